Source: an optimization exercise on an open RTL-to-GDS flow (aim: small area, a short achievable clock period and few clock cycles). Production flows keep margins and buffers that such runs may drop. Only simulation tests tie the RTL to the original design; equivalence was not proved. Order is by start time. A run may have started before the one above it ended, and the first run may already hold edits. Not every run is shown, and edits may drop behaviour that the tests do not exercise.

<file path="flow/design.v">
module cle_div (
    input  wire [30:0] rem,
    input  wire        bit_in,
    input  wire [30:0] d,
    output wire [30:0] rem_next,
    output wire        q
);
    wire [32:0] trial = {1'b0, rem, bit_in} - {2'b00, d};
    assign q        = ~trial[32];
    assign rem_next = q ? trial[30:0] : {rem[29:0], bit_in};
endmodule
module cle_exec (
    input  wire               clk,
    input  wire               rst,
    input  wire               start,
    output wire               ready,
    output reg                done,
    input  wire signed [31:0] x,
    input  wire signed [31:0] s,
    input  wire signed [31:0] r_in,
    input  wire        [30:0] slew,
    input  wire        [30:0] in_fs,
    input  wire               reverse,
    input  wire signed [15:0] kp,
    input  wire signed [15:0] ki,
    input  wire signed [15:0] kff,
    input  wire signed [15:0] u0,
    input  wire        [3:0]  kp_sh,
    input  wire        [3:0]  ki_sh,
    input  wire        [3:0]  kff_sh,
    input  wire signed [15:0] out_min,
    input  wire signed [15:0] out_max,
    input  wire signed [39:0] i_in,
    output reg                tbl_rd,
    output reg         [4:0]  tbl_k,
    input  wire        [31:0] tbl_lo,
    input  wire        [31:0] tbl_hi,
    output wire signed [31:0] r_out,
    output wire signed [39:0] i_out,
    output reg  signed [15:0] out,
    output reg                sat,
    output reg                clamped,
    output reg                ramping
);
    localparam [5:0] C_Q1 = 6'd22, C_Q2 = 6'd23, C_A0 = 6'd24, C_B0 = 6'd32,
                     C_F1 = 6'd41, C_F2 = 6'd42, C_F3 = 6'd43, C_F4 = 6'd44,
                     C_F5 = 6'd45, C_F6 = 6'd46;
    reg        busy;
    reg  [5:0] cyc;
    assign ready = ~busy;
    reg        [30:0] fs;
    reg               rev;
    reg  signed [15:0] omin, omax, u0r;
    reg         [3:0] psh, ish, fsh;
    reg  signed [39:0] ir;           
    assign i_out = ir;
    reg  signed [32:0] rr;           
    reg  signed [31:0] sr;           
    reg         [30:0] slr;
    reg                up;
    assign r_out = rr[31:0];
    reg  [30:0] remx;                
    reg  [17:0] qx, qr;              
    reg         xs, rs;              
    reg  [1:0]  xb, rb;              
    wire [30:0] remr = sr[30:0];
    wire        bx = xb[1];
    wire        br = rb[1];
    wire [30:0] remx_n, remr_n;
    wire        qbx, qbr;
    cle_div u_dx (.rem(remx), .bit_in(bx), .d(fs), .rem_next(remx_n), .q(qbx));
    cle_div u_dr (.rem(remr), .bit_in(br), .d(fs), .rem_next(remr_n), .q(qbr));
    reg  signed [15:0] xq, rq, e;
    reg         [11:0] fr;           
    reg  [17:0] pacc, iacc;          
    reg  [23:0] facc;                
    reg  [15:0] kpr, kir, kffr;
    reg         pb, ib, fb, gb;      
    reg  [18:0] gpa, gia;            
    reg  [37:0] Pacc, Iacc;          
    reg  dipos, dineg, satpi, ilo, ihi, dlo, dhi, tnz;
    wire signed [32:0] s33   = {sr[31], sr};
    wire signed [32:0] sl33  = {2'b00, slr};
    wire signed [32:0] rstep = up ? (rr + sl33) : (rr - sl33);
    wire               s_gt_r = $signed(sr) > $signed(rr[31:0]);
    wire               take_s = (slr == 31'd0) | (up ? (rr >= s33) : (rr <= s33));
    wire signed [31:0] r_new  = take_s ? sr : rr[31:0];
    wire        [31:0] r_abs  = r_new ^ {32{r_new[31]}};
    function [15:0] qfix(input [17:0] q, input sg);
        reg signed [17:0] v;
        begin
            v = $signed({sg, q[16:1] ^ {16{sg}}}) + $signed({17'd0, q[0] ^ sg});
            if (q[17])
                qfix = sg ? 16'h8000 : 16'h7FFF;
            else if (v > 18'sd32767)
                qfix = 16'h7FFF;
            else if (v < -18'sd32768)
                qfix = 16'h8000;
            else
                qfix = v[15:0];
        end
    endfunction
    wire signed [16:0] d_rx  = {rq[15], rq} - {xq[15], xq};
    wire signed [16:0] d_xr  = {xq[15], xq} - {rq[15], rq};
    wire signed [16:0] ep    = rev ? d_xr : d_rx;
    wire signed [16:0] en    = rev ? d_rx : d_xr;
    wire signed [15:0] e_new = (ep > 17'sd32767) ? 16'sh7FFF :
                               (ep < -17'sd32768) ? 16'sh8000 : ep[15:0];
    wire        [15:0] a_new = ep[16] ? ((en > 17'sd32768) ? 16'h8000 : en[15:0])
                                      : ((ep > 17'sd32767) ? 16'h7FFF : ep[15:0]);
    wire        [4:0]  k_new = a_new[15] ? 5'd31 : a_new[14:10];
    wire        [10:0] f_new = a_new[15] ? 11'd1024 : {1'b0, a_new[9:0]};
    wire [17:0] pacc_n, iacc_n;
    wire [23:0] facc_n;
    wire [18:0] gpa_n, gia_n;
    wire [37:0] Pacc_n, Iacc_n;
    wire signed [16:0] dgp = $signed({1'b0, tbl_hi[15:0]})  - $signed({1'b0, tbl_lo[15:0]});
    wire signed [16:0] dgi = $signed({1'b0, tbl_hi[31:16]}) - $signed({1'b0, tbl_lo[31:16]});
    cle_booth #(.W(18), .MW(16)) u_bp (.acc(pacc), .m(e),  .bits({kpr[1:0], pb}),  .sum(pacc_n));
    cle_booth #(.W(18), .MW(16)) u_bi (.acc(iacc), .m(e),  .bits({kir[1:0], ib}),  .sum(iacc_n));
    cle_booth #(.W(24), .MW(16)) u_bf (.acc(facc), .m(rq), .bits({kffr[1:0], fb}), .sum(facc_n));
    cle_booth #(.W(19), .MW(17)) u_gp (.acc(gpa),  .m(dgp), .bits({fr[1:0], gb}),  .sum(gpa_n));
    cle_booth #(.W(19), .MW(17)) u_gi (.acc(gia),  .m(dgi), .bits({fr[1:0], gb}),  .sum(gia_n));
    cle_booth #(.W(38), .MW(32)) u_bP (.acc(Pacc), .m({pacc[15:0], kpr}), .bits({gpa[1:0], pb}), .sum(Pacc_n));
    cle_booth #(.W(38), .MW(32)) u_bI (.acc(Iacc), .m({iacc[15:0], kir}), .bits({gia[1:0], ib}), .sum(Iacc_n));
    wire signed [43:0] Pv   = {Pacc[37:0], gpa[17:12]};      
    wire signed [43:0] Dv   = {Iacc[37:0], gia[17:12]};      
    wire signed [43:0] FFv  = {{4{facc[23]}}, facc, kffr};
    wire signed [43:0] Iin  = {{4{ir[39]}}, ir};
    wire signed [44:0] S_n  = {Pv[43], Pv} + {FFv[43], FFv};
    wire signed [44:0] D1_n = {Dv[43], Dv} + {Iin[43], Iin};
    wire signed [44:0] t_n  = {Pv[43], Pv} + {Dv[43], Dv};   
    wire signed [44:0] a_n  = {Pv[43], Pv} + {Iin[43], Iin};  
    function [1:0] lohi(input signed [43:0] c, input signed [15:0] mn, input signed [15:0] mx);
        reg signed [28:0] ch;
        begin
            ch = c[43:15];
            lohi[0] = ch < $signed({{13{mn[15]}}, mn});
            lohi[1] = (ch > $signed({{13{mx[15]}}, mx})) |
                      ((ch == $signed({{13{mx[15]}}, mx})) & (c[14:0] != 15'd0));
        end
    endfunction
    wire [1:0] fl_i = lohi(Iin, omin, omax);
    wire [1:0] fl_d = lohi(Dv, omin, omax);
    wire signed [29:0] th  = {facc, kffr[15:10]};
    wire signed [29:0] omn30 = {{14{omin[15]}}, omin};
    wire signed [29:0] omx30 = {{14{omax[15]}}, omax};
    wire t_lt = th < omn30;
    wire t_gt = (th > omx30) | ((th == omx30) & tnz);
    wire keep = (dipos & t_gt) | (dineg & t_lt);
    wire lo_gt_hi = omin > omax;
    wire signed [43:0] lo44 = {{13{omin[15]}}, omin, 15'd0};
    wire signed [43:0] hi44 = {{13{omax[15]}}, omax, 15'd0};
    wire        c_lo = keep ? ilo : dlo;
    wire        c_hi = keep ? ihi : dhi;
    wire signed [43:0] c_v = keep ? Iin : Dv;
    wire signed [43:0] I_n = c_lo ? (lo_gt_hi ? hi44 : lo44) : (c_hi ? hi44 : c_v);
    wire signed [28:0] uh   = $signed(Dv[43:15]) + $signed({28'd0, Dv[14]});
    wire signed [15:0] u_n  = (uh > 29'sd32767) ? 16'sh7FFF : (uh < -29'sd32768) ? 16'sh8000 : uh[15:0];
    wire signed [28:0] ah   = Dv[43:15];
    wire        sat_acc = (ah < -29'sd32768) | (ah > 29'sd32767) |
                          ((ah == 29'sd32767) & (Dv[14:0] != 15'd0));
    wire signed [15:0] uq   = kffr;
    wire signed [15:0] o_n  = (uq < omin) ? ((omin > omax) ? omax : omin) : ((uq > omax) ? omax : uq);
    wire p_out  = ~((&Pv[43:39]) | ~(|Pv[43:39]));
    wire di_out = ~((&Dv[43:39]) | ~(|Dv[43:39]));
    wire in_a = (cyc >= C_A0) && (cyc < C_B0);
    wire in_b = (cyc >= C_B0) && (cyc < C_F1);
    always @(posedge clk) begin
        if (rst) begin
            busy   <= 1'b0;
            done   <= 1'b0;
            tbl_rd <= 1'b0;
            cyc    <= 6'd0;
        end else begin
            done <= 1'b0;
            if (!busy) begin
                if (start) begin
                    busy    <= 1'b1;
                    cyc     <= 6'd1;
                    fs      <= in_fs;
                    rev     <= reverse;
                    omin    <= out_min;
                    omax    <= out_max;
                    u0r     <= u0;
                    psh     <= kp_sh;
                    ish     <= ki_sh;
                    fsh     <= kff_sh;
                    ir      <= i_in;
                    rr      <= {r_in[31], r_in};
                    sr      <= s;
                    slr     <= slew;
                    kpr     <= kp;
                    kir     <= ki;
                    kffr    <= kff;
                    xs      <= x[31];
                    remx    <= {2'b00, x[30:2] ^ {29{x[31]}}};
                    xb      <= x[1:0] ^ {2{x[31]}};
                end
            end else begin
                cyc <= cyc + 6'd1;
                if (cyc == 6'd1) up <= s_gt_r;
                if (cyc == 6'd2) rr <= rstep;
                if (cyc == 6'd3) begin
                    rr      <= {r_new[31], r_new};
                    ramping <= ~take_s;
                    rs      <= r_new[31];
                    sr      <= {3'd0, r_abs[30:2]};
                    rb      <= r_abs[1:0];
                end
                if (cyc <= 6'd18) begin
                    remx <= remx_n;
                    qx <= {qx[16:0], qbx};
                    xb <= {xb[0], xs};
                end
                if (cyc >= 6'd4 && cyc <= 6'd21) begin
                    sr[30:0] <= remr_n;
                    qr <= {qr[16:0], qbr};
                    rb <= {rb[0], rs};
                end
                if (cyc == C_Q1) begin
                    xq <= qfix(qx, xs);
                    rq <= qfix(qr, rs);
                end
                if (cyc == C_Q2) begin
                    e      <= e_new;
                    fr     <= {1'b0, f_new};
                    tbl_k  <= k_new;
                    tbl_rd <= 1'b1;
                    pacc   <= 18'd0;
                    iacc   <= 18'd0;
                    facc   <= 24'd0;
                    gpa    <= 19'd0;
                    gia    <= 19'd0;
                    pb     <= 1'b0;
                    ib     <= 1'b0;
                    fb     <= 1'b0;
                    gb     <= 1'b0;
                end
                if (in_a) begin
                    pacc <= {{2{pacc_n[17]}}, pacc_n[17:2]};
                    kpr  <= {pacc_n[1:0], kpr[15:2]};
                    pb   <= kpr[1];
                    iacc <= {{2{iacc_n[17]}}, iacc_n[17:2]};
                    kir  <= {iacc_n[1:0], kir[15:2]};
                    ib   <= kir[1];
                    facc <= {{2{facc_n[23]}}, facc_n[23:2]};
                    kffr <= {facc_n[1:0], kffr[15:2]};
                    fb   <= kffr[1];
                    if (cyc < C_A0 + 6'd5) begin
                        gpa <= {{2{gpa_n[18]}}, gpa_n[18:2]};
                        gia <= {{2{gia_n[18]}}, gia_n[18:2]};
                        fr  <= {2'b00, fr[11:2]};
                        gb  <= fr[1];
                    end else if (cyc == C_A0 + 6'd5) begin
                        gpa <= gpa_n;
                        gia <= gia_n;
                    end else if (cyc == C_A0 + 6'd6) begin
                        gpa <= {3'd0, gpa[15:0] + tbl_lo[15:0]};
                        gia <= {3'd0, gia[15:0] + tbl_lo[31:16]};
                        tbl_rd <= 1'b0;
                    end
                    if (cyc == C_B0 - 6'd1) begin
                        Pacc <= 38'd2048;
                        Iacc <= 38'd2048;
                        pb   <= 1'b0;
                        ib   <= 1'b0;
                    end
                end
                if (in_b) begin
                    Pacc <= {{2{Pacc_n[37]}}, Pacc_n[37:2]};
                    gpa  <= {1'b0, Pacc_n[1:0], gpa[17:2]};
                    pb   <= gpa[1];
                    Iacc <= {{2{Iacc_n[37]}}, Iacc_n[37:2]};
                    gia  <= {1'b0, Iacc_n[1:0], gia[17:2]};
                    ib   <= gia[1];
                    if (fsh != 4'd0) begin
                        {facc, kffr} <= {facc[22:0], kffr, 1'b0};
                        fsh <= fsh - 4'd1;
                    end else if (cyc == C_F1 - 6'd1) begin
                        {facc, kffr[15]} <= {facc, kffr[15]} + {{9{u0r[15]}}, u0r};
                    end
                end
                if (cyc == C_F1) begin
                    if (psh != 4'd0 || ish != 4'd0) begin
                        cyc <= cyc;
                        if (psh != 4'd0) begin
                            {Pacc, gpa[17:12]} <= {Pacc[36:0], gpa[17:12], 1'b0};
                            psh <= psh - 4'd1;
                        end
                        if (ish != 4'd0) begin
                            {Iacc, gia[17:12]} <= {Iacc[36:0], gia[17:12], 1'b0};
                            ish <= ish - 4'd1;
                        end
                    end else begin
                        {Pacc, gpa[17:12]} <= S_n[43:0];
                        {Iacc, gia[17:12]} <= D1_n[43:0];
                        dipos <= ~Dv[43] & (|Dv);
                        dineg <= Dv[43];
                        satpi <= p_out | di_out;
                        ilo   <= fl_i[0];
                        ihi   <= fl_i[1];
                    end
                end
                if (cyc == C_F2) begin
                    {facc, kffr[15:10]} <= t_n[44:15];
                    tnz <= t_n[14:0] != 15'd0;
                    dlo <= fl_d[0];
                    dhi <= fl_d[1];
                end
                if (cyc == C_F3) ir <= I_n[39:0];
                if (cyc == C_F4) {Iacc, gia[17:12]} <= a_n[43:0];
                if (cyc == C_F5) begin
                    kffr  <= u_n;
                    satpi <= satpi | sat_acc;
                end
                if (cyc == C_F6) begin
                    out     <= o_n;
                    clamped <= (o_n != uq);
                    sat     <= satpi;
                    done    <= 1'b1;
                    busy    <= 1'b0;
                    cyc     <= 6'd0;
                end
            end
        end
    end
endmodule
module cle_booth #(parameter W = 18, parameter MW = 16) (
    input  wire [W-1:0]  acc,
    input  wire [MW-1:0] m,
    input  wire [2:0]    bits,
    output wire [W-1:0]  sum
);
    wire         neg  = bits[2] & ~(bits[1] & bits[0]);
    wire         two  = (bits == 3'b011) | (bits == 3'b100);
    wire         zero = (bits == 3'b000) | (bits == 3'b111);
    wire [W-1:0] mx   = {{(W-MW){m[MW-1]}}, m};
    wire [W-1:0] mm   = two ? {mx[W-2:0], 1'b0} : mx;
    wire [W-1:0] add  = zero ? {W{1'b0}} : (neg ? ~mm : mm);
    assign sum = acc + add + {{(W-1){1'b0}}, neg & ~zero};
endmodule
</file>
<file path="flow/run.sh">
#!/bin/bash
# synth_recipe.tcl (not shown) runs the flow's synth.tcl, then flattens the netlist and writes it again
# the make line also repeats each setting of config.mk as NAME=value (left out here)
make -C /OpenROAD-flow-scripts/flow DESIGN_CONFIG=/design/flow/config.mk WORK_HOME=/design/flow/orfs CLKGATE_MAP_FILE= SYNTH_SCRIPT=/design/flow/synth_recipe.tcl finish
</file>
<file path="flow/config.mk">
export PLATFORM = sky130hd
export DESIGN_NAME = cle_exec
export DESIGN_NICKNAME = cle_exec
export VERILOG_FILES = /design/flow/design.v
export SDC_FILE = /design/flow/constraint.sdc
export NUM_CORES = 4
export LEC_CHECK = 0
export CAP_MARGIN = 20
export CORE_MARGIN = 2
export CORE_UTILIZATION = 40
export PLACE_DENSITY = 0.6
export SLEW_MARGIN = 20
</file>
<file path="flow/constraint.sdc">
create_clock -name core_clock -period 16.5 [get_ports {clk}]
set_input_delay 3.3000 -clock core_clock [delete_from_list [all_inputs] [get_ports {clk}]]
set_output_delay 3.3000 -clock core_clock [all_outputs]
set_load 0.01 [all_outputs]
</file>
==> results of run 1 <==
## critical path, cell delays in order
cell and delay (ps):
clkdlybuf4s50_1 540, inv_1 110, ha_1 290, nor2b_1 120, o21ai_0 240, a21boi_0 170
o21ai_0 200, nand2b_1 120, a21oi_1 220, o21ai_0 170, a21oi_1 340, nor2b_1 210
xnor2_1 220, xnor2_1 160, o21ai_0 110, ha_1 360, and3_1 170, a211oi_1 550
o21ai_0 260, a21oi_1 220, xnor2_1 150, xnor2_1 150, nor2_1 70, a2111oi_0 380
o21ai_0 140
## layer usage
layer,wire length (um),global-route usage,vias to the layer above
li1,-,-,31920
met1,115400,0.3821,32930
met2,129200,0.4916,2894
met3,23450,0.05773,638
met4,16900,0.1636,46
met5,288,0,-
## how the worst max path moves through the flow
stage	slack [ps]	startpoint	to
6_report	8020	tbl_lo[17]	gia[16]$_DFFE_PP_
5_1_grt	7490	tbl_lo[17]	gia[16]$_DFFE_PP_
4_1_cts	8190	tbl_lo[17]	gia[16]$_DFFE_PP_
3_5_place_dp	7460	tbl_lo[17]	gia[16]$_DFFE_PP_
3_3_place_gp	7340	tbl_lo[17]	gia[16]$_DFFE_PP_
2_1_floorplan	7030	start	remx[0]$_DFFE_PP_
## flip-flops by register name, indices dropped and copies added (netlist names), 19 cells and up
signal	flops
rr	33
slr	31
fs	31
Iacc	38
sr	32
gia	19
remx	31
Pacc	38
ir	40
facc	24
gpa	19
## logic make-up after synthesis
| logic type | after synthesis | synth area share |
|---|---|---|
| XOR/XNOR | 796 | 0.09863 |
| multiplexers | 140 | 0.02086 |
| AND/OR/NAND/NOR | 2237 | 0.1482 |
| flip-flops | 625 | 0.2637 |
| AO/OA/AOI/OAI | 2903 | 0.2648 |
| adder cells (fa/ha/maj) | 870 | 0.1566 |
| buffers and inverters | 841 | 0.04714 |
## placed cells by master (no fill, tap or decap), types with 51 or more instances in the layout
| cell | netlist | routed |
|---|---|---|
| nor2b_1 | 104 | 104 |
| mux2_2 | 51 | 51 |
| xnor2_1 | 394 | 393 |
| mux2i_1 | 88 | 88 |
| nand3_1 | 174 | 174 |
| a221oi_1 | 67 | 67 |
| nand4_1 | 87 | 87 |
| o22ai_1 | 80 | 80 |
| clkbuf_16 | 0 | 86 |
| nor2_1 | 723 | 709 |
| buf_4 | 35 | 137 |
| nor3_1 | 123 | 122 |
| a21o_1 | 318 | 316 |
| xor2_1 | 401 | 397 |
| a22oi_1 | 148 | 148 |
| o21a_1 | 104 | 104 |
| and3_1 | 69 | 69 |
| o221ai_1 | 66 | 66 |
| o21ai_0 | 641 | 640 |
| ha_1 | 840 | 840 |
| o211ai_1 | 61 | 61 |
| a211oi_1 | 91 | 90 |
| nand2b_1 | 113 | 113 |
| clkdlybuf4s50_1 | 0 | 471 |
| inv_1 | 417 | 416 |
| a31oi_1 | 94 | 92 |
| o21bai_1 | 69 | 69 |
| edfxtp_1 | 616 | 616 |
| nand2_1 | 601 | 598 |
| a21oi_1 | 797 | 792 |
## per-stage QoR
step                utilization  cell area, sq um  setup WS, ps  instances
floorplan                     -             70820          7030       8412
global placement         0.4428             77980          7340      10940
detailed placement       0.4429             78010          7461      10940
CTS                      0.4594             80900          8194      11100
global route             0.4602             81050          7491      11130
finish                   0.4602             81050          8020      11130
## layout make-up
type / count / area, sq um / area share
diodes: 28 / 70.07 / 0.0008645
clock buffers: 94 / 2182 / 0.02692
clock inverters: 63 / 709.4 / 0.008753
inverters: 421 / 1588 / 0.01959
multi-input cells: 6946 / 49050 / 0.6052
flip-flops and latches: 625 / 18680 / 0.2305
well taps: 2340 / 2928 / 0.03612
repair buffers: 613 / 5843 / 0.07209
==> impl_metrics.json, run 1 <==
{
  "final_nets": 9934,
  "h-tree-depth": 3,
  "r2r_setup_slack_ps": 10290,
  "synth.largest_area_cell": "edfxtp_1",
  "r2r_cells": 17,
  "drv_cap": 0,
  "cp.required_ps": 16990,
  "r2r-end": "Pacc[36]$_DFFE_PP_",
  "grt_pass1_vias": 65350,
  "min_period_ps": 8480,
  "postRouteAntennaNets": 0,
  "finalSetupViolCount": 0,
  "hold_viol_final": 0,
  "area_growth_pct": 14.44,
  "cts_tree": "built",
  "fin_tns_setup_ps": 0,
  "synth.distinct_cells": 108,
  "relSlewSlack": 0.2158,
  "critPathCaptureType": "flip-flop",
  "syn_inst": 8412,
  "grt-ovfl-total": 0,
  "hpwl_um": 222600,
  "netlist_top_cells_area": "edfxtp_1 26%, ha_1 15%, a21oi_1 5.6%",
  "outcome": "complete, no violations",
  "io_buffers": 472,
  "die_y_um": 424.8,
  "maxSlewViolCount": 0,
  "synthesis.nets": 9654,
  "dieArea_sq_um": 180400,
  "rsz0062_at_grt": "false",
  "ys_ff_latch": 625,
  "first_pass_iters": 9,
  "yosys_warnings": 1,
  "row_count": 154,
  "numClockSinks": 625,
  "grt.total_usage": 0.3039,
  "async_flop_share": 0,
  "root_buffer": "clkbuf_16",
  "wl_per_cell_um": 25.63,
  "synth.top_cell.area_share": 0.2612,
  "fin_crit_sh": 0.5139,
  "grt_max_degree": 115,
  "critPathMaxFanout": 5,
  "grt_pass1_wl_um": 416300,
  "min-delay-start": "qr[16]$_DFFE_PP_",
  "route.detailed.drc": 0,
  "r2r_start": "gpa[1]$_DFFE_PP_",
  "critPathLaunchType": "input port",
  "first_iter_violations": 6944,
  "drive_gt1_frac": 0.04873,
  "cts_resized": 0,
  "holdPathEnd": "qr[17]$_DFFE_PP_",
  "synthMostInstantiatedCell": "ha_1",
  "synth_commonest_cells": "840 x ha_1, 797 x a21oi_1, 723 x nor2_1",
  "syn_area_sq_um": 70820,
  "crit_arrival_ps": 8970,
  "syn_area_per_cell_sq_um": 8.419,
  "fmaxAchievable_ghz": 0.1179,
  "cts_buffers": 85,
  "cts_hold_buf": 0,
  "viasPerCell": 6.148,
  "die_width_um": 424.8,
  "worstSetupPathType": "input port to flip-flop",
  "antenna_found_initial": 55,
  "wl_um": 285200,
  "hold_slack_ps": 459.8,
  "holdCritPathClass": "flip-flop to flip-flop",
  "worst_slew_pin_slew_ps": 1169,
  "cts_setup_buffers": 0,
  "gp_congestion": 0.9752,
  "coreArea_sq_um": 176100,
  "ios": 473,
  "cts_buffer_depth": 3,
  "ys.flop_type": "edfxtp_1",
  "yosysSeqAreaShare": 0.2637,
  "skew_ps": 41.93,
  "clk_latency_ps": 750,
  "nFillCells": 17270,
  "start_util": 0.4021,
  "synth_edf_count": 616,
  "holdPathStages": 0,
  "vias": 68420,
  "clk_pin_slew_ps": 60
}
Testbench counts, summed over its fixed seeds: cycles 131,208.
Power of run 1 is not shown: the default activity estimate is doubtful for this run.
==> run 2: changes to the inputs <==
==> flow/design.v (replaced) <==
module cle_div (
    input  wire [30:0] rem,
    input  wire [1:0]  bits_in,
    input  wire [30:0] d,
    input  wire [32:0] d3,           
    output wire [30:0] rem_next,
    output wire [1:0]  q
);
    wire [32:0] n  = {rem, bits_in};
    wire [33:0] t1 = {1'b0, n} - {3'b000, d};
    wire [33:0] t2 = {1'b0, n} - {2'b00, d, 1'b0};
    wire [33:0] t3 = {1'b0, n} - {1'b0, d3};
    wire        g1 = ~t1[33];
    wire        g2 = ~t2[33];
    wire        g3 = ~t3[33];
    assign q        = g3 ? 2'd3 : g2 ? 2'd2 : g1 ? 2'd1 : 2'd0;
    assign rem_next = g3 ? t3[30:0] : g2 ? t2[30:0] : g1 ? t1[30:0] : n[30:0];
endmodule
module cle_exec (
    input  wire               clk,
    input  wire               rst,
    input  wire               start,
    output wire               ready,
    output reg                done,
    input  wire signed [31:0] x,
    input  wire signed [31:0] s,
    input  wire signed [31:0] r_in,
    input  wire        [30:0] slew,
    input  wire        [30:0] in_fs,
    input  wire               reverse,
    input  wire signed [15:0] kp,
    input  wire signed [15:0] ki,
    input  wire signed [15:0] kff,
    input  wire signed [15:0] u0,
    input  wire        [3:0]  kp_sh,
    input  wire        [3:0]  ki_sh,
    input  wire        [3:0]  kff_sh,
    input  wire signed [15:0] out_min,
    input  wire signed [15:0] out_max,
    input  wire signed [39:0] i_in,
    output reg                tbl_rd,
    output reg         [4:0]  tbl_k,
    input  wire        [31:0] tbl_lo,
    input  wire        [31:0] tbl_hi,
    output wire signed [31:0] r_out,
    output wire signed [39:0] i_out,
    output reg  signed [15:0] out,
    output reg                sat,
    output reg                clamped,
    output reg                ramping
);
    reg         busy;
    reg  [31:1] st;
    reg         ph_dx, ph_dr, ph_a, ph_g, ph_b;
    assign ready = ~busy;
    reg        [30:0] fs;
    reg        [32:0] fs3;
    reg               rev;
    reg  signed [15:0] omin, omax, u0r;
    reg         [3:0] psh, ish, fsh;
    reg  signed [39:0] ir;           
    assign i_out = ir;
    reg  signed [32:0] rr;           
    reg  signed [31:0] sr;           
    reg         [30:0] slr;
    reg                up;
    assign r_out = rr[31:0];
    reg  [30:0] remx;
    reg  [17:0] qx, qr;              
    reg         xs, rs;
    reg  [1:0]  xb, rb;
    wire [30:0] remr = sr[30:0];
    wire [30:0] remx_n, remr_n;
    wire [1:0]  qdx, qdr;
    cle_div u_dx (.rem(remx), .bits_in(xb), .d(fs), .d3(fs3), .rem_next(remx_n), .q(qdx));
    cle_div u_dr (.rem(remr), .bits_in(rb), .d(fs), .d3(fs3), .rem_next(remr_n), .q(qdr));
    wire signed [15:0] xq = qx[15:0];
    wire signed [15:0] e  = qx[15:0];
    wire signed [15:0] rq = qr[15:0];
    wire        [11:0] fr = remx[11:0];
    wire        [31:0] tl = sr;
    wire        [31:0] th = {slr, up};
    reg  [24:0] facc;                
    reg  [15:0] kpr, kir, kffr;
    reg         pb, ib, fb, gb;
    reg  [21:0] gpa, gia;            
    reg  [37:0] Pacc, Iacc;          
    reg  dipos, dineg, satpi, tnz;
    wire signed [32:0] s33   = {sr[31], sr};
    wire signed [33:0] dsr   = {rr[32], rr} - {s33[32], s33};
    wire               up_n  = dsr[33];                        
    wire signed [32:0] rstep = rr + ({2'b00, slr} ^ {33{~up_n}}) + {32'd0, ~up_n};
    wire               dz    = (dsr == 34'd0);
    wire               take_s = (slr == 31'd0) | (up ? ~dsr[33] : (dsr[33] | dz));
    wire signed [31:0] r_new  = take_s ? sr : rr[31:0];
    wire        [31:0] r_abs  = r_new ^ {32{r_new[31]}};
    function [15:0] qfix(input [17:0] q, input sg);
        reg signed [17:0] v;
        begin
            v = $signed({sg, q[16:1] ^ {16{sg}}}) + $signed({17'd0, q[0] ^ sg});
            if (q[17])
                qfix = sg ? 16'h8000 : 16'h7FFF;
            else if (v > 18'sd32767)
                qfix = 16'h7FFF;
            else if (v < -18'sd32768)
                qfix = 16'h8000;
            else
                qfix = v[15:0];
        end
    endfunction
    wire               q_r   = st[12];
    wire signed [15:0] q_n   = qfix(q_r ? qr : qx, q_r ? rs : xs);
    wire signed [16:0] d_rx  = {rq[15], rq} - {xq[15], xq};
    wire signed [16:0] d_xr  = {xq[15], xq} - {rq[15], rq};
    wire signed [16:0] ep    = rev ? d_xr : d_rx;
    wire signed [16:0] en    = rev ? d_rx : d_xr;
    wire signed [15:0] e_new = (ep > 17'sd32767) ? 16'sh7FFF :
                               (ep < -17'sd32768) ? 16'sh8000 : ep[15:0];
    wire        [15:0] a_new = ep[16] ? ((en > 17'sd32768) ? 16'h8000 : en[15:0])
                                      : ((ep > 17'sd32767) ? 16'h7FFF : ep[15:0]);
    wire        [4:0]  k_new = a_new[15] ? 5'd31 : a_new[14:10];
    wire        [10:0] f_new = a_new[15] ? 11'd1024 : {1'b0, a_new[9:0]};
    wire [24:0] facc_n;
    wire [21:0] gpa_n, gia_n;
    wire [37:0] Pacc_n, Iacc_n;
    wire signed [16:0] dgp = $signed({1'b0, th[15:0]})  - $signed({1'b0, tl[15:0]});
    wire signed [16:0] dgi = $signed({1'b0, th[31:16]}) - $signed({1'b0, tl[31:16]});
    wire [31:0] e32 = {{16{e[15]}}, e};
    cle_booth #(.W(25), .MW(16)) u_bf (.acc(facc), .m(rq),  .bits({kffr[3:0], fb}), .sum(facc_n));
    cle_booth #(.W(22), .MW(17)) u_gp (.acc(gpa),  .m(dgp), .bits({fr[3:0], gb}),   .sum(gpa_n));
    cle_booth #(.W(22), .MW(17)) u_gi (.acc(gia),  .m(dgi), .bits({fr[3:0], gb}),   .sum(gia_n));
    cle_booth #(.W(38), .MW(32)) u_bP (.acc(Pacc), .m(ph_b ? th : e32),
                                       .bits({ph_b ? gpa[3:0] : kpr[3:0], pb}), .sum(Pacc_n));
    cle_booth #(.W(38), .MW(32)) u_bI (.acc(Iacc), .m(ph_b ? tl : e32),
                                       .bits({ph_b ? gia[3:0] : kir[3:0], ib}), .sum(Iacc_n));
    wire signed [43:0] Sv = {Pacc[35:0], gpa[19:12]};      
    wire signed [43:0] Dv = {Iacc[35:0], gia[19:12]};      
    wire signed [40:0] Xv = {facc, kffr};                  
    wire signed [43:0] Iv = {{4{ir[39]}}, ir};
    wire signed [35:0] sh_in  = st[19] ? {{4{facc[15]}}, facc[15:0], kffr} :
                                st[24] ? {Pacc[27:0], gpa[19:12]} : {Iacc[27:0], gia[19:12]};
    wire        [3:0]  sh_amt = st[19] ? fsh : st[24] ? psh : ish;
    wire signed [43:0] sh_ext = {{8{sh_in[35]}}, sh_in};
    wire signed [43:0] sh_out = sh_ext <<< sh_amt;
    wire signed [43:0] add_a = st[20] ? {{13{u0r[15]}}, u0r, 15'd0} :
                               st[26] ? Dv : Sv;
    wire signed [43:0] add_b = (st[20] | st[25]) ? {{3{Xv[40]}}, Xv} :
                               st[27] ? Dv : Iv;
    wire signed [44:0] add_y = {add_a[43], add_a} + {add_b[43], add_b};
    wire s_out40 = ~((&Sv[43:39]) | ~(|Sv[43:39]));
    wire d_out40 = ~((&Dv[43:39]) | ~(|Dv[43:39]));
    function [1:0] lim(input signed [29:0] ch, input c_nz, input signed [15:0] m);
        reg inr;
        reg lt, eq;
        begin
            inr = (&ch[29:15]) | ~(|ch[29:15]);
            lt  = $signed(ch[15:0]) < m;
            eq  = ch[15:0] == m;
            if (!inr) lim = ch[29] ? 2'b01 : 2'b10;
            else      lim = {~lt & ~(eq & ~c_nz), lt};
        end
    endfunction
    wire signed [29:0] tq = {facc[23:0], kffr[15:10]};     
    wire [1:0] fl_t = lim(tq, tnz, omin);
    wire [1:0] fh_t = lim(tq, tnz, omax);
    wire [1:0] fl_i = lim({{5{ir[39]}}, ir[39:15]}, |ir[14:0], omin);
    wire [1:0] fh_i = lim({{5{ir[39]}}, ir[39:15]}, |ir[14:0], omax);
    wire [1:0] fl_d = lim({Dv[43], Dv[43:15]}, |Dv[14:0], omin);
    wire [1:0] fh_d = lim({Dv[43], Dv[43:15]}, |Dv[14:0], omax);
    wire keep = (dipos & fh_t[1]) | (dineg & fl_t[0]);
    wire lo_gt_hi = omin > omax;
    wire signed [39:0] lo40 = {{9{omin[15]}}, omin, 15'd0};
    wire signed [39:0] hi40 = {{9{omax[15]}}, omax, 15'd0};
    wire        c_lo = keep ? fl_i[0] : fl_d[0];
    wire        c_hi = keep ? fh_i[1] : fh_d[1];
    wire signed [39:0] c_v = keep ? ir : Dv[39:0];
    wire signed [39:0] I_n = c_lo ? (lo_gt_hi ? hi40 : lo40) : (c_hi ? hi40 : c_v);
    wire signed [28:0] ah   = Dv[43:15];
    wire signed [28:0] uh   = ah + $signed({28'd0, Dv[14]});
    wire signed [15:0] u_n  = (uh > 29'sd32767) ? 16'sh7FFF : (uh < -29'sd32768) ? 16'sh8000 : uh[15:0];
    wire        sat_acc = (ah < -29'sd32768) | (ah > 29'sd32767) |
                          ((ah == 29'sd32767) & (Dv[14:0] != 15'd0));
    wire signed [15:0] uq   = kffr;
    wire signed [15:0] o_n  = (uq < omin) ? (lo_gt_hi ? omax : omin) : ((uq > omax) ? omax : uq);
    always @(posedge clk) begin
        if (rst) begin
            busy   <= 1'b0;
            done   <= 1'b0;
            tbl_rd <= 1'b0;
            st     <= 31'd0;
            ph_dx  <= 1'b0;
            ph_dr  <= 1'b0;
            ph_a   <= 1'b0;
            ph_g   <= 1'b0;
            ph_b   <= 1'b0;
        end else begin
            done <= 1'b0;
            st   <= {st[30:1], 1'b0};
            if (!busy) begin
                fs      <= in_fs;
                rev     <= reverse;
                omin    <= out_min;
                omax    <= out_max;
                u0r     <= u0;
                psh     <= kp_sh;
                ish     <= ki_sh;
                fsh     <= kff_sh;
                ir      <= i_in;
                rr      <= {r_in[31], r_in};
                sr      <= s;
                slr     <= slew;
                kpr     <= kp;
                kir     <= ki;
                kffr    <= kff;
                xs      <= x[31];
                remx    <= {2'b00, x[30:2] ^ {29{x[31]}}};
                xb      <= x[1:0] ^ {2{x[31]}};
                if (start) begin
                    busy <= 1'b1;
                    st   <= 31'd1;
                end
            end else begin
                if (st[1])  ph_dx <= 1'b1;
                if (st[10]) ph_dx <= 1'b0;
                if (st[2])  ph_dr <= 1'b1;
                if (st[11]) ph_dr <= 1'b0;
                if (st[13]) ph_a  <= 1'b1;
                if (st[17]) ph_a  <= 1'b0;
                if (st[14]) ph_g  <= 1'b1;
                if (st[17]) ph_g  <= 1'b0;
                if (st[18]) ph_b  <= 1'b1;
                if (st[23]) ph_b  <= 1'b0;
                if (st[1]) begin
                    up  <= up_n;
                    rr  <= rstep;
                    fs3 <= {2'b00, fs} + {1'b0, fs, 1'b0};
                end
                if (st[2]) begin
                    rr      <= {r_new[31], r_new};
                    ramping <= ~take_s;
                    rs      <= r_new[31];
                    sr      <= {3'd0, r_abs[30:2]};
                    rb      <= r_abs[1:0];
                end
                if (ph_dx) begin
                    remx <= remx_n;
                    qx   <= {qx[15:0], qdx};
                    xb   <= {xs, xs};
                end
                if (ph_dr) begin
                    sr[30:0] <= remr_n;
                    qr <= {qr[15:0], qdr};
                    rb <= {rs, rs};
                end
                if (st[11]) qx[15:0] <= q_n;
                if (st[12]) qr[15:0] <= q_n;
                if (st[13]) begin
                    qx[15:0]   <= e_new;
                    remx[11:0] <= {1'b0, f_new};
                    tbl_k  <= k_new;
                    tbl_rd <= 1'b1;
                    Pacc   <= 38'd0;
                    Iacc   <= 38'd0;
                    facc   <= 25'd0;
                    gpa    <= 22'd0;
                    gia    <= 22'd0;
                    pb     <= 1'b0;
                    ib     <= 1'b0;
                    fb     <= 1'b0;
                    gb     <= 1'b0;
                end
                if (st[14]) begin
                    sr        <= tbl_lo;
                    {slr, up} <= tbl_hi;
                    tbl_rd    <= 1'b0;
                end
                if (ph_a) begin
                    Pacc <= {{4{Pacc_n[37]}}, Pacc_n[37:4]};
                    kpr  <= {Pacc_n[3:0], kpr[15:4]};
                    pb   <= kpr[3];
                    Iacc <= {{4{Iacc_n[37]}}, Iacc_n[37:4]};
                    kir  <= {Iacc_n[3:0], kir[15:4]};
                    ib   <= kir[3];
                    facc <= {{4{facc_n[24]}}, facc_n[24:4]};
                    kffr <= {facc_n[3:0], kffr[15:4]};
                    fb   <= kffr[3];
                end
                if (ph_g) begin
                    if (st[17]) begin
                        gpa <= {{2{gpa_n[21]}}, gpa_n[21:2]};
                        gia <= {{2{gia_n[21]}}, gia_n[21:2]};
                    end else begin
                        gpa <= {{4{gpa_n[21]}}, gpa_n[21:4]};
                        gia <= {{4{gia_n[21]}}, gia_n[21:4]};
                    end
                    remx[11:0] <= {4'd0, fr[11:4]};
                    gb <= fr[3];
                end
                if (st[18]) begin
                    gpa  <= {6'd0, gpa[15:0] + tl[15:0]};
                    gia  <= {6'd0, gia[15:0] + tl[31:16]};
                    {slr, up} <= {Pacc[15:0], kpr};
                    sr   <= {Iacc[15:0], kir};
                    Pacc <= 38'd2048;
                    Iacc <= 38'd2048;
                    pb   <= 1'b0;
                    ib   <= 1'b0;
                end
                if (ph_b) begin
                    Pacc <= {{4{Pacc_n[37]}}, Pacc_n[37:4]};
                    gpa  <= {2'b00, Pacc_n[3:0], gpa[19:4]};
                    pb   <= gpa[3];
                    Iacc <= {{4{Iacc_n[37]}}, Iacc_n[37:4]};
                    gia  <= {2'b00, Iacc_n[3:0], gia[19:4]};
                    ib   <= gia[3];
                end
                if (st[19]) {facc, kffr} <= sh_out[40:0];
                if (st[20]) {facc, kffr} <= add_y[40:0];
                if (st[24]) {Pacc[35:0], gpa[19:12]} <= sh_out;
                if (st[25]) begin
                    {Pacc[35:0], gpa[19:12]} <= add_y[43:0];
                    {Iacc[35:0], gia[19:12]} <= sh_out;
                    satpi <= s_out40;
                end
                if (st[26]) begin
                    {Iacc[35:0], gia[19:12]} <= add_y[43:0];
                    satpi <= satpi | d_out40;
                    dipos <= ~Dv[43] & (|Dv);
                    dineg <= Dv[43];
                end
                if (st[27]) begin
                    {facc[23:0], kffr[15:10]} <= add_y[44:15];
                    tnz <= |add_y[14:0];
                end
                if (st[28]) ir <= I_n;
                if (st[29]) {Iacc[35:0], gia[19:12]} <= add_y[43:0];
                if (st[30]) begin
                    kffr  <= u_n;
                    satpi <= satpi | sat_acc;
                end
                if (st[31]) begin
                    out     <= o_n;
                    clamped <= (o_n != uq);
                    sat     <= satpi;
                    done    <= 1'b1;
                    busy    <= 1'b0;
                end
            end
        end
    end
endmodule
module cle_booth #(parameter W = 20, parameter MW = 16) (
    input  wire [W-1:0]  acc,
    input  wire [MW-1:0] m,
    input  wire [4:0]    bits,
    output wire [W-1:0]  sum
);
    wire [W-1:0] mx = {{(W-MW){m[MW-1]}}, m};
    wire         n0 = bits[2] & ~(bits[1] & bits[0]);
    wire         t0 = (bits[2:0] == 3'b011) | (bits[2:0] == 3'b100);
    wire         z0 = (bits[2:0] == 3'b000) | (bits[2:0] == 3'b111);
    wire         n1 = bits[4] & ~(bits[3] & bits[2]);
    wire         t1 = (bits[4:2] == 3'b011) | (bits[4:2] == 3'b100);
    wire         z1 = (bits[4:2] == 3'b000) | (bits[4:2] == 3'b111);
    wire [W-1:0] m0 = t0 ? {mx[W-2:0], 1'b0} : mx;
    wire [W-1:0] m1 = t1 ? {mx[W-2:0], 1'b0} : mx;
    wire [W-1:0] a0 = z0 ? {W{1'b0}} : (n0 ? ~m0 : m0);
    wire [W-1:0] a1 = z1 ? {W{1'b0}} : (n1 ? ~m1 : m1);
    wire         c0 = n0 & ~z0;
    wire         c1 = n1 & ~z1;
    assign sum = acc + a0 + {a1[W-3:0], 2'b00} + {{(W-3){1'b0}}, c1, 1'b0, c0};
endmodule
==> run 2 against run 1 <==
Flip-flop and latch count shrank 30. Largest cell class unchanged. Die area grew 11%. Utilization shrank 0.52 points. Still clean. Critical path depth shrank 2. First-iteration DRC count grew 44%. Worst setup slack gained 560 ps. Final cell count grew 11%. Cell area grew 10%.
==> impl_metrics.json, run 2 <==
{
  "holdCritPathClass": "flip-flop to flip-flop",
  "dieArea_sq_um": 201000,
  "skew_ps": 53.34,
  "cts_buffers": 83,
  "min_period_ps": 7919,
  "start_util": 0.4013,
  "critPathCaptureType": "flip-flop",
  "top_regs": "ir (40), Iacc (37), Pacc (37)",
  "drive_gt1_frac": 0.05950,
  "synth_edf_count": 556,
  "hold_viol_final": 0,
  "die_width_um": 448.4,
  "hpwl_um": 310400,
  "syn_area_sq_um": 78990,
  "row_count": 163,
  "fin_crit_sh": 0.4799,
  "synth.largest_area_cell": "edfxtp_1",
  "worst_slew_pin_slew_ps": 1127,
  "outcome": "complete, no violations",
  "syn_inst": 9464,
  "io_buffers": 472,
  "relSlewSlack": 0.2390,
  "nFillCells": 19440,
  "gp_congestion": 1.051,
  "postRouteAntennaNets": 0,
  "rsz0062_at_grt": "false",
  "grt_pass1_vias": 74770,
  "largest_register_ffs": 40,
  "ios": 473,
  "ys_ff_latch": 595,
  "synth_commonest_cells": "889 x nor2_1, 874 x a21oi_1, 835 x ha_1",
  "hold_slack_ps": 425.4,
  "viasPerCell": 6.499,
  "clk_pin_slew_ps": 60,
  "cts_resized": 0,
  "critPathLaunchType": "flip-flop",
  "route.detailed.drc": 0,
  "dp_slack_ps": 8685,
  "coreArea_sq_um": 196800,
  "critPathMaxFanout": 47,
  "die_y_um": 448.4,
  "synth.top_cell.area_share": 0.2114,
  "cts_setup_buffers": 0,
  "setup_slack_ps": 8581,
  "area_growth_pct": 13.38,
  "first_pass_iters": 8,
  "crit_arrival_ps": 8510,
  "grt.total_usage": 0.3752,
  "cts_buffer_depth": 3,
  "async_flop_share": 0,
  "cp.required_ps": 17090,
  "wl_um": 391100,
  "worstSetupPathType": "flip-flop to flip-flop",
  "netlist_top_cells_area": "edfxtp_1 21%, ha_1 13%, xnor2_1 5.6%",
  "synthMostInstantiatedCell": "nor2_1",
  "drv_cap": 0,
  "finalSetupViolCount": 0,
  "ys.flop_type": "edfxtp_1",
  "grt_pass1_wl_um": 547300,
  "root_buffer": "clkbuf_16",
  "numClockSinks": 595,
  "vias": 80530,
  "yosys_warnings": 1,
  "maxSlewViolCount": 0,
  "yosysSeqAreaShare": 0.2213,
  "r2r_cells": 23,
  "antenna_found_initial": 28,
  "cts_hold_buf": 0,
  "cts_tree": "built",
  "fin_tns_setup_ps": 0,
  "syn_area_per_cell_sq_um": 8.346,
  "synth.distinct_cells": 93,
  "holdPathStages": 1,
  "wl_per_cell_um": 31.57,
  "grt-ovfl-total": 0,
  "final_util": 0.4551,
  "grt_max_degree": 85,
  "clk_latency_ps": 760,
  "first_iter_violations": 9986,
  "synthesis.nets": 10830,
  "h-tree-depth": 3,
  "final_nets": 11030,
  "largest-register": "ir",
  "layout_common_cells": "883 x nor2_1, 867 x a21oi_1, 835 x ha_1, 621 x nand2_1, 561 x o21ai_0",
  "fmaxAchievable_ghz": 0.1263,
  "layout_commonest_cell": "nor2_1"
}
[run 2: changes by cell type after synthesis, moves of 50 or more]
cell and change:
a21oi_1 +77, edfxtp_1 -60, a211oi_1 +52, nor2_1 +166, mux2i_1 +231, a22oi_1 -81, nor3_1 +50, clkbuf_1 +105
a221oi_1 +104, xnor2_1 +109, o21ai_0 -75, fa_1 +131, a21o_1 -55
[run 2: critical path, stage by stage, from the launching register on]
cell	delay, ps
dfxtp_4	680
buf_4	630
mux2i_4	320
buf_4	550
and2_1	300
nor2b_2	150
buf_4	350
nand2_1	90
o221ai_1	120
fa_1	460
ha_1	330
ha_1	370
a21o_1	200
o2bb2ai_1	170
a2111oi_0	670
a21boi_0	420
nor3_1	150
a311o_1	410
a211o_1	330
a31oi_1	210
xnor2_1	120
o21ai_0	490
a21oi_1	80
a21oi_1	140
[run 2: logic make-up after synthesis]
family | count (synthesis) | synth area share
compound gates | 3056 | 0.2571
fa+ha+maj | 994 | 0.1726
xor+xnor | 880 | 0.09796
mux | 399 | 0.05183
buf+inv | 1031 | 0.05162
flops | 595 | 0.2213
simple gates | 2509 | 0.1477
[run 2: through the flow]
step           std cells  instance area [sq um]
4_1_cts            12370                  89500
5_1_grt            12380                  89530
6_report           12390                  89560
2_1_floorplan       9464                  78990
3_5_place_dp       12220                  86640
3_3_place_gp       12210                  86570
[run 2: layout make-up]
class | instances | area (sq um) | area share
repair buffers | 683 | 6329 | 0.07066
inverters | 460 | 1729 | 0.01931
diodes | 19 | 47.55 | 0.0005309
flip-flops and latches | 595 | 17510 | 0.1955
well taps | 2640 | 3303 | 0.03688
clock inverters | 49 | 558.0 | 0.006231
multi-input cells | 7838 | 57780 | 0.6452
clock buffers | 106 | 2297 | 0.02565
[run 2: path summary, 6_finish.rpt]
kind                     start                  to  slack [ps]
max          ph_b$_SDFFE_PP0P_  Iacc[33]$_DFFE_PP_        8580
min          st[16]$_SDFF_PP0_   st[17]$_SDFF_PP0_         430
max reg2reg  ph_b$_SDFFE_PP0P_  Iacc[33]$_DFFE_PP_        8580
min reg2reg  st[16]$_SDFF_PP0_   st[17]$_SDFF_PP0_         430
[run 2: metal layers]
layer,GRT usage,vias to the layer above,part of all wire
li1,-,35590,-
met1,0.5043,39620,0.41
met2,0.5656,4492,0.43
met3,0.07097,811,0.097
met4,0.2057,12,0.063
met5,0,-,0.00020
Testbench counts for the RTL of run 2, summed over its fixed seeds: cycles 81,984.
Power of run 2 is not shown: the default activity estimate is doubtful for this run.
==> run 3: changes to the inputs <==
--- a/flow/design.v
+++ b/flow/design.v
@@ -87,3 +87,3 @@
     reg  [37:0] Pacc, Iacc;          
-    reg  dipos, dineg, satpi, tnz;
+    reg  dipos, dineg, satpi, tnz, ilo, ihi, dlo, dhi;
     wire signed [32:0] s33   = {sr[31], sr};
@@ -102,5 +102,5 @@
                 qfix = sg ? 16'h8000 : 16'h7FFF;
-            else if (v > 18'sd32767)
+            else if (~v[17] & (v[16] | v[15]))
                 qfix = 16'h7FFF;
-            else if (v < -18'sd32768)
+            else if (v[17] & ~(v[16] & v[15]))
                 qfix = 16'h8000;
@@ -116,6 +116,8 @@
     wire signed [16:0] en    = rev ? d_rx : d_xr;
-    wire signed [15:0] e_new = (ep > 17'sd32767) ? 16'sh7FFF :
-                               (ep < -17'sd32768) ? 16'sh8000 : ep[15:0];
-    wire        [15:0] a_new = ep[16] ? ((en > 17'sd32768) ? 16'h8000 : en[15:0])
-                                      : ((ep > 17'sd32767) ? 16'h7FFF : ep[15:0]);
+    wire        ep_hi = ~ep[16] & ep[15];                     
+    wire        ep_lo = ep[16] & ~ep[15];                     
+    wire        en_hi = ~en[16] & en[15] & (|en[14:0]);       
+    wire signed [15:0] e_new = ep_hi ? 16'sh7FFF : ep_lo ? 16'sh8000 : ep[15:0];
+    wire        [15:0] a_new = ep[16] ? (en_hi ? 16'h8000 : en[15:0])
+                                      : (ep_hi ? 16'h7FFF : ep[15:0]);
     wire        [4:0]  k_new = a_new[15] ? 5'd31 : a_new[14:10];
@@ -162,9 +164,8 @@
     endfunction
-    wire signed [29:0] tq = {facc[23:0], kffr[15:10]};     
-    wire [1:0] fl_t = lim(tq, tnz, omin);
-    wire [1:0] fh_t = lim(tq, tnz, omax);
-    wire [1:0] fl_i = lim({{5{ir[39]}}, ir[39:15]}, |ir[14:0], omin);
-    wire [1:0] fh_i = lim({{5{ir[39]}}, ir[39:15]}, |ir[14:0], omax);
-    wire [1:0] fl_d = lim({Dv[43], Dv[43:15]}, |Dv[14:0], omin);
-    wire [1:0] fh_d = lim({Dv[43], Dv[43:15]}, |Dv[14:0], omax);
+    wire signed [29:0] tq  = {facc[23:0], kffr[15:10]};    
+    wire signed [29:0] l_c = st[26] ? {{5{ir[39]}}, ir[39:15]} :
+                             st[27] ? {Dv[43], Dv[43:15]} : tq;
+    wire               l_z = st[26] ? |ir[14:0] : st[27] ? |Dv[14:0] : tnz;
+    wire [1:0] fl_t = lim(l_c, l_z, omin);
+    wire [1:0] fh_t = lim(l_c, l_z, omax);
     wire keep = (dipos & fh_t[1]) | (dineg & fl_t[0]);
@@ -173,4 +174,4 @@
     wire signed [39:0] hi40 = {{9{omax[15]}}, omax, 15'd0};
-    wire        c_lo = keep ? fl_i[0] : fl_d[0];
-    wire        c_hi = keep ? fh_i[1] : fh_d[1];
+    wire        c_lo = keep ? ilo : dlo;
+    wire        c_hi = keep ? ihi : dhi;
     wire signed [39:0] c_v = keep ? ir : Dv[39:0];
@@ -178,6 +179,9 @@
     wire signed [28:0] ah   = Dv[43:15];
-    wire signed [28:0] uh   = ah + $signed({28'd0, Dv[14]});
-    wire signed [15:0] u_n  = (uh > 29'sd32767) ? 16'sh7FFF : (uh < -29'sd32768) ? 16'sh8000 : uh[15:0];
-    wire        sat_acc = (ah < -29'sd32768) | (ah > 29'sd32767) |
-                          ((ah == 29'sd32767) & (Dv[14:0] != 15'd0));
+    wire        ah_ok   = (&ah[28:15]) | ~(|ah[28:15]);       
+    wire        ah_top  = ah_ok & ~ah[15] & (&ah[14:0]);      
+    wire        ah_hi   = ~ah_ok & ~ah[28];                   
+    wire        ah_lo   = ~ah_ok & ah[28];                    
+    wire signed [15:0] u_inc = ah[15:0] + {15'd0, Dv[14]};
+    wire signed [15:0] u_n  = (ah_hi | (ah_top & Dv[14])) ? 16'sh7FFF : ah_lo ? 16'sh8000 : u_inc;
+    wire        sat_acc = ah_lo | ah_hi | (ah_top & (Dv[14:0] != 15'd0));
     wire signed [15:0] uq   = kffr;
@@ -325,2 +329,4 @@
                 if (st[26]) begin
+                    ilo   <= fl_t[0];
+                    ihi   <= fh_t[1];
                     {Iacc[35:0], gia[19:12]} <= add_y[43:0];
@@ -331,2 +337,4 @@
                 if (st[27]) begin
+                    dlo <= fl_t[0];
+                    dhi <= fh_t[1];
                     {facc[23:0], kffr[15:10]} <= add_y[44:15];
==> run 3 against run 2 <==
Register-to-register slack worse by 580 ps. Via count down 3.4%. Area after synthesis is 1.3% lower. Critical endpoint is now Pacc[34]$_DFFE_PP_. Synthesized cell count fell by 1.4%.
==> impl_metrics.json, run 3 <==
{
  "outcome": "complete, no violations",
  "wl_per_cell_um": 30.37,
  "fin_tns_setup_ps": 0,
  "synth.top_cell.area_share": 0.2158,
  "cts_buffers": 81,
  "grt_pass1_vias": 73750,
  "layout_commonest_cell": "a21oi_1",
  "synthMostInstantiatedCell": "a21oi_1",
  "final_nets": 10840,
  "hold_slack_ps": 425.7,
  "clk_pin_slew_ps": 60,
  "fin_crit_sh": 0.5150,
  "yosys_warnings": 1,
  "synth.distinct_cells": 98,
  "critPathLaunchType": "flip-flop",
  "syn_area_per_cell_sq_um": 8.348,
  "gp_congestion": 1.009,
  "synth_edf_count": 560,
  "cp.required_ps": 16940,
  "skew_ps": 45.19,
  "relSlewSlack": 0.1978,
  "first_iter_violations": 9349,
  "io_buffers": 472,
  "min_period_ps": 8498,
  "h-tree-depth": 3,
  "coreArea_sq_um": 194200,
  "start_util": 0.4013,
  "syn_area_sq_um": 77930,
  "fmaxAchievable_ghz": 0.1177,
  "area_growth_pct": 13.43,
  "critPathMaxFanout": 109,
  "hpwl_um": 294200,
  "dieArea_sq_um": 198400,
  "clk_latency_ps": 760,
  "worst_slew_pin_slew_ps": 1203,
  "crit_arrival_ps": 8940,
  "numClockSinks": 599,
  "async_flop_share": 0,
  "drv_cap": 0,
  "syn_inst": 9335,
  "synthesis.nets": 10640,
  "ys_ff_latch": 599,
  "dpl_cell_area_sq_um": 85490,
  "vias": 77760,
  "critPathCaptureType": "flip-flop",
  "ios": 473,
  "finalSetupViolCount": 0,
  "wl_um": 368900,
  "antenna_found_initial": 17,
  "synth.largest_area_cell": "edfxtp_1",
  "route.detailed.drc": 0,
  "grt_max_degree": 124,
  "die_width_um": 445.4,
  "grt.total_usage": 0.3586,
  "cts_setup_buffers": 0,
  "drive_gt1_frac": 0.05907,
  "root_buffer": "clkbuf_16",
  "synth_commonest_cells": "885 x a21oi_1, 858 x nor2_1, 773 x ha_1",
  "netlist_top_cells_area": "edfxtp_1 22%, ha_1 12%, xnor2_1 5.8%",
  "cts_resized": 0,
  "ys.flop_type": "edfxtp_1",
  "row_count": 162,
  "viasPerCell": 6.401,
  "die_y_um": 445.4,
  "grt-ovfl-total": 0,
  "grt_pass1_wl_um": 522200,
  "layout_common_cells": "881 x a21oi_1, 847 x nor2_1, 773 x ha_1, 677 x nand2_1, 560 x edfxtp_1",
  "largest_register_ffs": 40,
  "rsz0062_at_grt": "false",
  "cts_hold_buf": 0,
  "final_cell_area_sq_um": 88400,
  "worstSetupPathType": "flip-flop to flip-flop",
  "first_pass_iters": 7,
  "largest-register": "ir",
  "yosysSeqAreaShare": 0.2258,
  "top_regs": "ir (40), Iacc (37), Pacc (37)",
  "maxSlewViolCount": 0,
  "postRouteAntennaNets": 0,
  "hold_viol_final": 0,
  "holdCritPathClass": "flip-flop to flip-flop",
  "cts_buffer_depth": 3,
  "cts_tree": "built"
}
-- run 3: cell count changes in the layout (fill, tap and decap cells not counted), sizes merged, moves of 20 or more --
cell | before | now
ha | 835 | 773
nand2 | 623 | 679
xor2 | 375 | 307
nor2 | 889 | 858
o22ai | 52 | 88
o21ai | 585 | 525
mux2i | 319 | 391
a311oi | 11 | 31
nand4 | 81 | 60
-- run 3: cell type report --
cell class / count / area [sq um]
clock buffers: 101 / 2197
well taps: 2542 / 3181
flip-flops and latches: 599 / 17630
diodes: 9 / 22.52
repair buffers: 686 / 6364
clock inverters: 48 / 621.8
multi-input cells: 7698 / 56630
fillers: 19070 / 105800
inverters: 466 / 1754
-- run 3: logic make-up (layout without fill, tap and decap cells) --
kind of cell | after synthesis | after routing | synth area share
muxes | 481 | 481 | 0.06453
other | 0 | 9 | 0
and+or+nand+nor | 2461 | 2461 | 0.1449
adders and majority gates | 932 | 932 | 0.1650
buffers and inverters | 1038 | 1301 | 0.05201
DFF | 599 | 599 | 0.2258
xor gates and xnor gates | 825 | 825 | 0.09343
AOI/OAI and AO/OA | 2999 | 2999 | 0.2544
-- run 3: final timing paths --
path | startpoint | end | slack, ps | cells past startpoint
worst min-delay path | st[15]$_SDFF_PP0_ | st[16]$_SDFF_PP0_ | 430 | 1
worst min register to register | st[15]$_SDFF_PP0_ | st[16]$_SDFF_PP0_ | 430 | 1
worst max register to register | ph_b$_SDFFE_PP0P_ | Pacc[34]$_DFFE_PP_ | 8000 | 19
worst max-delay path | ph_b$_SDFFE_PP0P_ | Pacc[34]$_DFFE_PP_ | 8000 | 19
-- run 3: worst max-delay path, cell delays in order, from the launching register on --
cell	delay [ps]
dfxtp_4	930
buf_12	470
mux2i_1	800
nand2_1	670
o21ai_0	440
fa_1	470
ha_1	310
ha_1	280
a21o_1	190
a21o_1	210
a2111oi_0	910
nor4_1	180
o41a_1	470
o21ai_0	430
a21oi_1	260
a31oi_1	270
o21ai_0	150
xnor2_1	320
a2bb2oi_1	220
o21ai_0	90
-- run 3: metrics by stage --
stage	worst slack [ps]	utilization	instances
floorplan	8372	-	9335
global placement	8327	0.4402	11990
detailed placement	8214	0.4403	11990
CTS	8214	0.4548	12140
global route	7390	0.4551	12140
finish	8002	0.4552	12150
-- run 3: routing by layer --
metal	wire, um	track usage	share of wire
met1	139800	0.4342	0.38
met2	162500	0.5620	0.44
met3	30260	0.05886	0.082
met4	36260	0.2921	0.098
met5	29	0	0.000079
Testbench counts for the RTL of run 3, summed over its fixed seeds: cycles 81,984.
Power of run 3 is not shown: the default activity estimate is doubtful for this run.
==> run 4: changes to the inputs <==
--- a/flow/design.v
+++ b/flow/design.v
@@ -52,3 +52,3 @@
     reg         busy;
-    reg  [31:1] st;
+    reg  [30:1] st;
     reg         ph_dx, ph_dr, ph_a, ph_g, ph_b;
@@ -79,5 +79,8 @@
     wire signed [15:0] rq = qr[15:0];
-    wire        [11:0] fr = remx[11:0];
-    wire        [31:0] tl = sr;
-    wire        [31:0] th = {slr, up};
+    wire        [11:0] fr  = remx[11:0];
+    wire        [31:0] mI  = sr;
+    wire        [31:0] mP  = {slr, up};
+    wire        [31:0] tl  = {qx[16], fs};
+    wire signed [16:0] dgp = fs3[16:0];
+    wire signed [16:0] dgi = {qx[17], fs3[32:17]};
     reg  [24:0] facc;                
@@ -91,3 +94,5 @@
     wire               up_n  = dsr[33];                        
-    wire signed [32:0] rstep = rr + ({2'b00, slr} ^ {33{~up_n}}) + {32'd0, ~up_n};
+    wire signed [32:0] r_up  = rr + {2'b00, slr};
+    wire signed [32:0] r_dn  = rr - {2'b00, slr};
+    wire signed [32:0] rstep = up_n ? r_up : r_dn;
     wire               dz    = (dsr == 34'd0);
@@ -127,5 +132,5 @@
     wire [37:0] Pacc_n, Iacc_n;
-    wire signed [16:0] dgp = $signed({1'b0, th[15:0]})  - $signed({1'b0, tl[15:0]});
-    wire signed [16:0] dgi = $signed({1'b0, th[31:16]}) - $signed({1'b0, tl[31:16]});
-    wire [31:0] e32 = {{16{e[15]}}, e};
+    wire signed [16:0] dgp_n = $signed({1'b0, tbl_hi[15:0]})  - $signed({1'b0, tbl_lo[15:0]});
+    wire signed [16:0] dgi_n = $signed({1'b0, tbl_hi[31:16]}) - $signed({1'b0, tbl_lo[31:16]});
+    wire [31:0] e32 = {{16{e_new[15]}}, e_new};
     cle_booth #(.W(25), .MW(16)) u_bf (.acc(facc), .m(rq),  .bits({kffr[3:0], fb}), .sum(facc_n));
@@ -133,5 +138,5 @@
     cle_booth #(.W(22), .MW(17)) u_gi (.acc(gia),  .m(dgi), .bits({fr[3:0], gb}),   .sum(gia_n));
-    cle_booth #(.W(38), .MW(32)) u_bP (.acc(Pacc), .m(ph_b ? th : e32),
+    cle_booth #(.W(38), .MW(32)) u_bP (.acc(Pacc), .m(mP),
                                        .bits({ph_b ? gpa[3:0] : kpr[3:0], pb}), .sum(Pacc_n));
-    cle_booth #(.W(38), .MW(32)) u_bI (.acc(Iacc), .m(ph_b ? tl : e32),
+    cle_booth #(.W(38), .MW(32)) u_bI (.acc(Iacc), .m(mI),
                                        .bits({ph_b ? gia[3:0] : kir[3:0], ib}), .sum(Iacc_n));
@@ -186,4 +191,10 @@
     wire        sat_acc = ah_lo | ah_hi | (ah_top & (Dv[14:0] != 15'd0));
-    wire signed [15:0] uq   = kffr;
-    wire signed [15:0] o_n  = (uq < omin) ? (lo_gt_hi ? omax : omin) : ((uq > omax) ? omax : uq);
+    wire        u_max   = ah_hi | (ah_top & Dv[14]);
+    wire signed [17:0] ul_d = $signed({ah[15], ah[15], ah[15:0]}) + $signed({17'd0, Dv[14]}) -
+                              $signed({omin[15], omin[15], omin});
+    wire signed [17:0] uh_d = $signed({ah[15], ah[15], ah[15:0]}) + $signed({17'd0, Dv[14]}) -
+                              $signed({omax[15], omax[15], omax});
+    wire        u_lt    = u_max ? 1'b0 : ah_lo ? (omin != 16'sh8000) : ul_d[17];
+    wire        u_gt    = u_max ? (omax != 16'sh7FFF) : ah_lo ? 1'b0 : (~uh_d[17] & (|uh_d));
+    wire signed [15:0] o_n  = u_lt ? (lo_gt_hi ? omax : omin) : (u_gt ? omax : u_n);
     always @(posedge clk) begin
@@ -193,3 +204,3 @@
             tbl_rd <= 1'b0;
-            st     <= 31'd0;
+            st     <= 30'd0;
             ph_dx  <= 1'b0;
@@ -201,3 +212,3 @@
             done <= 1'b0;
-            st   <= {st[30:1], 1'b0};
+            st   <= {st[29:1], 1'b0};
             if (!busy) begin
@@ -223,3 +234,3 @@
                     busy <= 1'b1;
-                    st   <= 31'd1;
+                    st   <= 30'd1;
                 end
@@ -261,3 +272,4 @@
                 if (st[13]) begin
-                    qx[15:0]   <= e_new;
+                    {slr, up}  <= e32;
+                    sr         <= e32;
                     remx[11:0] <= {1'b0, f_new};
@@ -276,4 +288,4 @@
                 if (st[14]) begin
-                    sr        <= tbl_lo;
-                    {slr, up} <= tbl_hi;
+                    {qx[16], fs} <= tbl_lo;
+                    {qx[17], fs3} <= {dgi_n, dgp_n};
                     tbl_rd    <= 1'b0;
@@ -345,9 +357,5 @@
                 if (st[30]) begin
-                    kffr  <= u_n;
-                    satpi <= satpi | sat_acc;
-                end
-                if (st[31]) begin
                     out     <= o_n;
-                    clamped <= (o_n != uq);
-                    sat     <= satpi;
+                    clamped <= (o_n != u_n);
+                    sat     <= satpi | sat_acc;
                     done    <= 1'b1;
==> run 4 against run 3 <==
First-iteration DRC count rose by 15%. Highest routed layer unchanged. Critical path type unchanged. Critical endpoint is now Iacc[35]$_DFFE_PP_. Via count grew 2.6%. Still clean on timing, DRC and antenna. Register-to-register slack improved by 1000 ps.
==> impl_metrics.json, run 4 <==
{
  "start_util": 0.4034,
  "wl_um": 377700,
  "relSlewSlack": 0.08182,
  "syn_inst": 9601,
  "synth.largest_area_cell": "edfxtp_1",
  "holdCritPathClass": "flip-flop to flip-flop",
  "skew_ps": 45.02,
  "top_regs": "ir (40), Iacc (37), Pacc (37)",
  "rsz0062_at_grt": "false",
  "viasPerCell": 6.424,
  "cp.required_ps": 16960,
  "wl_per_cell_um": 30.42,
  "postRouteAntennaNets": 0,
  "row_count": 162,
  "largest-register": "ir",
  "crit_family": "compound AO/OA/AOI/OAI gates",
  "crit_buf_inv": 3,
  "dp_slack_ps": 9241,
  "cts_setup_buffers": 0,
  "synth_commonest_cells": "896 x nor2_1, 790 x a21oi_1, 777 x ha_1",
  "finalSetupViolCount": 0,
  "crit_slowest_cell": "and2_0",
  "cts_buffer_depth": 3,
  "outcome": "complete, no violations",
  "io_buffers": 472,
  "netlist_top_cells_area": "edfxtp_1 21%, ha_1 12%, xnor2_1 5.8%",
  "ys.flop_type": "edfxtp_1",
  "setup_slack_ps": 9028,
  "cts_buffers": 86,
  "layout_commonest_cell": "nor2_1",
  "fin_crit_sh": 0.4529,
  "vias": 79750,
  "path_cells": "buf_4 > mux2i_4 > buf_4 > and2_0 > a221oi_1 > fa_1 > inv_1 > ha_1 > ha_1 > a21o_1 > a21o_1 > a2111oi_0 > o31a_1 > or4_1 > a21oi_1 > a211o_1 > a31o_2 > a21oi_1 > xnor2_1 > o21a_1 > a22oi_1",
  "critPathLaunchType": "flip-flop",
  "maxSlewViolCount": 0,
  "first_pass_iters": 10,
  "cpPeakStageDelay_ps": 960,
  "grt_pass1_vias": 73990,
  "dieArea_sq_um": 200600,
  "dpl_cell_area_sq_um": 86000,
  "fin_tns_setup_ps": 0,
  "drv_cap": 0,
  "synth-simple-area-share": 0.1427,
  "yosysSeqAreaShare": 0.2230,
  "area_growth_pct": 13.05,
  "gp_congestion": 1.067,
  "critPathMaxFanout": 42,
  "synth_comb_area_leader": "compound AO/OA/AOI/OAI gates",
  "synthMostInstantiatedCell": "nor2_1",
  "grt.total_usage": 0.3626,
  "final_cell_area_sq_um": 89100,
  "grt_max_degree": 91,
  "synthesis.nets": 10910,
  "min_period_ps": 7472,
  "critPathCaptureType": "flip-flop",
  "drive_gt1_frac": 0.06184,
  "numClockSinks": 598,
  "synth.distinct_cells": 100,
  "cts_tree": "built",
  "first_iter_violations": 10760,
  "worst_slew_pin_slew_ps": 1362,
  "clk_latency_ps": 770,
  "yosys_warnings": 1,
  "cts_resized": 0,
  "async_flop_share": 0,
  "ys_ff_latch": 598,
  "grt-ovfl-total": 0,
  "synth_mux_area_frac": 0.05494,
  "cts_hold_buf": 0,
  "ios": 473,
  "antenna_found_initial": 24,
  "layout_common_cells": "883 x nor2_1, 783 x a21oi_1, 777 x ha_1, 650 x o21ai_0, 645 x inv_1",
  "die_width_um": 447.9,
  "final_nets": 11020,
  "syn_area_per_cell_sq_um": 8.209,
  "fmaxAchievable_ghz": 0.1338,
  "crit_arrival_ps": 7930,
  "clk_pin_slew_ps": 60,
  "hpwl_um": 302200,
  "worstSetupPathType": "flip-flop to flip-flop",
  "coreArea_sq_um": 195400,
  "route.detailed.drc": 0,
  "synth.top_cell.area_share": 0.2134,
  "largest_register_ffs": 40,
  "synth_edf_count": 560,
  "hold_viol_final": 0,
  "h-tree-depth": 3,
  "root_buffer": "clkbuf_16",
  "synth_adder_area_share": 0.1640,
  "synthXorXnorAreaFrac": 0.09323,
  "grt_pass1_wl_um": 529500,
  "synth_compound_area_frac": 0.2580,
  "die_y_um": 447.9,
  "syn_area_sq_um": 78820
}
## run 4: worst paths after layout
check | start | endpoint | slack [ps] | cells past startpoint
hold / removal | st[4]$_SDFF_PP0_ | st[5]$_SDFF_PP0_ | 420 | 1
hold reg to reg | st[4]$_SDFF_PP0_ | st[5]$_SDFF_PP0_ | 420 | 1
setup / recovery | ph_b$_SDFFE_PP0P_ | Iacc[35]$_DFFE_PP_ | 9030 | 21
setup reg to reg | ph_b$_SDFFE_PP0P_ | Iacc[35]$_DFFE_PP_ | 9030 | 21
## run 4: area by class of cell
class                   instances  area [sq um]
repair buffers                661          6198
diodes                          7         17.52
clock inverters                66         767.0
clock buffers                  95          2217
multi-input cells            7710         56550
inverters                     653          2456
flip-flops and latches        598         17610
fillers                     19390        106300
well taps                    2624          3283
## run 4: per-stage QoR
stage            util  std cells  hold slack (ps)
6_report       0.4560      12410            422.7
5_1_grt        0.4559      12410            446.4
4_1_cts        0.4554      12400            424.4
3_5_place_dp   0.4401      12240            410.9
3_3_place_gp   0.4400      12240            411.9
2_1_floorplan       -       9601            405.7
## run 4: per-layer routing
metal | track usage | vias to the layer above | part of all wire
met4 | 0.1701 | 18 | 0.055
met2 | 0.5264 | 4824 | 0.41
li1 | - | 35410 | -
met5 | 0.003907 | - | 0.00055
met1 | 0.4953 | 38720 | 0.41
met3 | 0.09870 | 781 | 0.12
## run 4: kinds of logic (layout without fill, tap and decap cells)
kind of cell | after synthesis | after routing
AND/OR/NAND/NOR | 2441 | 2441
adder cells (fa/ha/maj) | 937 | 937
XOR/XNOR | 839 | 839
flip-flops | 598 | 598
other | 0 | 7
multiplexers | 420 | 420
AO/OA/AOI/OAI | 3073 | 3073
buffers and inverters | 1293 | 1475
## run 4: worst reg2reg max path: stages (launching register included)
cell and delay (ps):
dfxtp_2 310, buf_4 560, mux2i_4 340, buf_4 520
and2_0 970, a221oi_1 280, fa_1 560, inv_1 40
ha_1 330, ha_1 310, a21o_1 150, a21o_1 210
a2111oi_0 700, o31a_1 330, or4_1 160, a21oi_1 190
a211o_1 350, a31o_2 250, a21oi_1 180, xnor2_1 160
o21a_1 220, a22oi_1 90
Testbench counts for the RTL of run 4, summed over its fixed seeds: cycles 79,424.
Power of run 4 is not shown: the default activity estimate is doubtful for this run.
==> run 5: changes to the inputs <==
--- a/flow/design.v
+++ b/flow/design.v
@@ -52,4 +52,4 @@
     reg         busy;
-    reg  [30:1] st;
-    reg         ph_dx, ph_dr, ph_a, ph_g, ph_b;
+    reg  [25:1] st;
+    reg         ph_dx, ph_a, ph_f, ph_g, ph_b;
     assign ready = ~busy;
@@ -86,5 +86,6 @@
     reg  [24:0] facc;                
-    reg  [15:0] kpr, kir, kffr;
+    reg  [17:0] kpr, kir;
+    reg  [15:0] kffr;
     reg         pb, ib, fb, gb;
-    reg  [21:0] gpa, gia;            
+    reg  [23:0] gpa, gia;            
     reg  [37:0] Pacc, Iacc;          
@@ -92,10 +93,13 @@
     wire signed [32:0] s33   = {sr[31], sr};
+    wire signed [34:0] rr35  = {{2{rr[32]}}, rr};
+    wire signed [34:0] s35   = {{3{sr[31]}}, sr};
+    wire signed [34:0] sl35  = {4'd0, slr};
     wire signed [33:0] dsr   = {rr[32], rr} - {s33[32], s33};
     wire               up_n  = dsr[33];                        
+    wire signed [34:0] ov_up = rr35 + sl35 - s35;              
+    wire signed [34:0] ov_dn = rr35 + ~sl35 + ~s35 + 35'sd1;   
     wire signed [32:0] r_up  = rr + {2'b00, slr};
     wire signed [32:0] r_dn  = rr - {2'b00, slr};
-    wire signed [32:0] rstep = up_n ? r_up : r_dn;
-    wire               dz    = (dsr == 34'd0);
-    wire               take_s = (slr == 31'd0) | (up ? ~dsr[33] : (dsr[33] | dz));
-    wire signed [31:0] r_new  = take_s ? sr : rr[31:0];
+    wire               take_s = (slr == 31'd0) | (up_n ? ~ov_up[34] : ov_dn[34]);
+    wire signed [31:0] r_new  = take_s ? sr : up_n ? r_up[31:0] : r_dn[31:0];
     wire        [31:0] r_abs  = r_new ^ {32{r_new[31]}};
@@ -115,4 +119,4 @@
     endfunction
-    wire               q_r   = st[12];
-    wire signed [15:0] q_n   = qfix(q_r ? qr : qx, q_r ? rs : xs);
+    wire signed [15:0] xq_n  = qfix(qx, xs);
+    wire signed [15:0] rq_n  = qfix(qr, rs);
     wire signed [16:0] d_rx  = {rq[15], rq} - {xq[15], xq};
@@ -130,3 +134,3 @@
     wire [24:0] facc_n;
-    wire [21:0] gpa_n, gia_n;
+    wire [23:0] gpa_n, gia_n;
     wire [37:0] Pacc_n, Iacc_n;
@@ -136,21 +140,23 @@
     cle_booth #(.W(25), .MW(16)) u_bf (.acc(facc), .m(rq),  .bits({kffr[3:0], fb}), .sum(facc_n));
-    cle_booth #(.W(22), .MW(17)) u_gp (.acc(gpa),  .m(dgp), .bits({fr[3:0], gb}),   .sum(gpa_n));
-    cle_booth #(.W(22), .MW(17)) u_gi (.acc(gia),  .m(dgi), .bits({fr[3:0], gb}),   .sum(gia_n));
-    cle_booth #(.W(38), .MW(32)) u_bP (.acc(Pacc), .m(mP),
-                                       .bits({ph_b ? gpa[3:0] : kpr[3:0], pb}), .sum(Pacc_n));
-    cle_booth #(.W(38), .MW(32)) u_bI (.acc(Iacc), .m(mI),
-                                       .bits({ph_b ? gia[3:0] : kir[3:0], ib}), .sum(Iacc_n));
-    wire signed [43:0] Sv = {Pacc[35:0], gpa[19:12]};      
-    wire signed [43:0] Dv = {Iacc[35:0], gia[19:12]};      
+    wire [23:0] g0p = st[15] ? {4'd0, tl[15:0], 4'd0}  : 24'd0;
+    wire [23:0] g0i = st[15] ? {4'd0, tl[31:16], 4'd0} : 24'd0;
+    cle_booth3 #(.W(24), .MW(17)) u_gp (.acc(gpa), .ext(g0p), .m(dgp), .bits({fr[5:0], gb}), .sum(gpa_n));
+    cle_booth3 #(.W(24), .MW(17)) u_gi (.acc(gia), .ext(g0i), .m(dgi), .bits({fr[5:0], gb}), .sum(gia_n));
+    cle_booth3 #(.W(38), .MW(32)) u_bP (.acc(Pacc), .ext(38'd0), .m(mP),
+                                        .bits({kpr[5:0], pb}), .sum(Pacc_n));
+    cle_booth3 #(.W(38), .MW(32)) u_bI (.acc(Iacc), .ext(38'd0), .m(mI),
+                                        .bits({kir[5:0], ib}), .sum(Iacc_n));
+    wire signed [43:0] Sv = {Pacc, kpr[17:12]};            
+    wire signed [43:0] Dv = {Iacc, kir[17:12]};            
     wire signed [40:0] Xv = {facc, kffr};                  
     wire signed [43:0] Iv = {{4{ir[39]}}, ir};
-    wire signed [35:0] sh_in  = st[19] ? {{4{facc[15]}}, facc[15:0], kffr} :
-                                st[24] ? {Pacc[27:0], gpa[19:12]} : {Iacc[27:0], gia[19:12]};
-    wire        [3:0]  sh_amt = st[19] ? fsh : st[24] ? psh : ish;
+    wire signed [35:0] sh_in  = st[17] ? {{4{facc[15]}}, facc[15:0], kffr} :
+                                st[19] ? {Pacc[29:0], kpr[17:12]} : {Iacc[29:0], kir[17:12]};
+    wire        [3:0]  sh_amt = st[17] ? fsh : st[19] ? psh : ish;
     wire signed [43:0] sh_ext = {{8{sh_in[35]}}, sh_in};
     wire signed [43:0] sh_out = sh_ext <<< sh_amt;
-    wire signed [43:0] add_a = st[20] ? {{13{u0r[15]}}, u0r, 15'd0} :
-                               st[26] ? Dv : Sv;
-    wire signed [43:0] add_b = (st[20] | st[25]) ? {{3{Xv[40]}}, Xv} :
-                               st[27] ? Dv : Iv;
+    wire signed [43:0] add_a = st[18] ? {{13{u0r[15]}}, u0r, 15'd0} :
+                               st[21] ? Dv : Sv;
+    wire signed [43:0] add_b = (st[18] | st[20]) ? {{3{Xv[40]}}, Xv} :
+                               st[22] ? Dv : Iv;
     wire signed [44:0] add_y = {add_a[43], add_a} + {add_b[43], add_b};
@@ -170,5 +176,5 @@
     wire signed [29:0] tq  = {facc[23:0], kffr[15:10]};    
-    wire signed [29:0] l_c = st[26] ? {{5{ir[39]}}, ir[39:15]} :
-                             st[27] ? {Dv[43], Dv[43:15]} : tq;
-    wire               l_z = st[26] ? |ir[14:0] : st[27] ? |Dv[14:0] : tnz;
+    wire signed [29:0] l_c = st[21] ? {{5{ir[39]}}, ir[39:15]} :
+                             st[22] ? {Dv[43], Dv[43:15]} : tq;
+    wire               l_z = st[21] ? |ir[14:0] : st[22] ? |Dv[14:0] : tnz;
     wire [1:0] fl_t = lim(l_c, l_z, omin);
@@ -204,6 +210,6 @@
             tbl_rd <= 1'b0;
-            st     <= 30'd0;
+            st     <= 25'd0;
             ph_dx  <= 1'b0;
-            ph_dr  <= 1'b0;
             ph_a   <= 1'b0;
+            ph_f   <= 1'b0;
             ph_g   <= 1'b0;
@@ -212,3 +218,3 @@
             done <= 1'b0;
-            st   <= {st[29:1], 1'b0};
+            st   <= {st[24:1], 1'b0};
             if (!busy) begin
@@ -226,4 +232,4 @@
                 slr     <= slew;
-                kpr     <= kp;
-                kir     <= ki;
+                kpr     <= {{2{kp[15]}}, kp};
+                kir     <= {{2{ki[15]}}, ki};
                 kffr    <= kff;
@@ -234,3 +240,3 @@
                     busy <= 1'b1;
-                    st   <= 30'd1;
+                    st   <= 25'd1;
                 end
@@ -239,16 +245,12 @@
                 if (st[10]) ph_dx <= 1'b0;
-                if (st[2])  ph_dr <= 1'b1;
-                if (st[11]) ph_dr <= 1'b0;
-                if (st[13]) ph_a  <= 1'b1;
-                if (st[17]) ph_a  <= 1'b0;
-                if (st[14]) ph_g  <= 1'b1;
-                if (st[17]) ph_g  <= 1'b0;
-                if (st[18]) ph_b  <= 1'b1;
-                if (st[23]) ph_b  <= 1'b0;
+                if (st[12]) ph_a  <= 1'b1;
+                if (st[15]) ph_a  <= 1'b0;
+                if (st[12]) ph_f  <= 1'b1;
+                if (st[16]) ph_f  <= 1'b0;
+                if (st[13]) ph_g  <= 1'b1;
+                if (st[15]) ph_g  <= 1'b0;
+                if (st[15]) ph_b  <= 1'b1;
+                if (st[18]) ph_b  <= 1'b0;
                 if (st[1]) begin
-                    up  <= up_n;
-                    rr  <= rstep;
-                    fs3 <= {2'b00, fs} + {1'b0, fs, 1'b0};
-                end
-                if (st[2]) begin
+                    fs3     <= {2'b00, fs} + {1'b0, fs, 1'b0};
                     rr      <= {r_new[31], r_new};
@@ -264,3 +266,3 @@
                 end
-                if (ph_dr) begin
+                if (ph_dx) begin
                     sr[30:0] <= remr_n;
@@ -269,5 +271,7 @@
                 end
-                if (st[11]) qx[15:0] <= q_n;
-                if (st[12]) qr[15:0] <= q_n;
-                if (st[13]) begin
+                if (st[11]) begin
+                    qx[15:0] <= xq_n;
+                    qr[15:0] <= rq_n;
+                end
+                if (st[12]) begin
                     {slr, up}  <= e32;
@@ -280,4 +284,4 @@
                     facc   <= 25'd0;
-                    gpa    <= 22'd0;
-                    gia    <= 22'd0;
+                    gpa    <= 24'd0;
+                    gia    <= 24'd0;
                     pb     <= 1'b0;
@@ -287,3 +291,3 @@
                 end
-                if (st[14]) begin
+                if (st[13]) begin
                     {qx[16], fs} <= tbl_lo;
@@ -293,8 +297,21 @@
                 if (ph_a) begin
-                    Pacc <= {{4{Pacc_n[37]}}, Pacc_n[37:4]};
-                    kpr  <= {Pacc_n[3:0], kpr[15:4]};
-                    pb   <= kpr[3];
-                    Iacc <= {{4{Iacc_n[37]}}, Iacc_n[37:4]};
-                    kir  <= {Iacc_n[3:0], kir[15:4]};
-                    ib   <= kir[3];
+                    if (st[15]) begin
+                        {slr, up} <= {Pacc_n[19:0], kpr[17:6]};
+                        sr   <= {Iacc_n[19:0], kir[17:6]};
+                        kpr  <= {2'b00, gpa_n[19:4]};
+                        kir  <= {2'b00, gia_n[19:4]};
+                        Pacc <= 38'd2048;
+                        Iacc <= 38'd2048;
+                        pb   <= 1'b0;
+                        ib   <= 1'b0;
+                    end else begin
+                        Pacc <= {{6{Pacc_n[37]}}, Pacc_n[37:6]};
+                        kpr  <= {Pacc_n[5:0], kpr[17:6]};
+                        pb   <= kpr[5];
+                        Iacc <= {{6{Iacc_n[37]}}, Iacc_n[37:6]};
+                        kir  <= {Iacc_n[5:0], kir[17:6]};
+                        ib   <= kir[5];
+                    end
+                end
+                if (ph_f) begin
                     facc <= {{4{facc_n[24]}}, facc_n[24:4]};
@@ -304,42 +321,27 @@
                 if (ph_g) begin
-                    if (st[17]) begin
-                        gpa <= {{2{gpa_n[21]}}, gpa_n[21:2]};
-                        gia <= {{2{gia_n[21]}}, gia_n[21:2]};
-                    end else begin
-                        gpa <= {{4{gpa_n[21]}}, gpa_n[21:4]};
-                        gia <= {{4{gia_n[21]}}, gia_n[21:4]};
-                    end
-                    remx[11:0] <= {4'd0, fr[11:4]};
-                    gb <= fr[3];
-                end
-                if (st[18]) begin
-                    gpa  <= {6'd0, gpa[15:0] + tl[15:0]};
-                    gia  <= {6'd0, gia[15:0] + tl[31:16]};
-                    {slr, up} <= {Pacc[15:0], kpr};
-                    sr   <= {Iacc[15:0], kir};
-                    Pacc <= 38'd2048;
-                    Iacc <= 38'd2048;
-                    pb   <= 1'b0;
-                    ib   <= 1'b0;
+                    gpa <= {{6{gpa_n[23]}}, gpa_n[23:6]};
+                    gia <= {{6{gia_n[23]}}, gia_n[23:6]};
+                    remx[11:0] <= {6'd0, fr[11:6]};
+                    gb <= fr[5];
                 end
                 if (ph_b) begin
-                    Pacc <= {{4{Pacc_n[37]}}, Pacc_n[37:4]};
-                    gpa  <= {2'b00, Pacc_n[3:0], gpa[19:4]};
-                    pb   <= gpa[3];
-                    Iacc <= {{4{Iacc_n[37]}}, Iacc_n[37:4]};
-                    gia  <= {2'b00, Iacc_n[3:0], gia[19:4]};
-                    ib   <= gia[3];
-                end
-                if (st[19]) {facc, kffr} <= sh_out[40:0];
-                if (st[20]) {facc, kffr} <= add_y[40:0];
-                if (st[24]) {Pacc[35:0], gpa[19:12]} <= sh_out;
-                if (st[25]) begin
-                    {Pacc[35:0], gpa[19:12]} <= add_y[43:0];
-                    {Iacc[35:0], gia[19:12]} <= sh_out;
+                    Pacc <= {{6{Pacc_n[37]}}, Pacc_n[37:6]};
+                    kpr  <= {Pacc_n[5:0], kpr[17:6]};
+                    pb   <= kpr[5];
+                    Iacc <= {{6{Iacc_n[37]}}, Iacc_n[37:6]};
+                    kir  <= {Iacc_n[5:0], kir[17:6]};
+                    ib   <= kir[5];
+                end
+                if (st[17]) {facc, kffr} <= sh_out[40:0];
+                if (st[18]) {facc, kffr} <= add_y[40:0];
+                if (st[19]) {Pacc, kpr[17:12]} <= sh_out;
+                if (st[20]) begin
+                    {Pacc, kpr[17:12]} <= add_y[43:0];
+                    {Iacc, kir[17:12]} <= sh_out;
                     satpi <= s_out40;
                 end
-                if (st[26]) begin
+                if (st[21]) begin
                     ilo   <= fl_t[0];
                     ihi   <= fh_t[1];
-                    {Iacc[35:0], gia[19:12]} <= add_y[43:0];
+                    {Iacc, kir[17:12]} <= add_y[43:0];
                     satpi <= satpi | d_out40;
@@ -348,3 +350,3 @@
                 end
-                if (st[27]) begin
+                if (st[22]) begin
                     dlo <= fl_t[0];
@@ -354,5 +356,5 @@
                 end
-                if (st[28]) ir <= I_n;
-                if (st[29]) {Iacc[35:0], gia[19:12]} <= add_y[43:0];
-                if (st[30]) begin
+                if (st[23]) ir <= I_n;
+                if (st[24]) {Iacc, kir[17:12]} <= add_y[43:0];
+                if (st[25]) begin
                     out     <= o_n;
@@ -388 +390,31 @@
 endmodule
+module cle_booth3 #(parameter W = 24, parameter MW = 17) (
+    input  wire [W-1:0]  acc,
+    input  wire [W-1:0]  ext,
+    input  wire [MW-1:0] m,
+    input  wire [6:0]    bits,
+    output wire [W-1:0]  sum
+);
+    wire [W-1:0] mx = {{(W-MW){m[MW-1]}}, m};
+    wire [W-1:0] m2 = {mx[W-2:0], 1'b0};
+    wire [2:0]   b0 = bits[2:0];
+    wire [2:0]   b1 = bits[4:2];
+    wire [2:0]   b2 = bits[6:4];
+    wire         n0 = b0[2] & ~(b0[1] & b0[0]);
+    wire         n1 = b1[2] & ~(b1[1] & b1[0]);
+    wire         n2 = b2[2] & ~(b2[1] & b2[0]);
+    wire         z0 = (b0 == 3'b000) | (b0 == 3'b111);
+    wire         z1 = (b1 == 3'b000) | (b1 == 3'b111);
+    wire         z2 = (b2 == 3'b000) | (b2 == 3'b111);
+    wire         t0 = (b0 == 3'b011) | (b0 == 3'b100);
+    wire         t1 = (b1 == 3'b011) | (b1 == 3'b100);
+    wire         t2 = (b2 == 3'b011) | (b2 == 3'b100);
+    wire [W-1:0] a0 = z0 ? {W{1'b0}} : ((t0 ? m2 : mx) ^ {W{n0}});
+    wire [W-1:0] a1 = z1 ? {W{1'b0}} : ((t1 ? m2 : mx) ^ {W{n1}});
+    wire [W-1:0] a2 = z2 ? {W{1'b0}} : ((t2 ? m2 : mx) ^ {W{n2}});
+    wire         c0 = n0 & ~z0;
+    wire         c1 = n1 & ~z1;
+    wire         c2 = n2 & ~z2;
+    assign sum = acc + ext + a0 + {a1[W-3:0], 2'b00} + {a2[W-5:0], 4'b0000} +
+                 {{(W-5){1'b0}}, c2, 1'b0, c1, 1'b0, c0};
+endmodule
==> run 5 against run 4 <==
Flip-flop and latch count is 6 lower. Non-clock buffer count shrank 2. Synthesized cell count increased by 7.4%. Hold slack better by 27 ps. Critical path depth rose by 2. Utilization shrank 0.45 points. Wire length rose by 3.1%. Via count up 5.7%. Die area rose by 8.4%. First-iteration DRC count is 4.5% higher. Highest routed layer unchanged.
==> impl_metrics.json, run 5 <==
{
  "worstSetupPathType": "flip-flop to flip-flop",
  "fin_crit_sh": 0.4631,
  "cts_buffers": 82,
  "antenna_found_initial": 16,
  "min_period_ps": 7641,
  "netlist_top_cells_area": "edfxtp_1 20%, ha_1 12%, fa_1 8.4%",
  "nFillCells": 20810,
  "async_flop_share": 0,
  "cts_setup_buffers": 0,
  "h-tree-depth": 3,
  "first_iter_violations": 11250,
  "worst_slew_pin_slew_ps": 1276,
  "top_regs": "ir (40), Iacc (38), Pacc (38)",
  "yosysSeqAreaShare": 0.2041,
  "crit_buf_inv": 3,
  "layout_common_cells": "871 x nor2_1, 826 x inv_1, 816 x ha_1, 717 x a21oi_1, 692 x o21ai_0",
  "syn_area_per_cell_sq_um": 8.291,
  "hold_viol_final": 0,
  "rsz0062_at_grt": "false",
  "postRouteAntennaNets": 0,
  "drv_cap": 0,
  "cts_buffer_depth": 3,
  "hpwl_um": 309900,
  "io_buffers": 472,
  "first_pass_iters": 6,
  "cts_tree": "built",
  "critPathMaxFanout": 33,
  "synth.distinct_cells": 104,
  "dieArea_sq_um": 217400,
  "cts_resized": 0,
  "crit_family": "compound AO/OA/AOI/OAI gates",
  "row_count": 169,
  "die_width_um": 466.2,
  "critPathLaunchType": "flip-flop",
  "ys.flop_type": "edfxtp_1",
  "finalSetupViolCount": 0,
  "yosys_warnings": 1,
  "synth.largest_area_cell": "edfxtp_1",
  "fmaxAchievable_ghz": 0.1309,
  "fin_tns_setup_ps": 0,
  "synthesis.nets": 11860,
  "relSlewSlack": 0.1434,
  "syn_inst": 10310,
  "critPathCaptureType": "flip-flop",
  "synth.top_cell.area_share": 0.1964,
  "final_nets": 11950,
  "path_cells": "buf_4 > inv_1 > ha_1 > nand4_1 > nor4_1 > nand2_1 > a311oi_1 > nor3_2 > buf_4 > nor2_1 > xnor2_1 > ha_1 > nor2b_1 > o31a_1 > o21ai_0 > a21o_1 > a21oi_1 > o21a_1 > o311ai_1 > xnor3_1 > o221ai_1 > o31ai_1 > a22oi_1",
  "grt_max_degree": 133,
  "vias": 84300,
  "clk_pin_slew_ps": 70,
  "layout_commonest_cell": "nor2_1",
  "start_util": 0.4026,
  "ys_ff_latch": 592,
  "crit_arrival_ps": 8140,
  "synth_edf_count": 559,
  "cpPeakStageDelay_ps": 640,
  "clk_latency_ps": 770,
  "grt_pass1_wl_um": 557300,
  "coreArea_sq_um": 212300,
  "largest-register": "ir",
  "root_buffer": "clkbuf_16",
  "ios": 473,
  "drive_gt1_frac": 0.05522,
  "grt_pass1_vias": 80020,
  "numClockSinks": 592,
  "area_growth_pct": 12.16,
  "synth_commonest_cells": "888 x nor2_1, 827 x inv_1, 816 x ha_1",
  "viasPerCell": 6.341,
  "wl_per_cell_um": 29.30,
  "crit_slowest_cell": "xnor3_1",
  "cts_hold_buf": 0,
  "cp.required_ps": 17000,
  "die_y_um": 466.2,
  "route.detailed.drc": 0,
  "wl_um": 389500,
  "maxSlewViolCount": 0,
  "largest_register_ffs": 40,
  "outcome": "complete, no violations",
  "synthMostInstantiatedCell": "nor2_1",
  "grt.total_usage": 0.3458,
  "syn_area_sq_um": 85460,
  "holdCritPathClass": "flip-flop to flip-flop",
  "gp_congestion": 1.038,
  "skew_ps": 56.49,
  "grt-ovfl-total": 0
}
run 5: routing by layer:
| layer | up-vias | global-route usage | wire length [um] |
|---|---|---|---|
| met5 | - | 0 | 100 |
| li1 | 37630 | - | - |
| met2 | 4948 | 0.5192 | 164800 |
| met4 | 14 | 0.2408 | 32180 |
| met1 | 40700 | 0.4425 | 153600 |
| met3 | 1011 | 0.07352 | 38800 |
run 5: final timing paths:
kind / cells past startpoint / start / to / slack [ps]
hold reg to reg: 1 / st[10]$_SDFF_PP0_ / ph_dx$_SDFFE_PP0P_ / 450
setup / recovery: 23 / sr[20]$_DFFE_PN_ / sr[22]$_DFFE_PN_ / 8860
setup reg to reg: 23 / sr[20]$_DFFE_PN_ / sr[22]$_DFFE_PN_ / 8860
hold / removal: 1 / st[10]$_SDFF_PP0_ / ph_dx$_SDFFE_PP0P_ / 450
run 5: stage by stage:
stage / instances / utilization / setup WS, ps / hold WS [ps] / cell area (sq um)
2_1_floorplan: 10310 / - / 9714 / 408.6 / 85460
4_1_cts: 13290 / 0.4512 / 9308 / 445.9 / 95790
3_5_place_dp: 13140 / 0.4382 / 9328 / 437.5 / 93020
3_3_place_gp: 13140 / 0.4380 / 9279 / 428.6 / 92980
6_report: 13300 / 0.4515 / 8859 / 449.8 / 95850
5_1_grt: 13290 / 0.4514 / 8656 / 467.4 / 95840
run 5: worst register-to-register path, delay by kind of cell, from the launching register on:
kind | cells | cell delay (ps)
AO/OA/AOI/OAI | 10 | 3290
XOR/XNOR | 2 | 770
adder cells (fa/ha/maj) | 2 | 660
buffers and inverters | 3 | 790
flip-flops | 1 | 580
AND/OR/NAND/NOR | 6 | 1300
run 5: logic make-up (layout without fill, tap and decap cells):
| logic type | count (synthesis) | count (layout) | share of synthesized area |
|---|---|---|---|
| flip-flops | 592 | 592 | 0.2041 |
| adder cells (fa/ha/maj) | 1177 | 1177 | 0.2038 |
| AND/OR/NAND/NOR | 2512 | 2512 | 0.1357 |
| XOR/XNOR | 888 | 888 | 0.09166 |
| multiplexers | 422 | 422 | 0.05127 |
| other | 0 | 6 | 0 |
| buffers and inverters | 1488 | 1648 | 0.06604 |
| AO/OA/AOI/OAI | 3229 | 3229 | 0.2474 |
run 5: final cells by class:
type,instances,area [sq um],share of cell area
Sequential cell,592,17470,0.1823
Tap cell,2821,3530,0.03682
Inverter,839,3156,0.03292
Clock buffer,106,2253,0.02351
Antenna cell,6,15.01,0.0001566
Clock inverter,44,510.5,0.005326
Timing Repair Buffer,659,6151,0.06417
Multi-Input combinational cell,8228,62770,0.6548
Testbench counts for the RTL of run 5, summed over its fixed seeds: cycles 66,624.
Power of run 5 is not shown: the default activity estimate is doubtful for this run.
==> run 6: changes to the inputs <==
--- a/flow/config.mk
+++ b/flow/config.mk
@@ -9,4 +9,4 @@
 export CORE_MARGIN = 2
-export CORE_UTILIZATION = 40
-export PLACE_DENSITY = 0.6
+export CORE_UTILIZATION = 60
+export PLACE_DENSITY = 0.75
 export SLEW_MARGIN = 20
==> run 6 against run 5 <==
Die area decreased by 33%. First-iteration DRC count increased by 44%. Hold slack improved by 3.2 ps. Synthesized cell count unchanged. Global-route usage increased by 15 points. Critical path depth decreased by 3. Final cell count decreased by 7.2%. Cell area decreased by 1.4%. Utilization increased by 22 points. Sequential share of layout area increased by 0.26 points. Highest routed layer unchanged.
==> impl_metrics.json, run 6 <==
{
  "coreArea_sq_um": 141400,
  "syn_area_sq_um": 85460,
  "syn_inst": 10310,
  "maxSlewViolCount": 0,
  "cts_resized": 0,
  "layout_commonest_cell": "nor2_1",
  "numClockSinks": 592,
  "syn_area_per_cell_sq_um": 8.291,
  "grt_pass1_vias": 81160,
  "fin_tns_setup_ps": 0,
  "netlist_top_cells_area": "edfxtp_1 20%, ha_1 12%, fa_1 8.4%",
  "wl_um": 373400,
  "wl_met1_um": 137800,
  "synthMostInstantiatedCell": "nor2_1",
  "crit_buf_inv": 2,
  "row_count": 138,
  "cts_hold_buf": 0,
  "die_width_um": 381.4,
  "grt-ovfl-total": 0,
  "crit_family": "compound AO/OA/AOI/OAI gates",
  "skew_ps": 38.32,
  "path_cells": "buf_4 > nand2_1 > nor2_1 > a221oi_1 > fa_1 > fa_1 > inv_1 > fa_1 > fa_1 > a21o_1 > a21oi_1 > o21a_1 > o21ai_1 > a311oi_1 > a31o_2 > a2bb2oi_1 > a311oi_1 > mux2i_1 > and3_1 > a221oi_1",
  "hpwl_um": 293200,
  "postRouteAntennaNets": 0,
  "finalSetupViolCount": 0,
  "synth.distinct_cells": 104,
  "viasPerCell": 7.129,
  "synth.top_cell.area_share": 0.1964,
  "h-tree-depth": 3,
  "cts_setup_buffers": 0,
  "critPathCaptureType": "flip-flop",
  "ys_ff_latch": 592,
  "setup_slack_ps": 8841,
  "holdCritPathClass": "flip-flop to flip-flop",
  "cpPeakStageDelay_ps": 790,
  "dp_slack_ps": 9182,
  "async_flop_share": 0,
  "clk_pin_slew_ps": 70,
  "met2_wirelength_um": 144100,
  "first_iter_violations": 16150,
  "worst_slew_pin_slew_ps": 1300,
  "grt_max_degree": 82,
  "relSlewSlack": 0.1332,
  "vias": 88000,
  "crit_arrival_ps": 8070,
  "cts_buffer_depth": 3,
  "synthesis.nets": 11860,
  "hold_viol_final": 0,
  "die_y_um": 381.4,
  "first_pass_iters": 10,
  "ys.flop_type": "edfxtp_1",
  "yosys_warnings": 1,
  "synth.largest_area_cell": "edfxtp_1",
  "wl_met3_um": 69120,
  "dieArea_sq_um": 145500,
  "crit_slowest_cell": "nand2_1",
  "fin_crit_sh": 0.4642,
  "synth_commonest_cells": "888 x nor2_1, 827 x inv_1, 816 x ha_1",
  "root_buffer": "clkbuf_16",
  "layout_common_cells": "873 x nor2_1, 826 x inv_1, 816 x ha_1, 715 x a21oi_1, 690 x o21ai_0",
  "drive_gt1_frac": 0.05247,
  "crit_path_frequent_cell": "fa_1",
  "grt.total_usage": 0.4930,
  "synth_edf_count": 559,
  "grt_pass1_wl_um": 535300,
  "largest_register_ffs": 40,
  "clk_latency_ps": 720,
  "antenna_found_initial": 21,
  "gp_congestion": 1.112,
  "cp.required_ps": 16910,
  "fmaxAchievable_ghz": 0.1306,
  "io_buffers": 472,
  "critPathLaunchType": "flip-flop",
  "top_regs": "ir (40), Iacc (38), Pacc (38)",
  "worstSetupPathType": "flip-flop to flip-flop",
  "critPathMaxFanout": 45,
  "cts_buffers": 79,
  "min_period_ps": 7659,
  "hold_slack_ps": 453.0,
  "cts_tree": "built",
  "final_nets": 11930,
  "highest_layer": "met5",
  "area_growth_pct": 10.60,
  "largest-register": "ir",
  "route.detailed.drc": 0,
  "outcome": "complete, no violations",
  "yosysSeqAreaShare": 0.2041,
  "ios": 473,
  "rsz0062_at_grt": "false",
  "drv_cap": 0,
  "wl_per_cell_um": 30.25,
  "start_util": 0.6044
}
run 6: cell counts after synthesis:
No cell type changed its count.
run 6: routing by layer:
layer | global-route usage | up-vias
li1 | - | 37580
met1 | 0.6548 | 41710
met2 | 0.6716 | 7337
met3 | 0.2269 | 1351
met4 | 0.2355 | 16
met5 | 0 | -
run 6: per-stage QoR:
stage               instances  instance area [sq um]  utilization
detailed placement      12190                  91690       0.6484
floorplan               10310                  85460            -
global placement        12190                  91630       0.6480
CTS                     12330                  94360       0.6673
global route            12340                  94500       0.6683
finish                  12340                  94520       0.6684
run 6: cells by family after synthesis:
family | synth area share
multiplexers | 0.05127
AO/OA/AOI/OAI | 0.2474
AND/OR/NAND/NOR | 0.1357
adder cells (fa/ha/maj) | 0.2038
buffers and inverters | 0.06604
XOR/XNOR | 0.09166
flip-flops | 0.2041
run 6: final cells by class:
class / count / area [sq um]
flip-flops and latches: 592 / 17470
diodes: 10 / 25.02
repair buffers: 641 / 6058
clock inverters: 45 / 486.7
fillers: 11760 / 46890
well taps: 1890 / 2365
inverters: 839 / 3156
clock buffers: 99 / 2178
multi-input cells: 8228 / 62780
run 6: final timing paths:
kind         cells after the start  slack, ps                  to        startpoint
max                             20       8840  Pacc[34]$_DFFE_PP_  kpr[1]$_DFFE_PP_
min                              1        450    st[5]$_SDFF_PP0_  st[4]$_SDFF_PP0_
max reg2reg                     20       8840  Pacc[34]$_DFFE_PP_  kpr[1]$_DFFE_PP_
min reg2reg                      1        450    st[5]$_SDFF_PP0_  st[4]$_SDFF_PP0_
Power of run 6 is not shown: the default activity estimate is doubtful for this run.
==> run 7: changes to the inputs <==
--- a/flow/design.v
+++ b/flow/design.v
@@ -83,9 +83,9 @@
     wire        [31:0] tl  = {qx[16], fs};
-    wire signed [16:0] dgp = fs3[16:0];
-    wire signed [16:0] dgi = {qx[17], fs3[32:17]};
-    reg  [24:0] facc;                
+    wire signed [23:0] mG  = fs3[23:0];
+    wire signed [16:0] dgi = remx[30:14];
     reg  [17:0] kpr, kir;
     reg  [15:0] kffr;
-    reg         pb, ib, fb, gb;
-    reg  [23:0] gpa, gia;            
+    reg         pb, ib, gb;
+    reg  [29:0] gpa;                 
+    reg  [23:0] gia;                 
     reg  [37:0] Pacc, Iacc;          
@@ -133,4 +133,4 @@
     wire        [10:0] f_new = a_new[15] ? 11'd1024 : {1'b0, a_new[9:0]};
-    wire [24:0] facc_n;
-    wire [23:0] gpa_n, gia_n;
+    wire [29:0] gpa_n;
+    wire [23:0] gia_n;
     wire [37:0] Pacc_n, Iacc_n;
@@ -139,6 +139,5 @@
     wire [31:0] e32 = {{16{e_new[15]}}, e_new};
-    cle_booth #(.W(25), .MW(16)) u_bf (.acc(facc), .m(rq),  .bits({kffr[3:0], fb}), .sum(facc_n));
-    wire [23:0] g0p = st[15] ? {4'd0, tl[15:0], 4'd0}  : 24'd0;
+    wire [29:0] g0p = st[15] ? {10'd0, tl[15:0], 4'd0} : 30'd0;
     wire [23:0] g0i = st[15] ? {4'd0, tl[31:16], 4'd0} : 24'd0;
-    cle_booth3 #(.W(24), .MW(17)) u_gp (.acc(gpa), .ext(g0p), .m(dgp), .bits({fr[5:0], gb}), .sum(gpa_n));
+    cle_booth3 #(.W(30), .MW(24)) u_gp (.acc(gpa), .ext(g0p), .m(mG),  .bits({fr[5:0], gb}), .sum(gpa_n));
     cle_booth3 #(.W(24), .MW(17)) u_gi (.acc(gia), .ext(g0i), .m(dgi), .bits({fr[5:0], gb}), .sum(gia_n));
@@ -150,12 +149,12 @@
     wire signed [43:0] Dv = {Iacc, kir[17:12]};            
-    wire signed [40:0] Xv = {facc, kffr};                  
+    wire signed [40:0] Xv = {gpa[22:0], remx[17:0]};       
     wire signed [43:0] Iv = {{4{ir[39]}}, ir};
-    wire signed [35:0] sh_in  = st[17] ? {{4{facc[15]}}, facc[15:0], kffr} :
+    wire signed [35:0] sh_in  = st[15] ? {{20{rq[15]}}, rq} :
                                 st[19] ? {Pacc[29:0], kpr[17:12]} : {Iacc[29:0], kir[17:12]};
-    wire        [3:0]  sh_amt = st[17] ? fsh : st[19] ? psh : ish;
+    wire        [3:0]  sh_amt = st[15] ? fsh : st[19] ? psh : ish;
     wire signed [43:0] sh_ext = {{8{sh_in[35]}}, sh_in};
     wire signed [43:0] sh_out = sh_ext <<< sh_amt;
-    wire signed [43:0] add_a = st[18] ? {{13{u0r[15]}}, u0r, 15'd0} :
+    wire signed [43:0] add_a = st[19] ? {{13{u0r[15]}}, u0r, 15'd0} :
                                st[21] ? Dv : Sv;
-    wire signed [43:0] add_b = (st[18] | st[20]) ? {{3{Xv[40]}}, Xv} :
+    wire signed [43:0] add_b = (st[19] | st[20]) ? {{3{Xv[40]}}, Xv} :
                                st[22] ? Dv : Iv;
@@ -175,3 +174,3 @@
     endfunction
-    wire signed [29:0] tq  = {facc[23:0], kffr[15:10]};    
+    wire signed [29:0] tq  = {gpa[23:0], remx[17:12]};     
     wire signed [29:0] l_c = st[21] ? {{5{ir[39]}}, ir[39:15]} :
@@ -247,4 +246,4 @@
                 if (st[15]) ph_a  <= 1'b0;
-                if (st[12]) ph_f  <= 1'b1;
-                if (st[16]) ph_f  <= 1'b0;
+                if (st[15]) ph_f  <= 1'b1;
+                if (st[18]) ph_f  <= 1'b0;
                 if (st[13]) ph_g  <= 1'b1;
@@ -283,4 +282,3 @@
                     Iacc   <= 38'd0;
-                    facc   <= 25'd0;
-                    gpa    <= 24'd0;
+                    gpa    <= 30'd0;
                     gia    <= 24'd0;
@@ -288,3 +286,2 @@
                     ib     <= 1'b0;
-                    fb     <= 1'b0;
                     gb     <= 1'b0;
@@ -293,3 +290,4 @@
                     {qx[16], fs} <= tbl_lo;
-                    {qx[17], fs3} <= {dgi_n, dgp_n};
+                    fs3[23:0]    <= {{7{dgp_n[16]}}, dgp_n};
+                    remx[30:14]  <= dgi_n;
                     tbl_rd    <= 1'b0;
@@ -315,9 +313,4 @@
                 end
-                if (ph_f) begin
-                    facc <= {{4{facc_n[24]}}, facc_n[24:4]};
-                    kffr <= {facc_n[3:0], kffr[15:4]};
-                    fb   <= kffr[3];
-                end
                 if (ph_g) begin
-                    gpa <= {{6{gpa_n[23]}}, gpa_n[23:6]};
+                    gpa <= {{6{gpa_n[29]}}, gpa_n[29:6]};
                     gia <= {{6{gia_n[23]}}, gia_n[23:6]};
@@ -326,2 +319,13 @@
                 end
+                if (st[15]) begin
+                    gpa         <= 30'd0;
+                    gb          <= 1'b0;
+                    remx[17:0]  <= {{2{kffr[15]}}, kffr};
+                    fs3[23:0]   <= sh_out[23:0];
+                end
+                if (ph_f) begin
+                    gpa        <= {{6{gpa_n[29]}}, gpa_n[29:6]};
+                    remx[17:0] <= {gpa_n[5:0], remx[17:6]};
+                    gb         <= remx[5];
+                end
                 if (ph_b) begin
@@ -334,4 +338,3 @@
                 end
-                if (st[17]) {facc, kffr} <= sh_out[40:0];
-                if (st[18]) {facc, kffr} <= add_y[40:0];
+                if (st[19]) {gpa[22:0], remx[17:0]} <= add_y[40:0];
                 if (st[19]) {Pacc, kpr[17:12]} <= sh_out;
@@ -353,3 +356,3 @@
                     dhi <= fh_t[1];
-                    {facc[23:0], kffr[15:10]} <= add_y[44:15];
+                    {gpa[23:0], remx[17:12]} <= add_y[44:15];
                     tnz <= |add_y[14:0];
--- a/flow/config.mk
+++ b/flow/config.mk
@@ -9,4 +9,4 @@
 export CORE_MARGIN = 2
-export CORE_UTILIZATION = 60
-export PLACE_DENSITY = 0.75
+export CORE_UTILIZATION = 40
+export PLACE_DENSITY = 0.6
 export SLEW_MARGIN = 20
==> run 7 against run 6 <==
Maximum frequency is 8.3% lower. Sequential share of layout area shrank 0.36 points. Global-route usage shrank 8.8 points. Count of clock-buffer cells in the layout is 1 higher. Via count shrank 4.8%. Final cell count grew 5.0%. Register-to-register slack worse by 690 ps. Synthesized cell count shrank 2.8%. Highest routed layer unchanged.
==> impl_metrics.json, run 7 <==
{
  "top_regs": "ir (40), Iacc (38), Pacc (38)",
  "io_buffers": 472,
  "ys.flop_type": "edfxtp_1",
  "fmaxAchievable_ghz": 0.1198,
  "crit_arrival_ps": 8840,
  "postRouteAntennaNets": 0,
  "finalSetupViolCount": 0,
  "holdCritPathClass": "flip-flop to flip-flop",
  "crit_slowest_cell": "nor4_1",
  "min_period_ps": 8349,
  "cpPeakStageDelay_ps": 620,
  "syn_inst": 10020,
  "yosys_warnings": 1,
  "clk_pin_slew_ps": 70,
  "crit_buf_inv": 4,
  "die_width_um": 458.0,
  "synth_commonest_cells": "875 x inv_1, 869 x nor2_1, 823 x a21oi_1",
  "ys_ff_latch": 572,
  "grt.total_usage": 0.4050,
  "synthMostInstantiatedCell": "inv_1",
  "drv_cap": 0,
  "worstSetupPathType": "flip-flop to flip-flop",
  "cts_buffers": 82,
  "largest_register_ffs": 40,
  "fin_crit_sh": 0.5060,
  "die_y_um": 458.0,
  "critPathCaptureType": "flip-flop",
  "nFillCells": 20160,
  "syn_area_sq_um": 82450,
  "start_util": 0.4026,
  "grt-ovfl-total": 0,
  "largest-register": "ir",
  "dp_slack_ps": 8392,
  "wl_um": 439900,
  "layout_common_cells": "872 x inv_1, 851 x nor2_1, 812 x a21oi_1, 785 x ha_1, 744 x o21ai_0",
  "hold_viol_final": 0,
  "synth.distinct_cells": 104,
  "synth_edf_count": 540,
  "synth.top_cell.area_share": 0.1967,
  "cts_hold_buf": 0,
  "vias": 83810,
  "grt_max_degree": 88,
  "cp_num_cells": 26,
  "maxSlewViolCount": 0,
  "rsz0062_at_grt": "false",
  "ios": 473,
  "fin_tns_setup_ps": 0,
  "relSlewSlack": 0.1146,
  "holdPathStages": 1,
  "cts_buffer_depth": 3,
  "yosysSeqAreaShare": 0.2045,
  "r2r_cells": 26,
  "wl_per_cell_um": 33.93,
  "first_iter_violations": 11930,
  "setup_slack_ps": 8151,
  "critPathLaunchType": "flip-flop",
  "worst_slew_pin_slew_ps": 1317,
  "layout.cells.non_filler": 12960,
  "coreArea_sq_um": 204800,
  "root_buffer": "clkbuf_16",
  "outcome": "complete, no violations",
  "cp.required_ps": 16990,
  "numClockSinks": 572,
  "clk_latency_ps": 820,
  "grt_pass1_vias": 78400,
  "h-tree-depth": 3,
  "synth.largest_area_cell": "edfxtp_1",
  "grt_pass1_wl_um": 604600,
  "antenna_found_initial": 60,
  "cts_setup_buffers": 0,
  "final_nets": 11690,
  "drive_gt1_frac": 0.05532,
  "row_count": 166,
  "skew_ps": 86.89,
  "hold_slack_ps": 435.9,
  "viasPerCell": 6.465,
  "post-place-cells": 12790,
  "gp_congestion": 1.054,
  "first_pass_iters": 8,
  "netlist_top_cells_area": "edfxtp_1 20%, ha_1 12%, fa_1 8.5%",
  "layout_commonest_cell": "inv_1",
  "area_growth_pct": 12.99,
  "synthesis.nets": 11530,
  "cts_resized": 0,
  "route.detailed.drc": 0,
  "critPathMaxFanout": 34,
  "cts_tree": "built",
  "hpwl_um": 353600,
  "async_flop_share": 0,
  "dieArea_sq_um": 209800,
  "crit_family": "compound AO/OA/AOI/OAI gates",
  "syn_area_per_cell_sq_um": 8.228
}
-- run 7: worst paths after layout --
| check | startpoint | endpoint | slack [ps] |
|---|---|---|---|
| max reg2reg | sr[31]$_DFFE_PN_ | sr[0]$_DFFE_PN_ | 8150 |
| max | sr[31]$_DFFE_PN_ | sr[0]$_DFFE_PN_ | 8150 |
| min reg2reg | st[18]$_SDFF_PP0_ | ph_b$_SDFFE_PP0P_ | 440 |
| min | st[18]$_SDFF_PP0_ | ph_b$_SDFFE_PP0P_ | 440 |
-- run 7: final cells by class --
cell class / instances / area (sq um) / share of cell area
clock buffers: 100 / 2181 / 0.02341
flip-flops and latches: 572 / 16880 / 0.1812
multi-input cells: 7941 / 60250 / 0.6467
clock inverters: 49 / 635.6 / 0.006823
diodes: 26 / 65.06 / 0.0006984
inverters: 884 / 3322 / 0.03566
well taps: 2688 / 3363 / 0.03610
repair buffers: 704 / 6457 / 0.06932
-- run 7: per-layer routing --
layer	vias up	routed length (um)	global-route usage	part of all wire
li1	36520	-	-	-
met1	40790	172700	0.5286	0.39
met2	5375	178200	0.5791	0.41
met5	-	245	0.001607	0.00056
met3	1087	51480	0.1059	0.12
met4	32	37210	0.2845	0.085
-- run 7: cells by family after synthesis --
group | count (synthesis) | share of synthesized area
flip-flops | 572 | 0.2045
AO/OA/AOI/OAI | 3197 | 0.2513
buffers and inverters | 1507 | 0.06976
adder cells (fa/ha/maj) | 1141 | 0.2046
XOR/XNOR | 913 | 0.09716
AND/OR/NAND/NOR | 2337 | 0.1289
multiplexers | 353 | 0.04381
-- run 7: stage by stage --
stage	util	area, sq um
6_report	0.4549	93150
5_1_grt	0.4546	93100
4_1_cts	0.4544	93050
3_5_place_dp	0.4406	90230
3_3_place_gp	0.4403	90170
2_1_floorplan	-	82450
-- run 7: worst reg2reg max path, cell delays in order (launching register included) --
cell      delay, ps
edfxtp_1        320
buf_4           500
clkinv_1        450
ha_1            370
a211oi_1        290
nand2_1          90
o221a_2         300
a211o_1         280
a211oi_1        370
or2_2           610
inv_1           270
o21ai_0         170
xnor2_1         100
ha_1            320
o21ai_0         110
or2_2           320
nor4_1          620
o21ai_0         310
a21boi_0        500
or2_2           220
a21o_1          140
xnor2_2         110
buf_4           460
mux2_2          280
o211ai_1         90
a31o_2          260
o21a_1          170
Testbench counts for the RTL of run 7, summed over its fixed seeds: cycles 66,624.
Power of run 7 is not shown: the default activity estimate is doubtful for this run.
==> run 8: changes to the inputs <==
--- a/flow/design.v
+++ b/flow/design.v
@@ -103,3 +103,6 @@
     wire               take_s = (slr == 31'd0) | (up_n ? ~ov_up[34] : ov_dn[34]);
-    wire signed [31:0] r_new  = take_s ? sr : up_n ? r_up[31:0] : r_dn[31:0];
+    wire               sel_up = ~take_s & up_n;
+    wire               sel_dn = ~take_s & ~up_n;
+    wire signed [31:0] r_new  = (sr & {32{take_s}}) | (r_up[31:0] & {32{sel_up}}) |
+                                (r_dn[31:0] & {32{sel_dn}});
     wire        [31:0] r_abs  = r_new ^ {32{r_new[31]}};
==> run 8 against run 7 <==
Critical endpoint is now Pacc[37]$_DFFE_PP_. Utilization fell by 0.064 points. Global-route usage fell by 0.27 points. Hold slack better by 9.9 ps. Count of clock-buffer cells in the layout increased by 5. Area after synthesis rose by 1.4%. Worst setup slack better by 370 ps. Maximum frequency is 4.7% higher. Synthesized cell count up 2.4%. First-iteration DRC count up 4.7%. Clock skew is 43 ps lower. Final cell count increased by 2.3%.
==> impl_metrics.json, run 8 <==
{
  "ios": 473,
  "cts_buffers": 81,
  "worst_slew_pin_slew_ps": 1326,
  "setup_slack_ps": 8523,
  "die_width_um": 461.2,
  "highest_layer": "met5",
  "gp_congestion": 1.082,
  "layout_common_cells": "984 x nor2_1, 880 x inv_1, 833 x a21oi_1, 814 x ha_1, 654 x o21ai_0",
  "synth_commonest_cells": "1001 x nor2_1, 882 x inv_1, 842 x a21oi_1",
  "hold_viol_final": 0,
  "met2_wirelength_um": 178100,
  "drive_gt1_frac": 0.05547,
  "drv_cap": 0,
  "crit_arrival_ps": 8440,
  "relSlewSlack": 0.1069,
  "top_regs": "ir (40), Iacc (38), Pacc (38)",
  "synth_edf_count": 540,
  "cpPeakStageDelay_ps": 720,
  "crit_family": "compound AO/OA/AOI/OAI gates",
  "route.detailed.drc": 0,
  "grt_pass1_wl_um": 609000,
  "rsz0062_at_grt": "false",
  "synth.distinct_cells": 113,
  "nFillCells": 20540,
  "wl_met1_um": 175500,
  "largest_register_ffs": 40,
  "cp.required_ps": 16960,
  "fin_crit_sh": 0.4835,
  "synthesis.nets": 11790,
  "row_count": 167,
  "critPathCaptureType": "flip-flop",
  "syn_area_per_cell_sq_um": 8.154,
  "grt_max_degree": 131,
  "r2r_setup_slack_ps": 8520,
  "root_buffer": "clkbuf_16",
  "critPathLaunchType": "flip-flop",
  "final_nets": 11920,
  "coreArea_sq_um": 207500,
  "io_buffers": 472,
  "area_growth_pct": 12.70,
  "worstSetupPathType": "flip-flop to flip-flop",
  "critPathMaxFanout": 45,
  "antenna_found_initial": 41,
  "min_period_ps": 7977,
  "maxSlewViolCount": 0,
  "outcome": "complete, no violations",
  "first_iter_violations": 12490,
  "wl_met3_um": 55650,
  "h-tree-depth": 3,
  "wl_per_cell_um": 33.37,
  "largest-register": "ir",
  "fmaxAchievable_ghz": 0.1254,
  "holdCritPathClass": "flip-flop to flip-flop",
  "synth.top_cell.area_share": 0.1939,
  "crit_buf_inv": 3,
  "postRouteAntennaNets": 0,
  "grt.total_usage": 0.4023,
  "cp-startpoint": "kpr[1]$_DFFE_PP_",
  "async_flop_share": 0,
  "grt-ovfl-total": 0,
  "cts_buffer_depth": 3,
  "clk_latency_ps": 780,
  "yosysSeqAreaShare": 0.2016,
  "skew_ps": 44.11,
  "cts_tree": "built",
  "cts_hold_buf": 0,
  "min-delay-start": "st[2]$_SDFF_PP0_",
  "crit_path_frequent_cell": "fa_1",
  "wl_um": 442700,
  "viasPerCell": 6.493,
  "numClockSinks": 572,
  "finalSetupViolCount": 0,
  "path_cells": "buf_4 > nand2_1 > nor2_1 > a221oi_1 > fa_1 > fa_1 > fa_1 > inv_1 > fa_1 > a21oi_1 > nor2_1 > o311a_1 > o21ai_1 > o211ai_1 > a31oi_1 > o31ai_1 > a2111oi_0 > o21ai_0 > and3_1 > nor4_2 > buf_4 > a22oi_1",
  "start_util": 0.4030,
  "yosys_warnings": 1,
  "crit_slowest_cell": "nand2_1",
  "die_y_um": 461.2,
  "netlist_top_cells_area": "edfxtp_1 19%, ha_1 12%, fa_1 8.4%",
  "first_pass_iters": 9,
  "syn_inst": 10260,
  "grt_pass1_vias": 79960,
  "hpwl_um": 354300,
  "ys_ff_latch": 572,
  "vias": 86140,
  "dp_slack_ps": 8684,
  "synth.largest_area_cell": "edfxtp_1",
  "ys.flop_type": "edfxtp_1",
  "dieArea_sq_um": 212700,
  "syn_area_sq_um": 83620,
  "layout_commonest_cell": "nor2_1",
  "fin_tns_setup_ps": 0,
  "cts_resized": 0,
  "cts_setup_buffers": 0,
  "synthMostInstantiatedCell": "nor2_1",
  "clk_pin_slew_ps": 60,
  "r2r_start": "kpr[1]$_DFFE_PP_"
}
[run 8: cell types whose count changed after synthesis, moves of 31 or more]
cell / previous run / this run
nor2_1: 869 / 1001
o22ai_1: 75 / 106
mux2i_1: 299 / 255
clkbuf_1: 475 / 517
o21ai_0: 750 / 660
xnor2_1: 456 / 392
[run 8: path summary, 6_finish.rpt]
| kind | endpoint | cells after the start |
|---|---|---|
| min reg2reg | st[3]$_SDFF_PP0_ | 1 |
| min | st[3]$_SDFF_PP0_ | 1 |
| max reg2reg | Pacc[37]$_DFFE_PP_ | 22 |
| max | Pacc[37]$_DFFE_PP_ | 22 |
[run 8: through the flow]
step,instance area [sq um],utilization,hold WS (ps),std cells
finish,94250,0.4542,445.8,13270
global route,94200,0.4540,438.7,13250
CTS,94100,0.4535,441.2,13240
detailed placement,91380,0.4404,438.1,13090
global placement,91360,0.4403,426.6,13090
floorplan,83620,-,408.6,10260
[run 8: cells by family (layout without fill, tap and decap cells)]
family	count (synthesis)	count (layout)	synth area share
xor+xnor	821	821	0.08615
other cells	0	22	0
fa+ha+maj	1163	1163	0.2053
mux	315	315	0.03874
flops	572	572	0.2016
buf+inv	1539	1739	0.07011
simple gates	2553	2553	0.1390
compound gates	3293	3293	0.2591
[run 8: layout make-up]
cell class	count	area (sq um)	share of cell area
Antenna cell	22	55.05	0.0005841
Clock buffer	105	2275	0.02414
Clock inverter	47	442.9	0.004700
Inverter	890	3346	0.03550
Multi-Input combinational cell	8145	61300	0.6504
Sequential cell	572	16880	0.1791
Tap cell	2788	3488	0.03701
Timing Repair Buffer	697	6461	0.06856
[run 8: per-layer routing]
metal  up-vias  global-route usage
li1      37360                   -
met4        26              0.2537
met1     42190              0.5244
met3      1069              0.1308
met5         -                   0
met2      5494              0.5692
Testbench counts for the RTL of run 8, summed over its fixed seeds: cycles 66,624.
Power of run 8 is not shown: the default activity estimate is doubtful for this run.
==> run 9: changes to the inputs <==
--- a/flow/design.v
+++ b/flow/design.v
@@ -82,3 +82,2 @@
     wire        [31:0] mP  = {slr, up};
-    wire        [31:0] tl  = {qx[16], fs};
     wire signed [23:0] mG  = fs3[23:0];
@@ -89,3 +88,3 @@
     reg  [29:0] gpa;                 
-    reg  [23:0] gia;                 
+    reg  [27:0] gia;                 
     reg  [37:0] Pacc, Iacc;          
@@ -137,3 +136,3 @@
     wire [29:0] gpa_n;
-    wire [23:0] gia_n;
+    wire [27:0] gia_n;
     wire [37:0] Pacc_n, Iacc_n;
@@ -142,6 +141,4 @@
     wire [31:0] e32 = {{16{e_new[15]}}, e_new};
-    wire [29:0] g0p = st[15] ? {10'd0, tl[15:0], 4'd0} : 30'd0;
-    wire [23:0] g0i = st[15] ? {4'd0, tl[31:16], 4'd0} : 24'd0;
-    cle_booth3 #(.W(30), .MW(24)) u_gp (.acc(gpa), .ext(g0p), .m(mG),  .bits({fr[5:0], gb}), .sum(gpa_n));
-    cle_booth3 #(.W(24), .MW(17)) u_gi (.acc(gia), .ext(g0i), .m(dgi), .bits({fr[5:0], gb}), .sum(gia_n));
+    cle_booth3 #(.W(30), .MW(24)) u_gp (.acc(gpa), .ext(30'd0), .m(mG),  .bits({fr[5:0], gb}), .sum(gpa_n));
+    cle_booth3 #(.W(28), .MW(17)) u_gi (.acc(gia), .ext(28'd0), .m(dgi), .bits({fr[5:0], gb}), .sum(gia_n));
     cle_booth3 #(.W(38), .MW(32)) u_bP (.acc(Pacc), .ext(38'd0), .m(mP),
@@ -285,4 +282,2 @@
                     Iacc   <= 38'd0;
-                    gpa    <= 30'd0;
-                    gia    <= 24'd0;
                     pb     <= 1'b0;
@@ -292,3 +287,4 @@
                 if (st[13]) begin
-                    {qx[16], fs} <= tbl_lo;
+                    gpa          <= {4'd0, tbl_lo[15:0], 10'd0};
+                    gia          <= {2'd0, tbl_lo[31:16], 10'd0};
                     fs3[23:0]    <= {{7{dgp_n[16]}}, dgp_n};
@@ -318,3 +314,3 @@
                     gpa <= {{6{gpa_n[29]}}, gpa_n[29:6]};
-                    gia <= {{6{gia_n[23]}}, gia_n[23:6]};
+                    gia <= {{6{gia_n[27]}}, gia_n[27:6]};
                     remx[11:0] <= {6'd0, fr[11:6]};
==> run 9 against run 8 <==
Count of clock-buffer cells in the layout down 9. Register-to-register slack improved by 60 ps. First-iteration DRC count decreased by 11%. Global-route usage decreased by 1.7 points. Cell area fell by 0.99%.
==> impl_metrics.json, run 9 <==
{
  "grt_use_met3": 0.09330,
  "io_buffers": 472,
  "cts_resized": 0,
  "holdCritPathClass": "flip-flop to flip-flop",
  "yosys_warnings": 1,
  "hold_viol_final": 0,
  "synth.largest_area_cell": "edfxtp_1",
  "first_iter_violations": 11090,
  "antenna_found_initial": 29,
  "cp_num_cells": 22,
  "final_util": 0.4552,
  "crit_slowest_cell": "nor2_2",
  "cts_hold_buf": 0,
  "viasPerCell": 6.476,
  "grt-ovfl-total": 0,
  "ios": 473,
  "async_flop_share": 0,
  "fin_crit_sh": 0.4798,
  "start_util": 0.4033,
  "fmaxAchievable_ghz": 0.1263,
  "path_cells": "buf_4 > nand2_1 > nor2_2 > buf_4 > a22oi_1 > o21ai_0 > fa_1 > fa_1 > ha_1 > ha_1 > nor2b_1 > o21ai_0 > a21boi_0 > o21ai_0 > a21oi_1 > o21a_1 > o31a_1 > a2111oi_0 > nor4b_1 > o2111a_1 > nor3_1 > o21ai_0",
  "grt_max_degree": 105,
  "synthMostInstantiatedCell": "nor2_1",
  "maxSlewViolCount": 0,
  "gp_congestion": 1.063,
  "crit_path_frequent_cell": "o21ai_0",
  "cts_tree": "built",
  "synth.top_cell.area_share": 0.2001,
  "first_pass_iters": 7,
  "route.detailed.drc": 0,
  "clk_latency_ps": 790,
  "skew_ps": 57.48,
  "worst_slew_pin_slew_ps": 1387,
  "cpPeakStageDelay_ps": 880,
  "crit_arrival_ps": 8360,
  "dieArea_sq_um": 210300,
  "wl_um": 421200,
  "busiest_layer": "met2",
  "r2r_cells": 22,
  "wl_per_cell_um": 32.51,
  "root_buffer": "clkbuf_16",
  "numClockSinks": 583,
  "hpwl_um": 338100,
  "fin_tns_setup_ps": 0,
  "cts_buffers": 80,
  "cp.required_ps": 16950,
  "largest-register": "ir",
  "crit_buf_inv": 2,
  "postRouteAntennaNets": 0,
  "nFillCells": 20180,
  "cts_setup_buffers": 0,
  "grt_pass1_wl_um": 584900,
  "syn_area_sq_um": 82670,
  "layout_common_cells": "886 x nor2_1, 850 x a21oi_1, 822 x ha_1, 750 x inv_1, 695 x o21ai_0",
  "worstSetupPathType": "flip-flop to flip-flop",
  "critPathMaxFanout": 44,
  "holdPathStages": 1,
  "coreArea_sq_um": 205000,
  "area_growth_pct": 12.88,
  "synth.distinct_cells": 90,
  "largest_register_ffs": 40,
  "layout_commonest_cell": "nor2_1",
  "crit_family": "compound AO/OA/AOI/OAI gates",
  "die_width_um": 458.6,
  "cts_buffer_depth": 3,
  "drive_gt1_frac": 0.05244,
  "critPathLaunchType": "flip-flop",
  "synth_commonest_cells": "905 x nor2_1, 860 x a21oi_1, 822 x ha_1",
  "vias": 83890,
  "final_nets": 11710,
  "ys_ff_latch": 583,
  "ys.flop_type": "edfxtp_1",
  "outcome": "complete, no violations",
  "drv_cap": 0,
  "syn_inst": 10050,
  "met2_usage": 0.5822,
  "min_period_ps": 7917,
  "die_y_um": 458.6,
  "top_regs": "ir (40), Iacc (38), Pacc (38)",
  "yosysSeqAreaShare": 0.2079,
  "grt.total_usage": 0.3852,
  "critPathCaptureType": "flip-flop",
  "synthesis.nets": 11580,
  "netlist_top_cells_area": "edfxtp_1 20%, ha_1 12%, fa_1 7.9%",
  "grt_util_met1": 0.4875,
  "relSlewSlack": 0.06859,
  "synth_edf_count": 551,
  "clk_pin_slew_ps": 60,
  "row_count": 166,
  "rsz0062_at_grt": "false",
  "grt_pass1_vias": 78940,
  "syn_area_per_cell_sq_um": 8.223,
  "h-tree-depth": 3,
  "finalSetupViolCount": 0
}
## run 9: final timing paths
kind	from	to	slack (ps)
worst max-delay path	remx[3]$_DFFE_PP_	gia[24]$_DFFE_PP_	8580
worst min-delay path	st[14]$_SDFF_PP0_	st[15]$_SDFF_PP0_	420
worst max register to register	remx[3]$_DFFE_PP_	gia[24]$_DFFE_PP_	8580
worst min register to register	st[14]$_SDFF_PP0_	st[15]$_SDFF_PP0_	420
## run 9: cell type report
cell class / count / area [sq um] / share of cell area
Inverter: 765 / 2877 / 0.03082
Multi-Input combinational cell: 8073 / 60570 / 0.6491
Antenna cell: 6 / 15.01 / 0.0001609
Tap cell: 2688 / 3363 / 0.03604
Clock buffer: 96 / 2153 / 0.02308
Clock inverter: 54 / 750.7 / 0.008045
Timing Repair Buffer: 689 / 6376 / 0.06833
Sequential cell: 583 / 17210 / 0.1845
## run 9: cell families (layout without fill, tap and decap cells)
group | after synthesis | in the layout | share of synthesized area
compound gates | 3346 | 3346 | 0.2656
xor+xnor | 830 | 830 | 0.08810
fa+ha+maj | 1148 | 1148 | 0.2033
buf+inv | 1398 | 1604 | 0.06390
flops | 583 | 583 | 0.2079
mux | 301 | 301 | 0.03681
other cells | 0 | 6 | 0
simple gates | 2448 | 2448 | 0.1343
## run 9: through the flow
step,setup slack [ps],instances,hold WS [ps],area (sq um)
global placement,8757,12790,435.4,90260
floorplan,7694,10050,408.7,82670
global route,7867,12950,440.4,93310
detailed placement,8775,12790,435.9,90300
CTS,8766,12940,424.7,93210
finish,8583,12950,424.4,93320
## run 9: per-layer routing
| metal | wire [um] | part of all wire | vias up |
|---|---|---|---|
| met1 | 164200 | 0.39 | 40890 |
| li1 | - | - | 36920 |
| met4 | 33580 | 0.080 | 22 |
| met3 | 42980 | 0.10 | 1093 |
| met5 | 143 | 0.00034 | - |
| met2 | 180300 | 0.43 | 4966 |
Testbench counts for the RTL of run 9, summed over its fixed seeds: cycles 66,624.
Power of run 9 is not shown: the default activity estimate is doubtful for this run.
==> run 10: changes to the inputs <==
--- a/flow/design.v
+++ b/flow/design.v
@@ -52,3 +52,3 @@
     reg         busy;
-    reg  [25:1] st;
+    reg  [24:1] st;
     reg         ph_dx, ph_a, ph_f, ph_g, ph_b;
@@ -76,3 +76,2 @@
     cle_div u_dr (.rem(remr), .bits_in(rb), .d(fs), .d3(fs3), .rem_next(remr_n), .q(qdr));
-    wire signed [15:0] xq = qx[15:0];
     wire signed [15:0] e  = qx[15:0];
@@ -123,4 +122,4 @@
     wire signed [15:0] rq_n  = qfix(qr, rs);
-    wire signed [16:0] d_rx  = {rq[15], rq} - {xq[15], xq};
-    wire signed [16:0] d_xr  = {xq[15], xq} - {rq[15], rq};
+    wire signed [16:0] d_rx  = {rq_n[15], rq_n} - {xq_n[15], xq_n};
+    wire signed [16:0] d_xr  = {xq_n[15], xq_n} - {rq_n[15], rq_n};
     wire signed [16:0] ep    = rev ? d_xr : d_rx;
@@ -151,11 +150,11 @@
     wire signed [43:0] Iv = {{4{ir[39]}}, ir};
-    wire signed [35:0] sh_in  = st[15] ? {{20{rq[15]}}, rq} :
-                                st[19] ? {Pacc[29:0], kpr[17:12]} : {Iacc[29:0], kir[17:12]};
-    wire        [3:0]  sh_amt = st[15] ? fsh : st[19] ? psh : ish;
+    wire signed [35:0] sh_in  = st[14] ? {{20{rq[15]}}, rq} :
+                                st[18] ? {Pacc[29:0], kpr[17:12]} : {Iacc[29:0], kir[17:12]};
+    wire        [3:0]  sh_amt = st[14] ? fsh : st[18] ? psh : ish;
     wire signed [43:0] sh_ext = {{8{sh_in[35]}}, sh_in};
     wire signed [43:0] sh_out = sh_ext <<< sh_amt;
-    wire signed [43:0] add_a = st[19] ? {{13{u0r[15]}}, u0r, 15'd0} :
-                               st[21] ? Dv : Sv;
-    wire signed [43:0] add_b = (st[19] | st[20]) ? {{3{Xv[40]}}, Xv} :
-                               st[22] ? Dv : Iv;
+    wire signed [43:0] add_a = st[18] ? {{13{u0r[15]}}, u0r, 15'd0} :
+                               st[20] ? Dv : Sv;
+    wire signed [43:0] add_b = (st[18] | st[19]) ? {{3{Xv[40]}}, Xv} :
+                               st[21] ? Dv : Iv;
     wire signed [44:0] add_y = {add_a[43], add_a} + {add_b[43], add_b};
@@ -175,5 +174,5 @@
     wire signed [29:0] tq  = {gpa[23:0], remx[17:12]};     
-    wire signed [29:0] l_c = st[21] ? {{5{ir[39]}}, ir[39:15]} :
-                             st[22] ? {Dv[43], Dv[43:15]} : tq;
-    wire               l_z = st[21] ? |ir[14:0] : st[22] ? |Dv[14:0] : tnz;
+    wire signed [29:0] l_c = st[20] ? {{5{ir[39]}}, ir[39:15]} :
+                             st[21] ? {Dv[43], Dv[43:15]} : tq;
+    wire               l_z = st[20] ? |ir[14:0] : st[21] ? |Dv[14:0] : tnz;
     wire [1:0] fl_t = lim(l_c, l_z, omin);
@@ -209,3 +208,3 @@
             tbl_rd <= 1'b0;
-            st     <= 25'd0;
+            st     <= 24'd0;
             ph_dx  <= 1'b0;
@@ -217,3 +216,3 @@
             done <= 1'b0;
-            st   <= {st[24:1], 1'b0};
+            st   <= {st[23:1], 1'b0};
             if (!busy) begin
@@ -239,3 +238,3 @@
                     busy <= 1'b1;
-                    st   <= 25'd1;
+                    st   <= 24'd1;
                 end
@@ -244,10 +243,10 @@
                 if (st[10]) ph_dx <= 1'b0;
-                if (st[12]) ph_a  <= 1'b1;
-                if (st[15]) ph_a  <= 1'b0;
-                if (st[15]) ph_f  <= 1'b1;
-                if (st[18]) ph_f  <= 1'b0;
-                if (st[13]) ph_g  <= 1'b1;
-                if (st[15]) ph_g  <= 1'b0;
-                if (st[15]) ph_b  <= 1'b1;
-                if (st[18]) ph_b  <= 1'b0;
+                if (st[11]) ph_a  <= 1'b1;
+                if (st[14]) ph_a  <= 1'b0;
+                if (st[14]) ph_f  <= 1'b1;
+                if (st[17]) ph_f  <= 1'b0;
+                if (st[12]) ph_g  <= 1'b1;
+                if (st[14]) ph_g  <= 1'b0;
+                if (st[14]) ph_b  <= 1'b1;
+                if (st[17]) ph_b  <= 1'b0;
                 if (st[1]) begin
@@ -271,6 +270,3 @@
                 if (st[11]) begin
-                    qx[15:0] <= xq_n;
-                    qr[15:0] <= rq_n;
-                end
-                if (st[12]) begin
+                    qr[15:0]   <= rq_n;
                     {slr, up}  <= e32;
@@ -286,3 +282,3 @@
                 end
-                if (st[13]) begin
+                if (st[12]) begin
                     gpa          <= {4'd0, tbl_lo[15:0], 10'd0};
@@ -294,3 +290,3 @@
                 if (ph_a) begin
-                    if (st[15]) begin
+                    if (st[14]) begin
                         {slr, up} <= {Pacc_n[19:0], kpr[17:6]};
@@ -318,3 +314,3 @@
                 end
-                if (st[15]) begin
+                if (st[14]) begin
                     gpa         <= 30'd0;
@@ -337,5 +333,5 @@
                 end
-                if (st[19]) {gpa[22:0], remx[17:0]} <= add_y[40:0];
-                if (st[19]) {Pacc, kpr[17:12]} <= sh_out;
-                if (st[20]) begin
+                if (st[18]) {gpa[22:0], remx[17:0]} <= add_y[40:0];
+                if (st[18]) {Pacc, kpr[17:12]} <= sh_out;
+                if (st[19]) begin
                     {Pacc, kpr[17:12]} <= add_y[43:0];
@@ -344,3 +340,3 @@
                 end
-                if (st[21]) begin
+                if (st[20]) begin
                     ilo   <= fl_t[0];
@@ -352,3 +348,3 @@
                 end
-                if (st[22]) begin
+                if (st[21]) begin
                     dlo <= fl_t[0];
@@ -358,5 +354,5 @@
                 end
-                if (st[23]) ir <= I_n;
-                if (st[24]) {Iacc, kir[17:12]} <= add_y[43:0];
-                if (st[25]) begin
+                if (st[22]) ir <= I_n;
+                if (st[23]) {Iacc, kir[17:12]} <= add_y[43:0];
+                if (st[24]) begin
                     out     <= o_n;
==> run 10 against run 9 <==
Critical endpoint is now remx[1]$_DFFE_PP_. Cell area shrank 0.59%. Largest cell class unchanged. Area after synthesis shrank 0.75%. Still clean on timing, DRC and antenna. First-iteration DRC count grew 4.6%. Critical path depth grew 3. Clock skew grew 5.7 ps. Flip-flop and latch count shrank 1. Hold slack gained 30 ps.
==> impl_metrics.json, run 10 <==
{
  "ys.flop_type": "edfxtp_1",
  "first_iter_violations": 11600,
  "hold_slack_ps": 453.9,
  "min_period_ps": 8676,
  "row_count": 166,
  "grt.total_usage": 0.3862,
  "grt-ovfl-total": 0,
  "clk_pin_slew_ps": 60,
  "grt_pass1_wl_um": 584000,
  "dp_slack_ps": 8043,
  "yosys_warnings": 1,
  "r2r_start": "rs$_DFFE_PP_",
  "setup_slack_ps": 7824,
  "final_nets": 11510,
  "syn_area_sq_um": 82050,
  "grt_pass1_vias": 77830,
  "cts_resized": 0,
  "holdCritPathClass": "flip-flop to flip-flop",
  "synth.distinct_cells": 103,
  "netlist_top_cells_area": "edfxtp_1 20%, ha_1 13%, fa_1 8.0%",
  "fin_crit_sh": 0.5258,
  "synth_edf_count": 551,
  "post-place-cells": 12590,
  "h-tree-depth": 3,
  "gp_congestion": 1.110,
  "syn_area_per_cell_sq_um": 8.347,
  "relSlewSlack": 0.1354,
  "synthMostInstantiatedCell": "nor2_1",
  "die_y_um": 456.9,
  "numClockSinks": 582,
  "layout_common_cells": "855 x nor2_1, 824 x ha_1, 799 x a21oi_1, 781 x o21ai_0, 628 x nand2_1",
  "hpwl_um": 335500,
  "syn_inst": 9830,
  "antenna_found_initial": 33,
  "critPathLaunchType": "flip-flop",
  "ys_ff_latch": 582,
  "synth_commonest_cells": "871 x nor2_1, 824 x ha_1, 806 x a21oi_1",
  "first_pass_iters": 7,
  "io_buffers": 472,
  "nFillCells": 20080,
  "synth.largest_area_cell": "edfxtp_1",
  "layout_commonest_cell": "nor2_1",
  "route.detailed.drc": 0,
  "rsz0062_at_grt": "false",
  "skew_ps": 63.20,
  "cp.required_ps": 17050,
  "postRouteAntennaNets": 0,
  "die_width_um": 456.9,
  "outcome": "complete, no violations",
  "crit_arrival_ps": 9220,
  "vias": 83000,
  "largest_register_ffs": 40,
  "start_util": 0.4019,
  "critPathMaxFanout": 46,
  "wl_um": 418900,
  "maxSlewViolCount": 0,
  "dieArea_sq_um": 208800,
  "cts_tree": "built",
  "finalSetupViolCount": 0,
  "ios": 473,
  "cts_buffer_depth": 3,
  "drv_cap": 0,
  "worstSetupPathType": "flip-flop to flip-flop",
  "viasPerCell": 6.504,
  "worst_slew_pin_slew_ps": 1283,
  "grt_max_degree": 84,
  "r2r-end": "remx[1]$_DFFE_PP_",
  "fmaxAchievable_ghz": 0.1153,
  "async_flop_share": 0,
  "yosysSeqAreaShare": 0.2092,
  "cts_hold_buf": 0,
  "synth.top_cell.area_share": 0.2017,
  "root_buffer": "clkbuf_16",
  "cts_buffers": 84,
  "cts_setup_buffers": 0,
  "fin_tns_setup_ps": 0,
  "layout.cells.non_filler": 12760,
  "coreArea_sq_um": 204200,
  "top_regs": "ir (40), Iacc (38), Pacc (38)",
  "synthesis.nets": 11350,
  "endpoint": "remx[1]$_DFFE_PP_",
  "r2r_setup_slack_ps": 7820,
  "cp-startpoint": "rs$_DFFE_PP_",
  "drive_gt1_frac": 0.05785,
  "r2r_cells": 25,
  "wl_per_cell_um": 32.83,
  "critPathCaptureType": "flip-flop",
  "hold_viol_final": 0,
  "area_growth_pct": 13.06,
  "clk_latency_ps": 810,
  "largest-register": "ir"
}
run 10: area by class of cell:
cell class / count / area [sq um] / share of cell area
Antenna cell: 12 / 30.03 / 0.0003237
Clock buffer: 97 / 2161 / 0.02329
Clock inverter: 60 / 700.7 / 0.007553
Inverter: 585 / 2200 / 0.02371
Multi-Input combinational cell: 8028 / 60620 / 0.6534
Sequential cell: 582 / 17190 / 0.1853
Tap cell: 2688 / 3363 / 0.03625
Timing Repair Buffer: 709 / 6505 / 0.07012
run 10: worst max-delay path, cell delays in order (launching register included):
cell and delay, ps:
edfxtp_1 320, buf_4 400, nor4b_1 330, mux2_2 210, nand2_1 130, o21bai_1 280
nand2b_1 290, o31a_1 270, o22ai_1 210, a21o_1 440, and2_1 500, a21oi_1 120
o22ai_1 570, inv_1 110, ha_1 480, a21oi_1 150, o211ai_1 400, a31oi_1 280
a311oi_1 480, mux2i_1 130, buf_4 220, nor4_1 810, a221oi_1 190, o21ai_0 730
a21oi_1 150, o21a_1 200
run 10: stage by stage:
stage	cell area, sq um	util
CTS	92650	0.4538
global placement	89780	0.4397
floorplan	82050	-
global route	92750	0.4543
detailed placement	89790	0.4398
finish	92770	0.4544
run 10: layer usage:
layer,up-vias,GRT usage,routed length [um]
li1,36520,-,-
met1,40470,0.5057,168400
met2,4925,0.5686,175400
met3,1069,0.09392,43350
met4,18,0.2427,31440
met5,-,0,294
run 10: how the worst min path moves through the flow:
stage	from	endpoint	slack, ps	cells past startpoint
after floorplan	st[17]$_SDFF_PP0_	ph_b$_SDFFE_PP0P_	410	1
after global placement	st[4]$_SDFF_PP0_	st[5]$_SDFF_PP0_	430	1
after detailed placement	st[8]$_SDFF_PP0_	st[9]$_SDFF_PP0_	440	1
after CTS	st[16]$_SDFF_PP0_	st[17]$_SDFF_PP0_	450	1
after global routing	st[16]$_SDFF_PP0_	st[17]$_SDFF_PP0_	460	1
final	st[16]$_SDFF_PP0_	st[17]$_SDFF_PP0_	450	1
run 10: logic make-up after synthesis:
| family | share of synthesized area |
|---|---|
| DFF | 0.2092 |
| and+or+nand+nor | 0.1341 |
| muxes | 0.04087 |
| adders and majority gates | 0.2052 |
| xor gates and xnor gates | 0.08802 |
| AOI/OAI and AO/OA | 0.2659 |
| buffers and inverters | 0.05679 |
Testbench counts for the RTL of run 10, summed over its fixed seeds: cycles 64,064.
Power of run 10 is not shown: the default activity estimate is doubtful for this run.
==> run 11: changes to the inputs <==
--- a/flow/design.v
+++ b/flow/design.v
@@ -146,4 +146,4 @@
                                         .bits({kir[5:0], ib}), .sum(Iacc_n));
-    wire signed [43:0] Sv = {Pacc, kpr[17:12]};            
-    wire signed [43:0] Dv = {Iacc, kir[17:12]};            
+    wire signed [43:0] Sv = {slr, up, gia[11:0]};          
+    wire signed [43:0] Dv = {sr, fs[11:0]};                
     wire signed [40:0] Xv = {gpa[22:0], remx[17:0]};       
@@ -334,6 +334,6 @@
                 if (st[18]) {gpa[22:0], remx[17:0]} <= add_y[40:0];
-                if (st[18]) {Pacc, kpr[17:12]} <= sh_out;
+                if (st[18]) {slr, up, gia[11:0]} <= sh_out;
                 if (st[19]) begin
-                    {Pacc, kpr[17:12]} <= add_y[43:0];
-                    {Iacc, kir[17:12]} <= sh_out;
+                    {slr, up, gia[11:0]} <= add_y[43:0];
+                    {sr, fs[11:0]}       <= sh_out;
                     satpi <= s_out40;
@@ -343,3 +343,3 @@
                     ihi   <= fh_t[1];
-                    {Iacc, kir[17:12]} <= add_y[43:0];
+                    {sr, fs[11:0]} <= add_y[43:0];
                     satpi <= satpi | d_out40;
@@ -355,3 +355,3 @@
                 if (st[22]) ir <= I_n;
-                if (st[23]) {Iacc, kir[17:12]} <= add_y[43:0];
+                if (st[23]) {sr, fs[11:0]} <= add_y[43:0];
                 if (st[24]) begin
==> run 11 against run 10 <==
Sequential share of layout area decreased by 0.49 points. Wire length up 11%. First-iteration DRC count is the same. Final cell count increased by 0.73%. Cell area grew 0.56%. Critical path depth up 1. Synthesized cell count rose by 0.79%. Die area increased by 0.21%. Critical path type unchanged. Critical endpoint is now slr[3]$_DFFE_PN_. Largest cell class unchanged.
==> impl_metrics.json, run 11 <==
{
  "dieArea_sq_um": 209200,
  "finalSetupViolCount": 0,
  "grt_pass1_wl_um": 634000,
  "crit_arrival_ps": 8940,
  "synth_edf_count": 539,
  "ys_ff_latch": 570,
  "r2r_cells": 26,
  "synth_comb_area_leader": "compound AO/OA/AOI/OAI gates",
  "start_util": 0.4023,
  "layout_common_cells": "830 x ha_1, 819 x o21ai_0, 803 x nor2_1, 783 x a21oi_1, 689 x nand2_1",
  "hold_viol_final": 0,
  "final_nets": 11600,
  "min-delay-start": "st[17]$_SDFF_PP0_",
  "die_y_um": 457.4,
  "critPathLaunchType": "flip-flop",
  "syn_area_sq_um": 82220,
  "first_pass_iters": 8,
  "cp.required_ps": 17020,
  "r2r_start": "rs$_DFFE_PP_",
  "ys.flop_type": "edfxtp_1",
  "area_growth_pct": 13.46,
  "crit_buf_inv": 2,
  "synth_mux_area_frac": 0.04241,
  "cts_resized": 0,
  "yosys_warnings": 1,
  "first_iter_violations": 11600,
  "min_period_ps": 8423,
  "busiest_layer": "met2",
  "grt_pass1_vias": 80380,
  "synthXorXnorAreaFrac": 0.08840,
  "r2r-end": "slr[3]$_DFFE_PN_",
  "numClockSinks": 570,
  "maxSlewViolCount": 0,
  "synth-simple-area-share": 0.1323,
  "layout_commonest_cell": "ha_1",
  "dp_slack_ps": 8290,
  "ios": 473,
  "top_regs": "ir (40), fs3 (33)",
  "die_width_um": 457.4,
  "rsz0062_at_grt": "false",
  "layout.cells.non_filler": 12850,
  "cts_tree": "built",
  "root_buffer": "clkbuf_16",
  "skew_ps": 48.82,
  "antenna_found_initial": 51,
  "h-tree-depth": 3,
  "setup_slack_ps": 8077,
  "grt_util_met1": 0.5328,
  "clk_latency_ps": 790,
  "fin_crit_sh": 0.5105,
  "worstSetupPathType": "flip-flop to flip-flop",
  "postRouteAntennaNets": 0,
  "critPathCaptureType": "flip-flop",
  "cts_hold_buf": 0,
  "cts_buffers": 84,
  "synth_adder_area_share": 0.2057,
  "drv_cap": 0,
  "holdCritPathClass": "flip-flop to flip-flop",
  "netlist_top_cells_area": "edfxtp_1 20%, ha_1 13%, fa_1 7.9%",
  "clk_pin_slew_ps": 70,
  "r2r_setup_slack_ps": 8080,
  "gp_congestion": 1.099,
  "yosysSeqAreaShare": 0.2044,
  "fmaxAchievable_ghz": 0.1187,
  "crit_path_frequent_cell": "ha_1",
  "async_flop_share": 0,
  "row_count": 166,
  "largest_register_ffs": 40,
  "crit_family": "compound AO/OA/AOI/OAI gates",
  "grt-ovfl-total": 0,
  "syn_inst": 9908,
  "crit_slowest_cell": "o21ai_2",
  "cpPeakStageDelay_ps": 630,
  "synth.top_cell.area_share": 0.1969,
  "io_buffers": 472,
  "relSlewSlack": 0.07929,
  "synthMostInstantiatedCell": "ha_1",
  "critPathMaxFanout": 47,
  "outcome": "complete, no violations",
  "synth_commonest_cells": "830 x ha_1, 827 x o21ai_0, 816 x nor2_1",
  "route.detailed.drc": 0,
  "grt_use_met3": 0.1053,
  "synth.distinct_cells": 101,
  "viasPerCell": 6.631,
  "holdPathEnd": "ph_b$_SDFFE_PP0P_",
  "synth_compound_area_frac": 0.2697,
  "grt_max_degree": 108,
  "worst_slew_pin_slew_ps": 1367,
  "nFillCells": 20200,
  "synth.largest_area_cell": "edfxtp_1",
  "wl_um": 463100,
  "holdPathStages": 1,
  "grt.total_usage": 0.4279,
  "fin_tns_setup_ps": 0,
  "cts_buffer_depth": 3,
  "met2_usage": 0.6258,
  "post-place-cells": 12670,
  "hpwl_um": 366800,
  "coreArea_sq_um": 204400,
  "wl_per_cell_um": 36.02,
  "syn_area_per_cell_sq_um": 8.298,
  "vias": 85230,
  "drive_gt1_frac": 0.06478,
  "largest-register": "ir",
  "synthesis.nets": 11440,
  "cts_setup_buffers": 0
}
==> run 11: cell types whose count changed in the layout (fill, tap and decap cells not counted), sizes merged, moves of 33 or more <==
cell | previous run | this run
nand2 | 630 | 690
nor2 | 872 | 816
a221oi | 124 | 76
o21ai | 798 | 837
o211ai | 131 | 95
a211oi | 90 | 123
==> run 11: cell families (layout without fill, tap and decap cells) <==
| kind of cell | after synthesis | in the layout |
|---|---|---|
| compound gates | 3410 | 3410 |
| flops | 570 | 570 |
| fa+ha+maj | 1156 | 1156 |
| xor+xnor | 829 | 829 |
| other cells | 0 | 24 |
| simple gates | 2368 | 2368 |
| mux | 338 | 338 |
| buf+inv | 1237 | 1471 |
==> run 11: worst max-delay path by stage <==
| stage | start | to | slack [ps] | cells past startpoint |
|---|---|---|---|---|
| floorplan | rst | fs[12]$_DFFE_PP_ | 8210 | 3 |
| CTS | rs$_DFFE_PP_ | slr[3]$_DFFE_PN_ | 8280 | 26 |
| finish | rs$_DFFE_PP_ | slr[3]$_DFFE_PN_ | 8080 | 26 |
| detailed placement | rs$_DFFE_PP_ | slr[3]$_DFFE_PN_ | 8290 | 26 |
| global route | xs$_DFFE_PP_ | sr[4]$_DFFE_PN_ | 7460 | 25 |
| global placement | rs$_DFFE_PP_ | sr[4]$_DFFE_PN_ | 7910 | 25 |
==> run 11: per-layer routing <==
layer | up-vias | share of wire
met5 | - | 0.00020
met4 | 14 | 0.10
met3 | 1298 | 0.10
met2 | 5398 | 0.41
met1 | 41800 | 0.38
li1 | 36720 | -
==> run 11: cell type report <==
cell class / count / area, sq um / area share
multi-input combinational: 8101 / 61160 / 0.6556
sequential: 570 / 16830 / 0.1804
timing repair buffer: 738 / 6780 / 0.07268
tap: 2688 / 3363 / 0.03605
clock buffer: 93 / 2178 / 0.02335
inverter: 579 / 2177 / 0.02334
clock inverter: 61 / 740.7 / 0.007940
antenna: 24 / 60.06 / 0.0006438
==> run 11: through the flow <==
| stage | hold slack [ps] | instance area (sq um) | utilization |
|---|---|---|---|
| after floorplan | 408.6 | 82220 | - |
| after global placement | 410.4 | 90150 | 0.4411 |
| after detailed placement | 425.0 | 90210 | 0.4414 |
| after CTS | 433.7 | 93130 | 0.4557 |
| after global routing | 452.1 | 93240 | 0.4562 |
| final | 427.8 | 93290 | 0.4565 |
==> run 11: worst reg2reg max path, cell delays in order (launching register included) <==
cell	delay, ps
edfxtp_1	320
buf_4	390
xor2_1	230
ha_1	280
ha_1	300
and3_1	310
nand2_1	110
nor2_1	130
a31oi_1	90
o21ai_0	250
a21o_1	540
and2_1	520
a21oi_1	120
o22ai_1	500
inv_1	100
ha_1	420
nand3_1	150
o211ai_1	450
nand3_1	200
and4_1	250
or4_1	510
and3_1	420
o21ai_2	640
o21ai_0	320
a21oi_1	300
o221a_2	240
o2bb2ai_1	80
Testbench counts for the RTL of run 11, summed over its fixed seeds: cycles 64,064.
Power of run 11 is not shown: the default activity estimate is doubtful for this run.
==> run 12: changes to the inputs <==
--- a/flow/design.v
+++ b/flow/design.v
@@ -52,3 +52,3 @@
     reg         busy;
-    reg  [24:1] st;
+    reg  [25:1] st;
     reg         ph_dx, ph_a, ph_f, ph_g, ph_b;
@@ -76,2 +76,3 @@
     cle_div u_dr (.rem(remr), .bits_in(rb), .d(fs), .d3(fs3), .rem_next(remr_n), .q(qdr));
+    wire signed [15:0] xq = qx[15:0];
     wire signed [15:0] e  = qx[15:0];
@@ -122,4 +123,4 @@
     wire signed [15:0] rq_n  = qfix(qr, rs);
-    wire signed [16:0] d_rx  = {rq_n[15], rq_n} - {xq_n[15], xq_n};
-    wire signed [16:0] d_xr  = {xq_n[15], xq_n} - {rq_n[15], rq_n};
+    wire signed [16:0] d_rx  = {rq[15], rq} - {xq[15], xq};
+    wire signed [16:0] d_xr  = {xq[15], xq} - {rq[15], rq};
     wire signed [16:0] ep    = rev ? d_xr : d_rx;
@@ -150,11 +151,11 @@
     wire signed [43:0] Iv = {{4{ir[39]}}, ir};
-    wire signed [35:0] sh_in  = st[14] ? {{20{rq[15]}}, rq} :
-                                st[18] ? {Pacc[29:0], kpr[17:12]} : {Iacc[29:0], kir[17:12]};
-    wire        [3:0]  sh_amt = st[14] ? fsh : st[18] ? psh : ish;
+    wire signed [35:0] sh_in  = st[15] ? {{20{rq[15]}}, rq} :
+                                st[19] ? {Pacc[29:0], kpr[17:12]} : {Iacc[29:0], kir[17:12]};
+    wire        [3:0]  sh_amt = st[15] ? fsh : st[19] ? psh : ish;
     wire signed [43:0] sh_ext = {{8{sh_in[35]}}, sh_in};
     wire signed [43:0] sh_out = sh_ext <<< sh_amt;
-    wire signed [43:0] add_a = st[18] ? {{13{u0r[15]}}, u0r, 15'd0} :
-                               st[20] ? Dv : Sv;
-    wire signed [43:0] add_b = (st[18] | st[19]) ? {{3{Xv[40]}}, Xv} :
-                               st[21] ? Dv : Iv;
+    wire signed [43:0] add_a = st[19] ? {{13{u0r[15]}}, u0r, 15'd0} :
+                               st[21] ? Dv : Sv;
+    wire signed [43:0] add_b = (st[19] | st[20]) ? {{3{Xv[40]}}, Xv} :
+                               st[22] ? Dv : Iv;
     wire signed [44:0] add_y = {add_a[43], add_a} + {add_b[43], add_b};
@@ -174,5 +175,5 @@
     wire signed [29:0] tq  = {gpa[23:0], remx[17:12]};     
-    wire signed [29:0] l_c = st[20] ? {{5{ir[39]}}, ir[39:15]} :
-                             st[21] ? {Dv[43], Dv[43:15]} : tq;
-    wire               l_z = st[20] ? |ir[14:0] : st[21] ? |Dv[14:0] : tnz;
+    wire signed [29:0] l_c = st[21] ? {{5{ir[39]}}, ir[39:15]} :
+                             st[22] ? {Dv[43], Dv[43:15]} : tq;
+    wire               l_z = st[21] ? |ir[14:0] : st[22] ? |Dv[14:0] : tnz;
     wire [1:0] fl_t = lim(l_c, l_z, omin);
@@ -208,3 +209,3 @@
             tbl_rd <= 1'b0;
-            st     <= 24'd0;
+            st     <= 25'd0;
             ph_dx  <= 1'b0;
@@ -216,3 +217,3 @@
             done <= 1'b0;
-            st   <= {st[23:1], 1'b0};
+            st   <= {st[24:1], 1'b0};
             if (!busy) begin
@@ -238,3 +239,3 @@
                     busy <= 1'b1;
-                    st   <= 24'd1;
+                    st   <= 25'd1;
                 end
@@ -243,10 +244,10 @@
                 if (st[10]) ph_dx <= 1'b0;
-                if (st[11]) ph_a  <= 1'b1;
-                if (st[14]) ph_a  <= 1'b0;
-                if (st[14]) ph_f  <= 1'b1;
-                if (st[17]) ph_f  <= 1'b0;
-                if (st[12]) ph_g  <= 1'b1;
-                if (st[14]) ph_g  <= 1'b0;
-                if (st[14]) ph_b  <= 1'b1;
-                if (st[17]) ph_b  <= 1'b0;
+                if (st[12]) ph_a  <= 1'b1;
+                if (st[15]) ph_a  <= 1'b0;
+                if (st[15]) ph_f  <= 1'b1;
+                if (st[18]) ph_f  <= 1'b0;
+                if (st[13]) ph_g  <= 1'b1;
+                if (st[15]) ph_g  <= 1'b0;
+                if (st[15]) ph_b  <= 1'b1;
+                if (st[18]) ph_b  <= 1'b0;
                 if (st[1]) begin
@@ -270,3 +271,6 @@
                 if (st[11]) begin
-                    qr[15:0]   <= rq_n;
+                    qx[15:0] <= xq_n;
+                    qr[15:0] <= rq_n;
+                end
+                if (st[12]) begin
                     {slr, up}  <= e32;
@@ -282,3 +286,3 @@
                 end
-                if (st[12]) begin
+                if (st[13]) begin
                     gpa          <= {4'd0, tbl_lo[15:0], 10'd0};
@@ -290,3 +294,3 @@
                 if (ph_a) begin
-                    if (st[14]) begin
+                    if (st[15]) begin
                         {slr, up} <= {Pacc_n[19:0], kpr[17:6]};
@@ -314,3 +318,3 @@
                 end
-                if (st[14]) begin
+                if (st[15]) begin
                     gpa         <= 30'd0;
@@ -333,5 +337,5 @@
                 end
-                if (st[18]) {gpa[22:0], remx[17:0]} <= add_y[40:0];
-                if (st[18]) {slr, up, gia[11:0]} <= sh_out;
-                if (st[19]) begin
+                if (st[19]) {gpa[22:0], remx[17:0]} <= add_y[40:0];
+                if (st[19]) {slr, up, gia[11:0]} <= sh_out;
+                if (st[20]) begin
                     {slr, up, gia[11:0]} <= add_y[43:0];
@@ -340,3 +344,3 @@
                 end
-                if (st[20]) begin
+                if (st[21]) begin
                     ilo   <= fl_t[0];
@@ -348,3 +352,3 @@
                 end
-                if (st[21]) begin
+                if (st[22]) begin
                     dlo <= fl_t[0];
@@ -354,5 +358,5 @@
                 end
-                if (st[22]) ir <= I_n;
-                if (st[23]) {sr, fs[11:0]} <= add_y[43:0];
-                if (st[24]) begin
+                if (st[23]) ir <= I_n;
+                if (st[24]) {sr, fs[11:0]} <= add_y[43:0];
+                if (st[25]) begin
                     out     <= o_n;
==> run 12 against run 11 <==
Maximum frequency rose by 6.8%. Synthesized cell count increased by 0.44%. Count of clock-buffer cells in the layout is 1 higher. Die area decreased by 0.41%. Global-route usage rose by 0.26 points. Critical path depth down 4. Wire length rose by 0.55%. Clock skew increased by 15 ps. Final cell count rose by 0.22%. Utilization fell by 0.11 points. First-iteration DRC count is 5.5% lower. Non-clock buffer count is 7 lower.
==> impl_metrics.json, run 12 <==
{
  "crit_buf_inv": 2,
  "busiest_layer": "met2",
  "netlist_top_cells_area": "edfxtp_1 20%, ha_1 13%, fa_1 8.0%",
  "syn_area_sq_um": 81880,
  "gp_congestion": 1.062,
  "crit_arrival_ps": 8400,
  "area_growth_pct": 13.43,
  "io_buffers": 472,
  "cts_hold_buf": 0,
  "cts_tree": "built",
  "ys_ff_latch": 571,
  "dieArea_sq_um": 208300,
  "first_iter_violations": 10950,
  "layout_commonest_cell": "nor2_1",
  "grt.total_usage": 0.4305,
  "route.detailed.drc": 0,
  "finalSetupViolCount": 0,
  "ys.flop_type": "edfxtp_1",
  "layout_common_cells": "945 x nor2_1, 828 x ha_1, 815 x a21oi_1, 786 x o21ai_0, 656 x nand2_1",
  "skew_ps": 64.19,
  "synthMostInstantiatedCell": "nor2_1",
  "wl_per_cell_um": 36.14,
  "fin_tns_setup_ps": 0,
  "grt-ovfl-total": 0,
  "syn_area_per_cell_sq_um": 8.227,
  "synth.largest_area_cell": "edfxtp_1",
  "crit_path_frequent_cell": "fa_1",
  "grt_use_met3": 0.09923,
  "relSlewSlack": 0.06977,
  "critPathMaxFanout": 22,
  "rsz0062_at_grt": "false",
  "critPathLaunchType": "flip-flop",
  "yosysSeqAreaShare": 0.2055,
  "root_buffer": "clkbuf_16",
  "grt_pass1_vias": 80240,
  "synth.top_cell.area_share": 0.1977,
  "worst_slew_pin_slew_ps": 1381,
  "dp_slack_ps": 8776,
  "vias": 84810,
  "synth.distinct_cells": 103,
  "hpwl_um": 369200,
  "largest-register": "ir",
  "ios": 473,
  "path_cells": "nand2_1 > nor2_2 > buf_4 > a221oi_1 > fa_1 > fa_1 > fa_1 > inv_1 > fa_1 > a21o_1 > a21oi_1 > o21ai_0 > nor2b_1 > a221oi_1 > a31oi_1 > a211o_1 > nor4_1 > nor3_1 > a221o_1 > xnor2_1 > nand2_1 > o21ai_0",
  "synth_commonest_cells": "963 x nor2_1, 828 x ha_1, 824 x a21oi_1",
  "yosys_warnings": 1,
  "synthesis.nets": 11480,
  "worstSetupPathType": "flip-flop to flip-flop",
  "final_cell_area_sq_um": 92870,
  "clk_latency_ps": 790,
  "drive_gt1_frac": 0.05903,
  "die_y_um": 456.4,
  "row_count": 166,
  "critPathCaptureType": "flip-flop",
  "grt_pass1_wl_um": 634000,
  "fin_crit_sh": 0.4782,
  "coreArea_sq_um": 204000,
  "viasPerCell": 6.584,
  "cts_buffers": 82,
  "start_util": 0.4014,
  "holdCritPathClass": "flip-flop to flip-flop",
  "met2_usage": 0.6412,
  "setup_slack_ps": 8610,
  "grt_util_met1": 0.5294,
  "cpPeakStageDelay_ps": 760,
  "final_nets": 11640,
  "cts_resized": 0,
  "synth_edf_count": 539,
  "grt_max_degree": 74,
  "wl_um": 465600,
  "cts_setup_buffers": 0,
  "hold_viol_final": 0,
  "largest_register_ffs": 40,
  "fmaxAchievable_ghz": 0.1267,
  "syn_inst": 9952,
  "antenna_found_initial": 53,
  "crit_family": "compound AO/OA/AOI/OAI gates",
  "h-tree-depth": 3,
  "cts_buffer_depth": 3,
  "postRouteAntennaNets": 0,
  "cp.required_ps": 17010,
  "crit_slowest_cell": "a221oi_1",
  "drv_cap": 0,
  "die_width_um": 456.4,
  "clk_pin_slew_ps": 60,
  "numClockSinks": 571,
  "top_regs": "ir (40), fs3 (33)",
  "maxSlewViolCount": 0,
  "dpl_cell_area_sq_um": 89880,
  "outcome": "complete, no violations",
  "first_pass_iters": 6,
  "async_flop_share": 0,
  "min_period_ps": 7890
}
[run 12: worst paths after layout]
path / end / slack [ps] / startpoint / cells past startpoint
worst min register to register: ph_b$_SDFFE_PP0P_ / 430 / st[18]$_SDFF_PP0_ / 1
worst max register to register: gpa[25]$_DFFE_PP_ / 8610 / remx[0]$_DFFE_PP_ / 22
worst max-delay path: gpa[25]$_DFFE_PP_ / 8610 / remx[0]$_DFFE_PP_ / 22
worst min-delay path: ph_b$_SDFFE_PP0P_ / 430 / st[18]$_SDFF_PP0_ / 1
[run 12: layout make-up]
cell class	count	area (sq um)
flip-flops and latches	571	16850
diodes	12	30.03
repair buffers	731	6666
multi-input cells	8121	60780
inverters	606	2282
fillers	20230	111100
clock buffers	94	2107
clock inverters	59	793.3
well taps	2688	3363
[run 12: metrics by stage]
stage	util	cells	hold WS (ps)
finish	0.4553	12880	432.9
global route	0.4552	12870	458.4
CTS	0.4549	12870	442.7
detailed placement	0.4407	12720	434.9
global placement	0.4404	12710	428.0
floorplan	-	9952	408.6
[run 12: logic make-up after synthesis]
| group | share of synthesized area |
|---|---|
| buf+inv | 0.05841 |
| xor+xnor | 0.08857 |
| compound gates | 0.2629 |
| fa+ha+maj | 0.2064 |
| simple gates | 0.1386 |
| flops | 0.2055 |
| mux | 0.03966 |
[run 12: routing by layer]
layer	routed length (um)	vias up
met5	156	-
met4	47200	26
met3	44950	1306
met2	195500	5069
met1	177800	41710
li1	-	36700
Testbench counts for the RTL of run 12, summed over its fixed seeds: cycles 66,624.
Power of run 12 is not shown: the default activity estimate is doubtful for this run.

==> afterwards: timing with drivers on the ports <==
How much do the figures lean on ideal ports? The routed layouts below were timed once more, with nothing changed but the port constraints.
Step 1 sets driving cells, clkbuf_16 on the clock port and buf_2 on the other inputs (assumed; they add their load-dependent delay and slew).
Step 2 also shifts input and output timing later by t, the mid clock arrival at the registers, as if the neighbouring blocks saw the same clock.
Three values: no drivers, after step 1, after step 2; two values: the first two.
run | t, ns | setup slack, ns | worst slew at a driven data input, ns
run 1 | 0.827 | 8.020 / 8.080 / 7.253 | 0.17
run 2 | 0.826 | 8.581 / 8.581 / 8.581 | 0.16
run 3 | 0.818 | 8.002 / 8.002 / 8.002 | 0.11
run 4 | 0.837 | 9.028 / 9.028 / 9.028 | 0.12
run 5 | 0.832 | 8.859 / 8.859 / 8.859 | 0.07
run 6 | 0.795 | 8.841 / 8.841 / 8.841 | 0.08
run 7 | 0.873 | 8.151 / 8.151 / 8.151 | 0.16
run 8 | 0.856 | 8.523 / 8.523 / 8.523 | 0.12
run 9 | 0.851 | 8.583 / 8.583 / 8.583 | 0.10
run 10 | 0.853 | 7.824 / 7.824 / 7.824 | 0.14
run 11 | 0.860 | 8.077 / 8.077 / 8.077 | 0.09
run 12 | 0.869 | 8.610 / 8.610 / 8.610 | 0.08
After both steps every run listed still meets setup and hold. The setup slack of run 1, which loses most, moves by +0.060 ns with the drivers and by -0.767 ns with both steps.
